This is an optimization exercise on Yosys and OpenROAD, whose aim is small area, a short achievable clock period and few clock cycles per item, not a production implementation. Where RTL was checked, it was by simulation tests only, not by an equivalence proof against the original. The runs stand in the order in which they began. Some may have run side by side, so a run need not build on the results above it, and the first need not be the original design. Not every run is shown, and edits may drop behaviour that the tests do not exercise. Function not checked in runs 4 and 7 to 9: the RTL went through the layout flow alone. Power is estimated from default activity; no workload was simulated.

**flow/run.sh**
```bash
#!/bin/bash
# synth_recipe.tcl (not shown) runs the flow's synth.tcl, then flattens the netlist and writes it again
# the make line also repeats each setting of config.mk as NAME=value (left out here)
make -C /OpenROAD-flow-scripts/flow DESIGN_CONFIG=/design/flow/config.mk WORK_HOME=/design/flow/orfs CLKGATE_MAP_FILE= SYNTH_SCRIPT=/design/flow/synth_recipe.tcl finish
```
**flow/design.v**
```verilog
module qe_mix (
    input  wire        clk,
    input  wire        rst,
    input  wire        in_valid,
    output wire        in_ready,
    input  wire [23:0] in_sample,
    input  wire [23:0] in_gain,
    input  wire        in_last,
    input  wire [23:0] in_dgain,
    output reg         out_valid,
    input  wire        out_ready,
    output reg  [23:0] out_sample,
    output reg  [1:0]  out_clip
);
    localparam signed [55:0] HALF56 = 56'sd2097152;    
    localparam signed [47:0] HALF48 = 48'sd2097152;
    wire adv = !out_valid || out_ready;
    assign in_ready = adv;
    wire take = in_valid && in_ready;
    reg               p_valid;
    reg               p_last;
    reg signed [47:0] p_prod;
    reg        [23:0] p_dgain;
    reg               a_open;      
    reg               a_valid;     
    reg signed [55:0] a_acc;
    reg        [23:0] a_dgain;
    reg               r_valid;
    reg signed [23:0] r_s1;
    reg               r_clip1;
    reg        [23:0] r_dgain;
    reg               m_valid;
    reg signed [47:0] m_prod;
    reg               m_clip1;
    wire signed [55:0] a_base = a_open ? a_acc : 56'sd0;
    wire signed [55:0] a_sum  = a_base + {{8{p_prod[47]}}, p_prod};
    wire signed [55:0] r_rnd  = a_acc + HALF56;
    wire signed [33:0] r_q    = r_rnd[55:22];
    wire               r_hi   = (r_q > 34'sd8388607);
    wire               r_lo   = (r_q < -34'sd8388608);
    wire signed [23:0] r_sat  = r_hi ? 24'sh7FFFFF : r_lo ? 24'sh800000 : r_q[23:0];
    wire signed [47:0] o_rnd  = m_prod + HALF48;
    wire signed [25:0] o_q    = o_rnd[47:22];
    wire               o_hi   = (o_q > 26'sd8388607);
    wire               o_lo   = (o_q < -26'sd8388608);
    wire signed [23:0] o_sat  = o_hi ? 24'sh7FFFFF : o_lo ? 24'sh800000 : o_q[23:0];
    always @(posedge clk) begin
        if (rst) begin
            p_valid   <= 1'b0;
            a_open    <= 1'b0;
            a_valid   <= 1'b0;
            r_valid   <= 1'b0;
            m_valid   <= 1'b0;
            out_valid <= 1'b0;
        end else if (adv) begin
            p_valid <= take;
            if (take) begin
                p_last  <= in_last;
                p_prod  <= $signed(in_sample) * $signed(in_gain);
                p_dgain <= in_dgain;
            end
            a_valid <= p_valid && p_last;
            if (p_valid) begin
                a_acc  <= a_sum;
                a_open <= !p_last;
                if (p_last)
                    a_dgain <= p_dgain;
            end
            r_valid <= a_valid;
            if (a_valid) begin
                r_s1    <= r_sat;
                r_clip1 <= r_hi || r_lo;
                r_dgain <= a_dgain;
            end
            m_valid <= r_valid;
            if (r_valid) begin
                m_prod  <= r_s1 * $signed(r_dgain);
                m_clip1 <= r_clip1;
            end
            out_valid <= m_valid;
            if (m_valid) begin
                out_sample <= o_sat;
                out_clip   <= {o_hi || o_lo, m_clip1};
            end
        end
    end
endmodule
```
**flow/constraint.sdc**
```tcl
create_clock -name core_clock -period 9.0 [get_ports {clk}]
set_input_delay 1.8000 -clock core_clock [delete_from_list [all_inputs] [get_ports {clk}]]
set_output_delay 1.8000 -clock core_clock [all_outputs]
set_load 0.01 [all_outputs]
```
**flow/config.mk**
```make
export PLATFORM = sky130hd
export DESIGN_NAME = qe_mix
export DESIGN_NICKNAME = qe_mix
export VERILOG_FILES = /design/flow/design.v
export SDC_FILE = /design/flow/constraint.sdc
export NUM_CORES = 4
export LEC_CHECK = 0
export CAP_MARGIN = 20
export CORE_MARGIN = 2
export CORE_UTILIZATION = 40
export SLEW_MARGIN = 20
```
==> flow_summary.json, run 1 <==
{
  "status": "no timing/DRC/antenna violations",
  "grt_pass1_wl_mm": 219,
  "h-tree-depth": 1,
  "grt_pass1_vias": 41000,
  "timing.setup.tns_ps": 0,
  "wl_mm": 131,
  "viasPerCell": 4.99,
  "synth-seq-cells": 262,
  "synth_top_area_share_pct": 44.5,
  "insertion_delay_ps": 630,
  "cts_made_buffers": 29,
  "grt_antenna_before_repair": 1,
  "post_cts_resized": 0,
  "core-area_um2": 135000,
  "drive_gt1_share_pct": 5.19,
  "die_w_um": 373,
  "avgSynthCellArea_um2": 9.82,
  "netlist_instances": 5556,
  "timing.fmax_mhz": 118,
  "overflow": 0,
  "grt_max_degree": 68,
  "cpPeakStageDelay_ps": 560,
  "drt_iter0_drc": 2069,
  "hp-start": "a_dgain[5]$_DFFE_PP_",
  "reg2reg_to": "m_prod[44]$_DFFE_PP_",
  "cp_common_cell": "fa_1",
  "crit_family": "adder cells",
  "mostFrequentLayoutCells": "inv_1 (1243), fa_1 (1214), nand2_1 (689)",
  "worstReg2RegStart": "r_dgain[3]$_DFFE_PP_",
  "whs_ps": 416,
  "synthMuxAreaShare_pct": 0.0573,
  "postCtsSetupBuffers": 0,
  "placement_rows": 135,
  "initial_utilization_pct": 40.3,
  "synthSimpleGateAreaFrac_pct": 15.1,
  "fin_util_pct": 44.3,
  "multi_input_area_um2": 41200,
  "ff_latch_area_um2": 7810,
  "port_buffers": 104,
  "min_path_cells": 0,
  "ys_warn_count": 1,
  "final_antenna_net_count": 0,
  "rsz0062_at_grt": "no",
  "slew_violations": 0,
  "r2r_slack_ps": 880,
  "dp_hpwl_mm": 110,
  "yosys.area_share.adder_pct": 51.9,
  "wl_per_cell_um": 17.6,
  "placed_area_um2": 58900,
  "drc": 0,
  "final_common_cell": "inv_1",
  "syn-num-nets": 7168,
  "num_vias": 37300,
  "synth_edf_count": 256,
  "antennaDiodeCount": 0,
  "ctsHoldBuffers": 0,
  "chipHeight_um": 373,
  "finalInstanceArea_um2": 60000,
  "final.period_utilization_pct": 93.9,
  "fin_crit_ps": 8450,
  "critical_path_class": "in -> reg",
  "cts.clk_slew.worst_paths_ps": 60,
  "dieArea_um2": 139000,
  "final-hold-violation-count": 0,
  "yosys.area.top_type": "fa_1",
  "hold_path_class": "reg -> reg",
  "worst_slew_pin_slew_ps": 1040,
  "nets": 7278,
  "async_reset_ff_share_pct": 0,
  "reg2reg_depth": 23,
  "cts_tree": "done",
  "cts_root_buf": "clkbuf_16",
  "yosys-top-cells-area": "fa_1 (45%), edfxtp_1 (14%), inv_1 (8.5%)",
  "netlist_area_um2": 54600,
  "ys_seq_area_share_pct": 14.3,
  "synth-compound-area-share_pct": 5.41,
  "end_kind": "flip-flop",
  "track_usage_pct": 19.4,
  "synth_xor_area_share_pct": 3.00,
  "pin_count": 105,
  "place_congestion": 0.873,
  "synth_flop_cell": "edfxtp_1",
  "cp_max_fo": 10,
  "setup-violations-final": 0,
  "maxSlewHeadroom_pct": 31.0,
  "required_ps": 9380,
  "area_growth_pct": 9.90,
  "drv_cap": 0,
  "critPathLaunchType": "input pin",
  "cp_num_buf_inv": 9,
  "cp_slowest_cell": "fa_1",
  "clock_skew_ps": 29.2,
  "drtPass1Iterations": 5,
  "nFillCells": 13100,
  "min_to": "r_dgain[5]$_DFFE_PP_",
  "synth_comb_area_leader": "adder cells",
  "crit_arrival_ps": 8820,
  "synth.distinct_cells": 96,
  "cts_buffer_depth": 3,
  "cts_sinks": 262
}
## sequential cells by signal (all words and copies together) (netlist names)
register / count
out_valid: 1
a_acc: 56
r_dgain: 24
m_prod: 27
a_valid: 1
r_valid: 1
p_last: 1
out_sample: 24
p_dgain: 24
m_valid: 1
out_clip: 2
p_valid: 1
a_open: 1
p_prod: 48
a_dgain: 24
r_s1: 24
m_clip1: 1
r_clip1: 1
## metrics by stage
stage / std cells / setup slack, ps
floorplan: 5556 / 735
global placement: 7416 / -57.9
detailed placement: 7416 / -92.3
CTS: 7470 / 571
global route: 7470 / 242
finish: 7470 / 553
## worst max-delay path by stage
| stage | depth (start not counted) | startpoint | slack, ps | to |
|---|---|---|---|---|
| 3_3_place_gp | 26 | in_gain[0] | -60 | p_prod[46]$_DFFE_PP_ |
| 2_1_floorplan | 24 | in_sample[23] | 730 | p_prod[46]$_DFFE_PP_ |
| 4_1_cts | 27 | in_gain[0] | 570 | p_prod[44]$_DFFE_PP_ |
| 5_1_grt | 26 | in_gain[0] | 240 | p_prod[42]$_DFFE_PP_ |
| 3_5_place_dp | 27 | in_gain[0] | -90 | p_prod[44]$_DFFE_PP_ |
| 6_report | 27 | in_gain[0] | 550 | p_prod[43]$_DFFE_PP_ |
## metal layers
metal | track usage (%) | routed length (um)
met5 | 0 | 0
met4 | 4.24 | 2910
met3 | 1.63 | 6460
met2 | 33.1 | 63000
met1 | 27.0 | 58700
## area by class of cell
class / count / share of cell area (%)
Clock inverter: 23 / 0.509
Multi-Input combinational cell: 3815 / 68.6
Tap cell: 1781 / 3.71
Inverter: 1245 / 7.79
Timing Repair Buffer: 313 / 5.10
Sequential cell: 262 / 13.0
Clock buffer: 31 / 1.22
## logic make-up after synthesis
family	Yosys count
simple gates	1633
fa+ha+maj	1535
buf+inv	1479
compound gates	458
flops	262
xor+xnor	186
mux	3
## synthesized netlist by cell type, types with 12 or more instances
library cell and instances:
xnor2_1 126, clkbuf_1 206, nor2b_1 14, nand2_1 689
a31oi_1 16, and3_1 24, o21a_1 15, and2_1 593
o21ai_0 93, nand4_1 28, nand3_1 54, edfxtp_1 256
nor2_1 126, nor3_1 30, buf_2 19, a211oi_1 13
a21oi_1 127, xor2_1 59, o21ai_1 30, inv_1 1243
a21o_1 50, fa_1 1214, nand2b_1 21, o211ai_1 12
ha_1 321, o21bai_1 19
## worst reg2reg max path: stages, from the launching register on
cell and delay [ps]:
edfxtp_1 830, nand2_1 180, fa_1 610, fa_1 500, fa_1 570, inv_1 60
fa_1 490, inv_1 50, fa_1 530, inv_1 50, fa_1 470, inv_1 50
fa_1 480, inv_1 50, ha_1 280, a21o_1 210, a221oi_1 370, o221ai_1 300
or3_1 410, o211ai_1 400, and2_1 300, o211ai_2 170, a311o_1 350, xor2_1 150
Testbench counts, summed over its fixed seeds: cycles 14,385, items 3,200.
Power of run 1 is left out: the tool's default activity adds up to more than one toggle a clock period on the data nets, which glitch-free logic cannot reach.
## Run 2: large edit since run 1, in outline
flow/design.v: 87 -> 1956 lines; modules unchanged: 0
  qe_mix: edited, 87 -> 1956 lines, shown in part
==> module qe_mix, changes in run 2, first 46 of 2013 lines <==
@@ -12,76 +12,1945 @@
     output reg  [23:0] out_sample,
     output reg  [1:0]  out_clip
 );
-    localparam signed [55:0] HALF56 = 56'sd2097152;    
-    localparam signed [47:0] HALF48 = 48'sd2097152;
-    wire adv = !out_valid || out_ready;
-    assign in_ready = adv;
-    wire take = in_valid && in_ready;
-    reg               p_valid;
-    reg               p_last;
-    reg signed [47:0] p_prod;
-    reg        [23:0] p_dgain;
-    reg               a_open;      
-    reg               a_valid;     
-    reg signed [55:0] a_acc;
-    reg        [23:0] a_dgain;
-    reg               r_valid;
-    reg signed [23:0] r_s1;
-    reg               r_clip1;
-    reg        [23:0] r_dgain;
-    reg               m_valid;
-    reg signed [47:0] m_prod;
-    reg               m_clip1;
-    wire signed [55:0] a_base = a_open ? a_acc : 56'sd0;
-    wire signed [55:0] a_sum  = a_base + {{8{p_prod[47]}}, p_prod};
-    wire signed [55:0] r_rnd  = a_acc + HALF56;
-    wire signed [33:0] r_q    = r_rnd[55:22];
-    wire               r_hi   = (r_q > 34'sd8388607);
-    wire               r_lo   = (r_q < -34'sd8388608);
-    wire signed [23:0] r_sat  = r_hi ? 24'sh7FFFFF : r_lo ? 24'sh800000 : r_q[23:0];
-    wire signed [47:0] o_rnd  = m_prod + HALF48;
-    wire signed [25:0] o_q    = o_rnd[47:22];
-    wire               o_hi   = (o_q > 26'sd8388607);
-    wire               o_lo   = (o_q < -26'sd8388608);
-    wire signed [23:0] o_sat  = o_hi ? 24'sh7FFFFF : o_lo ? 24'sh800000 : o_q[23:0];
+    reg rdy_q;       
+    reg rst_q;       
+    reg vi_q;        
+    reg il_q;        
+    reg vp_q;        
+    reg vr_q, vm_q;  
+    reg sk_q;        
+    assign in_ready = rdy_q;
+    wire take = in_valid & rdy_q & ~rst;
+    reg [23:0] x_q;
==> run 2 against run 1 <==
Compared with the run above: routed wire length down 11%; final cell count down 29%; area after synthesis down 26%; die area down 26%; clock skew up 15 ps; highest routed layer unchanged; critical path type is now reg -> reg; still clean on timing, DRC and antenna.
==> flow_summary.json, run 2 <==
{
  "overflow": 0,
  "status": "no timing/DRC/antenna violations",
  "min_path_cells": 0,
  "grt_pass1_wl_mm": 183,
  "cts_tree": "done",
  "post_cts_resized": 0,
  "end_kind": "flip-flop",
  "synth_xor_area_share_pct": 14.6,
  "crit_arrival_ps": 5930,
  "p_total_w": 0.0146,
  "drt_iter0_drc": 2977,
  "place_congestion": 0.882,
  "drtPass1Iterations": 6,
  "yosys.cell_count.top_type": "a22oi_1",
  "ff_latch_area_um2": 9440,
  "yosys.area.top_type": "fa_1",
  "wl_mm": 117,
  "crit_start": "r_s1[13]$_DFFE_PP_",
  "fin_crit_ps": 5550,
  "reg.largest.list": "acc_c (54), acc_s (54)",
  "ys_seq_area_share_pct": 23.3,
  "area_growth_pct": 9.46,
  "reg2reg_to": "m_cin$_DFFE_PN_",
  "antennaDiodeCount": 0,
  "die_w_um": 322,
  "ys_warn_count": 1,
  "synth-seq-cells": 390,
  "insertion_delay_ps": 660,
  "ctsHoldBuffers": 0,
  "synth.distinct_cells": 73,
  "cts_root_buf": "clkbuf_16",
  "netlist_area_um2": 40400,
  "finalInstanceArea_um2": 44300,
  "worst_slew_pin_slew_ps": 1150,
  "drive_gt1_share_pct": 5.75,
  "worstReg2RegStart": "r_s1[13]$_DFFE_PP_",
  "final-hold-violation-count": 0,
  "dp_hpwl_mm": 81.1,
  "rsz0062_at_grt": "no",
  "reg2reg_depth": 21,
  "maxSlewHeadroom_pct": 23.5,
  "drv_cap": 0,
  "track_usage_pct": 22.6,
  "num_vias": 29900,
  "timing.setup.tns_ps": 0,
  "synth_commonest_cells": "a22oi_1 (551), inv_1 (548), fa_1 (535), xnor2_1 (421), clkbuf_1 (288)",
  "chipHeight_um": 322,
  "clock_skew_ps": 44.5,
  "syn-num-nets": 4814,
  "nFillCells": 9580,
  "critical_path_class": "reg -> reg",
  "h-tree-depth": 2,
  "cts_buffer_depth": 3,
  "dieArea_um2": 104000,
  "cts_sinks": 390,
  "async_reset_ff_share_pct": 0,
  "drc": 0,
  "placed_area_um2": 42600,
  "slew_violations": 0,
  "grt_max_degree": 106,
  "p_leak_nw": 18.1,
  "synth_top_area_share_pct": 26.5,
  "netlist_instances": 4026,
  "grt_pass1_vias": 31300,
  "final.period_utilization_pct": 61.6,
  "synthMuxAreaShare_pct": 0.105,
  "wl_per_cell_um": 22.1,
  "postCtsSetupBuffers": 0,
  "avgSynthCellArea_um2": 10.0,
  "synthSimpleGateAreaFrac_pct": 5.62,
  "synth_comb_area_leader": "adder cells",
  "final_common_cell": "a22oi_1",
  "pin_count": 105,
  "p_per_area_nw_per_um2": 330,
  "grt_antenna_before_repair": 0,
  "hold_path_class": "reg -> reg",
  "cts.clk_slew.worst_paths_ps": 70,
  "core-area_um2": 100000,
  "r2r_slack_ps": 3450,
  "cts_made_buffers": 48,
  "final_antenna_net_count": 0,
  "yosys.area_share.adder_pct": 31.9,
  "yosys-top-cells-area": "fa_1 (26%), edfxtp_1 (12%), dfxtp_1 (11%)",
  "critPathLaunchType": "flip-flop",
  "ir_drop_uv": 198,
  "initial_utilization_pct": 40.4,
  "worstSetupEndpoint": "m_cin$_DFFE_PN_",
  "synth_flop_cell": "dfxtp_1",
  "cp_max_fo": 24,
  "port_buffers": 104,
  "placement_rows": 116,
  "mostFrequentLayoutCells": "a22oi_1 (551), inv_1 (548), fa_1 (535)",
  "timing.fmax_mhz": 180,
  "multi_input_area_um2": 27600,
  "synth-compound-area-share_pct": 16.0,
  "nets": 4736,
  "viasPerCell": 5.67,
  "setup-violations-final": 0,
  "synth_edf_count": 163,
  "required_ps": 9380
}
[run 2: cell types whose count changed in the layout (fill, tap and decap cells not counted), sizes merged, moves of 93 or more]
cell    change
xor2      +194
and2      -543
fa        -679
inv       -691
dfxtp     +221
buf       -105
ha        -145
nand2     -527
xnor2     +294
a22oi     +550
edfxtp     -93
[run 2: stage by stage]
step           setup slack (ps)  hold slack, ps  utilization (%)  cells
3_3_place_gp               3480             389             42.5   5195
6_report                   3450             387             44.2   5283
2_1_floorplan              3320             386                -   4026
3_5_place_dp               3450             389             42.5   5196
5_1_grt                    3140             390             44.2   5283
4_1_cts                    3490             391             44.2   5283
[run 2: kinds of logic after synthesis]
family / Yosys count
compound gates: 904
buf+inv: 890
fa+ha+maj: 711
xor+xnor: 674
simple gates: 453
flops: 390
mux: 4
[run 2: layout make-up]
class                           count  share of cell area [%]
Clock inverter                     20                   0.645
Multi-Input combinational cell   2746                    62.4
Clock buffer                       67                    3.13
Tap cell                         1298                    3.67
Sequential cell                   390                    21.3
Timing Repair Buffer              208                    4.12
Inverter                          554                    4.70
[run 2: how the worst min path moves through the flow]
stage,start,to,slack [ps]
6_report,dg_i[21]$_DFF_P_,dg_p[21]$_DFFE_PP_,390
2_1_floorplan,dg_i[0]$_DFF_P_,dg_p[0]$_DFFE_PP_,390
3_5_place_dp,dg_i[16]$_DFF_P_,dg_p[16]$_DFFE_PP_,390
5_1_grt,dg_i[21]$_DFF_P_,dg_p[21]$_DFFE_PP_,390
4_1_cts,dg_i[21]$_DFF_P_,dg_p[21]$_DFFE_PP_,390
3_3_place_gp,dg_i[15]$_DFF_P_,dg_p[15]$_DFFE_PP_,390
[run 2: worst max-delay path, cell delays in order (launching register included)]
cell      delay, ps
edfxtp_1       1060
a22oi_1         190
xnor2_1         250
fa_1            200
inv_1            60
fa_1            540
inv_1            60
fa_1            540
inv_1            60
fa_1            520
inv_1            40
ha_1            300
ha_1            300
a21o_1          190
a21oi_1         140
nor2b_1          50
o21ai_0         140
nand2b_1         70
a21oi_1         140
o31ai_1          90
a21o_1          190
a21o_1          160
[run 2: routing by layer]
metal | up-vias | GRT usage (%) | routed length, um
met3 | 270 | 4.43 | 11300
met2 | 1541 | 36.7 | 54300
li1 | 13200 | - | -
met5 | - | 0 | 0
met1 | 14900 | 30.0 | 47400
met4 | 0 | 8.48 | 3760
[run 2: report_power, final]
group | internal [W] | switching [W] | total [W]
clock network | 0.00123 | 0.000827 | 0.00205
registers | 0.00277 | 0.000267 | 0.00304
logic | 0.00401 | 0.00552 | 0.00952
Testbench counts for the RTL of run 2, summed over its fixed seeds: cycles 14,385, items 3,200.
==> run 3: changes to the inputs <==
--- a/flow/config.mk
+++ b/flow/config.mk
@@ -5,7 +5,9 @@
 export SDC_FILE = /design/flow/constraint.sdc
 export NUM_CORES = 4
 export LEC_CHECK = 0
+export ABC_CLOCK_PERIOD_IN_PS = 3000
 export CAP_MARGIN = 20
 export CORE_MARGIN = 2
 export CORE_UTILIZATION = 40
+export SETUP_SLACK_MARGIN = 5
 export SLEW_MARGIN = 20
==> run 3 against run 2 <==
Compared with the run above: still clean on timing, DRC and antenna; area after synthesis unchanged; sequential power up 2%; combinational power up 18%; via count up 4.0%; final area up 10%; critical path depth down 5; die area unchanged; critical path type unchanged; largest cell class unchanged; largest power group unchanged.
==> flow_summary.json, run 3 <==
{
  "status": "no timing/DRC/antenna violations",
  "critical_path_class": "reg -> reg",
  "insertion_delay_ps": 650,
  "final-hold-violation-count": 0,
  "worst_slew_pin_slew_ps": 807,
  "rsz0062_at_grt": "yes",
  "cp_slowest_cell": "fa_1",
  "busiest_layer": "met2",
  "final.period_utilization_pct": 51.7,
  "area_growth_pct": 20.5,
  "netlist_instances": 4026,
  "reg2reg_to": "m_cin$_DFFE_PN_",
  "p_leak_nw": 19.7,
  "synth.distinct_cells": 73,
  "num_vias": 31100,
  "initial_utilization_pct": 40.4,
  "mostFrequentLayoutCells": "a22oi_1 (496), inv_1 (484), fa_1 (425)",
  "synth_edf_count": 163,
  "grt_pass1_wl_mm": 192,
  "clock_skew_ps": 40.2,
  "syn-num-nets": 4814,
  "worstReg2RegStart": "r_s1[13]$_DFFE_PP_",
  "crit_chain": "buf_8 -> buf_4 -> a22oi_1 -> xnor2_1 -> fa_1 -> fa_1 -> fa_1 -> inv_1 -> fa_1 -> inv_1 -> ha_4 -> ha_4 -> nand4_1 -> o31ai_2 -> a21o_1 -> a21o_1",
  "slew_violations": 0,
  "avgSynthCellArea_um2": 10.0,
  "cts.clk_slew.worst_paths_ps": 80,
  "end_kind": "flip-flop",
  "place_congestion": 0.858,
  "crit_arrival_ps": 5170,
  "grt_antenna_before_repair": 3,
  "timing.setup.tns_ps": 0,
  "drtPass1Iterations": 7,
  "yosys-top-cells-area": "fa_1 (26%), edfxtp_1 (12%), dfxtp_1 (11%)",
  "core-area_um2": 100000,
  "p_per_area_nw_per_um2": 333,
  "cpPeakStageDelay_ps": 540,
  "layout_setup_ws_ps": 4340,
  "switching_share_pct": 44.7,
  "nets": 4941,
  "chipHeight_um": 322,
  "drc": 0,
  "ctsHoldBuffers": 0,
  "reg.largest.list": "acc_c (54), acc_s (54)",
  "cts_made_buffers": 47,
  "synth_flop_cell": "dfxtp_1",
  "grtUsageMet2_pct": 39.3,
  "h-tree-depth": 2,
  "min_to": "dg_p[6]$_DFFE_PP_",
  "cts_sinks": 390,
  "viasPerCell": 5.67,
  "yosys.cell_count.top_type": "a22oi_1",
  "wl_per_cell_um": 22.8,
  "ir_drop_uv": 178,
  "placement_rows": 116,
  "clockPowerShare_pct": 11.8,
  "hp-start": "dg_i[6]$_DFF_P_",
  "ys_warn_count": 1,
  "synth_top_area_share_pct": 26.5,
  "wl_mm": 125,
  "async_reset_ff_share_pct": 0,
  "synth-seq-cells": 390,
  "cp_max_fo": 7,
  "grt_pass1_vias": 32300,
  "dieArea_um2": 104000,
  "pre_cts_ws_ps": 3420,
  "seqPwrFrac_pct": 19.1,
  "pwr-share-comb_pct": 69.0,
  "final_common_cell": "a22oi_1",
  "power.switching_w": 0.00726,
  "hold_path_class": "reg -> reg",
  "r2r_slack_ps": 4340,
  "cts_buffer_depth": 3,
  "grt_max_degree": 52,
  "yosys.area.top_type": "fa_1",
  "setup-violations-final": 0,
  "ys_seq_area_share_pct": 23.3,
  "min_path_cells": 0,
  "cts_root_buf": "clkbuf_16",
  "p_int_w": 0.00897,
  "final_antenna_net_count": 0,
  "port_buffers": 104,
  "drt_iter0_drc": 3155,
  "reg2reg_depth": 16,
  "netlist_area_um2": 40400,
  "die_w_um": 322,
  "grt_use_met3_pct": 5.29,
  "track_usage_pct": 24.0,
  "cts_tree": "done",
  "cp_common_cell": "fa_1",
  "maxSlewHeadroom_pct": 46.2,
  "critPathLaunchType": "flip-flop",
  "required_ps": 9510,
  "fin_util_pct": 48.6,
  "grt_use_met1_pct": 31.1,
  "overflow": 0,
  "timing.fmax_mhz": 215,
  "dp_hpwl_mm": 79.8,
  "pin_count": 105,
  "drive_gt1_share_pct": 20.4,
  "synth_commonest_cells": "a22oi_1 (551), inv_1 (548), fa_1 (535), xnor2_1 (421), clkbuf_1 (288)",
  "fin_crit_ps": 4660,
  "drv_cap": 0
}
==> run 3: cell counts after synthesis <==
Identical to the previous run, type by type.
==> run 3: metrics by stage <==
| step | power (W) | hold slack, ps | std cells | instance area (um^2) |
|---|---|---|---|---|
| 2_1_floorplan | 0.0100 | 386 | 4026 | 41000 |
| 3_3_place_gp | 0.0123 | 388 | 5204 | 42900 |
| 3_5_place_dp | 0.0125 | 390 | 5204 | 42900 |
| 4_1_cts | 0.0156 | 404 | 5446 | 47400 |
| 5_1_grt | 0.0179 | 410 | 5489 | 48700 |
| 6_report | 0.0162 | 399 | 5490 | 48700 |
==> run 3: cell families after synthesis <==
| family | share of synthesized area, % |
|---|---|
| buffers and inverters | 8.41 |
| multiplexers | 0.105 |
| flip-flops | 23.3 |
| AND/OR/NAND/NOR | 5.62 |
| adder cells (fa/ha/maj) | 31.9 |
| AO/OA/AOI/OAI | 16.0 |
| XOR/XNOR | 14.6 |
==> run 3: final cells by class <==
class | instances | area [um^2]
multi-input cells | 2750 | 29400
flip-flops and latches | 390 | 9500
inverters | 554 | 2110
diodes | 1 | 2.50
repair buffers | 410 | 4500
clock buffers | 69 | 1370
well taps | 1298 | 1620
clock inverters | 18 | 190
fillers | 9161 | 51400
==> run 3: layer usage <==
| layer | part of all wire [%] | up-vias |
|---|---|---|
| li1 | - | 13700 |
| met1 | 40 | 15500 |
| met2 | 47 | 1642 |
| met3 | 9.7 | 315 |
| met4 | 3.6 | 2 |
| met5 | 0.061 | - |
==> run 3: critical path: cells and delay by family, from the launching register on <==
family          cells  cell delay [ps]
compound gates      4              750
xor+xnor            1              170
fa+ha+maj           6             2590
buf+inv             4              470
flops               1              470
simple gates        1              100
==> run 3: power by group through the flow <==
stage          combinational, W  sequential [W]  clock (W)
6_report                 0.0112         0.00310    0.00192
3_5_place_dp            0.00948         0.00307          0
2_1_floorplan           0.00702         0.00301          0
4_1_cts                  0.0105         0.00308    0.00198
5_1_grt                  0.0127         0.00315    0.00205
3_3_place_gp            0.00925         0.00307          0
==> run 3: worst max path at each step <==
| stage | start | to | slack, ps | cells after the start |
|---|---|---|---|---|
| global placement | sk_q$_SDFF_PP0_ | acc_c[28]$_DFF_P_ | 3480 | 15 |
| CTS | r_s1[13]$_DFFE_PP_ | m_cin$_DFFE_PN_ | 4320 | 22 |
| floorplan | b2_one[1]$_DFFE_PP_ | m_cin$_DFFE_PN_ | 4410 | 23 |
| global route | r_s1[13]$_DFFE_PP_ | m_cin$_DFFE_PN_ | 4150 | 20 |
| detailed placement | sk_q$_SDFF_PP0_ | acc_c[28]$_DFF_P_ | 3420 | 15 |
| finish | r_s1[13]$_DFFE_PP_ | m_cin$_DFFE_PN_ | 4340 | 16 |
==> run 3: timing repair <==
action,CTS,global route
endpoints found under the setup margin,178,109
cloned,22,3
setup buffers,133,40
resized for setup,314,258
pin swaps,107,122
## Run 4: large edit since run 3, in outline
flow/design.v: 1956 -> 1395 lines; modules unchanged: 0
  qe_mix: edited, 1956 -> 1395 lines, shown in part
==> module qe_mix as of run 4, first 51 of 1395 lines <==
module qe_mix (
    input  wire        clk,
    input  wire        rst,
    input  wire        in_valid,
    output wire        in_ready,
    input  wire [23:0] in_sample,
    input  wire [23:0] in_gain,
    input  wire        in_last,
    input  wire [23:0] in_dgain,
    output reg         out_valid,
    input  wire        out_ready,
    output reg  [23:0] out_sample,
    output reg  [1:0]  out_clip
);
    reg rdy_q;       
    reg rst_q;       
    reg vi_q;        
    reg il_q;        
    reg vp_q;        
    reg vr_q, vm_q;  
    reg sk_q;        
    assign in_ready = rdy_q;
    wire take = in_valid & rdy_q & ~rst;
    reg [23:0] x_q;
    reg [11:0] b1_one, b1_two, b1_neg;
    reg [23:0] dg_i;
    wire [24:0] g_ext = {in_gain, 1'b0};
    wire [11:0] g_one, g_two, g_neg;
    genvar gi;
    generate for (gi = 0; gi < 12; gi = gi + 1) begin : genc
        wire y2 = g_ext[2*gi+2], y1 = g_ext[2*gi+1], y0 = g_ext[2*gi];
        assign g_one[gi] = y1 ^ y0;
        assign g_two[gi] = (y2 & ~y1 & ~y0) | (~y2 & y1 & y0);
        assign g_neg[gi] = y2;
    end endgenerate
    reg [53:0] acc_s, acc_c;
    reg [23:0] dg_p;
    wire ren = ~vr_q | ~vm_q | ~sk_q;         
    wire clr = (vp_q & ren) | rst_q;
    wire [53:0] acc_si = clr ? 54'd2097152 : acc_s;
    wire [53:0] acc_ci = clr ? 54'd0 : acc_c;
    wire [53:0] acc_s_d, acc_c_d;
    reg [23:0] r_s1;
    reg        r_c1;
    reg [11:0] b2_one, b2_two, b2_neg;
    wire [53:0] sum1 = acc_s + acc_c;
    wire        fit1 = (sum1[53:45] == {9{sum1[45]}});
    wire [23:0] sat1 = fit1 ? sum1[45:22] : {sum1[53], {23{~sum1[53]}}};
    wire [24:0] d_ext = {dg_p, 1'b0};
    wire [11:0] d_one, d_two, d_neg;
    generate for (gi = 0; gi < 12; gi = gi + 1) begin : denc
==> run 4 against run 3 <==
Compared with the run above: area after synthesis down 1.8%; highest routed layer is now met4; non-clock buffer count down 107; worst hold slack about the same; critical path type unchanged; critical endpoint unchanged; final cell count down 5.7%; largest cell class unchanged; sequential share of layout area up 1.1 points; die area down 1.7%.
==> flow_summary.json, run 4 <==
{
  "fin_crit_ps": 4820,
  "drc": 0,
  "async_reset_ff_share_pct": 0,
  "synth-seq-cells": 390,
  "synth.distinct_cells": 88,
  "antennaDiodeCount": 0,
  "setup-violations-final": 0,
  "grt_max_degree": 63,
  "h-tree-depth": 2,
  "crit_arrival_ps": 5200,
  "p_leak_nw": 17.6,
  "track_usage_pct": 23.1,
  "placed_area_um2": 42200,
  "busiest_layer": "met2",
  "final.period_utilization_pct": 53.5,
  "port_buffers": 104,
  "dp_hpwl_mm": 77.2,
  "critPathLaunchType": "flip-flop",
  "grtUsageMet2_pct": 36.8,
  "rsz0062_at_grt": "yes",
  "hold_path_class": "reg -> reg",
  "cts_sinks": 390,
  "min_path_cells": 0,
  "status": "no timing/DRC/antenna violations",
  "pin_count": 105,
  "area_growth_pct": 15.7,
  "cts_buffer_depth": 3,
  "placement_rows": 115,
  "synth_top_area_share_pct": 27.0,
  "synth_commonest_cells": "xor2_1 (579), a22oi_1 (553), fa_1 (535), inv_1 (303), clkbuf_1 (284)",
  "overflow": 0,
  "maxSlewHeadroom_pct": 37.4,
  "finalInstanceArea_um2": 46000,
  "dieArea_um2": 102000,
  "die_w_um": 319,
  "timing.setup.tns_ps": 0,
  "ys_warn_count": 1,
  "cts_root_buf": "clkbuf_16",
  "timing.fmax_mhz": 208,
  "grt_use_met1_pct": 30.6,
  "whs_ps": 399,
  "wl_per_cell_um": 22.6,
  "grt_antenna_before_repair": 0,
  "drt_iter0_drc": 2608,
  "drtPass1Iterations": 8,
  "grt_pass1_wl_mm": 185,
  "fin_util_pct": 46.7,
  "wl_mm": 117,
  "p_per_area_nw_per_um2": 351,
  "yosys.area.top_type": "fa_1",
  "final-hold-violation-count": 0,
  "avgSynthCellArea_um2": 10.4,
  "final_common_cell": "xor2_1",
  "cts_made_buffers": 48,
  "synth_flop_cell": "dfxtp_1",
  "synth_edf_count": 163,
  "netlist_instances": 3822,
  "grt_pass1_vias": 31600,
  "dp.cells": 5006,
  "mostFrequentLayoutCells": "xor2_1 (575), a22oi_1 (519), fa_1 (414)",
  "num_vias": 29500,
  "clock_skew_ps": 15.3,
  "instances_no_fill": 5175,
  "cts_tree": "done",
  "reg2reg_depth": 17,
  "yosys.cell_count.top_type": "xor2_1",
  "cp_max_fo": 8,
  "initial_utilization_pct": 40.4,
  "chipHeight_um": 319,
  "insertion_delay_ps": 640,
  "required_ps": 9380,
  "critical_path_class": "reg -> reg",
  "place_congestion": 0.878,
  "ir_drop_uv": 265,
  "ctsHoldBuffers": 0,
  "slew_violations": 0,
  "core-area_um2": 98400,
  "syn-num-nets": 4610,
  "reg.largest.list": "acc_c (54), acc_s (54)",
  "drv_cap": 0,
  "netlist_area_um2": 39700,
  "end_kind": "flip-flop",
  "nets": 4640,
  "cts.clk_slew.worst_paths_ps": 60,
  "ys_seq_area_share_pct": 23.8,
  "final_antenna_net_count": 0,
  "worst_slew_pin_slew_ps": 937,
  "grt_use_met3_pct": 5.57,
  "nFillCells": 9208,
  "viasPerCell": 5.70,
  "yosys-top-cells-area": "fa_1 (27%), xor2_1 (13%), edfxtp_1 (12%)",
  "drive_gt1_share_pct": 14.0
}
[run 4: cell count changes after synthesis, moves of 12 or more]
cell       delta
a221o_1      -16
a2bb2oi_1    +21
and2_1       +19
inv_1       -245
nor2_1       +32
o21a_1       +14
o21ai_0      +12
xnor2_1     -337
xor2_1      +326
[run 4: timing repair]
| item | 4_1_cts | 5_1_grt |
|---|---|---|
| cloned | 10 | 1 |
| setup endpoints to repair | 143 | 99 |
| setup buffers | 45 | 26 |
| endpoints found under the hold margin | 0 | 0 |
| resized for setup | 188 | 134 |
| pin swaps | 79 | 70 |
[run 4: metal layers]
layer  wire length, um  vias up  share of wire (%)
li1                  -    13200                  -
met4              3570        0                3.1
met1             48600    14700                 42
met3             10700      247                9.2
met2             54000     1363                 46
met5                 0        -                  0
[run 4: final timing paths]
kind,startpoint,endpoint,slack (ps)
max,b2_one[1]$_DFFE_PP_,m_cin$_DFFE_PN_,4180
min,dg_i[2]$_DFF_P_,dg_p[2]$_DFFE_PP_,400
max reg2reg,b2_one[1]$_DFFE_PP_,m_cin$_DFFE_PN_,4180
min reg2reg,dg_i[2]$_DFF_P_,dg_p[2]$_DFFE_PP_,400
[run 4: cell families after synthesis]
logic type               Yosys count  share of synthesized area [%]
AO/OA/AOI/OAI                    941                           17.0
adder cells (fa/ha/maj)          711                           32.5
XOR/XNOR                         664                           14.7
buffers and inverters            630                           6.03
AND/OR/NAND/NOR                  484                           6.03
flip-flops                       390                           23.8
multiplexers                       2                         0.0535
[run 4: final cells by class]
class,instances,area (um^2),share of cell area (%)
inverter,303,1140,2.49
timing repair buffer,303,3250,7.06
clock buffer,60,1320,2.87
sequential,390,9450,20.6
tap,1287,1610,3.50
clock inverter,26,340,0.740
multi-input combinational,2806,28900,62.8
[run 4: stage by stage]
step,total power (W),setup slack (ps)
2_1_floorplan,0.0104,4430
3_3_place_gp,0.0129,3650
3_5_place_dp,0.0131,3630
4_1_cts,0.0158,4290
5_1_grt,0.0178,4030
6_report,0.0161,4180
[run 4: worst max-delay path, cell delays in order (launching register included)]
cell      delay (ps)
edfxtp_1         430
buf_12           170
buf_2            170
a22oi_1          230
xor2_1           240
fa_2             520
fa_2             370
fa_1             540
inv_1             60
fa_1             460
ha_1             300
ha_1             320
a21oi_1          160
nor2b_1           60
o21ai_1          120
nand2b_1          80
a221oi_2         230
o31ai_1          100
[run 4: where the power goes]
part / internal (W) / total [W] / switching, W / leakage (nW)
sequential: 0.00278 / 0.00302 / 0.000238 / 3.51
combinational: 0.00491 / 0.0111 / 0.00617 / 13.3
clock: 0.00119 / 0.00202 / 0.000829 / 0.816
==> run 5: changes to the inputs <==
--- a/flow/design.v
+++ b/flow/design.v
@@ -13,12 +13,12 @@
     output reg  [1:0]  out_clip
 );
     reg rdy_q;       
-    reg rst_q;       
     reg vi_q;        
     reg il_q;        
     reg vp_q;        
     reg vr_q, vm_q;  
     reg sk_q;        
+    reg clr_q;       
     assign in_ready = rdy_q;
     wire take = in_valid & rdy_q & ~rst;
     reg [23:0] x_q;
@@ -36,16 +36,23 @@
     reg [53:0] acc_s, acc_c;
     reg [23:0] dg_p;
     wire ren = ~vr_q | ~vm_q | ~sk_q;         
-    wire clr = (vp_q & ren) | rst_q;
+    wire clr = clr_q;
     wire [53:0] acc_si = clr ? 54'd2097152 : acc_s;
     wire [53:0] acc_ci = clr ? 54'd0 : acc_c;
     wire [53:0] acc_s_d, acc_c_d;
     reg [23:0] r_s1;
     reg        r_c1;
     reg [11:0] b2_one, b2_two, b2_neg;
-    wire [53:0] sum1 = acc_s + acc_c;
-    wire        fit1 = (sum1[53:45] == {9{sum1[45]}});
-    wire [23:0] sat1 = fit1 ? sum1[45:22] : {sum1[53], {23{~sum1[53]}}};
+    wire [45:0] lo1  = {1'b0, acc_s[44:0]} + {1'b0, acc_c[44:0]};
+    wire        c45  = lo1[45];
+    wire [8:0]  a1   = acc_s[53:45], b1 = acc_c[53:45];
+    wire [8:0]  p1   = a1 ^ b1;
+    wire [8:0]  top1 = a1 + b1 + {8'd0, c45};
+    wire        z1r  = &(p1[8:1] ~^ (a1[7:0] | b1[7:0]));
+    wire        o1r  = &(p1[8:1] ^ (a1[7:0] & b1[7:0]));
+    wire        fit1 = c45 ? ((z1r & p1[0]) | (o1r & ~p1[0])) : ((z1r & ~p1[0]) | (o1r & p1[0]));
+    wire        sgn1 = top1[8];
+    wire [23:0] sat1 = fit1 ? {p1[0] ^ c45, lo1[44:22]} : {sgn1, {23{~sgn1}}};
     wire [24:0] d_ext = {dg_p, 1'b0};
     wire [11:0] d_one, d_two, d_neg;
     generate for (gi = 0; gi < 12; gi = gi + 1) begin : denc
@@ -54,13 +61,20 @@
         assign d_two[gi] = (y2 & ~y1 & ~y0) | (~y2 & y1 & y0);
         assign d_neg[gi] = y2;
     end endgenerate
-    reg [25:0] m_s, m_c;
-    reg        m_cin, m_c1;
+    reg [33:0] m_s, m_c;                      
+    reg        m_cin, m_c1;                   
     wire [47:0] m_s_d, m_c_d;
-    wire [22:0] m_lo = {1'b0, m_s_d[21:0]} + {1'b0, m_c_d[21:0]};
-    wire [25:0] sum2 = m_s + m_c + {25'd0, m_cin};
-    wire        fit2 = (sum2[25:23] == {3{sum2[23]}});
-    wire [23:0] sat2 = fit2 ? sum2[23:0] : {sum2[25], {23{~sum2[25]}}};
+    wire [14:0] m_lo = {1'b0, m_s_d[13:0]} + {1'b0, m_c_d[13:0]};
+    wire [31:0] lo2  = {1'b0, m_s[30:0]} + {1'b0, m_c[30:0]} + {31'd0, m_cin};
+    wire        c31  = lo2[31];
+    wire [2:0]  a2   = m_s[33:31], b2 = m_c[33:31];
+    wire [2:0]  p2   = a2 ^ b2;
+    wire [2:0]  top2 = a2 + b2 + {2'd0, c31};
+    wire        z2r  = &(p2[2:1] ~^ (a2[1:0] | b2[1:0]));
+    wire        o2r  = &(p2[2:1] ^ (a2[1:0] & b2[1:0]));
+    wire        fit2 = c31 ? ((z2r & p2[0]) | (o2r & ~p2[0])) : ((z2r & ~p2[0]) | (o2r & p2[0]));
+    wire        sgn2 = top2[2];
+    wire [23:0] sat2 = fit2 ? {p2[0] ^ c31, lo2[30:8]} : {sgn2, {23{~sgn2}}};
     reg  [23:0] sk_s;
     reg  [1:0]  sk_c;
     wire men       = ~vm_q | ~sk_q;           
@@ -72,8 +86,10 @@
     wire vm_n = men ? vr_q : vm_q;
     wire vo_n = main_free ? (sk_q | o_take) : 1'b1;
     wire sk_n = main_free ? 1'b0 : (sk_q | o_take);
-    wire [2:0] owed_n = {2'd0, il_n} + {2'd0, vp_n} + {2'd0, vr_n} + {2'd0, vm_n}
-                      + {2'd0, vo_n} + {2'd0, sk_n};
+    wire [5:0] ow = {il_n, vp_n, vr_n, vm_n, vo_n, sk_n};
+    wire five_plus = (&ow) | (ow == 6'b111110) | (ow == 6'b111101) | (ow == 6'b111011)
+                   | (ow == 6'b110111) | (ow == 6'b101111) | (ow == 6'b011111);
+    wire ren_n = ~vr_n | ~vm_n | ~sk_n;
     always @(posedge clk) begin
         x_q    <= in_sample;
         b1_one <= g_one & {12{take}};
@@ -92,9 +108,9 @@
             b2_neg <= d_neg;
         end
         if (men) begin
-            m_s   <= m_s_d[47:22];
-            m_c   <= m_c_d[47:22];
-            m_cin <= m_lo[22];
+            m_s   <= m_s_d[47:14];
+            m_c   <= m_c_d[47:14];
+            m_cin <= m_lo[14];
             m_c1  <= r_c1;
         end
         if (main_free) begin
@@ -107,7 +123,7 @@
         end
         if (rst) begin
             rdy_q     <= 1'b1;
-            rst_q     <= 1'b1;
+            clr_q     <= 1'b1;
             vi_q      <= 1'b0;
             vp_q      <= 1'b0;
             vr_q      <= 1'b0;
@@ -115,8 +131,8 @@
             out_valid <= 1'b0;
             sk_q      <= 1'b0;
         end else begin
-            rdy_q     <= (owed_n <= 3'd4);
-            rst_q     <= 1'b0;
+            rdy_q     <= ~five_plus;
+            clr_q     <= vp_n & ren_n;
             vi_q      <= take;
             vp_q      <= vp_n;
             vr_q      <= vr_n;
==> run 5 against run 4 <==
Compared with the run above: final area increased by 0.14%; count of clock-buffer cells in the layout increased by 7; clock skew increased by 25 ps; area after synthesis increased by 0.82%; routed wire length decreased by 1.1%; first-iteration DRC count increased by 4.4%; total power decreased by 12%; die area increased by 0.81%; setup slack improved by 830 ps.
==> flow_summary.json, run 5 <==
{
  "grt_max_degree": 107,
  "num_vias": 28900,
  "min_path_cells": 0,
  "ir_drop_uv": 170,
  "final_antenna_net_count": 0,
  "dieArea_um2": 103000,
  "crit_arrival_ps": 4500,
  "synth_flop_cell": "dfxtp_1",
  "drtPass1Iterations": 6,
  "place_congestion": 0.862,
  "reg2reg_to": "acc_c[30]$_DFF_P_",
  "viasPerCell": 5.65,
  "ys_warn_count": 1,
  "synth_comb_area_leader": "adder cells",
  "insertion_delay_ps": 650,
  "final_common_cell": "xor2_1",
  "drv_cap": 0,
  "mostFrequentLayoutCells": "xor2_1 (584), a22oi_1 (493), fa_1 (485)",
  "die_w_um": 320,
  "timing.fmax_mhz": 251,
  "port_buffers": 104,
  "area_growth_pct": 15.0,
  "track_usage_pct": 22.5,
  "netlist_area_um2": 40000,
  "critical_path_class": "reg -> reg",
  "synth_top_area_share_pct": 26.7,
  "synth_commonest_cells": "xor2_1 (589), a22oi_1 (551), fa_1 (535), inv_1 (309), clkbuf_1 (296)",
  "critPathLaunchType": "flip-flop",
  "final-hold-violation-count": 0,
  "hp-start": "dg_i[9]$_DFF_P_",
  "end_kind": "flip-flop",
  "async_reset_ff_share_pct": 0,
  "cts_tree": "done",
  "nets": 4577,
  "setup-violations-final": 0,
  "synth-compound-area-share_pct": 16.1,
  "overflow": 0,
  "ys_seq_area_share_pct": 24.8,
  "p_leak_nw": 17.8,
  "synth-seq-cells": 406,
  "drive_gt1_share_pct": 11.4,
  "timing.setup.tns_ps": 0,
  "whs_ps": 403,
  "yosys-top-cells-area": "fa_1 (27%), edfxtp_1 (13%), xor2_1 (13%)",
  "reg2reg_depth": 10,
  "maxSlewHeadroom_pct": 35.1,
  "worstReg2RegStart": "x_q[17]$_DFF_P_",
  "cts_root_buf": "clkbuf_16",
  "drt_iter0_drc": 2724,
  "initial_utilization_pct": 40.2,
  "grt_pass1_wl_mm": 180,
  "synthMuxAreaShare_pct": 0.0812,
  "core-area_um2": 99700,
  "rsz0062_at_grt": "yes",
  "antennaDiodeCount": 0,
  "min_to": "dg_p[9]$_DFFE_PP_",
  "dp_hpwl_mm": 74.8,
  "avgSynthCellArea_um2": 10.6,
  "hold_path_class": "reg -> reg",
  "h-tree-depth": 2,
  "r2r_slack_ps": 5020,
  "cts_buffer_depth": 3,
  "synth_xor_area_share_pct": 14.8,
  "cp_max_fo": 24,
  "syn-num-nets": 4574,
  "slew_violations": 0,
  "yosys.area_share.adder_pct": 32.7,
  "grt_pass1_vias": 30500,
  "worst_slew_pin_slew_ps": 961,
  "ctsHoldBuffers": 0,
  "clock_skew_ps": 40.7,
  "fin_crit_ps": 3980,
  "status": "no timing/DRC/antenna violations",
  "synth.distinct_cells": 68,
  "synthSimpleGateAreaFrac_pct": 5.56,
  "pin_count": 105,
  "chipHeight_um": 320,
  "required_ps": 9520,
  "grt_antenna_before_repair": 0,
  "placement_rows": 116,
  "drc": 0,
  "netlist_instances": 3773,
  "wl_per_cell_um": 22.6,
  "cts.clk_slew.worst_paths_ps": 50,
  "final.period_utilization_pct": 44.3,
  "yosys.cell_count.top_type": "xor2_1",
  "synth_edf_count": 179,
  "cts_sinks": 406,
  "reg.largest.list": "acc_c (54), acc_s (54)",
  "p_per_area_nw_per_um2": 310,
  "nFillCells": 9210,
  "cts_made_buffers": 51,
  "yosys.area.top_type": "fa_1",
  "wl_mm": 116
}
run 5: cell families (layout without fill, tap and decap cells):
| logic type | after synthesis | after routing |
|---|---|---|
| compound gates | 898 | 899 |
| fa+ha+maj | 726 | 726 |
| xor+xnor | 678 | 678 |
| buf+inv | 633 | 677 |
| simple gates | 429 | 429 |
| flops | 406 | 406 |
| mux | 3 | 3 |
run 5: repair_timing:
item	in CTS	in global routing
cloned	3	9
setup buffers	26	14
resized for setup	146	193
endpoints found under the setup margin	134	97
pin swaps	9	40
run 5: worst max-delay path by stage:
stage | endpoint | slack, ps | from | cells past startpoint
6_report | acc_c[30]$_DFF_P_ | 5020 | x_q[17]$_DFF_P_ | 10
5_1_grt | m_cin$_DFFE_PN_ | 4920 | b2_one[2]$_DFFE_PP_ | 12
4_1_cts | m_c[12]$_DFFE_PN_ | 4990 | b2_one[2]$_DFFE_PP_ | 10
3_5_place_dp | rdy_q$_SDFF_PP1_ | 4190 | rst | 6
3_3_place_gp | rdy_q$_SDFF_PP1_ | 4180 | rst | 6
2_1_floorplan | m_c[7]$_DFFE_PN_ | 4930 | b2_one[4]$_DFFE_PP_ | 11
run 5: per-stage QoR:
stage | cell area (um^2) | worst slack (ps) | power (W) | util (%) | instances
global placement | 42400 | 4180 | 0.0118 | 42.5 | 4969
floorplan | 40200 | 4930 | 0.00956 | - | 3773
finish | 46000 | 5020 | 0.0143 | 46.2 | 5116
CTS | 44900 | 4990 | 0.0142 | 45.0 | 5093
global route | 46000 | 4920 | 0.0158 | 46.2 | 5116
detailed placement | 42400 | 4190 | 0.0119 | 42.5 | 4969
run 5: area by class of cell:
| cell class | count | area, um^2 | share of cell area, % |
|---|---|---|---|
| Inverter | 309 | 1160 | 2.53 |
| Timing Repair Buffer | 273 | 3290 | 7.14 |
| Tap cell | 1298 | 1620 | 3.53 |
| Clock inverter | 28 | 251 | 0.546 |
| Sequential cell | 406 | 9940 | 21.6 |
| Multi-Input combinational cell | 2735 | 28300 | 61.6 |
| Clock buffer | 67 | 1430 | 3.10 |
run 5: power by group:
part           leakage, nW  switching, W  internal (W)
logic                 13.2       0.00502       0.00397
clock network        0.842      0.000860       0.00121
registers             3.70      0.000272       0.00294
total                 17.8       0.00615       0.00811
run 5: worst max-delay path: stages (launching register included):
cell	delay, ps
dfxtp_1	340
buf_8	250
a22oi_1	140
xor2_1	170
fa_1	470
fa_1	450
fa_1	620
fa_2	500
fa_1	420
fa_1	480
inv_1	30
run 5: layer usage:
layer,routed length [um],GRT usage (%),vias to the layer above
met1,48600,30.6,14400
met5,0,0,-
li1,-,-,12900
met3,10800,5.30,264
met4,3810,7.24,0
met2,52500,35.4,1426
Testbench counts for the RTL of run 5, summed over its fixed seeds: cycles 14,385, items 3,200.
==> run 6: changes to the inputs <==
==> flow/flow/run.sh (new file) <==
#!/bin/bash
# The standard layout, with a tighter setup target for repair_timing and the
# smallest buffer for the port buffers (every port still gets one).
set -euo pipefail
bash standard.sh SETUP_SLACK_MARGIN=6 "BUFFER_PORTS_ARGS=-buffer_cell sky130_fd_sc_hd__buf_1" finish > flow.log 2>&1
==> flow/standard.sh (new file) <==
#!/bin/bash
# synth_recipe.tcl (not shown) runs the flow's synth.tcl, then flattens the netlist and writes it again
# the make line also repeats each setting of config.mk as NAME=value (left out here)
make -C /OpenROAD-flow-scripts/flow DESIGN_CONFIG=/design/flow/config.mk WORK_HOME=/design/flow/orfs CLKGATE_MAP_FILE= SYNTH_SCRIPT=/design/flow/synth_recipe.tcl "${@:-finish}"
removed: flow/run.sh
==> run 6 against run 5 <==
Compared with the run above: critical endpoint is now m_c[12]$_DFFE_PN_; critical path depth did not move; still clean on timing, DRC and antenna; worst hold slack worse by 8.1 ps; final cell count up 4.5%; clock power increased by 4%; register-to-register slack improved by 90 ps; via count grew 6.8%.
==> flow_summary.json, run 6 <==
{
  "status": "no timing/DRC/antenna violations",
  "pin_count": 105,
  "synth_edf_count": 179,
  "critPathLaunchType": "flip-flop",
  "final-hold-violation-count": 0,
  "slew_violations": 0,
  "drtPass1Iterations": 6,
  "mostFrequentLayoutCells": "xor2_1 (550), a22oi_1 (348), fa_1 (272)",
  "insertion_delay_ps": 660,
  "p_leak_nw": 19.1,
  "wl_mm": 133,
  "hp-start": "dg_i[7]$_DFF_P_",
  "timing.setup.tns_ps": 0,
  "dp_hpwl_mm": 78.1,
  "crit_chain": "buf_6 -> a22oi_2 -> xor2_2 -> fa_2 -> fa_2 -> fa_1 -> fa_2 -> fa_2 -> fa_1 -> inv_1",
  "fin_util_pct": 51.3,
  "place_congestion": 0.855,
  "fin_crit_ps": 3900,
  "synth_top_area_share_pct": 26.7,
  "wl_per_cell_um": 24.8,
  "antennaDiodeCount": 0,
  "reg.largest.list": "acc_c (54), acc_s (54)",
  "clock_skew_ps": 21.3,
  "viasPerCell": 5.77,
  "async_reset_ff_share_pct": 0,
  "synth-seq-cells": 406,
  "drt_iter0_drc": 3059,
  "power.switching_w": 0.00697,
  "synth_commonest_cells": "xor2_1 (589), a22oi_1 (551), fa_1 (535), inv_1 (309), clkbuf_1 (296)",
  "cts_buffer_depth": 3,
  "p_total_w": 0.0160,
  "ir_drop_uv": 181,
  "dieArea_um2": 103000,
  "cp_common_cell": "fa_2",
  "nets": 4809,
  "crit_arrival_ps": 4290,
  "instances_no_fill": 5348,
  "rsz0062_at_grt": "yes",
  "syn-num-nets": 4574,
  "avgSynthCellArea_um2": 10.6,
  "cts.clk_slew.worst_paths_ps": 60,
  "drive_gt1_share_pct": 32.4,
  "synth_flop_cell": "dfxtp_1",
  "area_growth_pct": 27.7,
  "num_vias": 30900,
  "synth.distinct_cells": 68,
  "seqPwrFrac_pct": 20.9,
  "cts_tree": "done",
  "grt_pass1_wl_mm": 198,
  "final_common_cell": "xor2_1",
  "critical_path_class": "reg -> reg",
  "ys_seq_area_share_pct": 24.8,
  "crit_start": "b2_one[0]$_DFFE_PP_",
  "cts_sinks": 406,
  "cp_num_buf_inv": 2,
  "netlist_instances": 3773,
  "yosys-top-cells-area": "fa_1 (27%), edfxtp_1 (13%), xor2_1 (13%)",
  "overflow": 0,
  "worstReg2RegStart": "b2_one[0]$_DFFE_PP_",
  "cts_made_buffers": 50,
  "placed_area_um2": 43100,
  "final.period_utilization_pct": 43.3,
  "die_w_um": 320,
  "dp.cells": 4947,
  "pwr-share-comb_pct": 65.6,
  "maxSlewHeadroom_pct": 41.4,
  "grt_max_degree": 69,
  "cp_max_fo": 5,
  "crit_family": "adder cells",
  "timing.fmax_mhz": 257,
  "hold_path_class": "reg -> reg",
  "finalInstanceArea_um2": 51100,
  "port_buffers": 104,
  "nFillCells": 8563,
  "drc": 0,
  "cts_root_buf": "clkbuf_16",
  "ys_warn_count": 1,
  "initial_utilization_pct": 40.2,
  "end_kind": "flip-flop",
  "cp_slowest_cell": "fa_1",
  "core-area_um2": 99700,
  "placement_rows": 116,
  "grt_pass1_vias": 32200,
  "netlist_area_um2": 40000,
  "required_ps": 9400,
  "ctsHoldBuffers": 0,
  "yosys.cell_count.top_type": "xor2_1",
  "yosys.area.top_type": "fa_1",
  "p_per_area_nw_per_um2": 312,
  "worst_slew_pin_slew_ps": 880,
  "drv_cap": 0,
  "track_usage_pct": 25.2,
  "clockPowerShare_pct": 13.6,
  "setup-violations-final": 0,
  "p_int_w": 0.00898,
  "switching_share_pct": 43.7,
  "cpPeakStageDelay_ps": 530,
  "h-tree-depth": 2,
  "grt_antenna_before_repair": 0,
  "chipHeight_um": 320,
  "final_antenna_net_count": 0
}
-- run 6: what timing repair did --
action,4_1_cts,5_1_grt
resized for setup,520,273
endpoints found under the setup margin,216,207
setup buffers,192,73
pin swaps,166,165
cloned,27,15
-- run 6: path summary, 6_finish.rpt --
path / slack [ps] / endpoint / cells after the start
worst min register to register: 400 / dg_p[7]$_DFFE_PP_ / 0
worst max register to register: 5100 / m_c[12]$_DFFE_PN_ / 10
worst min-delay path: 400 / dg_p[7]$_DFFE_PP_ / 0
worst max-delay path: 5100 / m_c[12]$_DFFE_PN_ / 10
-- run 6: power by group through the flow --
| stage | sequential (W) | combinational (W) | clock [W] |
|---|---|---|---|
| 3_5_place_dp | 0.00336 | 0.00908 | 0 |
| 3_3_place_gp | 0.00336 | 0.00881 | 0 |
| 6_report | 0.00333 | 0.0105 | 0.00216 |
| 4_1_cts | 0.00331 | 0.00995 | 0.00222 |
| 5_1_grt | 0.00338 | 0.0118 | 0.00229 |
| 2_1_floorplan | 0.00324 | 0.00690 | 0 |
-- run 6: final cells by class --
| class | count | area, um^2 | share of cell area [%] |
|---|---|---|---|
| Multi-Input combinational cell | 2740 | 30900 | 60.5 |
| Sequential cell | 406 | 10100 | 19.8 |
| Clock inverter | 35 | 379 | 0.741 |
| Inverter | 309 | 1170 | 2.28 |
| Clock buffer | 59 | 1380 | 2.70 |
| Timing Repair Buffer | 501 | 5550 | 10.9 |
| Tap cell | 1298 | 1620 | 3.18 |
-- run 6: cell families (layout without fill, tap and decap cells) --
kind of cell             after synthesis  after routing  synth area share [%]
adder cells (fa/ha/maj)              726            726                  32.7
flip-flops                           406            406                  24.8
AO/OA/AOI/OAI                        898            901                  16.1
buffers and inverters                633            904                  5.98
AND/OR/NAND/NOR                      429            432                  5.56
multiplexers                           3              3                0.0812
XOR/XNOR                             678            678                  14.8
-- run 6: metrics by stage --
step	setup WS, ps	hold slack (ps)
2_1_floorplan	5220	386
3_3_place_gp	4670	389
3_5_place_dp	4620	389
4_1_cts	5140	404
5_1_grt	5000	409
6_report	5100	395
-- run 6: layer usage --
layer  vias to the layer above  track usage [%]  share of wire (%)
met5                         -                0                  0
met4                         0             10.6                5.2
met3                       433             6.85                 10
met2                      1761             40.2                 46
met1                     15400             32.3                 39
li1                      13300                -                  -
-- run 6: worst reg2reg max path: stages, from the launching register on --
cell,delay [ps]
edfxtp_1,430
buf_6,170
a22oi_2,220
xor2_2,120
fa_2,430
fa_2,390
fa_1,530
fa_2,470
fa_2,370
fa_1,490
inv_1,50
--- run 7: outline of the changes from run 6 ---
flow/design.v: 1411 -> 1191 lines; modules unchanged: 0
  qe_mix: edited, 1411 -> 1191 lines, shown in part
==> module qe_mix, changes in run 7, first 44 of 1007 lines <==
@@ -17,6 +17,7 @@
     reg il_q;        
     reg vp_q;        
     reg vr_q, vm_q;  
+    reg ph_q;        
     reg sk_q;        
     reg clr_q;       
     assign in_ready = rdy_q;
@@ -35,7 +36,7 @@
     end endgenerate
     reg [53:0] acc_s, acc_c;
     reg [23:0] dg_p;
-    wire ren = ~vr_q | ~vm_q | ~sk_q;         
+    wire ren = ~vr_q | ph_q;                  
     wire clr = clr_q;
     wire [53:0] acc_si = clr ? 54'd2097152 : acc_s;
     wire [53:0] acc_ci = clr ? 54'd0 : acc_c;
@@ -61,6 +62,12 @@
         assign d_two[gi] = (y2 & ~y1 & ~y0) | (~y2 & y1 & y0);
         assign d_neg[gi] = y2;
     end endgenerate
+    reg  [35:0] z_s, z_c;                     
+    wire [35:0] zg_s = z_s & {36{ph_q}};
+    wire [35:0] zg_c = z_c & {36{ph_q}};
+    wire [5:0]  d2_one = ph_q ? b2_one[5:0] : b2_one[11:6];
+    wire [5:0]  d2_two = ph_q ? b2_two[5:0] : b2_two[11:6];
+    wire [5:0]  d2_neg = ph_q ? b2_neg[5:0] : b2_neg[11:6];
     reg [33:0] m_s, m_c;                      
     reg        m_cin, m_c1;                   
     wire [47:0] m_s_d, m_c_d;
@@ -82,14 +89,14 @@
     wire main_free = ~out_valid | out_ready;
     wire il_n = take & in_last;
     wire vp_n = (vi_q & il_q) | (vp_q & ~ren);
-    wire vr_n = (vp_q & ren) | (vr_q & ~men);
-    wire vm_n = men ? vr_q : vm_q;
+    wire vr_n = (vp_q & ren) | (vr_q & ~ph_q);
+    wire ph_n = vr_q & ~ph_q & men;           
+    wire vm_n = (vr_q & ph_q) | (vm_q & ~o_take);
     wire vo_n = main_free ? (sk_q | o_take) : 1'b1;
     wire sk_n = main_free ? 1'b0 : (sk_q | o_take);
-    wire [5:0] ow = {il_n, vp_n, vr_n, vm_n, vo_n, sk_n};
-    wire five_plus = (&ow) | (ow == 6'b111110) | (ow == 6'b111101) | (ow == 6'b111011)
-                   | (ow == 6'b110111) | (ow == 6'b101111) | (ow == 6'b011111);
removed: flow/flow/run.sh
removed: flow/standard.sh
==> flow/run.sh (new file) <==
#!/bin/bash
# synth_recipe.tcl (not shown) runs the flow's synth.tcl, then flattens the netlist and writes it again
# the make line also repeats each setting of config.mk as NAME=value (left out here)
make -C /OpenROAD-flow-scripts/flow DESIGN_CONFIG=/design/flow/config.mk WORK_HOME=/design/flow/orfs CLKGATE_MAP_FILE= SYNTH_SCRIPT=/design/flow/synth_recipe.tcl finish
--- a/flow/config.mk
+++ b/flow/config.mk
@@ -9,5 +9,6 @@
 export CAP_MARGIN = 20
 export CORE_MARGIN = 2
 export CORE_UTILIZATION = 40
+export CTS_BUF_LIST = sky130_fd_sc_hd__clkbuf_8
 export SETUP_SLACK_MARGIN = 5
 export SLEW_MARGIN = 20
==> run 7 against run 6 <==
Compared with the run above: still clean; count of clock-buffer cells in the layout is 41 higher; clock skew is 37 ps higher; sequential share of layout area is 6.2 points higher; sequential power is 3% lower; non-clock buffer count is 253 lower; global-route usage is 2.7 points lower; critical path type unchanged.
==> flow_summary.json, run 7 <==
{
  "wl_mm": 109,
  "pre_cts_ws_ps": 3790,
  "pin_count": 105,
  "ctsHoldBuffers": 0,
  "grt_pass1_wl_mm": 165,
  "num_vias": 27000,
  "end_kind": "flip-flop",
  "clock_skew_ps": 58.0,
  "yosys.cell_count.top_type": "fa_1",
  "avgSynthCellArea_um2": 10.8,
  "critical_path_class": "reg -> reg",
  "dp_hpwl_mm": 70.3,
  "nets": 4299,
  "viasPerCell": 5.49,
  "overflow": 0,
  "yosys-top-cells-area": "fa_1 (24%), dfxtp_1 (16%), edfxtp_1 (14%)",
  "timing.fmax_mhz": 237,
  "area_growth_pct": 17.4,
  "ys_warn_count": 1,
  "placement_rows": 112,
  "reg.largest.list": "acc_c (54), acc_s (54), z_s (36)",
  "crit_arrival_ps": 4660,
  "async_reset_ff_share_pct": 0,
  "track_usage_pct": 22.5,
  "p_per_area_nw_per_um2": 259,
  "rsz0062_at_grt": "yes",
  "final-hold-violation-count": 0,
  "drt_iter0_drc": 2944,
  "maxSlewHeadroom_pct": 42.1,
  "setup-violations-final": 0,
  "grt_max_degree": 69,
  "dieArea_um2": 96300,
  "cts_made_buffers": 87,
  "syn-num-nets": 4193,
  "status": "no timing/DRC/antenna violations",
  "insertion_delay_ps": 740,
  "grt_antenna_before_repair": 3,
  "initial_utilization_pct": 40.3,
  "core-area_um2": 93200,
  "critPathLaunchType": "flip-flop",
  "final_common_cell": "fa_1",
  "yosys.area.top_type": "fa_1",
  "ir_drop_uv": 144,
  "wl_per_cell_um": 22.2,
  "chipHeight_um": 310,
  "final_antenna_net_count": 0,
  "worst_slew_pin_slew_ps": 868,
  "netlist_area_um2": 37600,
  "port_buffers": 104,
  "grt_pass1_vias": 27800,
  "final.period_utilization_pct": 46.9,
  "hold_path_class": "reg -> reg",
  "synth_edf_count": 181,
  "drv_cap": 0,
  "synth_top_area_share_pct": 23.7,
  "timing.setup.tns_ps": 0,
  "die_w_um": 310,
  "r2r_slack_ps": 4780,
  "synth_flop_cell": "dfxtp_1",
  "cp_max_fo": 5,
  "cts_buffer_depth": 3,
  "cts.clk_slew.worst_paths_ps": 60,
  "required_ps": 9440,
  "ys_seq_area_share_pct": 30.4,
  "drc": 0,
  "place_congestion": 0.878,
  "h-tree-depth": 3,
  "drtPass1Iterations": 6,
  "drive_gt1_share_pct": 13.3,
  "synth.distinct_cells": 73,
  "netlist_instances": 3476,
  "cts_tree": "done",
  "synth-seq-cells": 480,
  "cts_root_buf": "clkbuf_8",
  "cts_sinks": 480,
  "fin_crit_ps": 4220,
  "p_leak_nw": 16.9,
  "mostFrequentLayoutCells": "fa_1 (410), a22oi_1 (364), inv_1 (338)",
  "slew_violations": 0,
  "layout_setup_ws_ps": 4780,
  "synth_commonest_cells": "fa_1 (445), a22oi_1 (414), xor2_1 (333), inv_1 (317), dfxtp_1 (299)"
}
[run 7: cell count changes in the layout (fill, tap and decap cells not counted), moves of 106 or more]
cell	delta
xor2_1	-221
a22oi_2	-153
fa_2	-228
dfxtp_1	+128
fa_1	+138
buf_4	-116
xnor2_1	+106
[run 7: where the power goes]
part	switching, W	leakage, nW	internal, W
Sequential	0.000301	4.20	0.00292
Combinational	0.00336	11.6	0.00266
Clock	0.000988	1.04	0.00120
[run 7: worst max-delay path, cell delays in order, from the launching register on]
cell and delay (ps):
dfxtp_4 370, buf_12 130, buf_6 130, mux2_4 370, a22oi_2 330, xnor2_2 120, fa_1 490, inv_1 50
fa_1 360, inv_1 90, fa_1 460, ha_4 240, ha_1 280, nor2b_1 130, o21ai_1 120, nand2b_1 90
a21oi_2 130, o31ai_1 80
[run 7: kinds of logic (layout without fill, tap and decap cells)]
logic type / after synthesis / after routing / share of synthesized area (%)
buffers and inverters: 571 / 731 / 5.81
muxes: 23 / 39 / 0.660
and+or+nand+nor: 481 / 485 / 6.56
DFF: 480 / 480 / 30.4
AOI/OAI and AO/OA: 744 / 744 / 13.8
xor gates and xnor gates: 537 / 537 / 12.5
adders and majority gates: 640 / 640 / 30.2
other: 0 / 8 / 0
[run 7: stage by stage]
stage / util [%] / std cells / instance area [um^2] / hold slack, ps / power, W
2_1_floorplan: - / 3476 / 37800 / 386 / 0.00740
3_3_place_gp: 42.7 / 4656 / 39800 / 386 / 0.00883
3_5_place_dp: 42.7 / 4656 / 39800 / 389 / 0.00894
4_1_cts: 46.1 / 4889 / 42900 / 404 / 0.0114
5_1_grt: 47.3 / 4915 / 44100 / 404 / 0.0125
6_report: 47.3 / 4918 / 44100 / 402 / 0.0114
[run 7: final timing paths]
kind,from,to,cells past startpoint
max,ph_q$_SDFF_PP0_,m_cin$_DFFE_PP_,17
min,dg_i[6]$_DFF_P_,dg_p[6]$_DFFE_PP_,0
max reg2reg,ph_q$_SDFF_PP0_,m_cin$_DFFE_PP_,17
min reg2reg,dg_i[6]$_DFF_P_,dg_p[6]$_DFFE_PP_,0
[run 7: per-layer routing]
layer | vias up | track usage (%) | share of wire, %
li1 | 12000 | - | -
met1 | 13400 | 30.1 | 42
met2 | 1395 | 34.6 | 45
met5 | - | 0.101 | 0
met4 | 0 | 9.67 | 3.4
met3 | 240 | 5.60 | 9.6
[run 7: timing repair]
action,CTS,global route
resized for setup,146,203
setup buffers,50,11
setup endpoints to repair,149,78
gates cloned,20,10
endpoints found under the hold margin,0,0
pin swaps,30,51
[run 7: area by class of cell]
class | instances | area (um^2)
inverter | 320 | 1200
antenna | 8 | 20.0
tap | 1254 | 1570
sequential | 480 | 11500
multi-input combinational | 2445 | 24900
timing repair buffer | 248 | 3020
clock buffer | 100 | 1380
fill | 8498 | 49100
clock inverter | 63 | 480
==> run 8: changes to the inputs <==
--- a/flow/design.v
+++ b/flow/design.v
@@ -43,7 +43,8 @@
     wire [53:0] acc_s_d, acc_c_d;
     reg [23:0] r_s1;
     reg        r_c1;
-    reg [11:0] b2_one, b2_two, b2_neg;
+    reg [5:0]  d2_one, d2_two, d2_neg;        
+    reg [5:0]  lo_one, lo_two, lo_neg;        
     wire [45:0] lo1  = {1'b0, acc_s[44:0]} + {1'b0, acc_c[44:0]};
     wire        c45  = lo1[45];
     wire [8:0]  a1   = acc_s[53:45], b1 = acc_c[53:45];
@@ -63,11 +64,8 @@
         assign d_neg[gi] = y2;
     end endgenerate
     reg  [35:0] z_s, z_c;                     
-    wire [35:0] zg_s = z_s & {36{ph_q}};
-    wire [35:0] zg_c = z_c & {36{ph_q}};
-    wire [5:0]  d2_one = ph_q ? b2_one[5:0] : b2_one[11:6];
-    wire [5:0]  d2_two = ph_q ? b2_two[5:0] : b2_two[11:6];
-    wire [5:0]  d2_neg = ph_q ? b2_neg[5:0] : b2_neg[11:6];
+    wire [35:0] zg_s = z_s;
+    wire [35:0] zg_c = z_c;
     reg [33:0] m_s, m_c;                      
     reg        m_cin, m_c1;                   
     wire [47:0] m_s_d, m_c_d;
@@ -110,12 +108,20 @@
         if (vp_q & ren) begin
             r_s1   <= sat1;
             r_c1   <= ~fit1;
-            b2_one <= d_one;
-            b2_two <= d_two;
-            b2_neg <= d_neg;
+            d2_one <= d_one[11:6];
+            d2_two <= d_two[11:6];
+            d2_neg <= d_neg[11:6];
+            lo_one <= d_one[5:0];
+            lo_two <= d_two[5:0];
+            lo_neg <= d_neg[5:0];
         end
-        z_s <= m_s_d[35:0];
-        z_c <= m_c_d[35:0];
+        if (ph_n) begin
+            d2_one <= lo_one;
+            d2_two <= lo_two;
+            d2_neg <= lo_neg;
+        end
+        z_s <= m_s_d[35:0] & {36{ph_n}};
+        z_c <= m_c_d[35:0] & {36{ph_n}};
         if (vr_q & ph_q) begin
             m_s   <= m_s_d[47:14];
             m_c   <= m_c_d[47:14];
--- a/flow/config.mk
+++ b/flow/config.mk
@@ -9,6 +9,6 @@
 export CAP_MARGIN = 20
 export CORE_MARGIN = 2
 export CORE_UTILIZATION = 40
-export CTS_BUF_LIST = sky130_fd_sc_hd__clkbuf_8
+export CTS_BUF_LIST = sky130_fd_sc_hd__clkbuf_4
 export SETUP_SLACK_MARGIN = 5
 export SLEW_MARGIN = 20
==> run 8 against run 7 <==
Compared with the run above: sequential cell count is the same; total power grew 4.4%; combinational power grew 12%; setup slack gained 130 ps; maximum frequency grew 3.2%; routed wire length shrank 3.2%.
==> flow_summary.json, run 8 <==
{
  "final-hold-violation-count": 0,
  "multi_input_area_um2": 24600,
  "num_vias": 27400,
  "drc": 0,
  "yosys-top-cells-area": "fa_1 (23%), dfxtp_1 (16%), edfxtp_1 (14%)",
  "core-area_um2": 94600,
  "mostFrequentLayoutCells": "xor2_1 (452), fa_1 (421), a22oi_1 (385)",
  "cts.clk_slew.worst_paths_ps": 60,
  "netlist_instances": 3586,
  "synth-seq-cells": 480,
  "cts_made_buffers": 137,
  "ys_warn_count": 1,
  "final_common_cell": "xor2_1",
  "dp.cells": 4765,
  "dr_wl_met3_mm": 9.91,
  "grt_max_degree": 71,
  "overflow": 0,
  "p_per_area_nw_per_um2": 271,
  "r2r_slack_ps": 4910,
  "cts_sinks": 480,
  "nets": 4444,
  "ff_latch_area_um2": 11500,
  "netlist_area_um2": 38000,
  "worst_slew_pin_slew_ps": 894,
  "h-tree-depth": 4,
  "synth_commonest_cells": "xor2_1 (456), fa_1 (446), a22oi_1 (415), inv_1 (360), dfxtp_1 (299)",
  "wl_mm": 106,
  "cts_tree": "done",
  "place_congestion": 0.877,
  "drtPass1Iterations": 9,
  "ctsHoldBuffers": 0,
  "syn-num-nets": 4303,
  "timing.setup.tns_ps": 0,
  "timing.fmax_mhz": 245,
  "min_path_cells": 0,
  "setup-violations-final": 0,
  "clock_skew_ps": 104,
  "wl_per_cell_um": 20.7,
  "maxSlewHeadroom_pct": 40.4,
  "wl_met1_mm": 43.9,
  "cts_buffer_depth": 3,
  "instances_no_fill": 5105,
  "cts_root_buf": "clkbuf_4",
  "pin_count": 105,
  "hold_path_class": "reg -> reg",
  "async_reset_ff_share_pct": 0,
  "slew_violations": 0,
  "status": "no timing/DRC/antenna violations",
  "final_antenna_net_count": 0,
  "p_leak_nw": 17.2,
  "die_w_um": 312,
  "nFillCells": 8764,
  "initial_utilization_pct": 40.2,
  "synth_edf_count": 181,
  "ys_seq_area_share_pct": 30.0,
  "synth_flop_cell": "dfxtp_1",
  "reg.largest.list": "acc_c (54), acc_s (54), z_s (36)",
  "highest_layer": "met5",
  "fin_crit_ps": 4090,
  "yosys.cell_count.top_type": "xor2_1",
  "drt_iter0_drc": 2549,
  "reg2reg_depth": 15,
  "viasPerCell": 5.37,
  "end_kind": "flip-flop",
  "chipHeight_um": 312,
  "dp_hpwl_mm": 68.9,
  "rsz0062_at_grt": "yes",
  "drive_gt1_share_pct": 13.8,
  "grt_pass1_vias": 29300,
  "insertion_delay_ps": 1070,
  "avgSynthCellArea_um2": 10.6,
  "yosys.area.top_type": "fa_1",
  "cp_max_fo": 6,
  "synth_top_area_share_pct": 23.5,
  "critPathLaunchType": "flip-flop",
  "port_buffers": 104,
  "placement_rows": 113,
  "critical_path_class": "reg -> reg",
  "drv_cap": 0,
  "wl_met2_mm": 48.0,
  "synth.distinct_cells": 74,
  "area_growth_pct": 15.7,
  "crit_arrival_ps": 4790,
  "track_usage_pct": 21.5,
  "final.period_utilization_pct": 45.4,
  "grt_antenna_before_repair": 4,
  "ir_drop_uv": 169,
  "grt_pass1_wl_mm": 164,
  "required_ps": 9700,
  "dieArea_um2": 97500
}
-- run 8: cell type report --
type / instances / area share [%]
inverters: 361 / 3.08
repair buffers: 274 / 7.15
well taps: 1265 / 3.60
diodes: 8 / 0.0455
multi-input cells: 2473 / 55.9
clock buffers: 203 / 3.46
flip-flops and latches: 480 / 26.1
clock inverters: 41 / 0.654
-- run 8: cells by family after synthesis --
family                   after synthesis  share of synthesized area (%)
AO/OA/AOI/OAI                        747                           13.7
XOR/XNOR                             538                           12.4
adder cells (fa/ha/maj)              640                           29.9
buffers and inverters                635                           6.43
flip-flops                           480                           30.0
multiplexers                          16                          0.428
AND/OR/NAND/NOR                      530                           7.16
-- run 8: final timing paths --
check                         start                end
setup / recovery  r_s1[6]$_DFFE_PP_    m_cin$_DFFE_PP_
hold / removal      dg_i[8]$_DFF_P_  dg_p[8]$_DFFE_PP_
hold reg to reg     dg_i[8]$_DFF_P_  dg_p[8]$_DFFE_PP_
setup reg to reg  r_s1[6]$_DFFE_PP_    m_cin$_DFFE_PP_
-- run 8: what timing repair did --
action | 4_1_cts | 5_1_grt
endpoints found under the setup margin | 113 | 64
setup buffers | 51 | 21
gates cloned | 3 | 12
resized for setup | 140 | 123
pin swaps | 23 | 32
-- run 8: through the flow --
stage               total power (W)  instance area [um^2]  hold WS [ps]  worst slack, ps  util (%)
floorplan                   0.00771                 38200           386             5000         -
global placement            0.00931                 40200           390             4300      42.5
detailed placement          0.00942                 40200           389             4270      42.5
CTS                          0.0119                 43000           403             4960      45.5
global route                 0.0132                 44000           410             4790      46.5
finish                       0.0119                 44000           399             4910      46.5
-- run 8: worst max-delay path, cell delays in order (launching register included) --
cell      delay (ps)
edfxtp_1         540
buf_6            190
buf_4            140
a22oi_2          210
xnor2_1          120
fa_1             510
inv_1             50
fa_2             340
fa_1             410
inv_1             70
ha_1             240
ha_1             180
a21o_1           180
a21o_1           170
a221oi_2         250
o21ai_1          130
-- run 8: per-layer routing --
metal | vias up | GRT usage, %
met5 | - | 0.532
met4 | 2 | 9.17
met3 | 297 | 6.35
met2 | 1304 | 33.8
met1 | 13400 | 27.7
li1 | 12400 | -
-- run 8: where the power goes --
| group | total (W) | internal, W | leakage [nW] | switching [W] |
|---|---|---|---|---|
| logic | 0.00672 | 0.00293 | 12.0 | 0.00379 |
| registers | 0.00309 | 0.00284 | 4.17 | 0.000249 |
| clock network | 0.00212 | 0.00113 | 1.08 | 0.000997 |
==> run 9: changes to the inputs <==
==> flow/flow/run.sh (new file) <==
#!/bin/bash
set -euo pipefail
bash standard.sh "BUFFER_PORTS_ARGS=-buffer_cell sky130_fd_sc_hd__buf_1" finish > flow.log 2>&1
==> flow/standard.sh (new file) <==
#!/bin/bash
# synth_recipe.tcl (not shown) runs the flow's synth.tcl, then flattens the netlist and writes it again
# the make line also repeats each setting of config.mk as NAME=value (left out here)
make -C /OpenROAD-flow-scripts/flow DESIGN_CONFIG=/design/flow/config.mk WORK_HOME=/design/flow/orfs CLKGATE_MAP_FILE= SYNTH_SCRIPT=/design/flow/synth_recipe.tcl "${@:-finish}"
--- a/flow/config.mk
+++ b/flow/config.mk
@@ -8,7 +8,8 @@
 export ABC_CLOCK_PERIOD_IN_PS = 3000
 export CAP_MARGIN = 20
 export CORE_MARGIN = 2
-export CORE_UTILIZATION = 40
+export CORE_UTILIZATION = 65
 export CTS_BUF_LIST = sky130_fd_sc_hd__clkbuf_4
+export PLACE_DENSITY = 0.85
 export SETUP_SLACK_MARGIN = 5
 export SLEW_MARGIN = 20
removed: flow/run.sh
==> run 9 against run 8 <==
Compared with the run above: register-to-register slack worse by 290 ps; worst hold slack worse by 32 ps; clock power down 7%; combinational power about the same; die area down 38%; count of clock-buffer cells in the layout down 20; first-iteration DRC count up 41%; maximum frequency down 6.7%; sequential power about the same; critical endpoint unchanged; largest cell class unchanged.
==> flow_summary.json, run 9 <==
{
  "status": "no timing/DRC/antenna violations",
  "timing.setup.tns_ps": 0,
  "place_congestion": 0.938,
  "reg2reg_depth": 11,
  "ctsHoldBuffers": 0,
  "crit_chain": "buf_4 -> a22oi_1 -> xor2_1 -> fa_1 -> fa_1 -> fa_1 -> inv_1 -> ha_4 -> and4_1 -> a221oi_2 -> o21ai_1",
  "yosys-top-cells-area": "fa_1 (23%), dfxtp_1 (16%), edfxtp_1 (14%)",
  "ir_drop_uv": 198,
  "timing.fmax_mhz": 228,
  "clock_skew_ps": 81.9,
  "reg2reg_to": "m_cin$_DFFE_PP_",
  "track_usage_pct": 33.0,
  "maxSlewHeadroom_pct": 20.7,
  "p_leak_nw": 16.6,
  "core-area_um2": 57800,
  "port_buffers": 104,
  "cts_made_buffers": 130,
  "cts_sinks": 480,
  "insertion_delay_ps": 1030,
  "setup-violations-final": 0,
  "r2r_slack_ps": 4620,
  "critPathLaunchType": "flip-flop",
  "finalInstanceArea_um2": 41900,
  "synth_flop_cell": "dfxtp_1",
  "grt_pass1_vias": 29300,
  "dp_hpwl_mm": 66.4,
  "initial_utilization_pct": 65.8,
  "crit_start": "r_s1[10]$_DFFE_PP_",
  "chipHeight_um": 246,
  "p_per_area_nw_per_um2": 282,
  "drc": 0,
  "ys_warn_count": 1,
  "reg.largest.list": "acc_c (54), acc_s (54), z_s (36)",
  "syn-num-nets": 4303,
  "cts_tree": "done",
  "cpPeakStageDelay_ps": 600,
  "netlist_instances": 3586,
  "cp_max_fo": 9,
  "worst_slew_pin_slew_ps": 1170,
  "synth.distinct_cells": 74,
  "critical_path_class": "reg -> reg",
  "cp_common_cell": "fa_1",
  "placement_rows": 88,
  "rsz0062_at_grt": "yes",
  "synth-seq-cells": 480,
  "end_kind": "flip-flop",
  "nFillCells": 3933,
  "yosys.cell_count.top_type": "xor2_1",
  "multi_input_area_um2": 24600,
  "avgSynthCellArea_um2": 10.6,
  "worstReg2RegStart": "r_s1[10]$_DFFE_PP_",
  "nets": 4420,
  "dr_wl_met3_mm": 11.7,
  "required_ps": 9760,
  "grt_max_degree": 68,
  "cts_buffer_depth": 3,
  "drv_cap": 0,
  "netlist_area_um2": 38000,
  "area_growth_pct": 10.1,
  "yosys.area.top_type": "fa_1",
  "crit_arrival_ps": 5140,
  "final-hold-violation-count": 0,
  "final.period_utilization_pct": 48.7,
  "overflow": 0,
  "cp_slowest_cell": "edfxtp_1",
  "grt_antenna_before_repair": 2,
  "fin_util_pct": 72.4,
  "fin_crit_ps": 4380,
  "dieArea_um2": 60400,
  "placed_area_um2": 38700,
  "cts.clk_slew.worst_paths_ps": 70,
  "synth_edf_count": 181,
  "grt_pass1_wl_mm": 155,
  "slew_violations": 0,
  "num_vias": 28400,
  "viasPerCell": 6.21,
  "mostFrequentLayoutCells": "xor2_1 (451), fa_1 (433), a22oi_1 (392)",
  "wl_mm": 101,
  "hold_path_class": "reg -> reg",
  "wl_per_cell_um": 22.0,
  "die_w_um": 246,
  "final_common_cell": "xor2_1",
  "ff_latch_area_um2": 11500,
  "synth_commonest_cells": "xor2_1 (456), fa_1 (446), a22oi_1 (415), inv_1 (360), dfxtp_1 (299)",
  "h-tree-depth": 4,
  "synth_top_area_share_pct": 23.5,
  "ys_seq_area_share_pct": 30.0,
  "cts_root_buf": "clkbuf_4",
  "highest_layer": "met4",
  "wl_met2_mm": 47.8,
  "drt_iter0_drc": 3602,
  "wl_met1_mm": 36.2,
  "pin_count": 105,
  "async_reset_ff_share_pct": 0,
  "worstSetupEndpoint": "m_cin$_DFFE_PP_",
  "drtPass1Iterations": 10,
  "drive_gt1_share_pct": 12.7,
  "final_antenna_net_count": 0
}
-- run 9: cell counts after synthesis --
No cell type changed its count.
-- run 9: what timing repair did --
action	CTS	global route
pin swaps	17	27
setup buffers	63	35
gates resized for setup	94	95
cloned	0	3
setup endpoints to repair	124	85
-- run 9: worst min path at each step --
stage / start / endpoint / slack [ps] / cells after the start
2_1_floorplan: dg_i[0]$_DFF_P_ / dg_p[0]$_DFFE_PP_ / 390 / 0
4_1_cts: dg_i[2]$_DFF_P_ / dg_p[2]$_DFFE_PP_ / 380 / 0
5_1_grt: dg_i[12]$_DFF_P_ / dg_p[12]$_DFFE_PP_ / 400 / 0
3_5_place_dp: dg_i[14]$_DFF_P_ / dg_p[14]$_DFFE_PP_ / 390 / 0
3_3_place_gp: dg_i[2]$_DFF_P_ / dg_p[2]$_DFFE_PP_ / 390 / 0
6_report: dg_i[2]$_DFF_P_ / dg_p[2]$_DFFE_PP_ / 370 / 0
-- run 9: cells by family (layout without fill, tap and decap cells) --
family	after synthesis	count (layout)	share of synthesized area (%)
compound gates	747	747	13.7
fa+ha+maj	640	640	29.9
buf+inv	635	850	6.43
xor+xnor	538	538	12.4
simple gates	530	533	7.16
flops	480	480	30.0
mux	16	16	0.428
other cells	0	5	0
-- run 9: through the flow --
step	total power, W	setup WS (ps)	hold WS (ps)	std cells
after floorplan	0.00771	5000	386	3586
after detailed placement	0.00939	4300	389	4235
after global routing	0.0128	4480	401	4571
after global placement	0.00912	4420	387	4235
final	0.0118	4620	366	4574
after CTS	0.0115	4990	384	4531
-- run 9: worst max-delay path, delay by kind of cell (launching register included) --
kind | cells | cell delay [ps]
xor gates and xnor gates | 1 | 550
buffers and inverters | 2 | 370
and+or+nand+nor | 1 | 180
DFF | 1 | 600
adders and majority gates | 4 | 1890
AOI/OAI and AO/OA | 3 | 580
-- run 9: power breakdown --
group          leakage [nW]  switching, W  internal [W]
registers              4.18      0.000274       0.00283
logic                  11.4       0.00384       0.00288
clock network         0.986      0.000982      0.000989
total                  16.6       0.00509       0.00671
-- run 9: final cells by class --
cell class,instances,area share (%)
multi-input combinational,2474,58.7
sequential,480,27.5
timing repair buffer,256,4.20
clock buffer,183,3.28
inverter,361,3.24
tap,765,2.29
clock inverter,50,0.697
antenna,5,0.0299
-- run 9: per-layer routing --
| metal | vias up | global-route usage [%] |
|---|---|---|
| met5 | - | 0 |
| met4 | 0 | 14.3 |
| met3 | 489 | 9.45 |
| met2 | 1848 | 53.8 |
| met1 | 13700 | 40.9 |
| li1 | 12300 | - |
==> run 10: changes to the inputs <==
--- a/flow/design.v
+++ b/flow/design.v
@@ -66,20 +66,20 @@
     reg  [35:0] z_s, z_c;                     
     wire [35:0] zg_s = z_s;
     wire [35:0] zg_c = z_c;
-    reg [33:0] m_s, m_c;                      
+    reg [37:0] m_s, m_c;                      
     reg        m_cin, m_c1;                   
     wire [47:0] m_s_d, m_c_d;
-    wire [14:0] m_lo = {1'b0, m_s_d[13:0]} + {1'b0, m_c_d[13:0]};
-    wire [31:0] lo2  = {1'b0, m_s[30:0]} + {1'b0, m_c[30:0]} + {31'd0, m_cin};
-    wire        c31  = lo2[31];
-    wire [2:0]  a2   = m_s[33:31], b2 = m_c[33:31];
+    wire [10:0] m_lo = {1'b0, m_s_d[9:0]} + {1'b0, m_c_d[9:0]};
+    wire [35:0] lo2  = {1'b0, m_s[34:0]} + {1'b0, m_c[34:0]} + {35'd0, m_cin};
+    wire        c31  = lo2[35];
+    wire [2:0]  a2   = m_s[37:35], b2 = m_c[37:35];
     wire [2:0]  p2   = a2 ^ b2;
     wire [2:0]  top2 = a2 + b2 + {2'd0, c31};
     wire        z2r  = &(p2[2:1] ~^ (a2[1:0] | b2[1:0]));
     wire        o2r  = &(p2[2:1] ^ (a2[1:0] & b2[1:0]));
     wire        fit2 = c31 ? ((z2r & p2[0]) | (o2r & ~p2[0])) : ((z2r & ~p2[0]) | (o2r & p2[0]));
     wire        sgn2 = top2[2];
-    wire [23:0] sat2 = fit2 ? {p2[0] ^ c31, lo2[30:8]} : {sgn2, {23{~sgn2}}};
+    wire [23:0] sat2 = fit2 ? {p2[0] ^ c31, lo2[34:12]} : {sgn2, {23{~sgn2}}};
     reg  [23:0] sk_s;
     reg  [1:0]  sk_c;
     wire men       = ~vm_q | ~sk_q;           
@@ -123,9 +123,9 @@
         z_s <= m_s_d[35:0] & {36{ph_n}};
         z_c <= m_c_d[35:0] & {36{ph_n}};
         if (vr_q & ph_q) begin
-            m_s   <= m_s_d[47:14];
-            m_c   <= m_c_d[47:14];
-            m_cin <= m_lo[14];
+            m_s   <= m_s_d[47:10];
+            m_c   <= m_c_d[47:10];
+            m_cin <= m_lo[10];
             m_c1  <= r_c1;
         end
         if (main_free) begin
==> flow/run.sh (new file) <==
#!/bin/bash
# synth_recipe.tcl (not shown) runs the flow's synth.tcl, then flattens the netlist and writes it again
# the make line also repeats each setting of config.mk as NAME=value (left out here)
make -C /OpenROAD-flow-scripts/flow DESIGN_CONFIG=/design/flow/config.mk WORK_HOME=/design/flow/orfs CLKGATE_MAP_FILE= SYNTH_SCRIPT=/design/flow/synth_recipe.tcl finish
--- a/flow/config.mk
+++ b/flow/config.mk
@@ -8,8 +8,7 @@
 export ABC_CLOCK_PERIOD_IN_PS = 3000
 export CAP_MARGIN = 20
 export CORE_MARGIN = 2
-export CORE_UTILIZATION = 65
+export CORE_UTILIZATION = 40
 export CTS_BUF_LIST = sky130_fd_sc_hd__clkbuf_4
-export PLACE_DENSITY = 0.85
 export SETUP_SLACK_MARGIN = 5
 export SLEW_MARGIN = 20
removed: flow/flow/run.sh
removed: flow/standard.sh
==> run 10 against run 9 <==
Compared with the run above: still clean on timing, DRC and antenna; core utilization shrank 27 points; synthesized cell count grew 1.1%; clock skew shrank 7.9 ps; largest cell class unchanged.
==> flow_summary.json, run 10 <==
{
  "p_int_w": 0.00688,
  "reg.largest.list": "acc_c (54), acc_s (54)",
  "chipHeight_um": 314,
  "critPathLaunchType": "flip-flop",
  "ys_warn_count": 1,
  "reg2reg_to": "acc_c[26]$_DFF_P_",
  "cts_root_buf": "clkbuf_4",
  "p_leak_nw": 16.8,
  "worstSetupPathDepth": 10,
  "hold_path_class": "reg -> reg",
  "area_growth_pct": 12.4,
  "drv_cap": 0,
  "port_buffers": 104,
  "drt_iter0_drc": 2259,
  "final.period_utilization_pct": 44.5,
  "p_per_area_nw_per_um2": 280,
  "drive_gt1_share_pct": 11.3,
  "overflow": 0,
  "wl_per_cell_um": 20.5,
  "cp_num_buf_inv": 2,
  "yosys.area.top_type": "fa_1",
  "syn-num-nets": 4343,
  "end_kind": "flip-flop",
  "min_path_cells": 0,
  "wl_mm": 104,
  "ir_drop_uv": 193,
  "cp_common_cell": "fa_1",
  "fin_crit_ps": 4000,
  "core-area_um2": 95200,
  "avgSynthCellArea_um2": 10.6,
  "status": "no timing/DRC/antenna violations",
  "nets": 4419,
  "clockPowerShare_pct": 17.2,
  "critical_path_class": "reg -> reg",
  "worst_slew_pin_slew_ps": 898,
  "synth_flop_cell": "dfxtp_1",
  "cts_buffer_depth": 3,
  "insertion_delay_ps": 1040,
  "timing.setup.tns_ps": 0,
  "crit_chain": "buf_6 -> a22oi_1 -> xor2_1 -> fa_1 -> fa_1 -> fa_1 -> fa_2 -> fa_1 -> fa_1 -> inv_1",
  "synth.distinct_cells": 80,
  "yosys.cell_count.top_type": "xor2_1",
  "netlist_area_um2": 38500,
  "pwr-share-comb_pct": 56.3,
  "track_usage_pct": 21.4,
  "r2r_slack_ps": 5000,
  "worstReg2RegStart": "x_q[6]$_DFF_P_",
  "die_w_um": 314,
  "cpPeakStageDelay_ps": 550,
  "synth_top_area_share_pct": 23.2,
  "final_common_cell": "xor2_1",
  "seqPwrFrac_pct": 26.5,
  "grt_max_degree": 65,
  "pin_count": 105,
  "setup-violations-final": 0,
  "reg2reg_depth": 10,
  "maxSlewHeadroom_pct": 40.1,
  "initial_utilization_pct": 40.5,
  "synth_edf_count": 189,
  "grt_pass1_wl_mm": 164,
  "num_vias": 27100,
  "dp_hpwl_mm": 73.2,
  "timing.fmax_mhz": 250,
  "cp_max_fo": 24,
  "clock_skew_ps": 74.1,
  "mostFrequentLayoutCells": "xor2_1 (463), fa_1 (440), a22oi_1 (406)",
  "drtPass1Iterations": 7,
  "power.switching_w": 0.00525,
  "grt_pass1_vias": 28600,
  "viasPerCell": 5.34,
  "async_reset_ff_share_pct": 0,
  "cts_sinks": 488,
  "cts_tree": "done",
  "drc": 0,
  "nFillCells": 9022,
  "place_congestion": 0.886,
  "slew_violations": 0,
  "switching_share_pct": 43.3,
  "placement_rows": 113,
  "min_to": "dg_p[9]$_DFFE_PP_",
  "cp_slowest_cell": "fa_1",
  "synth_commonest_cells": "xor2_1 (466), fa_1 (446), a22oi_1 (417), inv_1 (362), dfxtp_1 (299)",
  "crit_family": "adder cells",
  "required_ps": 9920,
  "h-tree-depth": 4,
  "final_antenna_net_count": 0,
  "cts.clk_slew.worst_paths_ps": 70,
  "grt_antenna_before_repair": 2,
  "yosys-top-cells-area": "fa_1 (23%), dfxtp_1 (16%), edfxtp_1 (15%)",
  "rsz0062_at_grt": "yes",
  "ys_seq_area_share_pct": 30.3,
  "final-hold-violation-count": 0,
  "dieArea_um2": 98800,
  "netlist_instances": 3626,
  "fin_util_pct": 45.5,
  "crit_arrival_ps": 4920,
  "cts_made_buffers": 139,
  "synth-seq-cells": 488,
  "hp-start": "dg_i[9]$_DFF_P_"
}
run 10: routing by layer:
metal | GRT usage, % | part of all wire, %
met1 | 27.2 | 41
met2 | 34.6 | 47
met3 | 4.70 | 7.9
met4 | 10.1 | 4.0
met5 | 0 | 0
run 10: metrics by stage:
stage | total power, W | hold slack [ps] | setup slack [ps] | instance area [um^2] | cells
2_1_floorplan | 0.00819 | 386 | 5000 | 38600 | 3626
3_3_place_gp | 0.00995 | 387 | 4460 | 40600 | 4794
3_5_place_dp | 0.0100 | 389 | 4390 | 40600 | 4794
4_1_cts | 0.0122 | 394 | 4920 | 42700 | 5050
5_1_grt | 0.0134 | 405 | 4930 | 43300 | 5083
6_report | 0.0121 | 392 | 5000 | 43300 | 5084
run 10: kinds of logic (layout without fill, tap and decap cells):
| family | count (synthesis) | in the layout | share of synthesized area, % |
|---|---|---|---|
| and+or+nand+nor | 546 | 547 | 7.16 |
| DFF | 488 | 488 | 30.3 |
| buffers and inverters | 630 | 814 | 6.31 |
| AOI/OAI and AO/OA | 775 | 776 | 14.3 |
| adders and majority gates | 640 | 640 | 29.5 |
| muxes | 6 | 6 | 0.166 |
| xor gates and xnor gates | 541 | 541 | 12.3 |
| other | 0 | 7 | 0 |
run 10: repair_timing:
action	4_1_cts	5_1_grt
gates cloned	1	6
endpoints found under the hold margin	0	0
setup buffers	4	21
setup endpoints to repair	123	83
gates resized for setup	81	63
pin swaps	2	10
hold buffers	0	0
run 10: power by group through the flow:
stage | clock network [W] | registers (W) | logic, W
2_1_floorplan | 0 | 0.00312 | 0.00507
3_3_place_gp | 0 | 0.00326 | 0.00669
3_5_place_dp | 0 | 0.00327 | 0.00677
4_1_cts | 0.00217 | 0.00322 | 0.00682
5_1_grt | 0.00228 | 0.00325 | 0.00790
6_report | 0.00208 | 0.00322 | 0.00683
run 10: layout make-up:
class	instances	area (um^2)	share of cell area, %
Timing Repair Buffer	201	2170	5.02
Clock inverter	53	318	0.734
Sequential cell	488	11700	27.1
Inverter	362	1360	3.14
Tap cell	1265	1580	3.66
Antenna cell	7	17.5	0.0405
Multi-Input combinational cell	2510	24600	56.8
Clock buffer	198	1490	3.43
run 10: how the worst max path moves through the flow:
stage / startpoint / endpoint / slack, ps
finish: x_q[6]$_DFF_P_ / acc_c[26]$_DFF_P_ / 5000
global route: x_q[6]$_DFF_P_ / acc_c[26]$_DFF_P_ / 4930
CTS: b1_neg[0]$_DFF_P_ / acc_c[26]$_DFF_P_ / 4920
detailed placement: x_q[18]$_DFF_P_ / acc_c[26]$_DFF_P_ / 4390
global placement: x_q[18]$_DFF_P_ / acc_c[26]$_DFF_P_ / 4460
floorplan: b1_neg[9]$_DFF_P_ / acc_c[26]$_DFF_P_ / 5000
Testbench counts for the RTL of run 10, summed over its fixed seeds: cycles 14,810, items 3,200.
==> run 11: changes to the inputs <==
==> flow/flow/run.sh (new file) <==
#!/bin/bash
set -euo pipefail
bash standard.sh "BUFFER_PORTS_ARGS=-buffer_cell sky130_fd_sc_hd__buf_1" finish > flow.log 2>&1
==> flow/standard.sh (new file) <==
#!/bin/bash
# synth_recipe.tcl (not shown) runs the flow's synth.tcl, then flattens the netlist and writes it again
# the make line also repeats each setting of config.mk as NAME=value (left out here)
make -C /OpenROAD-flow-scripts/flow DESIGN_CONFIG=/design/flow/config.mk WORK_HOME=/design/flow/orfs CLKGATE_MAP_FILE= SYNTH_SCRIPT=/design/flow/synth_recipe.tcl "${@:-finish}"
removed: flow/run.sh
==> run 11 against run 10 <==
Compared with the run above: sequential share of layout area grew 0.24 points; worst hold slack lost 1.3 ps; count of clock-buffer cells in the layout grew 7; critical path type unchanged.
==> flow_summary.json, run 11 <==
{
  "critical_path_class": "reg -> reg",
  "nets": 4429,
  "grt_pass1_wl_mm": 167,
  "fin_crit_ps": 3940,
  "place_congestion": 0.886,
  "yosys.cell_count.top_type": "xor2_1",
  "end_kind": "flip-flop",
  "crit_family": "adder cells",
  "final_antenna_net_count": 0,
  "final.period_utilization_pct": 43.8,
  "synth_edf_count": 189,
  "ir_drop_uv": 161,
  "ys_seq_area_share_pct": 30.3,
  "min_to": "dg_p[16]$_DFFE_PP_",
  "multi_input_area_um2": 24600,
  "timing.fmax_mhz": 254,
  "worstReg2RegStart": "b1_one[11]$_DFF_P_",
  "dieArea_um2": 98800,
  "cts_buffer_depth": 3,
  "reg2reg_depth": 10,
  "synth_commonest_cells": "xor2_1 (466), fa_1 (446), a22oi_1 (417), inv_1 (362), dfxtp_1 (299)",
  "power.switching_w": 0.00532,
  "insertion_delay_ps": 1090,
  "cts.clk_slew.worst_paths_ps": 70,
  "avgSynthCellArea_um2": 10.6,
  "placement_rows": 113,
  "p_per_area_nw_per_um2": 288,
  "synth_flop_cell": "dfxtp_1",
  "drive_gt1_share_pct": 12.0,
  "core-area_um2": 95200,
  "dp_hpwl_mm": 74.0,
  "cpPeakStageDelay_ps": 580,
  "cp_max_fo": 25,
  "cp_slowest_cell": "fa_1",
  "crit_arrival_ps": 4860,
  "status": "no timing/DRC/antenna violations",
  "drc": 0,
  "cts_sinks": 488,
  "nFillCells": 8997,
  "maxSlewHeadroom_pct": 36.2,
  "synth-seq-cells": 488,
  "netlist_area_um2": 38500,
  "clock_skew_ps": 118,
  "drtPass1Iterations": 7,
  "syn-num-nets": 4343,
  "cts_root_buf": "clkbuf_4",
  "synth.distinct_cells": 80,
  "initial_utilization_pct": 40.5,
  "clockPowerShare_pct": 17.9,
  "cts_made_buffers": 138,
  "grt_antenna_before_repair": 2,
  "r2r_slack_ps": 5060,
  "grt_max_degree": 61,
  "required_ps": 9920,
  "overflow": 0,
  "die_w_um": 314,
  "reg.largest.list": "acc_c (54), acc_s (54)",
  "pin_count": 105,
  "wl_mm": 110,
  "switching_share_pct": 43.0,
  "reg2reg_to": "acc_c[26]$_DFF_P_",
  "ys_warn_count": 1,
  "grt_pass1_vias": 29000,
  "area_growth_pct": 11.5,
  "viasPerCell": 5.43,
  "cp_num_buf_inv": 2,
  "h-tree-depth": 4,
  "timing.setup.tns_ps": 0,
  "final-hold-violation-count": 0,
  "pwr-share-comb_pct": 56.2,
  "drt_iter0_drc": 2563,
  "synth_top_area_share_pct": 23.2,
  "setup-violations-final": 0,
  "critPathLaunchType": "flip-flop",
  "hp-start": "dg_i[16]$_DFF_P_",
  "slew_violations": 0,
  "netlist_instances": 3626,
  "p_int_w": 0.00705,
  "wl_per_cell_um": 21.5,
  "fin_util_pct": 45.1,
  "worst_slew_pin_slew_ps": 958,
  "final_common_cell": "xor2_1",
  "port_buffers": 104,
  "mostFrequentLayoutCells": "xor2_1 (464), fa_1 (438), a22oi_1 (404)",
  "hold_path_class": "reg -> reg",
  "cts_tree": "done",
  "chipHeight_um": 314,
  "num_vias": 27700,
  "p_leak_nw": 16.6,
  "drv_cap": 0,
  "async_reset_ff_share_pct": 0,
  "seqPwrFrac_pct": 25.9,
  "cp_common_cell": "fa_1",
  "yosys.area.top_type": "fa_1",
  "ctsHoldBuffers": 0,
  "crit_chain": "buf_6 -> a22oi_2 -> xor2_1 -> fa_1 -> fa_2 -> fa_1 -> fa_2 -> fa_1 -> fa_1 -> inv_1",
  "yosys-top-cells-area": "fa_1 (23%), dfxtp_1 (16%), edfxtp_1 (15%)",
  "min_path_cells": 0,
  "track_usage_pct": 21.9,
  "rsz0062_at_grt": "yes",
  "ff_latch_area_um2": 11800
}
run 11: final cells by class:
class	instances	area share, %
Sequential cell	488	27.4
Multi-Input combinational cell	2510	57.3
Clock buffer	205	3.58
Inverter	362	3.17
Timing Repair Buffer	212	3.96
Tap cell	1265	3.69
Clock inverter	43	0.836
Antenna cell	8	0.0466
run 11: worst max-delay path by stage:
stage / start / to / cells after the start
2_1_floorplan: b1_neg[9]$_DFF_P_ / acc_c[26]$_DFF_P_ / 10
3_3_place_gp: b1_one[6]$_DFF_P_ / acc_c[28]$_DFF_P_ / 9
3_5_place_dp: x_q[21]$_DFF_P_ / acc_c[26]$_DFF_P_ / 9
4_1_cts: x_q[2]$_DFF_P_ / acc_c[26]$_DFF_P_ / 10
6_report: b1_one[11]$_DFF_P_ / acc_c[26]$_DFF_P_ / 10
5_1_grt: b1_one[11]$_DFF_P_ / acc_c[26]$_DFF_P_ / 10
run 11: cell families (layout without fill, tap and decap cells):
family          count (synthesis)  after routing  share of synthesized area, %
buf+inv                       630            822                          6.31
other cells                     0              8                             0
flops                         488            488                          30.3
xor+xnor                      541            541                          12.3
compound gates                775            776                          14.3
simple gates                  546            547                          7.16
mux                             6              6                         0.166
fa+ha+maj                     640            640                          29.5
run 11: power groups by stage:
stage | logic (W) | registers (W) | clock network [W]
after floorplan | 0.00507 | 0.00312 | 0
after global placement | 0.00662 | 0.00328 | 0
after detailed placement | 0.00675 | 0.00328 | 0
after CTS | 0.00681 | 0.00324 | 0.00230
after global routing | 0.00802 | 0.00324 | 0.00240
final | 0.00695 | 0.00321 | 0.00221
run 11: per-stage QoR:
step | hold slack (ps) | cell area [um^2] | worst slack (ps) | cells | total power (W)
6_report | 391 | 42900 | 5060 | 5093 | 0.0124
5_1_grt | 397 | 42900 | 4960 | 5091 | 0.0137
4_1_cts | 384 | 42100 | 4970 | 5045 | 0.0123
3_5_place_dp | 389 | 40000 | 4360 | 4793 | 0.0100
3_3_place_gp | 389 | 39900 | 4400 | 4792 | 0.00990
2_1_floorplan | 386 | 38600 | 5000 | 3626 | 0.00819
run 11: timing repair:
item	CTS	global route
gates resized for setup	85	85
setup buffers	2	36
pin swaps	1	13
cloned	2	4
endpoints found under the setup margin	90	74
run 11: per-layer routing:
metal | track usage (%) | share of wire, % | up-vias
met5 | 0 | 0 | -
met4 | 9.49 | 4.4 | 0
met3 | 4.90 | 8.4 | 292
met2 | 35.6 | 47 | 1336
met1 | 28.0 | 41 | 13500
li1 | - | - | 12500
==> run 12: changes to the inputs <==
==> flow/run.sh (new file) <==
#!/bin/bash
# synth_recipe.tcl (not shown) runs the flow's synth.tcl, then flattens the netlist and writes it again
# the make line also repeats each setting of config.mk as NAME=value (left out here)
make -C /OpenROAD-flow-scripts/flow DESIGN_CONFIG=/design/flow/config.mk WORK_HOME=/design/flow/orfs CLKGATE_MAP_FILE= SYNTH_SCRIPT=/design/flow/synth_recipe.tcl finish
--- a/flow/config.mk
+++ b/flow/config.mk
@@ -10,5 +10,5 @@
 export CORE_MARGIN = 2
 export CORE_UTILIZATION = 40
 export CTS_BUF_LIST = sky130_fd_sc_hd__clkbuf_4
-export SETUP_SLACK_MARGIN = 5
+export SETUP_SLACK_MARGIN = 4.5
 export SLEW_MARGIN = 20
removed: flow/flow/run.sh
removed: flow/standard.sh
==> run 12 against run 11 <==
Compared with the run above: global-route usage fell by 0.44 points; worst hold slack got worse by 24 ps; setup slack got worse by 330 ps; die area did not move; synthesized cell count did not move; maximum frequency fell by 7.7%; final cell count fell by 0.86%; sequential cell count did not move; clock skew fell by 6.5 ps; critical path type unchanged; critical endpoint unchanged; largest power group unchanged.
==> flow_summary.json, run 12 <==
{
  "grt_pass1_vias": 28500,
  "whs_ps": 366,
  "p_per_area_nw_per_um2": 283,
  "cp_slowest_cell": "dfxtp_2",
  "critical_path_class": "reg -> reg",
  "synth_edf_count": 189,
  "grt_max_degree": 79,
  "drc": 0,
  "yosys.cell_count.top_type": "xor2_1",
  "clockPowerShare_pct": 16.8,
  "mostFrequentLayoutCells": "xor2_1 (465), fa_1 (446), a22oi_1 (417)",
  "nets": 4384,
  "track_usage_pct": 21.4,
  "r2r_slack_ps": 4730,
  "cts_sinks": 488,
  "cp_num_buf_inv": 1,
  "drt_iter0_drc": 2159,
  "pwr-share-comb_pct": 56.0,
  "switching_share_pct": 43.3,
  "cts.clk_slew.worst_paths_ps": 60,
  "timing.setup.tns_ps": 0,
  "chipHeight_um": 314,
  "postCtsSetupBuffers": 0,
  "worstSetupPathDepth": 9,
  "crit_start": "x_q[17]$_DFF_P_",
  "worstReg2RegStart": "x_q[17]$_DFF_P_",
  "post_cts_resized": 18,
  "drv_cap": 0,
  "drtPass1Iterations": 7,
  "cp_common_cell": "fa_1",
  "ys_warn_count": 1,
  "min_to": "dg_p[16]$_DFFE_PP_",
  "hp-start": "dg_i[16]$_DFF_P_",
  "async_reset_ff_share_pct": 0,
  "end_kind": "flip-flop",
  "cts_tree": "done",
  "cts_root_buf": "clkbuf_4",
  "instances_no_fill": 5049,
  "worst_slew_pin_slew_ps": 1040,
  "synth-seq-cells": 488,
  "pre_cts_ws_ps": 4360,
  "reg2reg_depth": 9,
  "drive_gt1_share_pct": 9.54,
  "place_congestion": 0.880,
  "setup-violations-final": 0,
  "layout_setup_ws_ps": 4730,
  "placement_rows": 113,
  "status": "no timing/DRC/antenna violations",
  "maxSlewHeadroom_pct": 31.0,
  "insertion_delay_ps": 1100,
  "required_ps": 9940,
  "area_growth_pct": 9.98,
  "p_leak_nw": 16.4,
  "cts_buffer_depth": 3,
  "ir_drop_uv": 169,
  "core-area_um2": 95200,
  "overflow": 0,
  "syn-num-nets": 4343,
  "yosys-top-cells-area": "fa_1 (23%), dfxtp_1 (16%), edfxtp_1 (15%)",
  "port_buffers": 104,
  "synth_commonest_cells": "xor2_1 (466), fa_1 (446), a22oi_1 (417), inv_1 (362), dfxtp_1 (299)",
  "netlist_instances": 3626,
  "crit_family": "adder cells",
  "p_int_w": 0.00679,
  "grt_antenna_before_repair": 2,
  "timing.fmax_mhz": 234,
  "final.period_utilization_pct": 47.4,
  "hold_path_class": "reg -> reg",
  "power.switching_w": 0.00519,
  "dp.cells": 4791,
  "final_common_cell": "xor2_1",
  "final_antenna_net_count": 0,
  "dieArea_um2": 98800,
  "ctsHoldBuffers": 0,
  "reg2reg_to": "acc_c[26]$_DFF_P_",
  "final-hold-violation-count": 0,
  "synth_top_area_share_pct": 23.2,
  "viasPerCell": 5.37,
  "yosys.area.top_type": "fa_1",
  "num_vias": 27100,
  "pin_count": 105,
  "grt_pass1_wl_mm": 164,
  "cp_max_fo": 24,
  "synth.distinct_cells": 80,
  "crit_chain": "a22oi_1 -> xor2_1 -> fa_1 -> fa_1 -> fa_1 -> fa_1 -> fa_1 -> fa_1 -> inv_1",
  "avgSynthCellArea_um2": 10.6,
  "rsz0062_at_grt": "no",
  "wl_mm": 104,
  "crit_arrival_ps": 5210,
  "reg.largest.list": "acc_c (54), acc_s (54)",
  "seqPwrFrac_pct": 27.1,
  "ys_seq_area_share_pct": 30.3,
  "netlist_area_um2": 38500,
  "die_w_um": 314,
  "initial_utilization_pct": 40.5,
  "cts_made_buffers": 139,
  "wl_per_cell_um": 20.5,
  "min_path_cells": 0,
  "clock_skew_ps": 111,
  "fin_crit_ps": 4270,
  "critPathLaunchType": "flip-flop",
  "slew_violations": 0,
  "synth_flop_cell": "dfxtp_1",
  "cpPeakStageDelay_ps": 740,
  "dp_hpwl_mm": 73.6,
  "h-tree-depth": 4
}
[run 12: cell counts after synthesis]
Identical to the previous run, type by type.
[run 12: cells by family (layout without fill, tap and decap cells)]
group	Yosys count	count (layout)	share of synthesized area [%]
compound gates	775	775	14.3
fa+ha+maj	640	640	29.5
buf+inv	630	777	6.31
simple gates	546	546	7.16
xor+xnor	541	541	12.3
flops	488	488	30.3
mux	6	6	0.166
other cells	0	11	0
[run 12: metal layers]
layer | part of all wire [%] | up-vias | track usage [%]
met5 | 0 | - | 0
met4 | 3.6 | 0 | 9.49
met3 | 7.1 | 241 | 4.84
met2 | 47 | 1135 | 34.6
met1 | 42 | 13300 | 27.5
li1 | - | 12400 | -
[run 12: worst max-delay path by stage]
stage                                     to  slack (ps)
global route        out_sample[11]$_DFFE_PN_        4540
global placement           acc_c[26]$_DFF_P_        4420
floorplan                  acc_c[28]$_DFF_P_        4730
finish                     acc_c[26]$_DFF_P_        4730
CTS                        acc_c[32]$_DFF_P_        4510
detailed placement         acc_c[26]$_DFF_P_        4360
[run 12: final cells by class]
| cell class | count | area, um^2 |
|---|---|---|
| multi-input cells | 2508 | 24400 |
| clock buffers | 186 | 1400 |
| clock inverters | 61 | 323 |
| diodes | 11 | 27.5 |
| flip-flops and latches | 488 | 11700 |
| well taps | 1265 | 1580 |
| fillers | 9116 | 52800 |
| inverters | 362 | 1360 |
| repair buffers | 168 | 1520 |
[run 12: power groups by stage]
stage	Clock, W	Combinational, W	Sequential [W]
after floorplan	0	0.00507	0.00312
after global placement	0	0.00662	0.00328
after detailed placement	0	0.00674	0.00328
after CTS	0.00209	0.00678	0.00324
after global routing	0.00221	0.00777	0.00328
final	0.00201	0.00671	0.00325
[run 12: through the flow]
| step | total power (W) | area, um^2 | utilization [%] |
|---|---|---|---|
| after floorplan | 0.00818 | 38500 | - |
| after global placement | 0.00990 | 40600 | 42.6 |
| after detailed placement | 0.0100 | 40600 | 42.6 |
| after CTS | 0.0121 | 42300 | 44.5 |
| after global routing | 0.0133 | 42400 | 44.5 |
| final | 0.0120 | 42400 | 44.5 |
==> run 13: changes to the inputs <==
==> flow/flow/run.sh (new file) <==
#!/bin/bash
set -euo pipefail
bash standard.sh SETUP_SLACK_MARGIN=5.5 "BUFFER_PORTS_ARGS=-buffer_cell sky130_fd_sc_hd__buf_1" finish > flow.log 2>&1
==> flow/standard.sh (new file) <==
#!/bin/bash
# synth_recipe.tcl (not shown) runs the flow's synth.tcl, then flattens the netlist and writes it again
# the make line also repeats each setting of config.mk as NAME=value (left out here)
make -C /OpenROAD-flow-scripts/flow DESIGN_CONFIG=/design/flow/config.mk WORK_HOME=/design/flow/orfs CLKGATE_MAP_FILE= SYNTH_SCRIPT=/design/flow/synth_recipe.tcl "${@:-finish}"
--- a/flow/config.mk
+++ b/flow/config.mk
@@ -10,5 +10,5 @@
 export CORE_MARGIN = 2
 export CORE_UTILIZATION = 40
 export CTS_BUF_LIST = sky130_fd_sc_hd__clkbuf_4
-export SETUP_SLACK_MARGIN = 4.5
+export SETUP_SLACK_MARGIN = 5
 export SLEW_MARGIN = 20
removed: flow/run.sh
==> run 13 against run 12 <==
Compared with the run above: sequential cell count did not move; count of clock-buffer cells in the layout up 23; still clean; critical path type unchanged; routed wire length is 16% higher; register-to-register slack improved by 450 ps; via count up 7.7%; highest routed layer is now met5; critical endpoint is now acc_c[30]$_DFF_P_.
==> flow_summary.json, run 13 <==
{
  "nets": 4619,
  "pwr-share-comb_pct": 60.2,
  "cts_root_buf": "clkbuf_4",
  "grt_antenna_before_repair": 5,
  "initial_utilization_pct": 40.5,
  "min_to": "dg_p[0]$_DFFE_PP_",
  "cts.clk_slew.worst_paths_ps": 70,
  "ys_seq_area_share_pct": 30.3,
  "fin_util_pct": 49.8,
  "synth_top_area_share_pct": 23.2,
  "maxSlewHeadroom_pct": 32.1,
  "power.switching_w": 0.00581,
  "yosys.area.top_type": "fa_1",
  "cts_tree": "done",
  "clock_skew_ps": 105,
  "hp-start": "dg_i[0]$_DFF_P_",
  "die_w_um": 314,
  "insertion_delay_ps": 1090,
  "netlist_instances": 3626,
  "timing.setup.tns_ps": 0,
  "synth_commonest_cells": "xor2_1 (466), fa_1 (446), a22oi_1 (417), inv_1 (362), dfxtp_1 (299)",
  "status": "no timing/DRC/antenna violations",
  "synth_edf_count": 189,
  "drv_cap": 0,
  "placement_rows": 113,
  "drc": 0,
  "synth.distinct_cells": 80,
  "avgSynthCellArea_um2": 10.6,
  "netlist_area_um2": 38500,
  "r2r_slack_ps": 5180,
  "async_reset_ff_share_pct": 0,
  "viasPerCell": 5.52,
  "p_int_w": 0.00761,
  "h-tree-depth": 4,
  "syn-num-nets": 4343,
  "chipHeight_um": 314,
  "grt_pass1_vias": 30200,
  "ir_drop_uv": 181,
  "cp_num_buf_inv": 2,
  "end_kind": "flip-flop",
  "mostFrequentLayoutCells": "xor2_1 (439), inv_1 (346), a22oi_1 (305)",
  "critPathLaunchType": "flip-flop",
  "worstReg2RegStart": "x_q[21]$_DFF_P_",
  "crit_arrival_ps": 4770,
  "yosys.cell_count.top_type": "xor2_1",
  "dp_hpwl_mm": 73.3,
  "final_common_cell": "xor2_1",
  "drt_iter0_drc": 2669,
  "place_congestion": 0.880,
  "cp_common_cell": "fa_2",
  "port_buffers": 104,
  "required_ps": 9950,
  "drive_gt1_share_pct": 26.6,
  "hold_path_class": "reg -> reg",
  "fin_crit_ps": 3820,
  "timing.fmax_mhz": 262,
  "num_vias": 29200,
  "crit_chain": "buf_4 -> a22oi_2 -> xor2_1 -> fa_2 -> fa_2 -> fa_2 -> fa_2 -> fa_1 -> fa_2 -> inv_1",
  "final.period_utilization_pct": 42.4,
  "cts_sinks": 488,
  "clockPowerShare_pct": 15.9,
  "p_leak_nw": 18.0,
  "worst_slew_pin_slew_ps": 1020,
  "wl_mm": 120,
  "cts_made_buffers": 139,
  "critical_path_class": "reg -> reg",
  "final_antenna_net_count": 0,
  "setup-violations-final": 0,
  "reg2reg_to": "acc_c[30]$_DFF_P_",
  "p_per_area_nw_per_um2": 283,
  "pin_count": 105,
  "grt_pass1_wl_mm": 181,
  "seqPwrFrac_pct": 23.9,
  "yosys-top-cells-area": "fa_1 (23%), dfxtp_1 (16%), edfxtp_1 (15%)",
  "crit_family": "adder cells",
  "min_path_cells": 0,
  "cp_slowest_cell": "fa_2",
  "cp_max_fo": 7,
  "ys_warn_count": 1,
  "wl_per_cell_um": 22.8,
  "dieArea_um2": 98800,
  "core-area_um2": 95200,
  "switching_share_pct": 43.3,
  "overflow": 0,
  "cpPeakStageDelay_ps": 540,
  "track_usage_pct": 24.2,
  "rsz0062_at_grt": "yes",
  "synth_flop_cell": "dfxtp_1",
  "synth-seq-cells": 488,
  "grt_max_degree": 78,
  "area_growth_pct": 23.0,
  "drtPass1Iterations": 6,
  "reg2reg_depth": 10,
  "reg.largest.list": "acc_c (54), acc_s (54)",
  "final-hold-violation-count": 0,
  "cts_buffer_depth": 3,
  "slew_violations": 0
}
-- run 13: cell families after synthesis --
kind of cell / after synthesis / synth area share [%]
compound gates: 775 / 14.3
xor+xnor: 541 / 12.3
flops: 488 / 30.3
buf+inv: 630 / 6.31
mux: 6 / 0.166
fa+ha+maj: 640 / 29.5
simple gates: 546 / 7.16
-- run 13: layout make-up --
class | instances | area (um^2)
clock inverter | 46 | 264
multi-input combinational | 2512 | 26600
timing repair buffer | 399 | 4220
clock buffer | 209 | 1570
antenna | 4 | 10.0
inverter | 362 | 1360
tap | 1265 | 1580
fill | 8544 | 47800
sequential | 488 | 11800
-- run 13: layer usage --
layer  vias up  share of wire (%)  GRT usage [%]
li1      12900                  -              -
met1     14300                 39           30.3
met2      1534                 46           38.6
met3       452                9.6           6.66
met4         2                5.2           11.8
met5         -              0.011              0
-- run 13: timing repair --
action / 4_1_cts / 5_1_grt
setup buffers: 146 / 44
gates cloned: 29 / 6
hold buffers: 0 / 0
setup endpoints to repair: 178 / 168
pin swaps: 121 / 141
endpoints found under the hold margin: 0 / 0
gates resized for setup: 413 / 277
-- run 13: worst max-delay path by stage --
stage / startpoint / end / slack [ps] / cells past startpoint
after floorplan: b1_one[6]$_DFF_P_ / acc_c[28]$_DFF_P_ / 5320 / 11
final: x_q[21]$_DFF_P_ / acc_c[30]$_DFF_P_ / 5180 / 10
after CTS: b1_two[3]$_DFF_P_ / acc_c[26]$_DFF_P_ / 5260 / 10
after detailed placement: clr_q$_SDFF_PP1_ / acc_c[26]$_DFF_P_ / 4460 / 10
after global routing: x_q[6]$_DFF_P_ / acc_c[28]$_DFF_P_ / 5140 / 10
after global placement: clr_q$_SDFF_PP1_ / acc_c[26]$_DFF_P_ / 4490 / 10
-- run 13: power groups by stage --
stage / clock [W] / sequential (W) / combinational [W]
final: 0.00214 / 0.00320 / 0.00807
after detailed placement: 0 / 0.00328 / 0.00677
after CTS: 0.00220 / 0.00319 / 0.00756
after global placement: 0 / 0.00328 / 0.00668
after floorplan: 0 / 0.00312 / 0.00515
after global routing: 0.00232 / 0.00323 / 0.00911
-- run 13: stage by stage --
step                hold WS [ps]  cell area, um^2  setup slack, ps  total power (W)  instances
floorplan                    386            39500             5320          0.00827       3626
global placement             388            40200             4490          0.00996       4801
detailed placement           389            40300             4460           0.0101       4801
CTS                          392            45700             5260           0.0129       5231
global route                 404            47400             5140           0.0147       5285
finish                       394            47400             5180           0.0134       5285
==> run 14: changes to the inputs <==
--- a/flow/design.v
+++ b/flow/design.v
@@ -18,7 +18,6 @@
     reg vp_q;        
     reg vr_q, vm_q;  
     reg ph_q;        
-    reg sk_q;        
     reg clr_q;       
     assign in_ready = rdy_q;
     wire take = in_valid & rdy_q & ~rst;
@@ -80,20 +79,17 @@
     wire        fit2 = c31 ? ((z2r & p2[0]) | (o2r & ~p2[0])) : ((z2r & ~p2[0]) | (o2r & p2[0]));
     wire        sgn2 = top2[2];
     wire [23:0] sat2 = fit2 ? {p2[0] ^ c31, lo2[34:12]} : {sgn2, {23{~sgn2}}};
-    reg  [23:0] sk_s;
-    reg  [1:0]  sk_c;
-    wire men       = ~vm_q | ~sk_q;           
-    wire o_take    = vm_q & ~sk_q;            
-    wire main_free = ~out_valid | out_ready;
+    wire main_free = ~out_valid | out_ready;   
+    wire o_take    = vm_q & main_free;        
+    wire men       = ~vm_q | main_free;       
     wire il_n = take & in_last;
     wire vp_n = (vi_q & il_q) | (vp_q & ~ren);
     wire vr_n = (vp_q & ren) | (vr_q & ~ph_q);
     wire ph_n = vr_q & ~ph_q & men;           
     wire vm_n = (vr_q & ph_q) | (vm_q & ~o_take);
-    wire vo_n = main_free ? (sk_q | o_take) : 1'b1;
-    wire sk_n = main_free ? 1'b0 : (sk_q | o_take);
+    wire vo_n = main_free ? vm_q : 1'b1;
     wire ren_n = ~vr_n | ph_n;
-    wire men_n = ~vm_n | ~sk_n;
+    wire men_n = ~vm_n | ~vo_n;
     wire blk_n = (il_n | (vp_n & ~ren_n)) & ((vp_n & ren_n) | (vr_n & ~ph_n & ~men_n));
     always @(posedge clk) begin
         x_q    <= in_sample;
@@ -129,12 +125,8 @@
             m_c1  <= r_c1;
         end
         if (main_free) begin
-            out_sample <= sk_q ? sk_s : sat2;
-            out_clip   <= sk_q ? sk_c : {~fit2, m_c1};
-        end
-        if (~sk_q) begin
-            sk_s <= sat2;
-            sk_c <= {~fit2, m_c1};
+            out_sample <= sat2;
+            out_clip   <= {~fit2, m_c1};
         end
         if (rst) begin
             rdy_q     <= 1'b1;
@@ -145,7 +137,6 @@
             ph_q      <= 1'b0;
             vm_q      <= 1'b0;
             out_valid <= 1'b0;
-            sk_q      <= 1'b0;
         end else begin
             rdy_q     <= ~blk_n;
             clr_q     <= vp_n & ren_n;
@@ -155,7 +146,6 @@
             ph_q      <= ph_n;
             vm_q      <= vm_n;
             out_valid <= vo_n;
-            sk_q      <= sk_n;
         end
     end
     wire p_pp0_0 = ((b1_one[0] & x_q[0])) ^ b1_neg[0];
==> flow/flow/run.sh (replaced) <==
#!/bin/bash
set -euo pipefail
bash standard.sh "BUFFER_PORTS_ARGS=-buffer_cell sky130_fd_sc_hd__buf_1" finish > flow.log 2>&1
==> run 14 against run 13 <==
Compared with the run above: still clean on timing, DRC and antenna; combinational power is 23% lower; sequential cell count fell by 27; count of clock-buffer cells in the layout fell by 9; first-iteration DRC count is 19% lower; final area down 14%; die area is 3.9% lower; global-route usage shrank 2.7 points; largest power group unchanged.
==> flow_summary.json, run 14 <==
{
  "die_w_um": 308,
  "nets": 4256,
  "grt_antenna_before_repair": 2,
  "critPathLaunchType": "flip-flop",
  "drv_cap": 0,
  "chipHeight_um": 308,
  "cpPeakStageDelay_ps": 520,
  "ys_seq_area_share_pct": 30.1,
  "seqPwrFrac_pct": 27.0,
  "track_usage_pct": 21.6,
  "ir_drop_uv": 147,
  "pwr-share-comb_pct": 54.9,
  "initial_utilization_pct": 40.3,
  "grt_max_degree": 64,
  "reg.largest.list": "acc_c (54), acc_s (54)",
  "drc": 0,
  "power.switching_w": 0.00476,
  "timing.fmax_mhz": 256,
  "synthSimpleGateAreaFrac_pct": 6.64,
  "netlist_area_um2": 37000,
  "synth.distinct_cells": 67,
  "drive_gt1_share_pct": 10.7,
  "dp_hpwl_mm": 67.6,
  "synth_flop_cell": "dfxtp_1",
  "hp-start": "dg_i[6]$_DFF_P_",
  "p_per_area_nw_per_um2": 278,
  "core-area_um2": 91700,
  "worstReg2RegStart": "x_q[17]$_DFF_P_",
  "cts_made_buffers": 134,
  "drtPass1Iterations": 6,
  "async_reset_ff_share_pct": 0,
  "switching_share_pct": 41.8,
  "ys_warn_count": 1,
  "cts.clk_slew.worst_paths_ps": 70,
  "min_to": "dg_p[6]$_DFFE_PP_",
  "r2r_slack_ps": 5090,
  "placed_area_um2": 38400,
  "rsz0062_at_grt": "yes",
  "grt_pass1_wl_mm": 158,
  "clockPowerShare_pct": 18.1,
  "required_ps": 9970,
  "cts_tree": "done",
  "cts_buffer_depth": 3,
  "yosys.area.top_type": "fa_1",
  "cp_common_cell": "fa_1",
  "slew_violations": 0,
  "cts_root_buf": "clkbuf_4",
  "final-hold-violation-count": 0,
  "cp_max_fo": 24,
  "timing.setup.tns_ps": 0,
  "final_common_cell": "xor2_1",
  "cp_slowest_cell": "fa_2",
  "viasPerCell": 5.40,
  "dieArea_um2": 94900,
  "area_growth_pct": 10.7,
  "end_kind": "flip-flop",
  "fin_crit_ps": 3910,
  "port_buffers": 104,
  "p_total_w": 0.0114,
  "clock_skew_ps": 96.5,
  "h-tree-depth": 4,
  "synth-seq-cells": 461,
  "crit_chain": "buf_12 -> a22oi_1 -> xor2_1 -> fa_1 -> fa_2 -> fa_1 -> fa_1 -> fa_1 -> fa_1 -> inv_1",
  "wl_per_cell_um": 20.7,
  "yosys-top-cells-area": "fa_1 (24%), edfxtp_1 (15%), dfxtp_1 (15%)",
  "finalInstanceArea_um2": 41000,
  "num_vias": 26100,
  "netlist_instances": 3466,
  "overflow": 0,
  "synth_top_area_share_pct": 24.1,
  "synth_edf_count": 189,
  "syn-num-nets": 4183,
  "synthMuxAreaShare_pct": 0.149,
  "synth_xor_area_share_pct": 12.6,
  "status": "no timing/DRC/antenna violations",
  "wl_mm": 100,
  "pin_count": 105,
  "insertion_delay_ps": 1080,
  "crit_arrival_ps": 4880,
  "placement_rows": 111,
  "synth_comb_area_leader": "adder cells",
  "critical_path_class": "reg -> reg",
  "cts_sinks": 461,
  "reg2reg_to": "acc_c[28]$_DFF_P_",
  "p_leak_nw": 15.9,
  "ctsHoldBuffers": 0,
  "mostFrequentLayoutCells": "xor2_1 (456), fa_1 (437), a22oi_1 (411)",
  "grt_pass1_vias": 27900,
  "yosys.cell_count.top_type": "xor2_1",
  "yosys.area_share.adder_pct": 30.7,
  "place_congestion": 0.884,
  "pre_cts_ws_ps": 4320,
  "synth_commonest_cells": "xor2_1 (459), fa_1 (446), a22oi_1 (414), inv_1 (364), dfxtp_1 (272)",
  "final.period_utilization_pct": 43.4,
  "reg2reg_depth": 10,
  "maxSlewHeadroom_pct": 32.0,
  "drt_iter0_drc": 2165,
  "final_antenna_net_count": 0,
  "avgSynthCellArea_um2": 10.7,
  "hold_path_class": "reg -> reg",
  "worst_slew_pin_slew_ps": 1020,
  "min_path_cells": 0,
  "layout_setup_ws_ps": 5090,
  "p_int_w": 0.00663,
  "setup-violations-final": 0,
  "synth-compound-area-share_pct": 13.4,
  "nFillCells": 8706
}
-- run 14: cell types whose count changed in the layout (fill, tap and decap cells not counted), moves of 38 or more --
cell     previous run  this run
ha_1              155       193
a22oi_2           112         3
buf_12             47         6
buf_4             143        37
a22oi_1           305       411
fa_2              169         9
fa_1              277       437
-- run 14: worst max path at each step --
| stage | slack (ps) | endpoint | start | cells after the start |
|---|---|---|---|---|
| finish | 5090 | acc_c[28]$_DFF_P_ | x_q[17]$_DFF_P_ | 10 |
| global route | 4950 | acc_c[26]$_DFF_P_ | x_q[18]$_DFF_P_ | 10 |
| CTS | 5000 | acc_c[32]$_DFF_P_ | x_q[22]$_DFF_P_ | 9 |
| detailed placement | 4320 | acc_c[26]$_DFF_P_ | clr_q$_SDFF_PP1_ | 10 |
| global placement | 4340 | acc_c[26]$_DFF_P_ | clr_q$_SDFF_PP1_ | 10 |
| floorplan | 4990 | acc_c[26]$_DFF_P_ | b1_neg[1]$_DFF_P_ | 10 |
-- run 14: cell families after synthesis --
kind of cell	after synthesis
multiplexers	5
buffers and inverters	622
AND/OR/NAND/NOR	490
adder cells (fa/ha/maj)	640
AO/OA/AOI/OAI	715
XOR/XNOR	533
flip-flops	461
-- run 14: metrics by stage --
step | instances | hold slack [ps] | util [%]
after detailed placement | 4566 | 390 | 41.9
after global placement | 4566 | 387 | 41.9
after global routing | 4839 | 403 | 44.7
final | 4839 | 387 | 44.7
after CTS | 4816 | 393 | 44.2
after floorplan | 3466 | 386 | -
-- run 14: timing repair --
| item | CTS | global route |
|---|---|---|
| setup endpoints to repair | 95 | 53 |
| cloned | 1 | 2 |
| resized for setup | 76 | 65 |
| setup buffers | 4 | 16 |
| hold endpoints to repair | 0 | 0 |
| pin swaps | 4 | 14 |
-- run 14: area by class of cell --
type                       count  area [um^2]  share of cell area (%)
antenna                        5         12.5                  0.0306
clock buffer                 200         1500                    3.67
clock inverter                45          287                   0.700
inverter                     365         1370                    3.35
multi-input combinational   2385        23700                    58.0
sequential                   461        11200                    27.4
tap                         1186         1480                    3.62
timing repair buffer         192         1360                    3.32
-- run 14: worst max-delay path: cells and delay by family, from the launching register on --
family / cells / cell delay, ps
adders and majority gates: 6 / 2870
DFF: 1 / 320
AOI/OAI and AO/OA: 1 / 220
buffers and inverters: 2 / 210
xor gates and xnor gates: 1 / 200
-- run 14: per-layer routing --
layer  vias to the layer above  track usage, %  wire (um)
li1                      11800               -          -
met1                     12900            27.8      42400
met2                      1198            34.0      45700
met3                       237            6.35       9140
met4                         0            8.44       3190
met5                         -               0          0
-- run 14: power by group through the flow --
stage               combinational, W  sequential (W)  clock [W]
floorplan                    0.00445         0.00296          0
global placement             0.00594         0.00311          0
detailed placement           0.00605         0.00311          0
CTS                          0.00617         0.00307    0.00216
global route                 0.00727         0.00310    0.00227
finish                       0.00625         0.00307    0.00207
Testbench counts for the RTL of run 14, summed over its fixed seeds: cycles 14,810, items 3,200.
==> run 15: changes to the inputs <==
==> flow/run.sh (new file) <==
#!/bin/bash
# synth_recipe.tcl (not shown) runs the flow's synth.tcl, then flattens the netlist and writes it again
# the make line also repeats each setting of config.mk as NAME=value (left out here)
make -C /OpenROAD-flow-scripts/flow DESIGN_CONFIG=/design/flow/config.mk WORK_HOME=/design/flow/orfs CLKGATE_MAP_FILE= SYNTH_SCRIPT=/design/flow/synth_recipe.tcl finish
removed: flow/flow/run.sh
removed: flow/standard.sh
==> run 15 against run 14 <==
Compared with the run above: critical endpoint is now acc_c[26]$_DFF_P_; register-to-register slack got worse by 20 ps; routed wire length up 0.70%; clock power fell by 5%; sequential share of layout area down 0.66 points; final cell count about the same; critical path depth shrank 1; still clean.
==> flow_summary.json, run 15 <==
{
  "status": "no timing/DRC/antenna violations",
  "track_usage_pct": 21.5,
  "drive_gt1_share_pct": 11.4,
  "critPathLaunchType": "flip-flop",
  "yosys.area.top_type": "fa_1",
  "dr_wl_met3_mm": 8.25,
  "cts.clk_slew.worst_paths_ps": 60,
  "drtPass1Iterations": 6,
  "mostFrequentLayoutCells": "xor2_1 (452), fa_1 (433), a22oi_1 (392)",
  "p_leak_nw": 16.2,
  "worst_slew_pin_slew_ps": 892,
  "place_congestion": 0.863,
  "timing.setup.tns_ps": 0,
  "rsz0062_at_grt": "yes",
  "dieArea_um2": 94900,
  "area_growth_pct": 13.7,
  "insertion_delay_ps": 1040,
  "core-area_um2": 91700,
  "async_reset_ff_share_pct": 0,
  "overflow": 0,
  "fin_crit_ps": 3930,
  "ir_drop_uv": 154,
  "netlist_area_um2": 37000,
  "viasPerCell": 5.42,
  "fin_util_pct": 45.9,
  "cpPeakStageDelay_ps": 590,
  "grt_pass1_wl_mm": 157,
  "synth.distinct_cells": 67,
  "maxSlewHeadroom_pct": 40.5,
  "ctsHoldBuffers": 0,
  "crit_arrival_ps": 4790,
  "crit_start": "x_q[6]$_DFF_P_",
  "h-tree-depth": 4,
  "grt_pass1_vias": 27500,
  "instances_no_fill": 4835,
  "pin_count": 105,
  "drc": 0,
  "final_common_cell": "xor2_1",
  "syn-num-nets": 4183,
  "r2r_slack_ps": 5070,
  "netlist_instances": 3466,
  "cts_made_buffers": 134,
  "synth_commonest_cells": "xor2_1 (459), fa_1 (446), a22oi_1 (414), inv_1 (364), dfxtp_1 (272)",
  "cp_common_cell": "fa_1",
  "ys_warn_count": 1,
  "setup-violations-final": 0,
  "highest_layer": "met4",
  "synth_edf_count": 189,
  "reg.largest.list": "acc_c (54), acc_s (54)",
  "wl_met1_mm": 43.1,
  "crit_chain": "a22oi_1 -> xor2_1 -> fa_1 -> fa_2 -> fa_1 -> fa_2 -> fa_1 -> fa_1 -> inv_1",
  "reg2reg_to": "acc_c[26]$_DFF_P_",
  "dp_hpwl_mm": 67.7,
  "ys_seq_area_share_pct": 30.1,
  "cts_sinks": 461,
  "final-hold-violation-count": 0,
  "reg2reg_depth": 9,
  "yosys-top-cells-area": "fa_1 (24%), edfxtp_1 (15%), dfxtp_1 (15%)",
  "nets": 4259,
  "wl_mm": 101,
  "avgSynthCellArea_um2": 10.7,
  "worstSetupEndpoint": "acc_c[26]$_DFF_P_",
  "placement_rows": 111,
  "synth_flop_cell": "dfxtp_1",
  "drt_iter0_drc": 2118,
  "timing.fmax_mhz": 255,
  "cts_root_buf": "clkbuf_4",
  "die_w_um": 308,
  "slew_violations": 0,
  "chipHeight_um": 308,
  "final_antenna_net_count": 0,
  "wl_per_cell_um": 20.9,
  "grt_antenna_before_repair": 1,
  "worstReg2RegStart": "x_q[6]$_DFF_P_",
  "synth-seq-cells": 461,
  "final.period_utilization_pct": 43.6,
  "grt_max_degree": 68,
  "dp.cells": 4566,
  "initial_utilization_pct": 40.3,
  "cp_max_fo": 24,
  "num_vias": 26200,
  "hold_path_class": "reg -> reg",
  "drv_cap": 0,
  "p_per_area_nw_per_um2": 269,
  "cts_buffer_depth": 3,
  "clock_skew_ps": 62.5,
  "yosys.cell_count.top_type": "xor2_1",
  "wl_met2_mm": 46.8,
  "synth_top_area_share_pct": 24.1,
  "required_ps": 9860,
  "end_kind": "flip-flop",
  "cts_tree": "done",
  "cp_slowest_cell": "dfxtp_4",
  "port_buffers": 104,
  "critical_path_class": "reg -> reg"
}
-- run 15: changes by cell type in the layout (fill, tap and decap cells not counted), sizes merged --
cell / previous run / this run
clkdlybuf4s50: 0 / 104
inv: 373 / 370
clkbuf: 201 / 194
bufbuf: 0 / 1
clkinv: 33 / 45
clkinvlp: 2 / 4
diode: 5 / 2
buf: 191 / 81
-- run 15: critical path, delay by kind of cell, from the launching register on --
family                   cells  cell delay, ps
XOR/XNOR                     1             190
buffers and inverters        1              30
adder cells (fa/ha/maj)      6            2820
AO/OA/AOI/OAI                1             170
flip-flops                   1             590
-- run 15: report_power, final --
group | internal, W | total (W) | switching (W)
Clock | 0.00102 | 0.00197 | 0.000950
Sequential | 0.00279 | 0.00309 | 0.000302
Combinational | 0.00279 | 0.00625 | 0.00347
Total | 0.00660 | 0.0113 | 0.00472
-- run 15: how the worst min path moves through the flow --
| stage | from | endpoint | slack (ps) | depth (start not counted) |
|---|---|---|---|---|
| finish | dg_i[6]$_DFF_P_ | dg_p[6]$_DFFE_PP_ | 400 | 0 |
| global route | dg_i[18]$_DFF_P_ | dg_p[18]$_DFFE_PP_ | 410 | 0 |
| CTS | dg_i[6]$_DFF_P_ | dg_p[6]$_DFFE_PP_ | 400 | 0 |
| detailed placement | dg_i[6]$_DFF_P_ | dg_p[6]$_DFFE_PP_ | 390 | 0 |
| global placement | dg_i[2]$_DFF_P_ | dg_p[2]$_DFFE_PP_ | 390 | 0 |
| floorplan | dg_i[0]$_DFF_P_ | dg_p[0]$_DFFE_PP_ | 390 | 0 |
-- run 15: metrics by stage --
stage | cell area, um^2 | total power, W | hold slack, ps | worst slack [ps]
6_report | 42000 | 0.0113 | 396 | 5070
5_1_grt | 42000 | 0.0125 | 409 | 4960
4_1_cts | 41200 | 0.0113 | 402 | 4980
3_5_place_dp | 39000 | 0.00913 | 389 | 4340
3_3_place_gp | 39000 | 0.00902 | 387 | 4390
2_1_floorplan | 37100 | 0.00741 | 386 | 4990
-- run 15: timing repair --
action                     CTS  global route
gates cloned                 2             7
pin swaps                    4            29
gates resized for setup    107           121
setup endpoints to repair   93            56
setup buffers                4            13
-- run 15: layout make-up --
cell class | count | area, um^2
Antenna cell | 2 | 5.00
Clock buffer | 185 | 1390
Timing Repair Buffer | 195 | 2300
Multi-Input combinational cell | 2385 | 23900
Sequential cell | 461 | 11200
Clock inverter | 56 | 319
Inverter | 365 | 1370
Tap cell | 1186 | 1480
Fill cell | 8678 | 49600
-- run 15: kinds of logic after synthesis --
logic type / count (synthesis) / synth area share [%]
compound gates: 715 / 13.4
xor+xnor: 533 / 12.6
fa+ha+maj: 640 / 30.7
buf+inv: 622 / 6.37
flops: 461 / 30.1
mux: 5 / 0.149
simple gates: 490 / 6.64
-- run 15: layer usage --
layer  GRT usage (%)  vias up
li1                -    11800
met1            28.3    13000
met2            34.1     1123
met3            5.13      234
met4            8.29        0
met5               0        -
==> run 16: changes to the inputs <==
==> flow/flow/run.sh (new file) <==
#!/bin/bash
set -euo pipefail
bash standard.sh "BUFFER_PORTS_ARGS=-buffer_cell sky130_fd_sc_hd__buf_1" finish > flow.log 2>&1
==> flow/standard.sh (new file) <==
#!/bin/bash
# synth_recipe.tcl (not shown) runs the flow's synth.tcl, then flattens the netlist and writes it again
# the make line also repeats each setting of config.mk as NAME=value (left out here)
make -C /OpenROAD-flow-scripts/flow DESIGN_CONFIG=/design/flow/config.mk WORK_HOME=/design/flow/orfs CLKGATE_MAP_FILE= SYNTH_SCRIPT=/design/flow/synth_recipe.tcl "${@:-finish}"
--- a/flow/config.mk
+++ b/flow/config.mk
@@ -9,6 +9,6 @@
 export CAP_MARGIN = 20
 export CORE_MARGIN = 2
 export CORE_UTILIZATION = 40
-export CTS_BUF_LIST = sky130_fd_sc_hd__clkbuf_4
+export CTS_BUF_LIST = sky130_fd_sc_hd__clkbuf_2
 export SETUP_SLACK_MARGIN = 5
 export SLEW_MARGIN = 20
removed: flow/run.sh
==> run 16 against run 15 <==
Compared with the run above: combinational power about the same; highest routed layer is now met5; final cell count rose by 0.12%; global-route usage up 0.15 points; worst hold slack got worse by 29 ps; first-iteration DRC count increased by 2.4%; area after synthesis unchanged; die area is the same; clock power is 16% lower; setup slack better by 35 ps.
==> flow_summary.json, run 16 <==
{
  "area_growth_pct": 10.4,
  "track_usage_pct": 21.6,
  "async_reset_ff_share_pct": 0,
  "dieArea_um2": 94900,
  "drtPass1Iterations": 7,
  "ys_seq_area_share_pct": 30.1,
  "ctsHoldBuffers": 0,
  "num_vias": 26100,
  "synth-seq-cells": 461,
  "port_buffers": 104,
  "ys_warn_count": 1,
  "timing.setup.tns_ps": 0,
  "p_per_area_nw_per_um2": 268,
  "synth_commonest_cells": "xor2_1 (459), fa_1 (446), a22oi_1 (414), inv_1 (364), dfxtp_1 (272)",
  "final.period_utilization_pct": 43.2,
  "p_int_w": 0.00619,
  "avgSynthCellArea_um2": 10.7,
  "h-tree-depth": 4,
  "crit_arrival_ps": 5150,
  "dp_hpwl_mm": 67.6,
  "critPathLaunchType": "flip-flop",
  "die_w_um": 308,
  "fin_util_pct": 44.6,
  "rsz0062_at_grt": "yes",
  "seqPwrFrac_pct": 28.0,
  "hold_path_class": "reg -> reg",
  "cts.clk_slew.worst_paths_ps": 100,
  "grt_max_degree": 64,
  "setup-violations-final": 0,
  "overflow": 0,
  "final_antenna_net_count": 0,
  "cts_made_buffers": 133,
  "placement_rows": 111,
  "place_congestion": 0.884,
  "final_common_cell": "xor2_1",
  "whs_ps": 367,
  "synth.distinct_cells": 67,
  "slew_violations": 0,
  "mostFrequentLayoutCells": "xor2_1 (453), fa_1 (428), a22oi_1 (406)",
  "clock_skew_ps": 95.3,
  "syn-num-nets": 4183,
  "end_kind": "flip-flop",
  "multi_input_area_um2": 23900,
  "cts_root_buf": "clkbuf_2",
  "chipHeight_um": 308,
  "drt_iter0_drc": 2168,
  "initial_utilization_pct": 40.3,
  "cts_tree": "done",
  "pwr-share-comb_pct": 56.9,
  "ir_drop_uv": 146,
  "synth_flop_cell": "dfxtp_1",
  "drive_gt1_share_pct": 11.8,
  "fin_crit_ps": 3890,
  "maxSlewHeadroom_pct": 18.7,
  "layout_setup_ws_ps": 5110,
  "nets": 4262,
  "critical_path_class": "reg -> reg",
  "timing.fmax_mhz": 257,
  "worst_slew_pin_slew_ps": 1210,
  "wl_mm": 101,
  "status": "no timing/DRC/antenna violations",
  "pre_cts_ws_ps": 4320,
  "yosys.cell_count.top_type": "xor2_1",
  "final-hold-violation-count": 0,
  "wl_per_cell_um": 20.9,
  "reg.largest.list": "acc_c (54), acc_s (54)",
  "cp_max_fo": 13,
  "synth_edf_count": 189,
  "yosys-top-cells-area": "fa_1 (24%), edfxtp_1 (15%), dfxtp_1 (15%)",
  "viasPerCell": 5.39,
  "switching_share_pct": 43.6,
  "pin_count": 105,
  "drv_cap": 0,
  "yosys.area.top_type": "fa_1",
  "required_ps": 10260,
  "netlist_instances": 3466,
  "grt_pass1_wl_mm": 158,
  "drc": 0,
  "insertion_delay_ps": 1410,
  "clockPowerShare_pct": 15.1,
  "netlist_area_um2": 37000,
  "power.switching_w": 0.00477,
  "core-area_um2": 91700,
  "grt_antenna_before_repair": 4,
  "grt_pass1_vias": 28000,
  "cts_sinks": 461,
  "p_leak_nw": 15.9,
  "ff_latch_area_um2": 11200,
  "nFillCells": 8726,
  "cts_buffer_depth": 3,
  "synth_top_area_share_pct": 24.1
}
## run 16: cell counts after synthesis
Identical to the previous run, type by type.
## run 16: area by class of cell
class	count	share of cell area [%]
multi-input combinational	2386	58.5
sequential	461	27.5
timing repair buffer	198	3.82
tap	1186	3.63
inverter	365	3.35
clock buffer	192	2.35
clock inverter	49	0.827
antenna	4	0.0245
## run 16: repair_timing
| item | 4_1_cts | 5_1_grt |
|---|---|---|
| pin swaps | 4 | 31 |
| cloned | 2 | 5 |
| gates resized for setup | 85 | 126 |
| setup buffers | 7 | 16 |
| endpoints found under the setup margin | 95 | 55 |
## run 16: final timing paths
path                     start                 end  slack (ps)  cells after the start
max          b1_one[3]$_DFF_P_   acc_c[28]$_DFF_P_        5110                     10
min reg2reg   dg_i[16]$_DFF_P_  dg_p[16]$_DFFE_PP_         370                      0
min           dg_i[16]$_DFF_P_  dg_p[16]$_DFFE_PP_         370                      0
max reg2reg  b1_one[3]$_DFF_P_   acc_c[28]$_DFF_P_        5110                     10
## run 16: routing by layer
layer  global-route usage (%)  routed length [um]  up-vias
met4                     8.02                3200        2
li1                         -                   -    11800
met2                     34.4               46400     1219
met3                     6.40                9490      245
met1                     27.8               42300    12800
met5                        0                   8        -
## run 16: power groups by stage
stage	logic, W	clock network, W	registers, W
floorplan	0.00445	0	0.00296
global placement	0.00594	0	0.00311
detailed placement	0.00605	0	0.00311
CTS	0.00618	0.00174	0.00306
global route	0.00725	0.00186	0.00310
finish	0.00623	0.00166	0.00307
## run 16: per-stage QoR
stage / cells / cell area [um^2] / total power, W
2_1_floorplan: 3466 / 37100 / 0.00741
3_3_place_gp: 4566 / 38400 / 0.00904
3_5_place_dp: 4566 / 38400 / 0.00916
4_1_cts: 4816 / 40100 / 0.0110
5_1_grt: 4841 / 40800 / 0.0122
6_report: 4841 / 40800 / 0.0110
## run 16: worst max-delay path, cell delays in order, from the launching register on
cell and delay (ps):
dfxtp_2 370, buf_12 170, a22oi_1 210, xor2_1 220, fa_1 510, fa_2 410
fa_1 540, fa_1 450, fa_1 420, fa_1 490, inv_1 40
## run 16: cell families after synthesis
kind of cell | after synthesis | share of synthesized area (%)
multiplexers | 5 | 0.149
XOR/XNOR | 533 | 12.6
buffers and inverters | 622 | 6.37
flip-flops | 461 | 30.1
AND/OR/NAND/NOR | 490 | 6.64
AO/OA/AOI/OAI | 715 | 13.4
adder cells (fa/ha/maj) | 640 | 30.7
==> run 17: changes to the inputs <==
--- a/flow/config.mk
+++ b/flow/config.mk
@@ -9,6 +9,7 @@
 export CAP_MARGIN = 20
 export CORE_MARGIN = 2
 export CORE_UTILIZATION = 40
-export CTS_BUF_LIST = sky130_fd_sc_hd__clkbuf_2
+export CTS_BUF_LIST = sky130_fd_sc_hd__clkbuf_4
+export GPL_ROUTABILITY_DRIVEN = 0
 export SETUP_SLACK_MARGIN = 5
 export SLEW_MARGIN = 20
==> run 17 against run 16 <==
Compared with the run above: critical endpoint unchanged; non-clock buffer count fell by 6; setup slack got worse by 15 ps; routed wire length is 1.0% lower.
==> flow_summary.json, run 17 <==
{
  "status": "no timing/DRC/antenna violations",
  "p_int_w": 0.00663,
  "pwr-share-comb_pct": 54.9,
  "cts_made_buffers": 134,
  "h-tree-depth": 4,
  "grt_max_degree": 64,
  "drt_iter0_drc": 2165,
  "synth.distinct_cells": 67,
  "crit_arrival_ps": 4880,
  "final-hold-violation-count": 0,
  "placement_rows": 111,
  "syn-num-nets": 4183,
  "port_buffers": 104,
  "ctsHoldBuffers": 0,
  "track_usage_pct": 21.6,
  "die_w_um": 308,
  "synth_top_area_share_pct": 24.1,
  "dp_hpwl_mm": 67.6,
  "cts_buffer_depth": 3,
  "end_kind": "flip-flop",
  "cts.clk_slew.worst_paths_ps": 70,
  "seqPwrFrac_pct": 27.0,
  "whs_ps": 387,
  "chipHeight_um": 308,
  "wl_per_cell_um": 20.7,
  "viasPerCell": 5.40,
  "ys_warn_count": 1,
  "area_growth_pct": 10.7,
  "ys_seq_area_share_pct": 30.1,
  "grt_pass1_vias": 27900,
  "synth_flop_cell": "dfxtp_1",
  "yosys.area.top_type": "fa_1",
  "required_ps": 9970,
  "num_vias": 26100,
  "synth_commonest_cells": "xor2_1 (459), fa_1 (446), a22oi_1 (414), inv_1 (364), dfxtp_1 (272)",
  "cp_max_fo": 24,
  "rsz0062_at_grt": "yes",
  "critPathLaunchType": "flip-flop",
  "mostFrequentLayoutCells": "xor2_1 (456), fa_1 (437), a22oi_1 (411)",
  "timing.fmax_mhz": 256,
  "p_per_area_nw_per_um2": 278,
  "slew_violations": 0,
  "final_common_cell": "xor2_1",
  "grt_pass1_wl_mm": 158,
  "p_leak_nw": 15.9,
  "wl_met2_mm": 45.7,
  "wl_met1_mm": 42.4,
  "drive_gt1_share_pct": 10.7,
  "p_total_w": 0.0114,
  "finalInstanceArea_um2": 41000,
  "final.period_utilization_pct": 43.4,
  "critical_path_class": "reg -> reg",
  "maxSlewHeadroom_pct": 32.0,
  "reg.largest.list": "acc_c (54), acc_s (54)",
  "pin_count": 105,
  "avgSynthCellArea_um2": 10.7,
  "grt_antenna_before_repair": 2,
  "insertion_delay_ps": 1080,
  "yosys-top-cells-area": "fa_1 (24%), edfxtp_1 (15%), dfxtp_1 (15%)",
  "netlist_instances": 3466,
  "drtPass1Iterations": 6,
  "async_reset_ff_share_pct": 0,
  "netlist_area_um2": 37000,
  "cts_sinks": 461,
  "power.switching_w": 0.00476,
  "drc": 0,
  "switching_share_pct": 41.8,
  "final_antenna_net_count": 0,
  "cts_tree": "done",
  "dieArea_um2": 94900,
  "yosys.cell_count.top_type": "xor2_1",
  "dr_wl_met3_mm": 9.14,
  "hold_path_class": "reg -> reg",
  "core-area_um2": 91700,
  "cts_root_buf": "clkbuf_4",
  "placed_area_um2": 38400,
  "clock_skew_ps": 96.5,
  "initial_utilization_pct": 40.3,
  "fin_crit_ps": 3910,
  "wl_mm": 100,
  "drv_cap": 0,
  "synth_edf_count": 189,
  "ir_drop_uv": 147,
  "overflow": 0,
  "nets": 4256,
  "highest_layer": "met4",
  "worst_slew_pin_slew_ps": 1020,
  "setup-violations-final": 0,
  "synth-seq-cells": 461,
  "timing.setup.tns_ps": 0,
  "clockPowerShare_pct": 18.1
}
-- run 17: changes by cell type in the layout (fill, tap and decap cells not counted), sizes merged --
cell | previous run | this run
diode | 4 | 5
clkbuf | 197 | 201
nand3 | 21 | 20
buf | 193 | 191
clkinv | 35 | 33
clkinvlp | 3 | 2
bufinv | 3 | 2
-- run 17: critical path, stage by stage, from the launching register on --
cell and delay, ps:
dfxtp_1 320, buf_12 170, a22oi_1 220, xor2_1 200
fa_1 510, fa_2 520, fa_1 430, fa_1 410
fa_1 490, fa_1 510, inv_1 40
-- run 17: cell type report --
type | instances | area [um^2]
timing repair buffer | 192 | 1360
antenna | 5 | 12.5
clock buffer | 200 | 1500
inverter | 365 | 1370
sequential | 461 | 11200
multi-input combinational | 2385 | 23700
fill | 8706 | 50700
tap | 1186 | 1480
clock inverter | 45 | 287
-- run 17: path summary, 6_finish.rpt --
| kind | endpoint | slack (ps) | cells after the start | start |
|---|---|---|---|---|
| worst max-delay path | acc_c[28]$_DFF_P_ | 5090 | 10 | x_q[17]$_DFF_P_ |
| worst max register to register | acc_c[28]$_DFF_P_ | 5090 | 10 | x_q[17]$_DFF_P_ |
| worst min-delay path | dg_p[6]$_DFFE_PP_ | 390 | 0 | dg_i[6]$_DFF_P_ |
| worst min register to register | dg_p[6]$_DFFE_PP_ | 390 | 0 | dg_i[6]$_DFF_P_ |
-- run 17: cells by family (layout without fill, tap and decap cells) --
| logic type | Yosys count | after routing | share of synthesized area [%] |
|---|---|---|---|
| buffers and inverters | 622 | 802 | 6.37 |
| adders and majority gates | 640 | 640 | 30.7 |
| xor gates and xnor gates | 533 | 533 | 12.6 |
| AOI/OAI and AO/OA | 715 | 715 | 13.4 |
| and+or+nand+nor | 490 | 492 | 6.64 |
| muxes | 5 | 5 | 0.149 |
| DFF | 461 | 461 | 30.1 |
| other | 0 | 5 | 0 |
-- run 17: timing repair --
item / 4_1_cts / 5_1_grt
pin swaps: 4 / 14
setup buffers: 4 / 16
resized for setup: 76 / 65
endpoints found under the setup margin: 95 / 53
cloned: 1 / 2
-- run 17: power groups by stage --
stage | clock network (W) | registers [W] | logic (W)
CTS | 0.00216 | 0.00307 | 0.00617
finish | 0.00207 | 0.00307 | 0.00625
global placement | 0 | 0.00311 | 0.00594
floorplan | 0 | 0.00296 | 0.00445
global route | 0.00227 | 0.00310 | 0.00727
detailed placement | 0 | 0.00311 | 0.00605
-- run 17: stage by stage --
stage	cells	setup slack [ps]	util, %
3_5_place_dp	4566	4320	41.9
5_1_grt	4839	4950	44.7
6_report	4839	5090	44.7
4_1_cts	4816	5000	44.2
2_1_floorplan	3466	4990	-
3_3_place_gp	4566	4340	41.9
-- run 17: per-layer routing --
metal / track usage (%) / vias up
met5: 0 / -
met4: 8.44 / 0
met3: 6.35 / 237
met2: 34.0 / 1198
met1: 27.8 / 12900
li1: - / 11800
==> run 18: changes to the inputs <==
==> flow/flow/run.sh (replaced) <==
#!/bin/bash
set -euo pipefail
bash standard.sh "BUFFER_PORTS_ARGS=-buffer_cell sky130_fd_sc_hd__buf_1" \
  "CTS_ARGS=-sink_clustering_enable -repair_clock_nets -buf_list sky130_fd_sc_hd__clkbuf_4 -dont_use_dummy_load" \
  finish > flow.log 2>&1
--- a/flow/config.mk
+++ b/flow/config.mk
@@ -10,6 +10,5 @@
 export CORE_MARGIN = 2
 export CORE_UTILIZATION = 40
 export CTS_BUF_LIST = sky130_fd_sc_hd__clkbuf_4
-export GPL_ROUTABILITY_DRIVEN = 0
 export SETUP_SLACK_MARGIN = 5
 export SLEW_MARGIN = 20
==> run 18 against run 17 <==
Compared with the run above: still clean on timing, DRC and antenna; non-clock buffer count is 1 higher; maximum frequency increased by 0.26%; routed wire length is 0.42% lower; global-route usage is 0.15 points lower; sequential power about the same; first-iteration DRC count is 0.23% lower; combinational power hardly changed; setup slack gained 10 ps; die area is the same; via count decreased by 1.0%; critical path depth is the same; highest routed layer is now met5.
==> flow_summary.json, run 18 <==
{
  "status": "no timing/DRC/antenna violations",
  "p_per_area_nw_per_um2": 268,
  "crit_arrival_ps": 4830,
  "synth_edf_count": 189,
  "timing.setup.tns_ps": 0,
  "timing.fmax_mhz": 257,
  "overflow": 0,
  "final-hold-violation-count": 0,
  "synth_flop_cell": "dfxtp_1",
  "ctsHoldBuffers": 0,
  "port_buffers": 104,
  "required_ps": 9930,
  "place_congestion": 0.884,
  "syn-num-nets": 4183,
  "mostFrequentLayoutCells": "xor2_1 (457), fa_1 (436), a22oi_1 (406)",
  "synth.distinct_cells": 67,
  "avgSynthCellArea_um2": 10.7,
  "async_reset_ff_share_pct": 0,
  "area_growth_pct": 8.90,
  "cts.clk_slew.worst_paths_ps": 60,
  "critical_path_class": "reg -> reg",
  "yosys.cell_count.top_type": "xor2_1",
  "maxSlewHeadroom_pct": 32.2,
  "wl_per_cell_um": 21.1,
  "rsz0062_at_grt": "yes",
  "clock_skew_ps": 101,
  "worst_slew_pin_slew_ps": 1020,
  "end_kind": "flip-flop",
  "setup-violations-final": 0,
  "initial_utilization_pct": 40.3,
  "final_antenna_net_count": 0,
  "h-tree-depth": 4,
  "p_leak_nw": 15.5,
  "nets": 4257,
  "track_usage_pct": 21.4,
  "cts_root_buf": "clkbuf_4",
  "final_common_cell": "xor2_1",
  "fin_crit_ps": 3900,
  "r2r_slack_ps": 5100,
  "ys_warn_count": 1,
  "yosys.area.top_type": "fa_1",
  "critPathLaunchType": "flip-flop",
  "slew_violations": 0,
  "drt_iter0_drc": 2160,
  "netlist_area_um2": 37000,
  "drv_cap": 0,
  "reg.largest.list": "acc_c (54), acc_s (54)",
  "dp_hpwl_mm": 67.6,
  "cts_tree": "done",
  "placed_area_um2": 38400,
  "final.period_utilization_pct": 43.3,
  "dieArea_um2": 94900,
  "netlist_instances": 3466,
  "ir_drop_uv": 147,
  "pin_count": 105,
  "drive_gt1_share_pct": 8.73,
  "cts_sinks": 461,
  "finalInstanceArea_um2": 40300,
  "cts_buffer_depth": 3,
  "num_vias": 25800,
  "synth_top_area_share_pct": 24.1,
  "instances_no_fill": 4731,
  "drc": 0,
  "core-area_um2": 91700,
  "insertion_delay_ps": 1050,
  "synth-seq-cells": 461,
  "placement_rows": 111,
  "cp_max_fo": 25,
  "viasPerCell": 5.46,
  "die_w_um": 308,
  "p_total_w": 0.0108,
  "ys_seq_area_share_pct": 30.1,
  "chipHeight_um": 308,
  "grt_pass1_wl_mm": 157,
  "yosys-top-cells-area": "fa_1 (24%), edfxtp_1 (15%), dfxtp_1 (15%)",
  "drtPass1Iterations": 6,
  "grt_pass1_vias": 27700,
  "dp.cells": 4566,
  "wl_mm": 99.9,
  "cts_made_buffers": 134,
  "hold_path_class": "reg -> reg",
  "synth_commonest_cells": "xor2_1 (459), fa_1 (446), a22oi_1 (414), inv_1 (364), dfxtp_1 (272)",
  "grt_antenna_before_repair": 3,
  "grt_max_degree": 64
}
==> run 18: cell types whose count changed in the layout (fill, tap and decap cells not counted), moves of 5 or more <==
cell | before | now
inv_6 | 7 | 0
buf_6 | 34 | 28
clkinv_2 | 6 | 0
clkbuf_4 | 200 | 134
clkinv_1 | 24 | 0
buf_12 | 6 | 13
a22oi_1 | 411 | 406
a22oi_2 | 3 | 8
==> run 18: critical path: stages, from the launching register on <==
cell and delay (ps):
dfxtp_1 330, buf_12 180, a22oi_1 220, xor2_1 220
fa_1 510, fa_2 520, fa_1 430, fa_1 410
fa_1 490, fa_1 510, inv_1 40
==> run 18: routing by layer <==
| metal | routed length [um] | track usage [%] |
|---|---|---|
| met1 | 42500 | 27.7 |
| met3 | 8590 | 6.23 |
| met2 | 45500 | 33.8 |
| met4 | 3320 | 8.37 |
| met5 | 13 | 0 |
==> run 18: layout make-up <==
cell class / instances / area [um^2]
clock buffer: 134 / 1010
antenna: 7 / 17.5
timing repair buffer: 193 / 1430
inverter: 365 / 1370
multi-input combinational: 2385 / 23800
fill: 8747 / 51400
sequential: 461 / 11200
tap: 1186 / 1480
==> run 18: final timing paths <==
kind                     startpoint            endpoint  cells after the start
setup / recovery  b1_one[3]$_DFF_P_   acc_c[28]$_DFF_P_                     10
hold / removal     dg_i[16]$_DFF_P_  dg_p[16]$_DFFE_PP_                      0
setup reg to reg  b1_one[3]$_DFF_P_   acc_c[28]$_DFF_P_                     10
hold reg to reg    dg_i[16]$_DFF_P_  dg_p[16]$_DFFE_PP_                      0
==> run 18: power breakdown <==
group / switching, W / leakage (nW) / internal, W
combinational: 0.00350 / 10.8 / 0.00275
clock: 0.000812 / 0.617 / 0.000672
sequential: 0.000282 / 4.01 / 0.00279
total: 0.00459 / 15.5 / 0.00622
==> run 18: kinds of logic after synthesis <==
group                    share of synthesized area [%]
AO/OA/AOI/OAI                                     13.4
XOR/XNOR                                          12.6
adder cells (fa/ha/maj)                           30.7
buffers and inverters                             6.37
flip-flops                                        30.1
multiplexers                                     0.149
AND/OR/NAND/NOR                                   6.64
==> run 18: through the flow <==
step	utilization (%)	hold slack, ps	setup WS, ps
floorplan	-	386	4990
global placement	41.9	387	4340
detailed placement	41.9	390	4320
CTS	43.2	394	4930
global route	43.9	374	4960
finish	43.9	381	5100
==> run 18: timing repair <==
item | in CTS | in global routing
setup buffers | 2 | 19
pin swaps | 3 | 13
gates cloned | 1 | 2
resized for setup | 63 | 101
endpoints found under the setup margin | 95 | 57
==> run 19: changes to the inputs <==
==> flow/flow/run.sh (replaced) <==
#!/bin/bash
set -euo pipefail
bash standard.sh "BUFFER_PORTS_ARGS=-buffer_cell sky130_fd_sc_hd__buf_1" \
  "CTS_ARGS=-sink_clustering_enable -repair_clock_nets -buf_list sky130_fd_sc_hd__clkbuf_4 -dont_use_dummy_load -sink_clustering_size 16" \
  finish > flow.log 2>&1
==> run 19 against run 18 <==
Compared with the run above: critical endpoint is now acc_c[26]$_DFF_P_; count of clock-buffer cells in the layout unchanged; register-to-register slack barely moved; core utilization about the same; largest power group unchanged; sequential cell count unchanged; critical path depth down 1; first-iteration DRC count decreased by 5.7%; routed wire length fell by 0.14%; die area unchanged; total power is essentially flat; worst hold slack about the same; sequential power hardly changed.
==> flow_summary.json, run 19 <==
{
  "synth_flop_cell": "dfxtp_1",
  "core-area_um2": 91700,
  "nets": 4257,
  "wl_mm": 99.8,
  "port_buffers": 104,
  "dp.cells": 4566,
  "synth_edf_count": 189,
  "rsz0062_at_grt": "yes",
  "synth.distinct_cells": 67,
  "whs_ps": 381,
  "async_reset_ff_share_pct": 0,
  "grtUsageMet2_pct": 33.8,
  "grt_max_degree": 64,
  "cts_buffer_depth": 3,
  "drv_cap": 0,
  "num_vias": 25800,
  "cts_tree": "done",
  "cts_made_buffers": 134,
  "grt_use_met1_pct": 27.6,
  "placement_rows": 111,
  "grt_pass1_vias": 27700,
  "grt_use_met3_pct": 6.23,
  "dp_hpwl_mm": 67.6,
  "initial_utilization_pct": 40.3,
  "die_w_um": 308,
  "cts_root_buf": "clkbuf_4",
  "worstReg2RegStart": "x_q[14]$_DFF_P_",
  "viasPerCell": 5.46,
  "crit_start": "x_q[14]$_DFF_P_",
  "end_kind": "flip-flop",
  "yosys.area.top_type": "fa_1",
  "yosys-top-cells-area": "fa_1 (24%), edfxtp_1 (15%), dfxtp_1 (15%)",
  "drive_gt1_share_pct": 8.73,
  "critical_path_class": "reg -> reg",
  "track_usage_pct": 21.4,
  "p_leak_nw": 15.5,
  "final.period_utilization_pct": 43.4,
  "insertion_delay_ps": 1050,
  "cts.clk_slew.worst_paths_ps": 60,
  "grt_pass1_wl_mm": 157,
  "cp_max_fo": 24,
  "overflow": 0,
  "h-tree-depth": 4,
  "avgSynthCellArea_um2": 10.7,
  "status": "no timing/DRC/antenna violations",
  "critPathLaunchType": "flip-flop",
  "slew_violations": 0,
  "fin_crit_ps": 3910,
  "grt_antenna_before_repair": 3,
  "chipHeight_um": 308,
  "ir_drop_uv": 148,
  "ys_warn_count": 1,
  "hp-start": "dg_i[16]$_DFF_P_",
  "place_congestion": 0.884,
  "timing.fmax_mhz": 256,
  "required_ps": 9900,
  "setup-violations-final": 0,
  "final_antenna_net_count": 0,
  "maxSlewHeadroom_pct": 32.7,
  "wl_per_cell_um": 21.1,
  "pin_count": 105,
  "ctsHoldBuffers": 0,
  "crit_arrival_ps": 4810,
  "worst_slew_pin_slew_ps": 1010,
  "p_per_area_nw_per_um2": 268,
  "instances_no_fill": 4729,
  "drt_iter0_drc": 2037,
  "final_common_cell": "xor2_1",
  "ys_seq_area_share_pct": 30.1,
  "drc": 0,
  "syn-num-nets": 4183,
  "drtPass1Iterations": 7,
  "timing.setup.tns_ps": 0,
  "netlist_instances": 3466,
  "reg.largest.list": "acc_c (54), acc_s (54)",
  "synth-seq-cells": 461,
  "netlist_area_um2": 37000,
  "final-hold-violation-count": 0,
  "yosys.cell_count.top_type": "xor2_1",
  "hold_path_class": "reg -> reg",
  "cts_sinks": 461,
  "synth_commonest_cells": "xor2_1 (459), fa_1 (446), a22oi_1 (414), inv_1 (364), dfxtp_1 (272)",
  "area_growth_pct": 8.93,
  "clock_skew_ps": 101,
  "synth_top_area_share_pct": 24.1,
  "dieArea_um2": 94900,
  "mostFrequentLayoutCells": "xor2_1 (457), fa_1 (436), a22oi_1 (406)",
  "busiest_layer": "met2"
}
run 19: cell counts after synthesis:
Identical to the previous run, type by type.
run 19: cell families (layout without fill, tap and decap cells):
| kind of cell | Yosys count | in the layout | synth area share, % |
|---|---|---|---|
| AOI/OAI and AO/OA | 715 | 715 | 13.4 |
| xor gates and xnor gates | 533 | 533 | 12.6 |
| adders and majority gates | 640 | 640 | 30.7 |
| buffers and inverters | 622 | 692 | 6.37 |
| DFF | 461 | 461 | 30.1 |
| muxes | 5 | 5 | 0.149 |
| other | 0 | 5 | 0 |
| and+or+nand+nor | 490 | 492 | 6.64 |
run 19: worst paths after layout:
kind                        endpoint  slack, ps  cells past startpoint
hold reg to reg   dg_p[16]$_DFFE_PP_        380                      0
hold / removal    dg_p[16]$_DFFE_PP_        380                      0
setup / recovery   acc_c[26]$_DFF_P_       5090                      9
setup reg to reg   acc_c[26]$_DFF_P_       5090                      9
run 19: cell type report:
| class | count | area, um^2 |
|---|---|---|
| Antenna cell | 5 | 12.5 |
| Inverter | 365 | 1370 |
| Tap cell | 1186 | 1480 |
| Fill cell | 8749 | 51400 |
| Multi-Input combinational cell | 2385 | 23800 |
| Sequential cell | 461 | 11200 |
| Timing Repair Buffer | 193 | 1450 |
| Clock buffer | 134 | 1010 |
run 19: power by group:
group	leakage, nW	switching [W]	internal, W	total [W]
clock	0.617	0.000813	0.000672	0.00149
sequential	4.01	0.000282	0.00279	0.00307
combinational	10.9	0.00349	0.00275	0.00624
run 19: layer usage:
metal	up-vias	wire, um
met4	2	3600
met5	-	13
li1	11700	-
met3	269	9050
met1	12700	41900
met2	1169	45200
run 19: critical path, cell delays in order, from the launching register on:
cell,delay [ps]
dfxtp_4,560
a22oi_1,130
xor2_1,180
fa_1,520
fa_1,480
fa_1,500
fa_1,430
fa_1,460
fa_1,510
inv_1,30
run 19: metrics by stage:
stage          util (%)  cell area (um^2)  power [W]  setup WS (ps)
6_report           43.9             40300     0.0108           5090
3_3_place_gp       41.9             38400    0.00904           4340
5_1_grt            43.9             40300     0.0120           4960
3_5_place_dp       41.9             38400    0.00916           4320
4_1_cts            43.2             39600     0.0108           4930
2_1_floorplan         -             37100    0.00741           4990
run 19: what timing repair did:
item                                    in CTS  in global routing
resized for setup                           66                102
setup buffers                                2                 19
pin swaps                                    3                 13
gates cloned                                 1                  2
endpoints found under the setup margin      95                 57

==> afterwards: timing with drivers on the ports <==
The flow's constraints put no driver on any port. The routed layouts listed below were extracted and timed again, unchanged, in two steps. Step 1 sets driving cells, clkbuf_16 on the clock port and buf_2 on the other inputs (assumed; they add their load-dependent delay and slew). Step 2 moves the port delays by t, midway between the first and last clock arrival at a register: inputs arrive t later, outputs are due t later. That takes back most of the time a late clock gives input paths. Three values: ideal ports, drivers, drivers and shift; two values: the first two.
run	t, ns	setup WS [ns]	clock arrival spread, ns	slew at the worst register clock pin (ns)
run 1	0.680	0.553 / 0.598 / -0.083	0.029 / 0.029	0.07 / 0.07
run 2	0.697	3.453 / 3.453 / 3.453	0.058 / 0.058	0.07 / 0.07
run 3	0.691	4.343 / 4.343 / 4.343	0.044 / 0.044	0.08 / 0.08
run 4	0.702	4.184 / 4.184 / 4.184	0.017 / 0.017	0.06 / 0.06
run 5	0.699	5.015 / 5.015 / 4.703	0.041 / 0.041	0.07 / 0.07
run 6	0.714	5.103 / 5.103 / 5.103	0.025 / 0.025	0.07 / 0.07
run 7	0.780	4.780 / 4.780 / 4.504	0.066 / 0.066	0.07 / 0.07
run 8	1.085	4.910 / 4.910 / 4.725	0.106 / 0.106	0.08 / 0.08
run 9	1.038	4.616 / 4.616 / 4.616	0.100 / 0.100	0.09 / 0.09
run 10	1.069	4.998 / 4.998 / 4.737	0.075 / 0.075	0.08 / 0.08
run 11	1.099	5.061 / 5.061 / 5.050	0.120 / 0.120	0.08 / 0.08
run 12	1.102	4.731 / 4.731 / 4.706	0.119 / 0.119	0.07 / 0.07
run 13	1.096	5.183 / 5.183 / 4.976	0.105 / 0.104	0.08 / 0.08
run 14	1.101	5.093 / 5.093 / 4.927	0.098 / 0.098	0.08 / 0.08
run 15	1.063	5.074 / 5.074 / 4.454	0.085 / 0.085	0.08 / 0.08
run 16	1.427	5.108 / 5.108 / 4.928	0.102 / 0.102	0.12 / 0.12
run 17	1.101	5.093 / 5.093 / 4.927	0.098 / 0.098	0.08 / 0.08
run 18	1.063	5.103 / 5.103 / 4.931	0.108 / 0.108	0.07 / 0.07
run 19	1.067	5.092 / 5.092 / 4.927	0.105 / 0.105	0.07 / 0.07
Met with ideal ports but missed after step 2: setup timing in run 1. For run 1, which loses most, drivers alone change the setup slack by +0.045 ns; drivers and shift together by -0.636 ns.
